This design comes from an exercise in tuning for small area, a short achievable clock period and few clock cycles per item on the open sky130 flow, not from production work.
At most, simulation tests tie the RTL to the original design; equivalence was not proved.
The runs stand in the order in which they began. Some may have run side by side, so a run need not build on the results above it, and the first need not be the original design.
Some runs may be left out. An edit can pass the tests and still lose a function that they never use.
The RTL of runs 1 to 5 and 7 to 10 was laid out without a check of its function.
Power and IR drop assume default switching activity.

### run.sh
#!/bin/bash
# synth_recipe.tcl (not shown) runs the flow's synth.tcl, then flattens the netlist and writes it again
# the make line also repeats each setting of config.mk as NAME=value (left out here)
make -C /OpenROAD-flow-scripts/flow DESIGN_CONFIG=/design/flow/config.mk WORK_HOME=/design/flow/orfs CLKGATE_MAP_FILE= SYNTH_SCRIPT=/design/flow/synth_recipe.tcl finish
### config.mk
export PLATFORM = sky130hd
export DESIGN_NAME = img_sha256
export DESIGN_NICKNAME = img_sha256
export VERILOG_FILES = /design/flow/design.v
export SDC_FILE = /design/flow/constraint.sdc
export NUM_CORES = 4
export LEC_CHECK = 0
export CAP_MARGIN = 20
export CORE_MARGIN = 2
export CORE_UTILIZATION = 40
export PLACE_DENSITY = 0.6
export SLEW_MARGIN = 20
### constraint.sdc
create_clock -name core_clock -period 10.0 [get_ports {clk}]
set_input_delay 2.0000 -clock core_clock [delete_from_list [all_inputs] [get_ports {clk}]]
set_output_delay 2.0000 -clock core_clock [all_outputs]
set_load 0.01 [all_outputs]
### design.v
module img_sha256 (
    input  wire         clk,
    input  wire         rst,         
    input  wire         in_valid,
    output wire         in_ready,
    input  wire [31:0]  in_data,
    input  wire         in_last,
    output reg          out_valid,
    output wire [255:0] out_digest
);
    localparam [1:0] S_LOAD = 2'd0,    
                     S_RND  = 2'd1,    
                     S_ADD  = 2'd2;    
    reg [1:0]  state;
    reg [3:0]  wcnt;         
    reg [5:0]  rnd;          
    reg        padding;      
    reg        marker_done;  
    reg        len_blk;      
    reg        fresh;        
    reg [31:0] nwords;       
    reg [31:0] w [0:15];     
    reg [31:0] H [0:7];      
    reg [31:0] a, b, c, d, e, f, g, h;
    integer i;
    function [31:0] rotr(input [31:0] x, input integer n);
        rotr = (x >> n) | (x << (32 - n));
    endfunction
    function [31:0] bsig0(input [31:0] x);
        bsig0 = rotr(x, 2) ^ rotr(x, 13) ^ rotr(x, 22);
    endfunction
    function [31:0] bsig1(input [31:0] x);
        bsig1 = rotr(x, 6) ^ rotr(x, 11) ^ rotr(x, 25);
    endfunction
    function [31:0] ssig0(input [31:0] x);
        ssig0 = rotr(x, 7) ^ rotr(x, 18) ^ (x >> 3);
    endfunction
    function [31:0] ssig1(input [31:0] x);
        ssig1 = rotr(x, 17) ^ rotr(x, 19) ^ (x >> 10);
    endfunction
    function [31:0] iv(input [2:0] k);
        case (k)
            3'd0: iv = 32'h6a09e667; 3'd1: iv = 32'hbb67ae85;
            3'd2: iv = 32'h3c6ef372; 3'd3: iv = 32'ha54ff53a;
            3'd4: iv = 32'h510e527f; 3'd5: iv = 32'h9b05688c;
            3'd6: iv = 32'h1f83d9ab; default: iv = 32'h5be0cd19;
        endcase
    endfunction
    reg [31:0] k_t;
    always @(*) begin
        case (rnd)
            6'd0:  k_t = 32'h428a2f98; 6'd1:  k_t = 32'h71374491;
            6'd2:  k_t = 32'hb5c0fbcf; 6'd3:  k_t = 32'he9b5dba5;
            6'd4:  k_t = 32'h3956c25b; 6'd5:  k_t = 32'h59f111f1;
            6'd6:  k_t = 32'h923f82a4; 6'd7:  k_t = 32'hab1c5ed5;
            6'd8:  k_t = 32'hd807aa98; 6'd9:  k_t = 32'h12835b01;
            6'd10: k_t = 32'h243185be; 6'd11: k_t = 32'h550c7dc3;
            6'd12: k_t = 32'h72be5d74; 6'd13: k_t = 32'h80deb1fe;
            6'd14: k_t = 32'h9bdc06a7; 6'd15: k_t = 32'hc19bf174;
            6'd16: k_t = 32'he49b69c1; 6'd17: k_t = 32'hefbe4786;
            6'd18: k_t = 32'h0fc19dc6; 6'd19: k_t = 32'h240ca1cc;
            6'd20: k_t = 32'h2de92c6f; 6'd21: k_t = 32'h4a7484aa;
            6'd22: k_t = 32'h5cb0a9dc; 6'd23: k_t = 32'h76f988da;
            6'd24: k_t = 32'h983e5152; 6'd25: k_t = 32'ha831c66d;
            6'd26: k_t = 32'hb00327c8; 6'd27: k_t = 32'hbf597fc7;
            6'd28: k_t = 32'hc6e00bf3; 6'd29: k_t = 32'hd5a79147;
            6'd30: k_t = 32'h06ca6351; 6'd31: k_t = 32'h14292967;
            6'd32: k_t = 32'h27b70a85; 6'd33: k_t = 32'h2e1b2138;
            6'd34: k_t = 32'h4d2c6dfc; 6'd35: k_t = 32'h53380d13;
            6'd36: k_t = 32'h650a7354; 6'd37: k_t = 32'h766a0abb;
            6'd38: k_t = 32'h81c2c92e; 6'd39: k_t = 32'h92722c85;
            6'd40: k_t = 32'ha2bfe8a1; 6'd41: k_t = 32'ha81a664b;
            6'd42: k_t = 32'hc24b8b70; 6'd43: k_t = 32'hc76c51a3;
            6'd44: k_t = 32'hd192e819; 6'd45: k_t = 32'hd6990624;
            6'd46: k_t = 32'hf40e3585; 6'd47: k_t = 32'h106aa070;
            6'd48: k_t = 32'h19a4c116; 6'd49: k_t = 32'h1e376c08;
            6'd50: k_t = 32'h2748774c; 6'd51: k_t = 32'h34b0bcb5;
            6'd52: k_t = 32'h391c0cb3; 6'd53: k_t = 32'h4ed8aa4a;
            6'd54: k_t = 32'h5b9cca4f; 6'd55: k_t = 32'h682e6ff3;
            6'd56: k_t = 32'h748f82ee; 6'd57: k_t = 32'h78a5636f;
            6'd58: k_t = 32'h84c87814; 6'd59: k_t = 32'h8cc70208;
            6'd60: k_t = 32'h90befffa; 6'd61: k_t = 32'ha4506ceb;
            6'd62: k_t = 32'hbef9a3f7; default: k_t = 32'hc67178f2;
        endcase
    end
    assign in_ready = (state == S_LOAD) && !padding;
    wire        take     = in_valid && in_ready;
    wire [63:0] bitlen   = {27'd0, nwords, 5'd0};
    wire        len_here = padding && marker_done && (wcnt == 4'd14);
    reg [31:0] load_word;
    always @(*) begin
        if (!padding)
            load_word = in_data;
        else if (!marker_done)
            load_word = 32'h80000000;
        else if (wcnt == 4'd14 && len_here)
            load_word = bitlen[63:32];
        else if (wcnt == 4'd15 && len_blk)
            load_word = bitlen[31:0];
        else
            load_word = 32'd0;
    end
    wire load_step = (state == S_LOAD) && (take || padding);
    wire [31:0] ch  = (e & f) ^ (~e & g);
    wire [31:0] maj = (a & b) ^ (a & c) ^ (b & c);
    wire [31:0] t1  = h + bsig1(e) + ch + k_t + w[0];
    wire [31:0] t2  = bsig0(a) + maj;
    wire [31:0] wnext = ssig1(w[14]) + w[9] + ssig0(w[1]) + w[0];
    always @(posedge clk) begin
        if (rst) begin
            state       <= S_LOAD;
            wcnt        <= 4'd0;
            rnd         <= 6'd0;
            padding     <= 1'b0;
            marker_done <= 1'b0;
            len_blk     <= 1'b0;
            fresh       <= 1'b1;
            nwords      <= 32'd0;
            out_valid   <= 1'b0;
        end else begin
            out_valid <= 1'b0;
            case (state)
                S_LOAD: begin
                    if (load_step) begin
                        for (i = 0; i < 15; i = i + 1)
                            w[i] <= w[i + 1];
                        w[15] <= load_word;
                        wcnt  <= wcnt + 4'd1;
                        if (take) begin
                            nwords <= nwords + 32'd1;
                            if (in_last)
                                padding <= 1'b1;
                        end
                        if (padding)
                            marker_done <= 1'b1;
                        if (len_here)
                            len_blk <= 1'b1;
                        if (wcnt == 4'd15) begin
                            state <= S_RND;
                            rnd   <= 6'd0;
                            a <= fresh ? iv(0) : H[0];
                            b <= fresh ? iv(1) : H[1];
                            c <= fresh ? iv(2) : H[2];
                            d <= fresh ? iv(3) : H[3];
                            e <= fresh ? iv(4) : H[4];
                            f <= fresh ? iv(5) : H[5];
                            g <= fresh ? iv(6) : H[6];
                            h <= fresh ? iv(7) : H[7];
                        end
                    end
                end
                S_RND: begin
                    h <= g;
                    g <= f;
                    f <= e;
                    e <= d + t1;
                    d <= c;
                    c <= b;
                    b <= a;
                    a <= t1 + t2;
                    for (i = 0; i < 15; i = i + 1)
                        w[i] <= w[i + 1];
                    w[15] <= wnext;
                    rnd <= rnd + 6'd1;
                    if (rnd == 6'd63)
                        state <= S_ADD;
                end
                default: begin  
                    H[0] <= (fresh ? iv(0) : H[0]) + a;
                    H[1] <= (fresh ? iv(1) : H[1]) + b;
                    H[2] <= (fresh ? iv(2) : H[2]) + c;
                    H[3] <= (fresh ? iv(3) : H[3]) + d;
                    H[4] <= (fresh ? iv(4) : H[4]) + e;
                    H[5] <= (fresh ? iv(5) : H[5]) + f;
                    H[6] <= (fresh ? iv(6) : H[6]) + g;
                    H[7] <= (fresh ? iv(7) : H[7]) + h;
                    state <= S_LOAD;
                    wcnt  <= 4'd0;
                    if (len_blk) begin
                        out_valid   <= 1'b1;
                        fresh       <= 1'b1;
                        padding     <= 1'b0;
                        marker_done <= 1'b0;
                        len_blk     <= 1'b0;
                        nwords      <= 32'd0;
                    end else begin
                        fresh <= 1'b0;
                    end
                end
            endcase
        end
    end
    assign out_digest = {H[0], H[1], H[2], H[3], H[4], H[5], H[6], H[7]};
endmodule
==> impl_metrics.py, run 1 <==
metrics = {
    "timing": {
        "setup_viol": 0,
        "period_minus_slack_ps": 8040,
        "max_slew_margin_pct": 21.3,
        "worst_clock_skew_ps": 43.0,
        "setup_tns_ps": 0,
        "final_hold_viol_count": 0,
        "setup_ws_ps": 1960,
        "timing.hold.ws_ps": 404,
        "fmax_ghz": 0.124,
        "grt_setup_unrepaired": "no",
        "period_share_pct": 80.4,
        "worstMarginPinSlew_ps": 1180,
        "drv_slew": 0,
    },
    "placement": {
        "place_congestion": 0.969,
        "hpwl_mm": 170,
        "dp.cells": 8523,
        "preCtsSetupSlack_ps": 2070,
        "io_buffer_count": 293,
        "postPlaceCellArea_sq_um": 72000,
    },
    "detailed_routing": {
        "drt-met1-wl_mm": 102,
        "ant_nets": 0,
        "routed_wl_mm": 227,
        "dr_wl_met2_mm": 96.2,
        "dr.pass1.iters": 6,
        "vias_per_cell": 5.59,
        "wl_met3_mm": 19.5,
        "drc": 0,
        "top_layer_used": "met5",
        "detail_route.iter0.violations": 5215,
        "vias": 49009,
        "post_drt_wl_per_cell_um": 25.9,
    },
    "synthesis": {
        "async_flop_share_pct": 0,
        "synthDistinctLibCells": 80,
        "synth_nets": 6862,
        "synth_edf_count": 1024,
        "ys.flop_type": "edfxtp_1",
        "synth_area_sq_um": 66800,
        "avgSynthCellArea_sq_um": 10.7,
        "yosys_warnings": 3,
        "seq_area_frac_synth_pct": 48.5,
        "ys_ff_latch": 1105,
        "syn_inst": 6239,
    },
    "layout": {
        "final_common_cell": "edfxtp_1",
        "layout-drive-gt1-share_pct": 6.42,
        "layout_common_cells": "1024 x edfxtp_1, 652 x nor2_1, 530 x nand2_1",
        "area_growth_pct": 14.6,
        "final_nets": 7091,
        "stdcell_area_sq_um": 76500,
        "final_cells": 8768,
        "fin_util_pct": 46.3,
    },
    "critical_path": {
        "slowest_delay_ps": 610,
        "rr_startpoint": "e[1]",
        "required_ps": 10470,
        "crit_top_cell": "fa_1",
        "crit_type": "register to register",
        "path_max_fanout": 7,
        "start_kind": "register",
        "critPathLaunch": "e[1]",
        "critPathSlowestCell": "edfxtp_1",
        "cp-end-kind": "register",
        "worstPathArrival_ps": 8510,
        "rr_worst_depth": 29,
    },
    "cts": {
        "cts_buffer_depth": 3,
        "cts_tree": "built",
        "clk_pin_slew_ps": 60,
        "cts_hold_buf": 0,
        "cts_root_buf": "clkbuf_16",
        "numCtsBuffers": 132,
        "cts_setup_buffers": 0,
        "cts_resized": 0,
        "clkSinkCount": 1105,
        "htreeDepth": 4,
        "insertion_delay_ps": 790,
    },
    "grt": {
        "grt_pass1_wl_mm": 325,
        "grt_antenna_before_repair": 10,
        "grt_max_degree": 187,
        "grt-ovfl-total": 0,
        "grt_pass1_vias": 46970,
        "track_usage_pct": 26.3,
    },
    "power_and_ir_drop": {
        "intPower_mw": 8.71,
        "p_total_mw": 11.8,
        "p_leak_nw": 29.1,
        "power_density_nw_per_um2": 155,
        "p_comb_share_pct": 13.8,
        "ir_drop_mv": 0.180,
        "swShare_pct": 26.5,
        "p_clk_share_pct": 41.9,
        "seqPwrFrac_pct": 44.2,
        "p_sw_mw": 3.14,
    },
    "min_path": {
        "whs_path_depth": 0,
        "hold_path_class": "register to register",
        "worstHoldStart": "w[6][11]",
    },
    "die": {
        "rows": 149,
        "die_w_um": 413,
        "fp.dieH_um": 413,
        "die-area_sq_um": 170000,
        "pin_count": 294,
        "core-area_sq_um": 165000,
        "initial_core_util_pct": 40.4,
    },
    "job": {
        "max-cap-violations": 0,
    },
    "status": {
        "status": "complete, no violations",
    },
}
sequential cells by signal (all words and copies together) (netlist names), 2 cells and up:
signal / count
e: 32
state: 2
a: 32
k_t: 32
rnd: 6
d: 32
w: 512
b: 32
nwords: 32
c: 32
H: 256
f: 32
wcnt: 4
g: 32
h: 32
path summary, 6_finish.rpt:
kind,slack (ps),end
worst max-delay path,1960,a[29]
worst min-delay path,400,w[5][11]
worst max register to register,1960,a[29]
worst min register to register,400,w[5][11]
routing by layer:
layer,vias up,track usage (%)
li1,22485,-
met1,24060,37.9
met2,2080,38.6
met3,382,5.74
met4,2,9.78
met5,-,0
kinds of logic after synthesis:
kind of cell    synth area share [%]
compound gates                  13.1
mux                            0.759
flops                           48.5
buf+inv                         3.73
simple gates                    12.7
fa+ha+maj                       13.2
xor+xnor                        8.02
synthesized netlist by cell type, drive strengths merged (7+ instances only):
master,instances,share of area (%)
o21ai,290,2.2
o31a,9,0.12
fa,195,5.8
o21bai,54,0.61
a31oi,45,0.42
mux2i,36,0.54
a311oi,16,0.21
mux2,13,0.22
nand2b,55,0.52
o211ai,30,0.34
xnor2,434,5.7
nor4,11,0.10
o21a,70,0.79
a211oi,38,0.43
nand4,22,0.21
o2111ai,11,0.14
and3,44,0.41
a21o,195,2.2
edfxtp,1024,46
nor2,656,3.7
a21boi,18,0.20
o31ai,15,0.17
nor3,69,0.52
and4,7,0.092
and2,23,0.22
nand3,76,0.57
ha,392,7.3
a21oi,415,3.1
or3,28,0.26
dfxtp,81,2.4
a221oi,46,0.60
o22ai,18,0.17
inv,420,2.4
o221ai,8,0.10
buf,12,0.069
nand2,531,3.0
o311ai,16,0.21
clkbuf,231,1.3
xor2,177,2.3
or2,148,1.4
a2111oi,13,0.18
nor2b,161,1.5
worst max-delay path, delay by kind of cell (launching register included):
kind	cells	cell delay, ps
adders and majority gates	7	2730
AOI/OAI and AO/OA	11	2190
buffers and inverters	4	360
muxes	1	260
and+or+nand+nor	4	790
xor gates and xnor gates	2	770
DFF	1	610
power groups by stage:
| stage | combinational, mW | clock [mW] | sequential, mW |
|---|---|---|---|
| 2_1_floorplan | 1.20 | 0 | 5.32 |
| 3_3_place_gp | 1.62 | 0 | 5.33 |
| 3_5_place_dp | 1.62 | 0 | 5.34 |
| 4_1_cts | 1.64 | 5.06 | 5.24 |
| 5_1_grt | 1.82 | 5.22 | 5.25 |
| 6_report | 1.64 | 4.97 | 5.24 |
cell type report:
class | count | area, sq um
fill | 15326 | 88900
sequential | 1105 | 32400
multi-input combinational | 4471 | 32000
clock buffer | 178 | 3640
timing repair buffer | 338 | 3380
tap | 2189 | 2740
inverter | 420 | 1580
clock inverter | 64 | 796
antenna | 3 | 7.51
==> inputs of run 2 (changes only) <==
==> design.v (replaced) <==
module img_sha256 (
    input  wire         clk,
    input  wire         rst,         
    input  wire         in_valid,
    output wire         in_ready,
    input  wire [31:0]  in_data,
    input  wire         in_last,
    output reg          out_valid,
    output wire [255:0] out_digest
);
    localparam [1:0] C_IDLE = 2'd0,    
                     C_RND  = 2'd1,    
                     C_ADD  = 2'd2;    
    function [31:0] rotr(input [31:0] x, input integer n);
        rotr = (x >> n) | (x << (32 - n));
    endfunction
    function [31:0] bsig0(input [31:0] x);
        bsig0 = rotr(x, 2) ^ rotr(x, 13) ^ rotr(x, 22);
    endfunction
    function [31:0] bsig1(input [31:0] x);
        bsig1 = rotr(x, 6) ^ rotr(x, 11) ^ rotr(x, 25);
    endfunction
    function [31:0] ssig0(input [31:0] x);
        ssig0 = rotr(x, 7) ^ rotr(x, 18) ^ (x >> 3);
    endfunction
    function [31:0] ssig1(input [31:0] x);
        ssig1 = rotr(x, 17) ^ rotr(x, 19) ^ (x >> 10);
    endfunction
    function [31:0] iv(input [2:0] k);
        case (k)
            3'd0: iv = 32'h6a09e667; 3'd1: iv = 32'hbb67ae85;
            3'd2: iv = 32'h3c6ef372; 3'd3: iv = 32'ha54ff53a;
            3'd4: iv = 32'h510e527f; 3'd5: iv = 32'h9b05688c;
            3'd6: iv = 32'h1f83d9ab; default: iv = 32'h5be0cd19;
        endcase
    endfunction
    reg [5:0]  kc;           
    reg [31:0] k_t;          
    always @(*) begin
        case (kc)
            6'd0:  k_t = 32'h428a2f98; 6'd1:  k_t = 32'h71374491;
            6'd2:  k_t = 32'hb5c0fbcf; 6'd3:  k_t = 32'he9b5dba5;
            6'd4:  k_t = 32'h3956c25b; 6'd5:  k_t = 32'h59f111f1;
            6'd6:  k_t = 32'h923f82a4; 6'd7:  k_t = 32'hab1c5ed5;
            6'd8:  k_t = 32'hd807aa98; 6'd9:  k_t = 32'h12835b01;
            6'd10: k_t = 32'h243185be; 6'd11: k_t = 32'h550c7dc3;
            6'd12: k_t = 32'h72be5d74; 6'd13: k_t = 32'h80deb1fe;
            6'd14: k_t = 32'h9bdc06a7; 6'd15: k_t = 32'hc19bf174;
            6'd16: k_t = 32'he49b69c1; 6'd17: k_t = 32'hefbe4786;
            6'd18: k_t = 32'h0fc19dc6; 6'd19: k_t = 32'h240ca1cc;
            6'd20: k_t = 32'h2de92c6f; 6'd21: k_t = 32'h4a7484aa;
            6'd22: k_t = 32'h5cb0a9dc; 6'd23: k_t = 32'h76f988da;
            6'd24: k_t = 32'h983e5152; 6'd25: k_t = 32'ha831c66d;
            6'd26: k_t = 32'hb00327c8; 6'd27: k_t = 32'hbf597fc7;
            6'd28: k_t = 32'hc6e00bf3; 6'd29: k_t = 32'hd5a79147;
            6'd30: k_t = 32'h06ca6351; 6'd31: k_t = 32'h14292967;
            6'd32: k_t = 32'h27b70a85; 6'd33: k_t = 32'h2e1b2138;
            6'd34: k_t = 32'h4d2c6dfc; 6'd35: k_t = 32'h53380d13;
            6'd36: k_t = 32'h650a7354; 6'd37: k_t = 32'h766a0abb;
            6'd38: k_t = 32'h81c2c92e; 6'd39: k_t = 32'h92722c85;
            6'd40: k_t = 32'ha2bfe8a1; 6'd41: k_t = 32'ha81a664b;
            6'd42: k_t = 32'hc24b8b70; 6'd43: k_t = 32'hc76c51a3;
            6'd44: k_t = 32'hd192e819; 6'd45: k_t = 32'hd6990624;
            6'd46: k_t = 32'hf40e3585; 6'd47: k_t = 32'h106aa070;
            6'd48: k_t = 32'h19a4c116; 6'd49: k_t = 32'h1e376c08;
            6'd50: k_t = 32'h2748774c; 6'd51: k_t = 32'h34b0bcb5;
            6'd52: k_t = 32'h391c0cb3; 6'd53: k_t = 32'h4ed8aa4a;
            6'd54: k_t = 32'h5b9cca4f; 6'd55: k_t = 32'h682e6ff3;
            6'd56: k_t = 32'h748f82ee; 6'd57: k_t = 32'h78a5636f;
            6'd58: k_t = 32'h84c87814; 6'd59: k_t = 32'h8cc70208;
            6'd60: k_t = 32'h90befffa; 6'd61: k_t = 32'ha4506ceb;
            6'd62: k_t = 32'hbef9a3f7; default: k_t = 32'hc67178f2;
        endcase
    end
    reg [1:0]  ph;           
    reg [1:0]  cm;           
    reg        cur_first;    
    reg        cur_last;     
    reg        quiet;        
    reg [31:0] w [0:15];     
    reg [15:0] v;            
    reg [4:0]  nbc;          
    reg        pad;          
    reg        mk_done;      
    reg        len_here;     
    reg        fill_first;   
    reg        fill_last;    
    reg [20:0] nwords;       
    reg [31:0] a, b, c, d, e, f, g, h;
    reg [31:0] H0, H1, H2, H3, H4, H5, H6, H7;
    reg [31:0] P;            
    integer i;
    wire start = (ph == 2'd3) && (cm != C_RND) && nbc[4];
    wire wact  = start || ((cm == C_RND) && (kc != 6'd0));   
    wire sched = wact && !(kc[5] && kc[4]);                   
    wire room  = wact ? (kc[5] && kc[4]) : (!v[15] && !nbc[4]);
    assign in_ready = room && !pad;
    wire take    = in_valid && in_ready;
    wire padpush = room && pad;
    wire push_in = take || padpush;
    reg [31:0] pad_word;
    always @(*) begin
        if (!mk_done)
            pad_word = 32'h80000000;
        else if (len_here && nbc[3:0] == 4'd15)
            pad_word = {6'd0, nwords, 5'd0};
        else
            pad_word = 32'd0;
    end
    wire [31:0] in_word = pad ? pad_word : in_data;
    wire [31:0] wnext   = ssig1(w[14]) + w[9] + ssig0(w[1]) + w[0];
    reg [15:0] mv;
    always @(*) begin
        mv[0] = wact || !v[0];
        for (i = 1; i < 16; i = i + 1)
            mv[i] = mv[i - 1] || !v[i];
    end
    wire [31:0] ch  = (e & f) ^ (~e & g);
    wire [31:0] maj = (a & b) ^ (a & c) ^ (b & c);
    wire [31:0] s1  = bsig1(e);
    wire [31:0] s0  = bsig0(a);
    wire [31:0] a_rnd = s1 + ch + P + s0 + maj;
    wire [31:0] e_rnd = s1 + ch + P + d;
    wire [31:0] iv_a = iv({1'b0, ~ph});      
    wire [31:0] iv_e = iv({1'b1, ~ph});      
    wire [31:0] ya   = cur_first ? iv_a : H3;
    wire [31:0] ye   = cur_first ? iv_e : H7;
    wire [31:0] sa   = ya + d;
    wire [31:0] se   = ye + h;
    always @(posedge clk) begin
        b <= a; c <= b; d <= c;
        f <= e; g <= f; h <= g;
        H1 <= H0; H2 <= H1; H3 <= H2;
        H5 <= H4; H6 <= H5; H7 <= H6;
        P <= g + k_t + w[0];
        case (cm)
            C_RND: begin
                a <= a_rnd;
                e <= e_rnd;
                H0 <= H3;
                H4 <= H7;
            end
            C_ADD: begin
                a <= cur_last ? iv_a : sa;
                e <= cur_last ? iv_e : se;
                H0 <= sa;
                H4 <= se;
            end
            default: begin
                a <= d;
                e <= h;
                H0 <= H3;
                H4 <= H7;
            end
        endcase
        for (i = 0; i < 15; i = i + 1)
            if (mv[i]) w[i] <= w[i + 1];
        if (mv[15]) w[15] <= sched ? wnext : in_word;
        if (rst) begin
            ph         <= 2'd0;
            cm         <= C_ADD;
            cur_first  <= 1'b1;
            cur_last   <= 1'b1;
            quiet      <= 1'b1;
            kc         <= 6'd0;
            v          <= 16'd0;
            nbc        <= 5'd0;
            pad        <= 1'b0;
            mk_done    <= 1'b0;
            len_here   <= 1'b0;
            fill_first <= 1'b1;
            fill_last  <= 1'b0;
            nwords     <= 21'd0;
            out_valid  <= 1'b0;
        end else begin
            ph <= ph + 2'd1;
            out_valid <= (cm == C_ADD) && (ph == 2'd3) && cur_last && !quiet;
            if (wact)
                kc <= kc + 6'd1;
            for (i = 0; i < 15; i = i + 1)
                if (mv[i]) v[i] <= v[i + 1];
            if (mv[15]) v[15] <= sched || push_in;
            case (cm)
                C_RND: if (kc == 6'd0) cm <= C_ADD;
                C_ADD: if (ph == 2'd3) cm <= start ? C_RND : C_IDLE;
                default: if (start) cm <= C_RND;
            endcase
            if (start) begin
                quiet      <= 1'b0;
                cur_first  <= fill_first;
                cur_last   <= fill_last;
                fill_first <= fill_last;
                fill_last  <= 1'b0;
                nbc        <= 5'd0;
            end else if (push_in) begin
                nbc <= nbc + 5'd1;
            end
            if (take) begin
                nwords <= nwords + 21'd1;
                if (in_last)
                    pad <= 1'b1;
            end
            if (padpush) begin
                mk_done <= 1'b1;
                if (mk_done && nbc[3:0] == 4'd14)
                    len_here <= 1'b1;
                if (len_here && nbc[3:0] == 4'd15) begin
                    pad       <= 1'b0;
                    mk_done   <= 1'b0;
                    len_here  <= 1'b0;
                    fill_last <= 1'b1;
                    nwords    <= 21'd0;
                end
            end
        end
    end
    assign out_digest = {H0, H1, H2, H3, H4, H5, H6, H7};
endmodule
==> impl_metrics.py, run 2 <==
metrics = {
    "status": {
        "status": "complete, no violations",
    },
    "detailed_routing": {
        "detail_route.iter0.violations": 3727,
        "post_drt_wl_per_cell_um": 24.5,
        "drc": 0,
        "dr.pass1.iters": 8,
        "ant_nets": 0,
        "vias": 35863,
        "vias_per_cell": 5.44,
        "routed_wl_mm": 161,
    },
    "timing": {
        "grt_setup_unrepaired": "no",
        "setup_tns_ps": 0,
        "setup_viol": 0,
        "fmax_ghz": 0.142,
        "final_hold_viol_count": 0,
        "period_minus_slack_ps": 7020,
        "max_slew_margin_pct": 20.8,
        "drv_slew": 0,
        "period_share_pct": 70.2,
        "worst_clock_skew_ps": 80.4,
        "worstMarginPinSlew_ps": 1180,
    },
    "critical_path": {
        "cp_num_cells": 26,
        "required_ps": 10600,
        "r2r_end": "a[28]",
        "cp_num_buf_inv": 0,
        "r2r_slack_ps": 2980,
        "crit_type": "register to register",
        "critPathSlowestCell": "fa_1",
        "slowest_delay_ps": 470,
        "cp-end-kind": "register",
        "path_max_fanout": 5,
        "start_kind": "register",
        "rr_startpoint": "e[7]",
        "cp_top_family": "compound AO/OA/AOI/OAI gates",
        "rr_worst_depth": 26,
        "worstPathArrival_ps": 7620,
    },
    "cts": {
        "numCtsBuffers": 117,
        "cts_resized": 0,
        "clkSinkCount": 1148,
        "clk_pin_slew_ps": 60,
        "cts_hold_buf": 0,
        "htreeDepth": 3,
        "cts_tree": "built",
        "cts_root_buf": "clkbuf_16",
        "cts_setup_buffers": 0,
        "cts_buffer_depth": 3,
        "insertion_delay_ps": 780,
    },
    "die": {
        "fp.dieH_um": 366,
        "core-area_sq_um": 130000,
        "rows": 132,
        "pin_count": 294,
        "die-area_sq_um": 134000,
        "initial_core_util_pct": 40.4,
        "die_w_um": 366,
    },
    "grt": {
        "grt_pass1_wl_mm": 235,
        "grt_antenna_before_repair": 6,
        "grt_max_degree": 78,
        "grt_pass1_vias": 34637,
        "grt-ovfl-total": 0,
        "track_usage_pct": 23.6,
    },
    "synthesis": {
        "synth_area_sq_um": 52300,
        "synth_edf_count": 512,
        "yosysTopAreaCellShare_pct": 29.4,
        "async_flop_share_pct": 0,
        "synth.largest_area_cell": "edfxtp_1",
        "synth_common_cells": "636 x dfxtp_1, 512 x edfxtp_1, 342 x xnor2_1, 316 x a21oi_1, 262 x o21ai_0",
        "syn_inst": 4451,
        "yosys_warnings": 2,
        "seq_area_frac_synth_pct": 53.7,
        "ys_ff_latch": 1148,
        "yosysMostFrequentCell": "dfxtp_1",
        "avgSynthCellArea_sq_um": 11.8,
        "synthDistinctLibCells": 92,
        "ys.flop_type": "dfxtp_1",
        "synth_nets": 4893,
        "synth.area.top_cells": "edfxtp_1 29%, dfxtp_1 24%, fa_1 6.2%, ha_1 5.9%, xnor2_1 5.7%",
    },
    "min_path": {
        "whs_path_depth": 0,
        "worstHoldStart": "H4[29]",
        "hold_end": "H5[29]",
        "hold_path_class": "register to register",
    },
    "layout": {
        "top_register": "w",
        "final_nets": 5198,
        "largest_reg_flops": 512,
        "n_antenna_cell": 0,
        "regArea_sq_um": 28100,
        "final_common_cell": "dfxtp_1",
        "fin_util_pct": 47.2,
        "n_fill_cell": 11742,
        "multiInputGateArea_sq_um": 22900,
        "layout-drive-gt1-share_pct": 6.88,
        "stdcell_area_sq_um": 61200,
        "layout_common_cells": "634 x dfxtp_1, 512 x edfxtp_1, 342 x xnor2_1",
        "area_growth_pct": 17.0,
    },
    "placement": {
        "hpwl_mm": 123,
        "io_buffer_count": 293,
        "place_congestion": 0.983,
        "postPlaceCellArea_sq_um": 57200,
    },
    "job": {
        "max-cap-violations": 0,
    },
}
==> run 2: cell types whose count changed after synthesis, sizes merged, moves of 76 or more <==
cell / delta
a21o: -76
a21oi: -99
clkbuf: -131
dfxtp: +555
edfxtp: -512
ha: -147
inv: -234
nand2: -271
nor2: -411
nor2b: -133
or2: -128
xnor2: -92
==> run 2: cells by family after synthesis <==
| logic type | share of synthesized area (%) |
|---|---|
| fa+ha+maj | 12.4 |
| buf+inv | 2.58 |
| simple gates | 7.45 |
| flops | 53.7 |
| xor+xnor | 7.93 |
| mux | 2.06 |
| compound gates | 13.8 |
==> run 2: final cells by class <==
class	count	area share, %
clock buffers	156	5.32
clock inverters	60	1.30
inverters	188	1.15
multi-input cells	2965	37.4
flip-flops and latches	1148	45.9
well taps	1742	3.56
repair buffers	336	5.32
==> run 2: per-layer routing <==
layer	share of wire [%]	GRT usage, %
met3	6.8	3.40
met1	45	33.7
met4	3.6	8.07
met2	44	36.6
met5	0	0
==> run 2: stage by stage <==
| step | hold WS [ps] | cells | setup WS [ps] |
|---|---|---|---|
| after global routing | 315 | 6595 | 2530 |
| after global placement | 330 | 6379 | 2960 |
| after detailed placement | 331 | 6379 | 3040 |
| after CTS | 310 | 6595 | 2980 |
| final | 313 | 6595 | 2980 |
| after floorplan | 326 | 4451 | 4100 |
==> run 2: worst reg2reg max path: stages, from the launching register on <==
cell and delay (ps):
dfxtp_1 450, xnor2_1 110, xnor2_1 300, fa_1 470, ha_1 230, fa_1 460
a21oi_1 260, o22ai_1 150, o41a_1 370, a221o_1 410, a21oi_1 180, nor2_1 70
o21ai_0 140, nand2b_1 70, a21oi_1 170, xnor2_1 230, fa_1 470, ha_1 360
nand2_1 110, nor3_1 320, o311ai_0 370, a21o_1 280, nand3_1 70, o211ai_1 200
mux2i_1 200, a31oi_1 100, a211o_1 300
==> run 2: worst max-delay path by stage <==
stage,endpoint,slack [ps],from
6_report,a[28],2980,e[7]
4_1_cts,a[28],2980,e[7]
2_1_floorplan,a[29],4100,e[1]
5_1_grt,a[28],2530,e[12]
3_3_place_gp,a[28],2960,e[12]
3_5_place_dp,a[28],3040,e[12]
Power of run 2 is not shown: the default activity estimate is doubtful for this run.
==> inputs of run 3 (changes only) <==
--- a/design.v
+++ b/design.v
@@ -119,8 +119,16 @@
     wire [31:0] maj = (a & b) ^ (a & c) ^ (b & c);
     wire [31:0] s1  = bsig1(e);
     wire [31:0] s0  = bsig0(a);
-    wire [31:0] a_rnd = s1 + ch + P + s0 + maj;
-    wire [31:0] e_rnd = s1 + ch + P + d;
+    wire [31:0] t1s = s1 ^ ch ^ P;
+    wire [31:0] t1c = {((s1[30:0] & ch[30:0]) | (s1[30:0] & P[30:0]) | (ch[30:0] & P[30:0])), 1'b0};
+    wire [31:0] es  = t1s ^ t1c ^ d;
+    wire [31:0] ec  = {((t1s[30:0] & t1c[30:0]) | (t1s[30:0] & d[30:0]) | (t1c[30:0] & d[30:0])), 1'b0};
+    wire [31:0] us  = t1s ^ s0 ^ maj;
+    wire [31:0] uc  = {((t1s[30:0] & s0[30:0]) | (t1s[30:0] & maj[30:0]) | (s0[30:0] & maj[30:0])), 1'b0};
+    wire [31:0] as_ = us ^ uc ^ t1c;
+    wire [31:0] ac  = {((us[30:0] & uc[30:0]) | (us[30:0] & t1c[30:0]) | (uc[30:0] & t1c[30:0])), 1'b0};
+    wire [31:0] a_rnd = as_ + ac;
+    wire [31:0] e_rnd = es + ec;
     wire [31:0] iv_a = iv({1'b0, ~ph});      
     wire [31:0] iv_e = iv({1'b1, ~ph});      
     wire [31:0] ya   = cur_first ? iv_a : H3;
==> impl_metrics.py, run 3 <==
metrics = {
    "synthesis": {
        "synth_area_sq_um": 52900,
        "syn_inst": 4583,
        "async_flop_share_pct": 0,
        "yosysTopAreaCellShare_pct": 29.1,
        "synth.area.top_cells": "edfxtp_1 29%, dfxtp_1 24%, fa_1 6.7%, xnor2_1 5.7%, ha_1 5.1%",
        "synth_nets": 5009,
        "synth.largest_area_cell": "edfxtp_1",
        "ys_ff_latch": 1148,
        "synthDistinctLibCells": 90,
        "synth_common_cells": "636 x dfxtp_1, 512 x edfxtp_1, 344 x xnor2_1, 295 x nor2_1, 284 x o21ai_0",
        "ys.flop_type": "dfxtp_1",
        "synth_edf_count": 512,
        "avgSynthCellArea_sq_um": 11.5,
        "seq_area_frac_synth_pct": 53.1,
        "yosys_warnings": 2,
        "yosysMostFrequentCell": "dfxtp_1",
    },
    "grt": {
        "grt_pass1_wl_mm": 253,
        "grt-ovfl-total": 0,
        "grt_pass1_vias": 36137,
        "track_usage_pct": 25.7,
        "grt_max_degree": 75,
        "grt_antenna_before_repair": 2,
    },
    "timing": {
        "setup_viol": 0,
        "max_slew_margin_pct": 22.6,
        "timing.hold.ws_ps": 310,
        "final_hold_viol_count": 0,
        "period_minus_slack_ps": 6070,
        "grt_setup_unrepaired": "no",
        "fmax_ghz": 0.165,
        "worstMarginPinSlew_ps": 1160,
        "setup_tns_ps": 0,
        "period_share_pct": 60.7,
        "worst_clock_skew_ps": 47.7,
        "drv_slew": 0,
    },
    "layout": {
        "area_growth_pct": 16.8,
        "multiInputGateArea_sq_um": 23200,
        "n_fill_cell": 11933,
        "final_cells": 6748,
        "top_register": "w",
        "stdcell_area_sq_um": 61800,
        "layout_common_cells": "634 x dfxtp_1, 512 x edfxtp_1, 344 x xnor2_1",
        "largest_reg_flops": 512,
        "final_nets": 5314,
        "final_common_cell": "dfxtp_1",
        "layout-drive-gt1-share_pct": 6.51,
        "regArea_sq_um": 28100,
    },
    "cts": {
        "cts_setup_buffers": 0,
        "numCtsBuffers": 117,
        "clkSinkCount": 1148,
        "insertion_delay_ps": 770,
        "clk_pin_slew_ps": 70,
        "cts_root_buf": "clkbuf_16",
        "cts_tree": "built",
        "cts_resized": 0,
        "cts_buffer_depth": 3,
        "cts_hold_buf": 0,
        "htreeDepth": 3,
    },
    "critical_path": {
        "path_max_fanout": 54,
        "required_ps": 8000,
        "crit_type": "register to output pin",
        "cp-end-kind": "output pin",
        "start_kind": "register",
        "worstPathArrival_ps": 4070,
    },
    "status": {
        "status": "complete, no violations",
    },
    "placement": {
        "dp.cells": 6524,
        "place_congestion": 0.979,
        "hpwl_mm": 137,
        "postPlaceCellArea_sq_um": 57800,
        "io_buffer_count": 293,
    },
    "die": {
        "rows": 133,
        "die-area_sq_um": 135000,
        "initial_core_util_pct": 40.3,
        "core-area_sq_um": 131000,
        "pin_count": 294,
        "die_w_um": 368,
        "fp.dieH_um": 368,
    },
    "detailed_routing": {
        "vias": 37140,
        "routed_wl_mm": 177,
        "vias_per_cell": 5.50,
        "ant_nets": 0,
        "dr.pass1.iters": 6,
        "detail_route.iter0.violations": 3741,
        "post_drt_wl_per_cell_um": 26.2,
        "drc": 0,
    },
    "job": {
        "max-cap-violations": 0,
    },
    "min_path": {
        "hold_path_class": "register to register",
    },
}
## run 3: per-stage QoR
step	worst slack, ps	util, %
2_1_floorplan	5110	-
3_3_place_gp	4220	44.0
3_5_place_dp	4210	44.0
4_1_cts	4020	47.0
5_1_grt	3820	47.0
6_report	3930	47.0
## run 3: kinds of logic (layout without fill, tap and decap cells)
family | after synthesis | count (layout) | synth area share, %
xor+xnor | 512 | 512 | 8.48
buf+inv | 428 | 837 | 3.10
flops | 1148 | 1148 | 53.1
simple gates | 887 | 887 | 7.78
mux | 89 | 89 | 1.77
other cells | 0 | 1 | 0
fa+ha+maj | 441 | 441 | 12.7
compound gates | 1078 | 1078 | 13.0
## run 3: final cells by class
cell class / instances / share of cell area [%]
flip-flops and latches: 1148 / 45.5
multi-input cells: 3007 / 37.5
repair buffers: 344 / 5.36
clock buffers: 152 / 5.16
well taps: 1755 / 3.56
inverters: 270 / 1.64
clock inverters: 71 / 1.24
diodes: 1 / 0.00405
## run 3: critical path: stages, from the launching register on
cell and delay (ps):
dfxtp_1 550, ha_1 800, nand3_1 410, a22oi_2 250
buf_4 520, a21oi_4 110, and2_1 200, clkdlybuf4s50_1 490
## run 3: worst paths after layout
kind	cells past startpoint	end	startpoint	slack (ps)
worst min register to register	0	H7[27]	H6[27]	310
worst min-delay path	0	H7[27]	H6[27]	310
worst max-delay path	7	in_ready	ph[0]	3930
worst max register to register	19	a[30]	e[11]	4180
## run 3: per-layer routing
layer / up-vias / GRT usage, % / share of wire (%)
met5: - / 0 / 0.023
met2: 1609 / 39.9 / 44
met3: 319 / 4.41 / 7.4
met1: 18266 / 35.4 / 43
met4: 6 / 11.1 / 4.7
li1: 16940 / - / -
Power of run 3 is not shown: the default activity estimate is doubtful for this run.
==> inputs of run 4 (changes only) <==
--- a/config.mk
+++ b/config.mk
@@ -9,4 +9,5 @@
 export CORE_MARGIN = 2
 export CORE_UTILIZATION = 40
 export PLACE_DENSITY = 0.6
+export SETUP_SLACK_MARGIN = 5
 export SLEW_MARGIN = 20
==> impl_metrics.py, run 4 <==
metrics = {
    "status": {
        "status": "complete, no violations",
    },
    "timing": {
        "max_slew_margin_pct": 21.0,
        "drv_slew": 0,
        "setup_tns_ps": 0,
        "period_minus_slack_ps": 4950,
        "period_share_pct": 49.5,
        "fmax_ghz": 0.202,
        "final_hold_viol_count": 0,
        "worst_clock_skew_ps": 54.0,
        "worstMarginPinSlew_ps": 1180,
        "grt_setup_unrepaired": "yes",
        "setup_viol": 0,
    },
    "cts": {
        "cts_hold_buf": 0,
        "clkSinkCount": 1148,
        "numCtsBuffers": 117,
        "htreeDepth": 3,
        "clk_pin_slew_ps": 70,
        "cts_buffer_depth": 3,
        "cts_tree": "built",
        "cts_root_buf": "clkbuf_16",
        "insertion_delay_ps": 780,
    },
    "synthesis": {
        "synth.area.top_cells": "edfxtp_1 29%, dfxtp_1 24%, fa_1 6.7%, xnor2_1 5.7%, ha_1 5.1%",
        "synth.largest_area_cell": "edfxtp_1",
        "async_flop_share_pct": 0,
        "yosysMostFrequentCell": "dfxtp_1",
        "synthDistinctLibCells": 90,
        "synth_nets": 5009,
        "yosys_warnings": 2,
        "avgSynthCellArea_sq_um": 11.5,
        "synth_area_sq_um": 52900,
        "synth_common_cells": "636 x dfxtp_1, 512 x edfxtp_1, 344 x xnor2_1, 295 x nor2_1, 284 x o21ai_0",
        "ys_ff_latch": 1148,
        "syn_inst": 4583,
        "synth_edf_count": 512,
        "ys.flop_type": "dfxtp_1",
        "seq_area_frac_synth_pct": 53.1,
        "yosysTopAreaCellShare_pct": 29.1,
    },
    "critical_path": {
        "path_max_fanout": 8,
        "crit_chain": "inv_1 > ha_1 > nand2b_1 > o21ai_0 > ha_1 > nand4_1 > nor4_1 > nand3_1 > a21oi_1 > o31a_1 > o2111a_1 > nand4_1 > nand2_1 > xor2_1 > mux2_2",
        "worstPathArrival_ps": 5660,
        "critPathSlowestCell": "ha_1",
        "cp-end-kind": "register",
        "slowest_delay_ps": 580,
        "start_kind": "register",
        "crit_type": "register to register",
        "required_ps": 10710,
    },
    "die": {
        "die_w_um": 368,
        "initial_core_util_pct": 40.3,
        "core-area_sq_um": 131000,
        "die-area_sq_um": 135000,
        "fp.dieH_um": 368,
        "rows": 133,
        "pin_count": 294,
    },
    "job": {
        "max-cap-violations": 0,
    },
    "detailed_routing": {
        "post_drt_wl_per_cell_um": 26.2,
        "drc": 0,
        "vias": 37253,
        "routed_wl_mm": 178,
        "dr.pass1.iters": 5,
        "vias_per_cell": 5.49,
        "detail_route.iter0.violations": 3742,
        "ant_nets": 0,
    },
    "grt": {
        "grt_max_degree": 75,
        "track_usage_pct": 25.8,
        "grt_antenna_before_repair": 1,
        "grt_pass1_wl_mm": 254,
        "grt-ovfl-total": 0,
        "grt_pass1_vias": 36257,
    },
    "layout": {
        "layout-drive-gt1-share_pct": 9.90,
        "largest_reg_flops": 512,
        "layout_common_cells": "605 x dfxtp_1, 512 x edfxtp_1, 325 x xnor2_1",
        "area_growth_pct": 18.8,
        "final_nets": 5352,
        "final_common_cell": "dfxtp_1",
        "top_register": "w",
    },
    "min_path": {
        "hold_path_class": "register to register",
    },
    "placement": {
        "place_congestion": 0.979,
        "io_buffer_count": 293,
        "hpwl_mm": 137,
    },
}
-- run 4: cell counts after synthesis --
Identical to the previous run, type by type.
-- run 4: final timing paths --
check / startpoint / to / slack (ps) / cells past startpoint
setup / recovery: ph[0] / H0[31] / 5050 / 15
hold / removal: H6[27] / H7[27] / 300 / 0
setup reg to reg: ph[0] / H0[31] / 5050 / 15
hold reg to reg: H6[27] / H7[27] / 300 / 0
-- run 4: layout make-up --
cell class | instances | area, sq um
Timing Repair Buffer | 382 | 3650
Tap cell | 1755 | 2200
Multi-Input combinational cell | 3007 | 23800
Clock inverter | 71 | 763
Sequential cell | 1148 | 28200
Fill cell | 11815 | 68500
Clock buffer | 152 | 3190
Inverter | 270 | 1020
Antenna cell | 2 | 5.00
-- run 4: kinds of logic after synthesis --
logic type	share of synthesized area, %
AND/OR/NAND/NOR	7.78
AO/OA/AOI/OAI	13.0
buffers and inverters	3.10
multiplexers	1.77
adder cells (fa/ha/maj)	12.7
XOR/XNOR	8.48
flip-flops	53.1
-- run 4: metrics by stage --
step	utilization [%]	worst slack [ps]	std cells	hold slack [ps]	cell area (sq um)
final	47.9	5050	6787	301	62800
after global routing	47.9	4910	6785	304	62800
after CTS	47.3	4860	6762	302	62100
after detailed placement	44.0	4210	6524	331	57800
after global placement	44.0	4220	6524	331	57800
after floorplan	-	5110	4583	326	52900
-- run 4: critical path: cells and delay by family, from the launching register on --
family	cells	cell delay, ps
AO/OA/AOI/OAI	4	1170
XOR/XNOR	1	430
adder cells (fa/ha/maj)	2	1010
buffers and inverters	1	150
flip-flops	1	390
multiplexers	1	240
AND/OR/NAND/NOR	6	1520
-- run 4: metal layers --
layer,GRT usage [%],up-vias,part of all wire [%]
met5,0,-,0.0073
met4,11.1,2,4.7
met3,4.43,310,7.4
met2,40.1,1574,45
met1,35.4,18392,43
li1,-,16975,-
-- run 4: what timing repair did --
item                                    4_1_cts  5_1_grt
gates cloned                                  1        0
endpoints found under the setup margin       18       32
setup buffers                                14       23
resized for setup                            63      121
pin swaps                                    14       41
Power of run 4 is not shown: the default activity estimate is doubtful for this run.
==> inputs of run 5 (changes only) <==
--- a/design.v
+++ b/design.v
@@ -25,6 +25,57 @@
     endfunction
     function [31:0] ssig1(input [31:0] x);
         ssig1 = rotr(x, 17) ^ rotr(x, 19) ^ (x >> 10);
+    endfunction
+    function [31:0] csum(input [31:0] x, input [31:0] y, input [31:0] z);
+        csum = x ^ y ^ z;
+    endfunction
+    function [31:0] ccar(input [31:0] x, input [31:0] y, input [31:0] z);
+        ccar = {(x[30:0] & y[30:0]) | (x[30:0] & z[30:0]) | (y[30:0] & z[30:0]), 1'b0};
+    endfunction
+    function [31:0] add_bk(input [31:0] x, input [31:0] y);
+        reg [31:0] gg, pp;
+        integer j;
+        begin
+            gg = x & y;
+            pp = x ^ y;
+            for (j = 1; j < 32; j = j + 2) begin
+                gg[j] = gg[j] | (pp[j] & gg[j - 1]);
+                pp[j] = pp[j] & pp[j - 1];
+            end
+            for (j = 3; j < 32; j = j + 4) begin
+                gg[j] = gg[j] | (pp[j] & gg[j - 2]);
+                pp[j] = pp[j] & pp[j - 2];
+            end
+            for (j = 7; j < 32; j = j + 8) begin
+                gg[j] = gg[j] | (pp[j] & gg[j - 4]);
+                pp[j] = pp[j] & pp[j - 4];
+            end
+            for (j = 15; j < 32; j = j + 16) begin
+                gg[j] = gg[j] | (pp[j] & gg[j - 8]);
+                pp[j] = pp[j] & pp[j - 8];
+            end
+            for (j = 31; j < 32; j = j + 32) begin
+                gg[j] = gg[j] | (pp[j] & gg[j - 16]);
+                pp[j] = pp[j] & pp[j - 16];
+            end
+            for (j = 23; j < 32; j = j + 16) begin
+                gg[j] = gg[j] | (pp[j] & gg[j - 8]);
+                pp[j] = pp[j] & pp[j - 8];
+            end
+            for (j = 11; j < 32; j = j + 8) begin
+                gg[j] = gg[j] | (pp[j] & gg[j - 4]);
+                pp[j] = pp[j] & pp[j - 4];
+            end
+            for (j = 5; j < 32; j = j + 4) begin
+                gg[j] = gg[j] | (pp[j] & gg[j - 2]);
+                pp[j] = pp[j] & pp[j - 2];
+            end
+            for (j = 2; j < 32; j = j + 2) begin
+                gg[j] = gg[j] | (pp[j] & gg[j - 1]);
+                pp[j] = pp[j] & pp[j - 1];
+            end
+            add_bk = x ^ y ^ {gg[30:0], 1'b0};
+        end
     endfunction
     function [31:0] iv(input [2:0] k);
         case (k)
@@ -72,14 +123,15 @@
             6'd62: k_t = 32'hbef9a3f7; default: k_t = 32'hc67178f2;
         endcase
     end
-    reg [1:0]  ph;           
+    reg [3:0]  t;            
+    wire [1:0] ph = t[1:0];  
     reg [1:0]  cm;           
     reg        cur_first;    
     reg        cur_last;     
     reg        quiet;        
     reg [31:0] w [0:15];     
-    reg [15:0] v;            
     reg [4:0]  nbc;          
+    reg [3:0]  base;         
     reg        pad;          
     reg        mk_done;      
     reg        len_here;     
@@ -90,10 +142,12 @@
     reg [31:0] H0, H1, H2, H3, H4, H5, H6, H7;
     reg [31:0] P;            
     integer i;
-    wire start = (ph == 2'd3) && (cm != C_RND) && nbc[4];
+    wire start = nbc[4] && (t == base) && (cm != C_RND);
     wire wact  = start || ((cm == C_RND) && (kc != 6'd0));   
     wire sched = wact && !(kc[5] && kc[4]);                   
-    wire room  = wact ? (kc[5] && kc[4]) : (!v[15] && !nbc[4]);
+    wire first_ok = (t[1:0] == 2'd3) && !(wact && !(kc[3] || kc[2]));
+    wire room  = !sched && !nbc[4] &&
+                 ((nbc == 5'd0) ? first_ok : (t == base + nbc[3:0]));
     assign in_ready = room && !pad;
     wire take    = in_valid && in_ready;
     wire padpush = room && pad;
@@ -108,13 +162,11 @@
             pad_word = 32'd0;
     end
     wire [31:0] in_word = pad ? pad_word : in_data;
-    wire [31:0] wnext   = ssig1(w[14]) + w[9] + ssig0(w[1]) + w[0];
-    reg [15:0] mv;
-    always @(*) begin
-        mv[0] = wact || !v[0];
-        for (i = 1; i < 16; i = i + 1)
-            mv[i] = mv[i - 1] || !v[i];
-    end
+    wire [31:0] wn_s1  = ssig1(w[14]);
+    wire [31:0] wn_s0  = ssig0(w[1]);
+    wire [31:0] wn_xs  = csum(wn_s0, w[9], w[0]);
+    wire [31:0] wn_xc  = ccar(wn_s0, w[9], w[0]);
+    wire [31:0] wnext  = add_bk(csum(wn_xs, wn_xc, wn_s1), ccar(wn_xs, wn_xc, wn_s1));
     wire [31:0] ch  = (e & f) ^ (~e & g);
     wire [31:0] maj = (a & b) ^ (a & c) ^ (b & c);
     wire [31:0] s1  = bsig1(e);
@@ -133,14 +185,14 @@
     wire [31:0] iv_e = iv({1'b1, ~ph});      
     wire [31:0] ya   = cur_first ? iv_a : H3;
     wire [31:0] ye   = cur_first ? iv_e : H7;
-    wire [31:0] sa   = ya + d;
-    wire [31:0] se   = ye + h;
+    wire [31:0] sa   = add_bk(ya, d);
+    wire [31:0] se   = add_bk(ye, h);
     always @(posedge clk) begin
         b <= a; c <= b; d <= c;
         f <= e; g <= f; h <= g;
         H1 <= H0; H2 <= H1; H3 <= H2;
         H5 <= H4; H6 <= H5; H7 <= H6;
-        P <= g + k_t + w[0];
+        P <= add_bk(csum(g, k_t, w[0]), ccar(g, k_t, w[0]));
         case (cm)
             C_RND: begin
                 a <= a_rnd;
@@ -162,16 +214,16 @@
             end
         endcase
         for (i = 0; i < 15; i = i + 1)
-            if (mv[i]) w[i] <= w[i + 1];
-        if (mv[15]) w[15] <= sched ? wnext : in_word;
+            w[i] <= w[i + 1];
+        w[15] <= sched ? wnext : push_in ? in_word : w[0];
         if (rst) begin
-            ph         <= 2'd0;
+            t          <= 4'd0;
+            base       <= 4'd0;
             cm         <= C_ADD;
             cur_first  <= 1'b1;
             cur_last   <= 1'b1;
             quiet      <= 1'b1;
             kc         <= 6'd0;
-            v          <= 16'd0;
             nbc        <= 5'd0;
             pad        <= 1'b0;
             mk_done    <= 1'b0;
@@ -181,13 +233,10 @@
             nwords     <= 21'd0;
             out_valid  <= 1'b0;
         end else begin
-            ph <= ph + 2'd1;
+            t <= t + 4'd1;
             out_valid <= (cm == C_ADD) && (ph == 2'd3) && cur_last && !quiet;
             if (wact)
                 kc <= kc + 6'd1;
-            for (i = 0; i < 15; i = i + 1)
-                if (mv[i]) v[i] <= v[i + 1];
-            if (mv[15]) v[15] <= sched || push_in;
             case (cm)
                 C_RND: if (kc == 6'd0) cm <= C_ADD;
                 C_ADD: if (ph == 2'd3) cm <= start ? C_RND : C_IDLE;
@@ -202,6 +251,8 @@
                 nbc        <= 5'd0;
             end else if (push_in) begin
                 nbc <= nbc + 5'd1;
+                if (nbc == 5'd0)
+                    base <= t;
             end
             if (take) begin
                 nwords <= nwords + 21'd1;
==> impl_metrics.py, run 5 <==
metrics = {
    "synthesis": {
        "yosysTopAreaCellShare_pct": 48.6,
        "ys.flop_type": "dfxtp_1",
        "ys_ff_latch": 1138,
        "seq_area_frac_synth_pct": 48.6,
        "synth_nets": 4812,
        "yosys_warnings": 2,
        "async_flop_share_pct": 0,
        "synth_area_sq_um": 46800,
        "synthDistinctLibCells": 93,
        "syn_inst": 4285,
        "synth.largest_area_cell": "dfxtp_1",
        "synth_common_cells": "1138 x dfxtp_1, 323 x inv_1, 279 x fa_1, 265 x nand2_1, 259 x o21ai_0",
        "synth.area.top_cells": "dfxtp_1 49%, fa_1 12%, ha_1 5.7%, xnor2_1 4.6%, xor2_1 3.0%",
        "synth_edf_count": 0,
        "avgSynthCellArea_sq_um": 10.9,
        "yosysMostFrequentCell": "dfxtp_1",
    },
    "detailed_routing": {
        "drc": 0,
        "dr.pass1.iters": 8,
        "ant_nets": 0,
        "vias_per_cell": 5.27,
        "post_drt_wl_per_cell_um": 24.8,
        "detail_route.iter0.violations": 2924,
        "routed_wl_mm": 156,
        "vias": 33009,
    },
    "cts": {
        "cts_tree": "built",
        "htreeDepth": 3,
        "clk_pin_slew_ps": 70,
        "cts_buffer_depth": 3,
        "clkSinkCount": 1138,
        "insertion_delay_ps": 740,
        "cts_root_buf": "clkbuf_16",
        "cts_hold_buf": 0,
        "numCtsBuffers": 114,
    },
    "timing": {
        "timing.hold.ws_ps": 290,
        "worst_clock_skew_ps": 68.3,
        "worstMarginPinSlew_ps": 1210,
        "final_hold_viol_count": 0,
        "max_slew_margin_pct": 18.2,
        "period_minus_slack_ps": 5070,
        "period_share_pct": 50.7,
        "drv_slew": 0,
        "grt_setup_unrepaired": "yes",
        "setup_tns_ps": 0,
        "fmax_ghz": 0.197,
        "setup_viol": 0,
    },
    "critical_path": {
        "cp_top_family": "simple AND/OR/NAND/NOR gates",
        "cp-end-kind": "output pin",
        "path_max_fanout": 2,
        "critPathSlowestCell": "fa_1",
        "crit_chain": "ha_4 > inv_2 > fa_1 > xnor2_1 > or4_4 > nor3_4 > nor2_2 > nor3_2 > buf_2",
        "required_ps": 8000,
        "crit_type": "register to output pin",
        "cp_num_buf_inv": 2,
        "start_kind": "register",
        "slowest_delay_ps": 450,
        "worstPathArrival_ps": 3070,
        "cp_num_cells": 9,
        "rr_worst_depth": 15,
    },
    "layout": {
        "layout-drive-gt1-share_pct": 12.3,
        "final_common_cell": "dfxtp_1",
        "layout_common_cells": "1091 x dfxtp_1, 320 x inv_1, 292 x clkdlybuf4s50_1",
        "area_growth_pct": 21.2,
        "final_nets": 5165,
        "n_antenna_cell": 0,
        "top_register": "w",
        "largest_reg_flops": 512,
    },
    "min_path": {
        "whs_path_depth": 0,
        "hold_path_class": "register to register",
    },
    "die": {
        "fp.dieH_um": 346,
        "core-area_sq_um": 116000,
        "initial_core_util_pct": 40.3,
        "die-area_sq_um": 120000,
        "die_w_um": 346,
        "rows": 125,
        "pin_count": 294,
    },
    "grt": {
        "grt_pass1_vias": 32709,
        "grt_antenna_before_repair": 2,
        "grt-ovfl-total": 0,
        "track_usage_pct": 25.6,
        "grt_pass1_wl_mm": 225,
        "grt_max_degree": 71,
    },
    "placement": {
        "io_buffer_count": 293,
        "hpwl_mm": 120,
        "place_congestion": 0.950,
    },
    "job": {
        "max-cap-violations": 0,
    },
    "status": {
        "status": "complete, no violations",
    },
}
## run 5: cell count changes after synthesis, sizes merged, moves of 21 or more
cell | before | now
a21oi | 277 | 249
dfxtp | 636 | 1138
edfxtp | 512 | 0
fa | 176 | 279
inv | 268 | 329
maj3 | 51 | 13
mux2 | 28 | 59
mux2i | 60 | 23
nor2 | 297 | 208
o21ai | 289 | 268
xnor2 | 344 | 248
## run 5: final cells by class
type	count	area, sq um
Sequential cell	1138	22900
Timing Repair Buffer	390	3710
Clock buffer	144	3160
Tap cell	1524	1910
Inverter	332	1260
Fill cell	10630	59400
Clock inverter	72	927
Multi-Input combinational cell	2662	22900
## run 5: layer usage
layer	vias up	global-route usage [%]	wire [um]
li1	15183	-	-
met1	16183	32.9	65300
met2	1322	41.8	72100
met3	319	4.38	9550
met4	2	12.2	8580
met5	-	0	19
## run 5: cell families after synthesis
family,count (synthesis),share of synthesized area (%)
and+or+nand+nor,723,7.04
xor gates and xnor gates,407,7.64
muxes,82,1.94
DFF,1138,48.6
adders and majority gates,504,17.9
AOI/OAI and AO/OA,946,12.9
buffers and inverters,485,4.00
## run 5: stage by stage
step / setup WS (ps) / area (sq um) / util, % / cells
after floorplan: 4980 / 46900 / - / 4285
after global placement: 3920 / 51400 / 44.2 / 5986
after detailed placement: 3880 / 51400 / 44.2 / 5986
after CTS: 4830 / 56200 / 48.4 / 6234
after global routing: 4770 / 56800 / 48.9 / 6262
final: 4930 / 56800 / 48.9 / 6262
## run 5: final timing paths
kind	start	end	slack [ps]
max	nbc[0]	in_ready	4930
min	w[13][10]	w[12][10]	290
max reg2reg	e[1]	e[31]	4960
min reg2reg	w[13][10]	w[12][10]	290
## run 5: repair_timing
item	in CTS	in global routing
hold endpoints to repair	0	0
resized for setup	131	94
setup buffers	32	28
endpoints found under the setup margin	67	55
pin swaps	44	70
Power of run 5 is left out: the tool's default activity adds up to more than one toggle a clock period on the data nets, which glitch-free logic cannot reach.
==> inputs of run 6 (changes only) <==
--- a/design.v
+++ b/design.v
@@ -25,57 +25,6 @@
     endfunction
     function [31:0] ssig1(input [31:0] x);
         ssig1 = rotr(x, 17) ^ rotr(x, 19) ^ (x >> 10);
-    endfunction
-    function [31:0] csum(input [31:0] x, input [31:0] y, input [31:0] z);
-        csum = x ^ y ^ z;
-    endfunction
-    function [31:0] ccar(input [31:0] x, input [31:0] y, input [31:0] z);
-        ccar = {(x[30:0] & y[30:0]) | (x[30:0] & z[30:0]) | (y[30:0] & z[30:0]), 1'b0};
-    endfunction
-    function [31:0] add_bk(input [31:0] x, input [31:0] y);
-        reg [31:0] gg, pp;
-        integer j;
-        begin
-            gg = x & y;
-            pp = x ^ y;
-            for (j = 1; j < 32; j = j + 2) begin
-                gg[j] = gg[j] | (pp[j] & gg[j - 1]);
-                pp[j] = pp[j] & pp[j - 1];
-            end
-            for (j = 3; j < 32; j = j + 4) begin
-                gg[j] = gg[j] | (pp[j] & gg[j - 2]);
-                pp[j] = pp[j] & pp[j - 2];
-            end
-            for (j = 7; j < 32; j = j + 8) begin
-                gg[j] = gg[j] | (pp[j] & gg[j - 4]);
-                pp[j] = pp[j] & pp[j - 4];
-            end
-            for (j = 15; j < 32; j = j + 16) begin
-                gg[j] = gg[j] | (pp[j] & gg[j - 8]);
-                pp[j] = pp[j] & pp[j - 8];
-            end
-            for (j = 31; j < 32; j = j + 32) begin
-                gg[j] = gg[j] | (pp[j] & gg[j - 16]);
-                pp[j] = pp[j] & pp[j - 16];
-            end
-            for (j = 23; j < 32; j = j + 16) begin
-                gg[j] = gg[j] | (pp[j] & gg[j - 8]);
-                pp[j] = pp[j] & pp[j - 8];
-            end
-            for (j = 11; j < 32; j = j + 8) begin
-                gg[j] = gg[j] | (pp[j] & gg[j - 4]);
-                pp[j] = pp[j] & pp[j - 4];
-            end
-            for (j = 5; j < 32; j = j + 4) begin
-                gg[j] = gg[j] | (pp[j] & gg[j - 2]);
-                pp[j] = pp[j] & pp[j - 2];
-            end
-            for (j = 2; j < 32; j = j + 2) begin
-                gg[j] = gg[j] | (pp[j] & gg[j - 1]);
-                pp[j] = pp[j] & pp[j - 1];
-            end
-            add_bk = x ^ y ^ {gg[30:0], 1'b0};
-        end
     endfunction
     function [31:0] iv(input [2:0] k);
         case (k)
@@ -162,11 +111,7 @@
             pad_word = 32'd0;
     end
     wire [31:0] in_word = pad ? pad_word : in_data;
-    wire [31:0] wn_s1  = ssig1(w[14]);
-    wire [31:0] wn_s0  = ssig0(w[1]);
-    wire [31:0] wn_xs  = csum(wn_s0, w[9], w[0]);
-    wire [31:0] wn_xc  = ccar(wn_s0, w[9], w[0]);
-    wire [31:0] wnext  = add_bk(csum(wn_xs, wn_xc, wn_s1), ccar(wn_xs, wn_xc, wn_s1));
+    wire [31:0] wnext   = ssig1(w[14]) + w[9] + ssig0(w[1]) + w[0];
     wire [31:0] ch  = (e & f) ^ (~e & g);
     wire [31:0] maj = (a & b) ^ (a & c) ^ (b & c);
     wire [31:0] s1  = bsig1(e);
@@ -185,14 +130,14 @@
     wire [31:0] iv_e = iv({1'b1, ~ph});      
     wire [31:0] ya   = cur_first ? iv_a : H3;
     wire [31:0] ye   = cur_first ? iv_e : H7;
-    wire [31:0] sa   = add_bk(ya, d);
-    wire [31:0] se   = add_bk(ye, h);
+    wire [31:0] sa   = ya + d;
+    wire [31:0] se   = ye + h;
     always @(posedge clk) begin
         b <= a; c <= b; d <= c;
         f <= e; g <= f; h <= g;
         H1 <= H0; H2 <= H1; H3 <= H2;
         H5 <= H4; H6 <= H5; H7 <= H6;
-        P <= add_bk(csum(g, k_t, w[0]), ccar(g, k_t, w[0]));
+        P <= g + k_t + w[0];
         case (cm)
             C_RND: begin
                 a <= a_rnd;
==> impl_metrics.py, run 6 <==
metrics = {
    "placement": {
        "io_buffer_count": 293,
        "place_congestion": 0.942,
        "hpwl_mm": 127,
        "postPlaceCellArea_sq_um": 52200,
    },
    "layout": {
        "final_nets": 5340,
        "final_common_cell": "dfxtp_1",
        "layout_common_cells": "1103 x dfxtp_1, 371 x xnor2_1, 305 x a21oi_1",
        "stdcell_area_sq_um": 56800,
        "n_fill_cell": 10848,
        "largest_reg_flops": 512,
        "layout-drive-gt1-share_pct": 8.59,
        "top_register": "w",
        "area_growth_pct": 19.1,
    },
    "timing": {
        "max_slew_margin_pct": 27.0,
        "drv_slew": 0,
        "setup_viol": 0,
        "setup_tns_ps": 0,
        "period_share_pct": 49.4,
        "final_hold_viol_count": 0,
        "fmax_ghz": 0.202,
        "timing.hold.ws_ps": 275,
        "worst_clock_skew_ps": 63.6,
        "period_minus_slack_ps": 4940,
        "worstMarginPinSlew_ps": 1090,
        "grt_setup_unrepaired": "yes",
    },
    "synthesis": {
        "ys_ff_latch": 1138,
        "synth_common_cells": "1138 x dfxtp_1, 375 x xnor2_1, 315 x a21oi_1, 306 x o21ai_0, 273 x inv_1",
        "synthDistinctLibCells": 85,
        "synth.largest_area_cell": "dfxtp_1",
        "yosys_warnings": 2,
        "async_flop_share_pct": 0,
        "seq_area_frac_synth_pct": 47.8,
        "ys.flop_type": "dfxtp_1",
        "synth_edf_count": 0,
        "syn_inst": 4605,
        "avgSynthCellArea_sq_um": 10.3,
        "synth.area.top_cells": "dfxtp_1 48%, fa_1 7.4%, xnor2_1 6.9%, ha_1 5.7%, a21oi_1 3.3%",
        "yosysTopAreaCellShare_pct": 47.8,
        "synth_nets": 5036,
        "synth_area_sq_um": 47700,
        "yosysMostFrequentCell": "dfxtp_1",
    },
    "cts": {
        "clkSinkCount": 1138,
        "htreeDepth": 3,
        "cts_buffer_depth": 3,
        "cts_tree": "built",
        "cts_root_buf": "clkbuf_16",
        "insertion_delay_ps": 760,
        "numCtsBuffers": 116,
        "clk_pin_slew_ps": 60,
        "cts_hold_buf": 0,
    },
    "die": {
        "rows": 126,
        "die-area_sq_um": 122000,
        "core-area_sq_um": 118000,
        "initial_core_util_pct": 40.4,
        "pin_count": 294,
        "die_w_um": 349,
        "fp.dieH_um": 349,
    },
    "grt": {
        "grt_max_degree": 72,
        "track_usage_pct": 26.5,
        "grtUsageMet1_pct": 35.6,
        "grt_use_met3_pct": 4.19,
        "use_met2_pct": 41.7,
        "grt_antenna_before_repair": 7,
        "grt-ovfl-total": 0,
        "grt_pass1_vias": 34426,
        "busiest_layer": "met2",
        "grt_pass1_wl_mm": 236,
    },
    "critical_path": {
        "rr_startpoint": "e[13]",
        "required_ps": 10560,
        "cp_top_family": "compound AO/OA/AOI/OAI gates",
        "r2r_end": "a[16]",
        "cp_num_buf_inv": 2,
        "crit_top_cell": "a21o_1",
        "worstPathArrival_ps": 5500,
        "critPathSlowestCell": "fa_2",
        "path_max_fanout": 4,
        "r2r_slack_ps": 5060,
        "crit_type": "register to register",
        "cp-end-kind": "register",
        "crit_chain": "xor2_2 > xnor2_2 > fa_2 > xnor2_2 > xnor2_1 > fa_1 > ha_2 > inv_1 > fa_2 > nor2b_1 > o21a_1 > a311oi_2 > a21oi_2 > buf_4 > a31o_2 > a21o_1 > a21o_1 > a21o_1 > a21oi_1 > xor2_1 > o21ai_0",
        "start_kind": "register",
        "slowest_delay_ps": 670,
        "rr_worst_depth": 21,
    },
    "detailed_routing": {
        "ant_nets": 0,
        "drc": 0,
        "routed_wl_mm": 164,
        "detail_route.iter0.violations": 3088,
        "vias_per_cell": 5.37,
        "post_drt_wl_per_cell_um": 25.1,
        "dr.pass1.iters": 6,
        "vias": 35163,
    },
    "min_path": {
        "whs_path_depth": 0,
        "worstHoldStart": "w[5][16]",
        "hold_path_class": "register to register",
        "hold_end": "w[4][16]",
    },
    "status": {
        "status": "complete, no violations",
    },
    "job": {
        "max-cap-violations": 0,
    },
}
## run 6: through the flow
| stage | std cells | utilization, % | worst slack (ps) |
|---|---|---|---|
| 2_1_floorplan | 4605 | - | 5250 |
| 3_3_place_gp | 6303 | 44.2 | 3540 |
| 3_5_place_dp | 6303 | 44.2 | 3530 |
| 4_1_cts | 6525 | 47.7 | 4980 |
| 5_1_grt | 6544 | 48.1 | 4840 |
| 6_report | 6545 | 48.1 | 5060 |
## run 6: worst reg2reg max path, delay by kind of cell, from the launching register on
| family | cells | cell delay, ps |
|---|---|---|
| compound gates | 9 | 1750 |
| xor+xnor | 5 | 800 |
| fa+ha+maj | 4 | 1520 |
| buf+inv | 2 | 230 |
| flops | 1 | 380 |
| simple gates | 1 | 50 |
## run 6: logic make-up after synthesis
group                      Yosys count  synth area share, %
AOI/OAI and AO/OA                 1102                 14.4
buffers and inverters              446                 3.58
muxes                               95                 2.07
DFF                               1138                 47.8
xor gates and xnor gates           541                 9.94
and+or+nand+nor                    839                 8.00
adders and majority gates          444                 14.2
## run 6: cell type report
class                      count  area, sq um  area share [%]
sequential                  1138        22900            40.3
inverter                     278         1050            1.85
timing repair buffer         354         3400            5.99
clock buffer                 157         3290            5.79
tap                         1536         1920            3.39
clock inverter                58          692            1.22
antenna                        3         7.51          0.0132
multi-input combinational   3021        23600            41.5
## run 6: timing repair
action	4_1_cts	5_1_grt
setup buffers	7	17
endpoints found under the setup margin	88	63
resized for setup	61	76
pin swaps	9	27
## run 6: worst max path at each step
stage               cells past startpoint  start  slack [ps]  endpoint
CTS                                    10    rst        4980   k_t[17]
finish                                 21  e[13]        5060     a[16]
global route                           18   t[0]        4840     e[30]
detailed placement                      9    rst        3530   k_t[10]
floorplan                              20   e[2]        5250     a[30]
global placement                        9    rst        3540   k_t[10]
## run 6: layer usage
metal / wire length [um] / vias up / share of wire (%)
met3: 10600 / 333 / 6.4
met2: 73400 / 1397 / 45
met1: 71900 / 17078 / 44
li1: - / 16355 / -
met5: 0 / - / 0
met4: 8420 / 0 / 5.1
Testbench counts for the RTL of run 6, summed over its fixed seeds: cycles 64,020, words 14,230.
Power of run 6 is left out for the same reason.
==> inputs of run 7 (changes only) <==
--- a/design.v
+++ b/design.v
@@ -8,9 +8,6 @@
     output reg          out_valid,
     output wire [255:0] out_digest
 );
-    localparam [1:0] C_IDLE = 2'd0,    
-                     C_RND  = 2'd1,    
-                     C_ADD  = 2'd2;    
     function [31:0] rotr(input [31:0] x, input integer n);
         rotr = (x >> n) | (x << (32 - n));
     endfunction
@@ -25,6 +22,57 @@
     endfunction
     function [31:0] ssig1(input [31:0] x);
         ssig1 = rotr(x, 17) ^ rotr(x, 19) ^ (x >> 10);
+    endfunction
+    function [31:0] csum(input [31:0] x, input [31:0] y, input [31:0] z);
+        csum = x ^ y ^ z;
+    endfunction
+    function [31:0] ccar(input [31:0] x, input [31:0] y, input [31:0] z);
+        ccar = {(x[30:0] & y[30:0]) | (x[30:0] & z[30:0]) | (y[30:0] & z[30:0]), 1'b0};
+    endfunction
+    function [31:0] add_bk(input [31:0] x, input [31:0] y);
+        reg [31:0] gg, pp;
+        integer j;
+        begin
+            gg = x & y;
+            pp = x ^ y;
+            for (j = 1; j < 32; j = j + 2) begin
+                gg[j] = gg[j] | (pp[j] & gg[j - 1]);
+                pp[j] = pp[j] & pp[j - 1];
+            end
+            for (j = 3; j < 32; j = j + 4) begin
+                gg[j] = gg[j] | (pp[j] & gg[j - 2]);
+                pp[j] = pp[j] & pp[j - 2];
+            end
+            for (j = 7; j < 32; j = j + 8) begin
+                gg[j] = gg[j] | (pp[j] & gg[j - 4]);
+                pp[j] = pp[j] & pp[j - 4];
+            end
+            for (j = 15; j < 32; j = j + 16) begin
+                gg[j] = gg[j] | (pp[j] & gg[j - 8]);
+                pp[j] = pp[j] & pp[j - 8];
+            end
+            for (j = 31; j < 32; j = j + 32) begin
+                gg[j] = gg[j] | (pp[j] & gg[j - 16]);
+                pp[j] = pp[j] & pp[j - 16];
+            end
+            for (j = 23; j < 32; j = j + 16) begin
+                gg[j] = gg[j] | (pp[j] & gg[j - 8]);
+                pp[j] = pp[j] & pp[j - 8];
+            end
+            for (j = 11; j < 32; j = j + 8) begin
+                gg[j] = gg[j] | (pp[j] & gg[j - 4]);
+                pp[j] = pp[j] & pp[j - 4];
+            end
+            for (j = 5; j < 32; j = j + 4) begin
+                gg[j] = gg[j] | (pp[j] & gg[j - 2]);
+                pp[j] = pp[j] & pp[j - 2];
+            end
+            for (j = 2; j < 32; j = j + 2) begin
+                gg[j] = gg[j] | (pp[j] & gg[j - 1]);
+                pp[j] = pp[j] & pp[j - 1];
+            end
+            add_bk = x ^ y ^ {gg[30:0], 1'b0};
+        end
     endfunction
     function [31:0] iv(input [2:0] k);
         case (k)
@@ -74,13 +122,15 @@
     end
     reg [3:0]  t;            
     wire [1:0] ph = t[1:0];  
-    reg [1:0]  cm;           
+    reg        m_rnd;        
+    reg        m_add;        
     reg        cur_first;    
     reg        cur_last;     
     reg        quiet;        
     reg [31:0] w [0:15];     
     reg [4:0]  nbc;          
-    reg [3:0]  base;         
+    reg [3:0]  fp;           
+    reg        room;         
     reg        pad;          
     reg        mk_done;      
     reg        len_here;     
@@ -91,16 +141,23 @@
     reg [31:0] H0, H1, H2, H3, H4, H5, H6, H7;
     reg [31:0] P;            
     integer i;
-    wire start = nbc[4] && (t == base) && (cm != C_RND);
-    wire wact  = start || ((cm == C_RND) && (kc != 6'd0));   
+    wire start = nbc[4] && (t == fp) && !m_rnd;
+    wire wact  = start || (m_rnd && (kc != 6'd0));           
     wire sched = wact && !(kc[5] && kc[4]);                   
-    wire first_ok = (t[1:0] == 2'd3) && !(wact && !(kc[3] || kc[2]));
-    wire room  = !sched && !nbc[4] &&
-                 ((nbc == 5'd0) ? first_ok : (t == base + nbc[3:0]));
     assign in_ready = room && !pad;
     wire take    = in_valid && in_ready;
     wire padpush = room && pad;
     wire push_in = take || padpush;
+    wire [3:0] t_n   = t + 4'd1;
+    wire [5:0] kc_n  = wact ? kc + 6'd1 : kc;
+    wire       rnd_n = start || (m_rnd && (kc != 6'd0));
+    wire [4:0] nbc_n = start ? 5'd0 : push_in ? nbc + 5'd1 : nbc;
+    wire [3:0] fp_n  = push_in ? t_n : fp;
+    wire       wact_n   = rnd_n && (kc_n != 6'd0);
+    wire       sched_n  = wact_n && !(kc_n[5] && kc_n[4]);
+    wire       first_ok = (t_n[1:0] == 2'd3) && !(wact_n && !(kc_n[3] || kc_n[2]));
+    wire       room_n   = !sched_n && !nbc_n[4] &&
+                          ((nbc_n == 5'd0) ? first_ok : (t_n == fp_n));
     reg [31:0] pad_word;
     always @(*) begin
         if (!mk_done)
@@ -111,60 +168,53 @@
             pad_word = 32'd0;
     end
     wire [31:0] in_word = pad ? pad_word : in_data;
-    wire [31:0] wnext   = ssig1(w[14]) + w[9] + ssig0(w[1]) + w[0];
+    wire [31:0] wn_s1  = ssig1(w[14]);
+    wire [31:0] wn_s0  = ssig0(w[1]);
+    wire [31:0] wn_xs  = csum(wn_s0, w[9], w[0]);
+    wire [31:0] wn_xc  = ccar(wn_s0, w[9], w[0]);
+    wire [31:0] wnext  = add_bk(csum(wn_xs, wn_xc, wn_s1), ccar(wn_xs, wn_xc, wn_s1));
     wire [31:0] ch  = (e & f) ^ (~e & g);
     wire [31:0] maj = (a & b) ^ (a & c) ^ (b & c);
     wire [31:0] s1  = bsig1(e);
     wire [31:0] s0  = bsig0(a);
-    wire [31:0] t1s = s1 ^ ch ^ P;
-    wire [31:0] t1c = {((s1[30:0] & ch[30:0]) | (s1[30:0] & P[30:0]) | (ch[30:0] & P[30:0])), 1'b0};
-    wire [31:0] es  = t1s ^ t1c ^ d;
-    wire [31:0] ec  = {((t1s[30:0] & t1c[30:0]) | (t1s[30:0] & d[30:0]) | (t1c[30:0] & d[30:0])), 1'b0};
-    wire [31:0] us  = t1s ^ s0 ^ maj;
-    wire [31:0] uc  = {((t1s[30:0] & s0[30:0]) | (t1s[30:0] & maj[30:0]) | (s0[30:0] & maj[30:0])), 1'b0};
-    wire [31:0] as_ = us ^ uc ^ t1c;
-    wire [31:0] ac  = {((us[30:0] & uc[30:0]) | (us[30:0] & t1c[30:0]) | (uc[30:0] & t1c[30:0])), 1'b0};
-    wire [31:0] a_rnd = as_ + ac;
-    wire [31:0] e_rnd = es + ec;
+    wire [31:0] t1s = csum(s1, ch, P);
+    wire [31:0] t1c = ccar(s1, ch, P);
+    wire [31:0] es  = csum(t1s, t1c, d);
+    wire [31:0] ec  = ccar(t1s, t1c, d);
+    wire [31:0] us  = csum(t1s, s0, maj);
+    wire [31:0] uc  = ccar(t1s, s0, maj);
+    wire [31:0] as_ = csum(us, uc, t1c);
+    wire [31:0] ac  = ccar(us, uc, t1c);
     wire [31:0] iv_a = iv({1'b0, ~ph});      
     wire [31:0] iv_e = iv({1'b1, ~ph});      
     wire [31:0] ya   = cur_first ? iv_a : H3;
     wire [31:0] ye   = cur_first ? iv_e : H7;
-    wire [31:0] sa   = ya + d;
-    wire [31:0] se   = ye + h;
+    wire [31:0] a_x  = m_rnd ? as_ : d;
+    wire [31:0] a_y  = m_rnd ? ac : m_add ? ya : 32'd0;
+    wire [31:0] e_x  = m_rnd ? es : h;
+    wire [31:0] e_y  = m_rnd ? ec : m_add ? ye : 32'd0;
+    wire [31:0] a_s  = a_x + a_y;
+    wire [31:0] e_s  = e_x + e_y;
+    wire        ivld = m_add && cur_last;    
     always @(posedge clk) begin
+        a <= ivld ? iv_a : a_s;
         b <= a; c <= b; d <= c;
+        e <= ivld ? iv_e : e_s;
         f <= e; g <= f; h <= g;
+        H0 <= m_add ? a_s : H3;
         H1 <= H0; H2 <= H1; H3 <= H2;
+        H4 <= m_add ? e_s : H7;
         H5 <= H4; H6 <= H5; H7 <= H6;
-        P <= g + k_t + w[0];
-        case (cm)
-            C_RND: begin
-                a <= a_rnd;
-                e <= e_rnd;
-                H0 <= H3;
-                H4 <= H7;
-            end
-            C_ADD: begin
-                a <= cur_last ? iv_a : sa;
-                e <= cur_last ? iv_e : se;
-                H0 <= sa;
-                H4 <= se;
-            end
-            default: begin
-                a <= d;
-                e <= h;
-                H0 <= H3;
-                H4 <= H7;
-            end
-        endcase
+        P <= add_bk(csum(g, k_t, w[0]), ccar(g, k_t, w[0]));
         for (i = 0; i < 15; i = i + 1)
             w[i] <= w[i + 1];
         w[15] <= sched ? wnext : push_in ? in_word : w[0];
         if (rst) begin
             t          <= 4'd0;
-            base       <= 4'd0;
-            cm         <= C_ADD;
+            fp         <= 4'd0;
+            room       <= 1'b0;
+            m_rnd      <= 1'b0;
+            m_add      <= 1'b1;      
             cur_first  <= 1'b1;
             cur_last   <= 1'b1;
             quiet      <= 1'b1;
@@ -178,26 +228,23 @@
             nwords     <= 21'd0;
             out_valid  <= 1'b0;
         end else begin
-            t <= t + 4'd1;
-            out_valid <= (cm == C_ADD) && (ph == 2'd3) && cur_last && !quiet;
-            if (wact)
-                kc <= kc + 6'd1;
-            case (cm)
-                C_RND: if (kc == 6'd0) cm <= C_ADD;
-                C_ADD: if (ph == 2'd3) cm <= start ? C_RND : C_IDLE;
-                default: if (start) cm <= C_RND;
-            endcase
+            t     <= t_n;
+            kc    <= kc_n;
+            nbc   <= nbc_n;
+            fp    <= fp_n;
+            room  <= room_n;
+            m_rnd <= rnd_n;
+            if (m_rnd && kc == 6'd0)
+                m_add <= 1'b1;
+            else if (ph == 2'd3)
+                m_add <= 1'b0;
+            out_valid <= m_add && (ph == 2'd3) && cur_last && !quiet;
             if (start) begin
                 quiet      <= 1'b0;
                 cur_first  <= fill_first;
                 cur_last   <= fill_last;
                 fill_first <= fill_last;
                 fill_last  <= 1'b0;
-                nbc        <= 5'd0;
-            end else if (push_in) begin
-                nbc <= nbc + 5'd1;
-                if (nbc == 5'd0)
-                    base <= t;
             end
             if (take) begin
                 nwords <= nwords + 21'd1;
==> impl_metrics.py, run 7 <==
metrics = {
    "status": {
        "status": "complete, no violations",
    },
    "cts": {
        "clkSinkCount": 1139,
        "cts_root_buf": "clkbuf_16",
        "cts_buffer_depth": 3,
        "htreeDepth": 3,
        "numCtsBuffers": 116,
        "clk_pin_slew_ps": 70,
        "insertion_delay_ps": 750,
        "cts_tree": "built",
        "cts_hold_buf": 0,
    },
    "die": {
        "initial_core_util_pct": 40.3,
        "die-area_sq_um": 116000,
        "die_w_um": 340,
        "fp.dieH_um": 340,
        "core-area_sq_um": 112000,
        "pin_count": 294,
        "rows": 123,
    },
    "timing": {
        "final_hold_viol_count": 0,
        "setup_ws_ps": 4960,
        "max_slew_margin_pct": 20.8,
        "drv_slew": 0,
        "timing.hold.ws_ps": 308,
        "fmax_ghz": 0.198,
        "grt_setup_unrepaired": "yes",
        "period_share_pct": 50.4,
        "setup_viol": 0,
        "worstMarginPinSlew_ps": 1190,
        "period_minus_slack_ps": 5040,
        "setup_tns_ps": 0,
        "worst_clock_skew_ps": 74.8,
    },
    "grt": {
        "grt_max_degree": 72,
        "grt_antenna_before_repair": 1,
        "busiest_layer": "met2",
        "use_met2_pct": 43.4,
        "track_usage_pct": 26.1,
        "grt_pass1_wl_mm": 221,
        "grtUsageMet1_pct": 32.7,
        "grt-ovfl-total": 0,
        "grt_pass1_vias": 31865,
        "grt_use_met3_pct": 3.65,
    },
    "job": {
        "max-cap-violations": 0,
    },
    "detailed_routing": {
        "detail_route.iter0.violations": 2703,
        "ant_nets": 0,
        "vias": 31833,
        "vias_per_cell": 5.33,
        "routed_wl_mm": 154,
        "dr.pass1.iters": 5,
        "drc": 0,
        "post_drt_wl_per_cell_um": 25.8,
    },
    "synthesis": {
        "synth.area.top_cells": "dfxtp_1 50%, fa_1 11%, xnor2_1 4.2%, ha_1 4.1%, xor2_1 3.2%",
        "syn_inst": 4075,
        "synth_common_cells": "1139 x dfxtp_1, 262 x inv_1, 260 x nand2_1, 246 x fa_1, 220 x o21ai_0",
        "synth_nets": 4505,
        "async_flop_share_pct": 0,
        "synth_area_sq_um": 45200,
        "yosysMostFrequentCell": "dfxtp_1",
        "ys.flop_type": "dfxtp_1",
        "synth_edf_count": 0,
        "yosysTopAreaCellShare_pct": 50.4,
        "ys_ff_latch": 1139,
        "seq_area_frac_synth_pct": 50.4,
        "yosys_warnings": 2,
        "synthDistinctLibCells": 95,
        "avgSynthCellArea_sq_um": 11.1,
        "synth.largest_area_cell": "dfxtp_1",
    },
    "power_and_ir_drop": {
        "p_total_mw": 15.7,
        "p_leak_nw": 22.4,
        "power_density_nw_per_um2": 290,
        "ir_drop_mv": 0.189,
    },
    "layout": {
        "layout_common_cells": "1096 x dfxtp_1, 292 x clkdlybuf4s50_1, 260 x inv_1",
        "final_cells": 5967,
        "fin_util_pct": 48.3,
        "layout-drive-gt1-share_pct": 11.7,
        "top_register": "w",
        "final_nets": 4798,
        "largest_reg_flops": 512,
        "stdcell_area_sq_um": 54200,
        "area_growth_pct": 19.9,
        "final_common_cell": "dfxtp_1",
    },
    "critical_path": {
        "start_kind": "register",
        "cp_num_buf_inv": 1,
        "path_max_fanout": 6,
        "slowest_delay_ps": 580,
        "required_ps": 10590,
        "worstPathArrival_ps": 5630,
        "critPathSlowestCell": "fa_1",
        "cp-end-kind": "register",
        "rr_startpoint": "e[27]",
        "critPathLaunch": "e[27]",
        "crit_type": "register to register",
        "cp_top_family": "adder cells",
        "crit_chain": "xnor2_1 > xnor2_2 > fa_1 > inv_1 > fa_1 > fa_1 > a21oi_1 > ha_1 > a21o_1 > a21o_1 > a21o_1 > nor4_2 > a21oi_2 > a31oi_1 > xnor2_1 > mux2_2",
    },
    "placement": {
        "preCtsSetupSlack_ps": 4050,
        "io_buffer_count": 293,
        "dp.cells": 5744,
        "hpwl_mm": 118,
        "postPlaceCellArea_sq_um": 49700,
        "place_congestion": 0.968,
    },
    "min_path": {
        "hold_path_class": "register to register",
        "worstHoldStart": "w[6][7]",
    },
}
[run 7: worst register-to-register path, delay by kind of cell, from the launching register on]
| family | cells | cell delay (ps) |
|---|---|---|
| adder cells (fa/ha/maj) | 4 | 1990 |
| flip-flops | 1 | 380 |
| buffers and inverters | 1 | 80 |
| AND/OR/NAND/NOR | 1 | 350 |
| AO/OA/AOI/OAI | 6 | 1080 |
| multiplexers | 1 | 290 |
| XOR/XNOR | 3 | 730 |
[run 7: area by class of cell]
cell class                      instances  area [sq um]
Inverter                              268          1010
Timing Repair Buffer                  348          3360
Tap cell                             1500          1880
Clock inverter                         66           742
Sequential cell                      1139         22900
Antenna cell                            1          2.50
Clock buffer                          150          3230
Multi-Input combinational cell       2495         21100
Fill cell                           10305         58100
[run 7: power breakdown]
| group | total [mW] | internal [mW] | switching, mW |
|---|---|---|---|
| logic | 5.23 | 2.45 | 2.77 |
| clock network | 4.43 | 2.52 | 1.91 |
| registers | 6.07 | 5.40 | 0.667 |
[run 7: logic make-up (layout without fill, tap and decap cells)]
| logic type | after synthesis | in the layout | share of synthesized area [%] |
|---|---|---|---|
| AOI/OAI and AO/OA | 879 | 879 | 12.7 |
| buffers and inverters | 441 | 832 | 3.93 |
| xor gates and xnor gates | 380 | 380 | 7.37 |
| other | 0 | 1 | 0 |
| and+or+nand+nor | 689 | 689 | 6.95 |
| DFF | 1139 | 1139 | 50.4 |
| adders and majority gates | 397 | 397 | 15.0 |
| muxes | 150 | 150 | 3.63 |
[run 7: metal layers]
layer / part of all wire [%] / vias to the layer above / wire (um)
met2: 47 / 1394 / 72700
met1: 41 / 15597 / 62500
met4: 6.2 / 0 / 9630
met5: 0 / - / 0
met3: 6.1 / 401 / 9400
li1: - / 14441 / -
[run 7: timing repair]
item                                    4_1_cts  5_1_grt
endpoints found under the setup margin       76       78
gates resized for setup                      41       99
pin swaps                                     2       10
setup buffers                                 2        4
[run 7: path summary, 6_finish.rpt]
kind	slack, ps	to	cells past startpoint
setup / recovery	4960	H0[27]	16
hold / removal	310	w[5][7]	0
setup reg to reg	4960	H0[27]	16
hold reg to reg	310	w[5][7]	0
==> inputs of run 8 (changes only) <==
==> flow/run.sh (new file) <==
#!/bin/bash
# Standard layout, with the port buffers made from the smallest buffer.
set -euo pipefail
export BUFFER_PORTS_ARGS="-buffer_cell sky130_fd_sc_hd__buf_1"
bash standard.sh > standard_flow.log 2>&1
==> standard.sh (new file) <==
#!/bin/bash
# synth_recipe.tcl (not shown) runs the flow's synth.tcl, then flattens the netlist and writes it again
# the make line also repeats each setting of config.mk as NAME=value (left out here)
make -C /OpenROAD-flow-scripts/flow DESIGN_CONFIG=/design/flow/config.mk WORK_HOME=/design/flow/orfs CLKGATE_MAP_FILE= SYNTH_SCRIPT=/design/flow/synth_recipe.tcl "${@:-finish}"
removed: run.sh
==> impl_metrics.py, run 8 <==
metrics = {
    "status": {
        "status": "complete, no violations",
    },
    "synthesis": {
        "async_flop_share_pct": 0,
        "synth_common_cells": "1139 x dfxtp_1, 262 x inv_1, 260 x nand2_1, 246 x fa_1, 220 x o21ai_0",
        "yosys_warnings": 2,
        "synth.area.top_cells": "dfxtp_1 50%, fa_1 11%, xnor2_1 4.2%, ha_1 4.1%, xor2_1 3.2%",
        "synthDistinctLibCells": 95,
        "yosysMostFrequentCell": "dfxtp_1",
        "avgSynthCellArea_sq_um": 11.1,
        "syn_inst": 4075,
        "synth_area_sq_um": 45200,
        "ys.flop_type": "dfxtp_1",
        "synth.largest_area_cell": "dfxtp_1",
        "yosysTopAreaCellShare_pct": 50.4,
        "ys_ff_latch": 1139,
        "seq_area_frac_synth_pct": 50.4,
        "synth_edf_count": 0,
        "synth_nets": 4505,
    },
    "placement": {
        "place_congestion": 0.989,
        "io_buffer_count": 293,
        "hpwl_mm": 115,
    },
    "layout": {
        "final_common_cell": "dfxtp_1",
        "top_register": "w",
        "layout_common_cells": "1101 x dfxtp_1, 292 x buf_1, 260 x inv_1",
        "fin_util_pct": 46.6,
        "area_growth_pct": 15.7,
        "final_nets": 4797,
        "n_fill_cell": 10456,
        "largest_reg_flops": 512,
        "layout-drive-gt1-share_pct": 11.4,
        "multiInputGateArea_sq_um": 21100,
        "regArea_sq_um": 22900,
    },
    "critical_path": {
        "path_max_fanout": 6,
        "rr_worst_depth": 15,
        "cp-end-kind": "register",
        "r2r_end": "H0[27]",
        "start_kind": "register",
        "worstPathArrival_ps": 5540,
        "required_ps": 10590,
        "r2r_slack_ps": 5060,
        "rr_startpoint": "e[21]",
        "crit_type": "register to register",
    },
    "die": {
        "rows": 123,
        "pin_count": 294,
        "fp.dieH_um": 340,
        "core-area_sq_um": 112000,
        "initial_core_util_pct": 40.3,
        "die_w_um": 340,
        "die-area_sq_um": 116000,
    },
    "cts": {
        "clkSinkCount": 1139,
        "insertion_delay_ps": 740,
        "cts_root_buf": "clkbuf_16",
        "htreeDepth": 3,
        "cts_tree": "built",
        "cts_buffer_depth": 3,
        "clk_pin_slew_ps": 80,
        "numCtsBuffers": 114,
    },
    "timing": {
        "max_slew_margin_pct": 22.2,
        "worst_clock_skew_ps": 48.6,
        "period_share_pct": 49.4,
        "drv_slew": 0,
        "final_hold_viol_count": 0,
        "fmax_ghz": 0.202,
        "period_minus_slack_ps": 4940,
        "worstMarginPinSlew_ps": 1160,
        "setup_tns_ps": 0,
        "timing.hold.ws_ps": 316,
        "grt_setup_unrepaired": "yes",
        "setup_viol": 0,
    },
    "grt": {
        "grt_antenna_before_repair": 1,
        "grt-ovfl-total": 0,
        "grt_max_degree": 77,
        "grt_pass1_vias": 31437,
        "track_usage_pct": 25.8,
        "grt_pass1_wl_mm": 219,
    },
    "detailed_routing": {
        "vias_per_cell": 5.33,
        "vias": 31789,
        "drc": 0,
        "ant_nets": 0,
        "post_drt_wl_per_cell_um": 25.4,
        "routed_wl_mm": 152,
        "dr.pass1.iters": 6,
        "detail_route.iter0.violations": 2827,
    },
    "power_and_ir_drop": {
        "power_density_nw_per_um2": 289,
        "p_comb_share_pct": 30.7,
        "p_sw_mw": 5.37,
        "ir_drop_mv": 0.159,
        "intPower_mw": 9.78,
        "p_clk_share_pct": 29.1,
        "p_leak_nw": 21.6,
        "seqPwrFrac_pct": 40.1,
        "swShare_pct": 35.4,
    },
    "min_path": {
        "whs_path_depth": 0,
        "worstHoldStart": "w[12][9]",
        "hold_end": "w[11][9]",
        "hold_path_class": "register to register",
    },
    "job": {
        "max-cap-violations": 0,
    },
}
[run 8: cell counts after synthesis]
No cell type changed its count.
[run 8: cells by family (layout without fill, tap and decap cells)]
| kind of cell | count (synthesis) | in the layout | share of synthesized area, % |
|---|---|---|---|
| flops | 1139 | 1139 | 50.4 |
| compound gates | 879 | 879 | 12.7 |
| simple gates | 689 | 689 | 6.95 |
| buf+inv | 441 | 831 | 3.93 |
| fa+ha+maj | 397 | 397 | 15.0 |
| xor+xnor | 380 | 380 | 7.37 |
| mux | 150 | 150 | 3.63 |
| other cells | 0 | 2 | 0 |
[run 8: per-stage QoR]
step / instance area, sq um / instances / setup slack, ps / total power, mW
global route: 52400 / 5965 / 4890 / 15.9
finish: 52400 / 5967 / 5060 / 15.2
detailed placement: 47800 / 5739 / 4080 / 10.6
global placement: 47800 / 5739 / 4030 / 10.6
CTS: 52000 / 5958 / 4910 / 15.2
floorplan: 45200 / 4075 / 5290 / 8.71
[run 8: repair_timing]
item / 4_1_cts / 5_1_grt
hold buffers: 0 / 0
gates resized for setup: 43 / 78
setup endpoints to repair: 58 / 60
setup buffers: 5 / 7
pin swaps: 1 / 8
[run 8: final cells by class]
cell class	instances	share of cell area (%)
flip-flops and latches	1139	43.7
multi-input cells	2495	40.2
clock buffers	148	6.12
well taps	1500	3.58
repair buffers	349	2.97
inverters	268	1.93
clock inverters	66	1.48
diodes	2	0.00956
[run 8: worst max-delay path, cell delays in order (launching register included)]
cell and delay, ps:
dfxtp_2 470, mux2_2 380, fa_1 600, inv_1 80, fa_1 460, fa_1 440
o22ai_1 270, ha_2 380, a21o_1 170, a21o_1 170, a21o_1 200, nor4_2 390
a21oi_4 140, a31oi_1 220, xnor2_1 140, mux2_2 280
[run 8: power groups by stage]
| stage | logic, mW | registers [mW] | clock network, mW |
|---|---|---|---|
| 6_report | 4.66 | 6.08 | 4.42 |
| 5_1_grt | 5.08 | 6.17 | 4.68 |
| 4_1_cts | 4.55 | 6.09 | 4.51 |
| 3_5_place_dp | 4.47 | 6.18 | 0 |
| 3_3_place_gp | 4.45 | 6.16 | 0 |
| 2_1_floorplan | 2.63 | 6.08 | 0 |
[run 8: worst max path at each step]
stage	from	to	depth (start not counted)
finish	e[21]	H0[27]	15
global placement	e[24]	H4[28]	15
CTS	e[7]	H4[28]	15
floorplan	rst	k_t[7]	13
detailed placement	m_add	H4[28]	16
global route	e[6]	H0[23]	17
[run 8: metal layers]
metal  track usage (%)  wire, um  vias up
met5             0.572       128        -
met4              11.6      7820        4
met3              3.74     10000      338
met2              42.6     71200     1381
met1              33.5     62500    15629
li1                  -         -    14437
==> inputs of run 9 (changes only) <==
--- a/design.v
+++ b/design.v
@@ -140,6 +140,8 @@
     reg [31:0] a, b, c, d, e, f, g, h;
     reg [31:0] H0, H1, H2, H3, H4, H5, H6, H7;
     reg [31:0] P;            
+    reg [31:0] S1e;          
+    reg [31:0] CHe;          
     integer i;
     wire start = nbc[4] && (t == fp) && !m_rnd;
     wire wact  = start || (m_rnd && (kc != 6'd0));           
@@ -173,12 +175,10 @@
     wire [31:0] wn_xs  = csum(wn_s0, w[9], w[0]);
     wire [31:0] wn_xc  = ccar(wn_s0, w[9], w[0]);
     wire [31:0] wnext  = add_bk(csum(wn_xs, wn_xc, wn_s1), ccar(wn_xs, wn_xc, wn_s1));
-    wire [31:0] ch  = (e & f) ^ (~e & g);
     wire [31:0] maj = (a & b) ^ (a & c) ^ (b & c);
-    wire [31:0] s1  = bsig1(e);
     wire [31:0] s0  = bsig0(a);
-    wire [31:0] t1s = csum(s1, ch, P);
-    wire [31:0] t1c = ccar(s1, ch, P);
+    wire [31:0] t1s = csum(S1e, CHe, P);
+    wire [31:0] t1c = ccar(S1e, CHe, P);
     wire [31:0] es  = csum(t1s, t1c, d);
     wire [31:0] ec  = ccar(t1s, t1c, d);
     wire [31:0] us  = csum(t1s, s0, maj);
@@ -196,11 +196,15 @@
     wire [31:0] a_s  = a_x + a_y;
     wire [31:0] e_s  = e_x + e_y;
     wire        ivld = m_add && cur_last;    
+    wire [31:0] a_d  = ivld ? iv_a : a_s;
+    wire [31:0] e_d  = ivld ? iv_e : e_s;
     always @(posedge clk) begin
-        a <= ivld ? iv_a : a_s;
+        a <= a_d;
         b <= a; c <= b; d <= c;
-        e <= ivld ? iv_e : e_s;
+        e <= e_d;
         f <= e; g <= f; h <= g;
+        S1e <= bsig1(e_d);
+        CHe <= (e_d & e) ^ (~e_d & f);
         H0 <= m_add ? a_s : H3;
         H1 <= H0; H2 <= H1; H3 <= H2;
         H4 <= m_add ? e_s : H7;
==> impl_metrics.py, run 9 <==
metrics = {
    "synthesis": {
        "synth_common_cells": "1203 x dfxtp_1, 246 x fa_1, 244 x inv_1, 240 x nand2_1, 234 x xnor2_1",
        "ys_ff_latch": 1203,
        "synth.area.top_cells": "dfxtp_1 52%, fa_1 11%, xnor2_1 4.4%, ha_1 4.0%, mux2_2 2.8%",
        "yosysMostFrequentCell": "dfxtp_1",
        "async_flop_share_pct": 0,
        "synth.largest_area_cell": "dfxtp_1",
        "synthDistinctLibCells": 94,
        "synth_nets": 4502,
        "synth_area_sq_um": 46100,
        "avgSynthCellArea_sq_um": 11.3,
        "yosys_warnings": 2,
        "yosysTopAreaCellShare_pct": 52.2,
        "seq_area_frac_synth_pct": 52.2,
        "syn_inst": 4072,
        "synth_edf_count": 0,
        "ys.flop_type": "dfxtp_1",
    },
    "layout": {
        "final_common_cell": "dfxtp_1",
        "final_nets": 4818,
        "layout-drive-gt1-share_pct": 11.5,
        "layout_common_cells": "1176 x dfxtp_1, 293 x buf_1, 244 x inv_1",
        "top_register": "w",
        "largest_reg_flops": 512,
        "n_antenna_cell": 0,
        "area_growth_pct": 16.5,
    },
    "die": {
        "core-area_sq_um": 114000,
        "rows": 124,
        "pin_count": 294,
        "fp.dieH_um": 344,
        "die_w_um": 344,
        "die-area_sq_um": 118000,
        "initial_core_util_pct": 40.3,
    },
    "timing": {
        "grt_setup_unrepaired": "yes",
        "worstMarginPinSlew_ps": 1140,
        "setup_tns_ps": 0,
        "final_hold_viol_count": 0,
        "period_share_pct": 50.3,
        "setup_viol": 0,
        "fmax_ghz": 0.199,
        "worst_clock_skew_ps": 59.4,
        "max_slew_margin_pct": 23.1,
        "drv_slew": 0,
        "period_minus_slack_ps": 5030,
    },
    "cts": {
        "cts_buffer_depth": 3,
        "clk_pin_slew_ps": 60,
        "htreeDepth": 3,
        "numCtsBuffers": 120,
        "cts_tree": "built",
        "clkSinkCount": 1203,
        "cts_root_buf": "clkbuf_16",
        "insertion_delay_ps": 750,
    },
    "critical_path": {
        "worstPathArrival_ps": 5640,
        "start_kind": "register",
        "path_max_fanout": 4,
        "r2r_slack_ps": 4970,
        "crit_type": "register to register",
        "required_ps": 10610,
        "cp-end-kind": "register",
    },
    "grt": {
        "track_usage_pct": 24.2,
        "grt_pass1_wl_mm": 209,
        "grt-ovfl-total": 0,
        "grt_max_degree": 71,
        "grt_antenna_before_repair": 1,
        "grt_pass1_vias": 30676,
    },
    "placement": {
        "place_congestion": 0.973,
        "hpwl_mm": 110,
        "io_buffer_count": 293,
    },
    "power_and_ir_drop": {
        "power_density_nw_per_um2": 300,
        "p_total_mw": 16.1,
        "p_leak_nw": 22.1,
        "ir_drop_mv": 0.162,
    },
    "min_path": {
        "hold_path_class": "register to register",
    },
    "job": {
        "max-cap-violations": 0,
    },
    "detailed_routing": {
        "vias_per_cell": 5.19,
        "detail_route.iter0.violations": 2438,
        "ant_nets": 0,
        "routed_wl_mm": 145,
        "drc": 0,
        "post_drt_wl_per_cell_um": 24.2,
        "vias": 31149,
        "dr.pass1.iters": 5,
    },
    "status": {
        "status": "complete, no violations",
    },
}
## run 9: cell count changes in the layout (fill, tap and decap cells not counted), moves of 14 or more
cell	before	now
nand3_1	68	36
and3_1	30	16
mux2_2	92	116
o21ai_0	209	192
nand2_1	257	237
a21o_1	86	117
xor2_1	159	142
a21oi_1	189	208
mux2i_1	56	28
dfxtp_1	1101	1176
xnor2_1	201	223
inv_1	260	244
nor2_1	175	211
## run 9: cells by family (layout without fill, tap and decap cells)
kind of cell	after synthesis	after routing	synth area share [%]
AND/OR/NAND/NOR	649	649	6.29
buffers and inverters	413	830	3.53
flip-flops	1203	1203	52.2
multiplexers	149	149	3.57
XOR/XNOR	382	382	7.33
AO/OA/AOI/OAI	881	881	12.4
adder cells (fa/ha/maj)	395	395	14.7
## run 9: layout make-up
type                            instances  area (sq um)
Sequential cell                      1203         24100
Clock buffer                          155          3400
Multi-Input combinational cell       2456         20800
Clock inverter                         68           928
Fill cell                           10494         60600
Tap cell                             1512          1890
Inverter                              252           958
Timing Repair Buffer                  355          1650
## run 9: critical path: stages, from the launching register on
cell and delay, ps:
dfxtp_1 460, fa_2 550, fa_1 440, mux2_2 270, ha_1 340, o21ai_0 140, o21ai_1 270, a21oi_2 140
a21oi_1 330, a41o_2 360, a221oi_4 120, o41ai_4 580, xnor2_2 220, o21ai_4 270, mux2_1 390
## run 9: path summary, 6_finish.rpt
check | startpoint | endpoint | cells past startpoint
setup reg to reg | S1e[3] | CHe[31] | 14
hold / removal | w[12][1] | w[11][1] | 0
hold reg to reg | w[12][1] | w[11][1] | 0
setup / recovery | S1e[3] | CHe[31] | 14
## run 9: through the flow
stage / instance area [sq um] / std cells / hold slack (ps) / util (%) / setup slack [ps]
floorplan: 46100 / 4072 / 310 / - / 5430
global placement: 48800 / 5755 / 310 / 42.7 / 3800
detailed placement: 48800 / 5755 / 312 / 42.7 / 3800
CTS: 53500 / 5987 / 292 / 46.8 / 4800
global route: 53800 / 6001 / 293 / 47.0 / 4950
finish: 53800 / 6001 / 288 / 47.0 / 4970
## run 9: power breakdown
part	internal, mW	switching, mW	total, mW	leakage (nW)
clock network	2.77	2.00	4.77	2.08
logic	2.01	2.83	4.83	10.1
registers	5.76	0.746	6.50	9.97
total	10.5	5.57	16.1	22.1
## run 9: layer usage
metal | share of wire (%) | vias to the layer above | global-route usage [%]
met5 | 0 | - | 0
met4 | 3.7 | 0 | 8.80
met3 | 6.0 | 246 | 3.33
met2 | 46 | 1218 | 39.5
met1 | 44 | 15274 | 32.8
li1 | - | 14411 | -
## run 9: timing repair
action / CTS / global route
setup endpoints to repair: 153 / 67
pin swaps: 7 / 13
setup buffers: 9 / 14
resized for setup: 63 / 56
hold buffers: 0 / 0
==> inputs of run 10 (changes only) <==
--- a/config.mk
+++ b/config.mk
@@ -8,6 +8,9 @@
 export CAP_MARGIN = 20
 export CORE_MARGIN = 2
 export CORE_UTILIZATION = 40
+export CTS_BUF_LIST = sky130_fd_sc_hd__clkbuf_16
+export CTS_CLUSTER_DIAMETER = 80
+export CTS_CLUSTER_SIZE = 22
 export PLACE_DENSITY = 0.6
 export SETUP_SLACK_MARGIN = 5
 export SLEW_MARGIN = 20
==> impl_metrics.py, run 10 <==
metrics = {
    "status": {
        "status": "failed layout checks",
        "so.violations": "antenna rules",
    },
    "min_path": {
        "hold_path_class": "register to register",
    },
    "critical_path": {
        "cp-end-kind": "register",
        "cp_top_family": "compound AO/OA/AOI/OAI gates",
        "crit_type": "register to register",
        "worstPathArrival_ps": 5590,
        "required_ps": 10570,
        "start_kind": "register",
        "path_max_fanout": 7,
        "cp_num_buf_inv": 0,
        "slowest_delay_ps": 640,
        "crit_chain": "fa_2 > fa_1 > mux2_2 > ha_2 > o211ai_1 > nor3_2 > a21oi_2 > a21oi_1 > a41o_2 > a221oi_4 > o41ai_4 > xnor2_1 > o21ai_4 > mux2_1",
        "critPathSlowestCell": "fa_2",
    },
    "detailed_routing": {
        "ant_nets": 1,
        "post_drt_wl_per_cell_um": 24.5,
        "detail_route.iter0.violations": 2683,
        "routed_wl_mm": 144,
        "vias_per_cell": 5.23,
        "drc": 0,
        "vias": 30799,
        "dr.pass1.iters": 7,
    },
    "layout": {
        "final_common_cell": "dfxtp_1",
        "multiInputGateArea_sq_um": 20900,
        "top_register": "w",
        "fin_util_pct": 45.4,
        "regArea_sq_um": 24100,
        "stdcell_area_sq_um": 51900,
        "area_growth_pct": 12.6,
        "final_nets": 4773,
        "largest_reg_flops": 512,
        "n_fill_cell": 10690,
        "layout-drive-gt1-share_pct": 9.69,
        "layout_common_cells": "1173 x dfxtp_1, 293 x buf_1, 246 x inv_1",
    },
    "synthesis": {
        "synth_common_cells": "1203 x dfxtp_1, 246 x fa_1, 244 x inv_1, 240 x nand2_1, 234 x xnor2_1",
        "synth-xor-area-share_pct": 7.33,
        "synthSimpleGateAreaFrac_pct": 6.29,
        "synth_comb_area_leader": "adder cells",
        "avgSynthCellArea_sq_um": 11.3,
        "async_flop_share_pct": 0,
        "synth_mux_area_share_pct": 3.57,
        "yosys_warnings": 2,
        "seq_area_frac_synth_pct": 52.2,
        "synth_edf_count": 0,
        "synth.area.top_cells": "dfxtp_1 52%, fa_1 11%, xnor2_1 4.4%, ha_1 4.0%, mux2_2 2.8%",
        "synthDistinctLibCells": 94,
        "synth.largest_area_cell": "dfxtp_1",
        "yosysTopAreaCellShare_pct": 52.2,
        "ys_ff_latch": 1203,
        "ys.flop_type": "dfxtp_1",
        "synth_compound_area_share_pct": 12.4,
        "synthAdderAreaFrac_pct": 14.7,
        "syn_inst": 4072,
        "synth_nets": 4502,
        "synth_area_sq_um": 46100,
        "yosysMostFrequentCell": "dfxtp_1",
    },
    "timing": {
        "worstMarginPinSlew_ps": 1090,
        "final_hold_viol_count": 0,
        "setup_viol": 0,
        "setup_tns_ps": 0,
        "timing.hold.ws_ps": 312,
        "worst_clock_skew_ps": 37.8,
        "drv_slew": 0,
        "max_slew_margin_pct": 26.4,
        "setup_ws_ps": 4970,
        "grt_setup_unrepaired": "yes",
        "fmax_ghz": 0.199,
        "period_minus_slack_ps": 5030,
        "period_share_pct": 50.3,
    },
    "cts": {
        "numCtsBuffers": 77,
        "cts_tree": "built",
        "htreeDepth": 3,
        "insertion_delay_ps": 690,
        "cts_buffer_depth": 3,
        "clkSinkCount": 1203,
        "clk_pin_slew_ps": 90,
        "cts_root_buf": "clkbuf_16",
    },
    "die": {
        "initial_core_util_pct": 40.3,
        "die-area_sq_um": 118000,
        "core-area_sq_um": 114000,
        "die_w_um": 344,
        "rows": 124,
        "pin_count": 294,
        "fp.dieH_um": 344,
    },
    "placement": {
        "io_buffer_count": 293,
        "preCtsSetupSlack_ps": 3800,
        "hpwl_mm": 110,
        "postPlaceCellArea_sq_um": 48800,
        "place_congestion": 0.973,
    },
    "grt": {
        "track_usage_pct": 24.1,
        "grt-ovfl-total": 0,
        "grt_antenna_before_repair": 2,
        "grt_pass1_wl_mm": 207,
        "grt_max_degree": 71,
        "grt_pass1_vias": 30030,
    },
    "power_and_ir_drop": {
        "p_leak_nw": 21.3,
        "ir_drop_mv": 0.142,
        "power_density_nw_per_um2": 281,
    },
    "job": {
        "max-cap-violations": 0,
    },
}
run 10: cells by family after synthesis:
family                     after synthesis
AOI/OAI and AO/OA                      881
xor gates and xnor gates               382
adders and majority gates              395
buffers and inverters                  413
DFF                                   1203
muxes                                  149
and+or+nand+nor                        649
run 10: path summary, 6_finish.rpt:
kind             start   endpoint  slack (ps)  depth (start not counted)
max               P[6]    CHe[31]        4970                         14
min          w[12][20]  w[11][20]         310                          0
max reg2reg       P[6]    CHe[31]        4970                         14
min reg2reg  w[12][20]  w[11][20]         310                          0
run 10: repair_timing:
| action | in CTS | in global routing |
|---|---|---|
| pin swaps | 7 | 17 |
| gates resized for setup | 79 | 54 |
| endpoints found under the setup margin | 156 | 55 |
| setup buffers | 10 | 11 |
| hold buffers | 0 | 0 |
run 10: stage by stage:
step | cells | power (mW)
after global placement | 5755 | 11.2
after global routing | 5888 | 15.5
after CTS | 5877 | 14.6
after floorplan | 4072 | 9.26
after detailed placement | 5755 | 11.2
final | 5893 | 14.6
run 10: area by class of cell:
type | count | area share [%]
multi-input combinational | 2456 | 40.2
tap | 1512 | 3.64
timing repair buffer | 353 | 3.18
clock inverter | 35 | 0.930
sequential | 1203 | 46.5
clock buffer | 77 | 3.71
inverter | 252 | 1.84
antenna | 5 | 0.0241
run 10: power by group:
part	switching, mW	total (mW)	internal (mW)
logic	2.82	4.83	2.01
clock network	1.78	3.29	1.51
registers	0.741	6.49	5.75
total	5.34	14.6	9.27
run 10: routing by layer:
metal | vias to the layer above | global-route usage, % | wire length, um
met4 | 0 | 8.42 | 5430
met3 | 248 | 3.32 | 8910
met5 | - | 0 | 0
met2 | 1153 | 39.3 | 67000
met1 | 15143 | 32.7 | 62900
li1 | 14255 | - | -
==> inputs of run 11 (changes only) <==
--- a/design.v
+++ b/design.v
@@ -72,6 +72,40 @@
                 pp[j] = pp[j] & pp[j - 1];
             end
             add_bk = x ^ y ^ {gg[30:0], 1'b0};
+        end
+    endfunction
+    function [31:0] add_sk(input [31:0] x, input [31:0] y);
+        reg [31:0] gg, pp;
+        integer j;
+        begin
+            gg = x & y;
+            pp = x ^ y;
+            for (j = 0; j < 32; j = j + 1)
+                if (j[0]) begin
+                    gg[j] = gg[j] | (pp[j] & gg[((j >> 0) << 0) - 1]);
+                    pp[j] = pp[j] & pp[((j >> 0) << 0) - 1];
+                end
+            for (j = 0; j < 32; j = j + 1)
+                if (j[1]) begin
+                    gg[j] = gg[j] | (pp[j] & gg[((j >> 1) << 1) - 1]);
+                    pp[j] = pp[j] & pp[((j >> 1) << 1) - 1];
+                end
+            for (j = 0; j < 32; j = j + 1)
+                if (j[2]) begin
+                    gg[j] = gg[j] | (pp[j] & gg[((j >> 2) << 2) - 1]);
+                    pp[j] = pp[j] & pp[((j >> 2) << 2) - 1];
+                end
+            for (j = 0; j < 32; j = j + 1)
+                if (j[3]) begin
+                    gg[j] = gg[j] | (pp[j] & gg[((j >> 3) << 3) - 1]);
+                    pp[j] = pp[j] & pp[((j >> 3) << 3) - 1];
+                end
+            for (j = 0; j < 32; j = j + 1)
+                if (j[4]) begin
+                    gg[j] = gg[j] | (pp[j] & gg[((j >> 4) << 4) - 1]);
+                    pp[j] = pp[j] & pp[((j >> 4) << 4) - 1];
+                end
+            add_sk = x ^ y ^ {gg[30:0], 1'b0};
         end
     endfunction
     function [31:0] iv(input [2:0] k);
@@ -140,8 +174,6 @@
     reg [31:0] a, b, c, d, e, f, g, h;
     reg [31:0] H0, H1, H2, H3, H4, H5, H6, H7;
     reg [31:0] P;            
-    reg [31:0] S1e;          
-    reg [31:0] CHe;          
     integer i;
     wire start = nbc[4] && (t == fp) && !m_rnd;
     wire wact  = start || (m_rnd && (kc != 6'd0));           
@@ -175,10 +207,12 @@
     wire [31:0] wn_xs  = csum(wn_s0, w[9], w[0]);
     wire [31:0] wn_xc  = ccar(wn_s0, w[9], w[0]);
     wire [31:0] wnext  = add_bk(csum(wn_xs, wn_xc, wn_s1), ccar(wn_xs, wn_xc, wn_s1));
+    wire [31:0] ch  = (e & f) ^ (~e & g);
     wire [31:0] maj = (a & b) ^ (a & c) ^ (b & c);
+    wire [31:0] s1  = bsig1(e);
     wire [31:0] s0  = bsig0(a);
-    wire [31:0] t1s = csum(S1e, CHe, P);
-    wire [31:0] t1c = ccar(S1e, CHe, P);
+    wire [31:0] t1s = csum(s1, ch, P);
+    wire [31:0] t1c = ccar(s1, ch, P);
     wire [31:0] es  = csum(t1s, t1c, d);
     wire [31:0] ec  = ccar(t1s, t1c, d);
     wire [31:0] us  = csum(t1s, s0, maj);
@@ -193,18 +227,14 @@
     wire [31:0] a_y  = m_rnd ? ac : m_add ? ya : 32'd0;
     wire [31:0] e_x  = m_rnd ? es : h;
     wire [31:0] e_y  = m_rnd ? ec : m_add ? ye : 32'd0;
-    wire [31:0] a_s  = a_x + a_y;
-    wire [31:0] e_s  = e_x + e_y;
+    wire [31:0] a_s  = add_sk(a_x, a_y);
+    wire [31:0] e_s  = add_sk(e_x, e_y);
     wire        ivld = m_add && cur_last;    
-    wire [31:0] a_d  = ivld ? iv_a : a_s;
-    wire [31:0] e_d  = ivld ? iv_e : e_s;
     always @(posedge clk) begin
-        a <= a_d;
+        a <= ivld ? iv_a : a_s;
         b <= a; c <= b; d <= c;
-        e <= e_d;
+        e <= ivld ? iv_e : e_s;
         f <= e; g <= f; h <= g;
-        S1e <= bsig1(e_d);
-        CHe <= (e_d & e) ^ (~e_d & f);
         H0 <= m_add ? a_s : H3;
         H1 <= H0; H2 <= H1; H3 <= H2;
         H4 <= m_add ? e_s : H7;
--- a/config.mk
+++ b/config.mk
@@ -8,9 +8,6 @@
 export CAP_MARGIN = 20
 export CORE_MARGIN = 2
 export CORE_UTILIZATION = 40
-export CTS_BUF_LIST = sky130_fd_sc_hd__clkbuf_16
-export CTS_CLUSTER_DIAMETER = 80
-export CTS_CLUSTER_SIZE = 22
 export PLACE_DENSITY = 0.6
 export SETUP_SLACK_MARGIN = 5
 export SLEW_MARGIN = 20
==> impl_metrics.py, run 11 <==
metrics = {
    "die": {
        "core-area_sq_um": 109000,
        "fp.dieH_um": 336,
        "die_w_um": 336,
        "die-area_sq_um": 113000,
        "pin_count": 294,
        "initial_core_util_pct": 40.5,
        "rows": 121,
    },
    "detailed_routing": {
        "post_drt_wl_per_cell_um": 24.6,
        "vias_per_cell": 5.22,
        "ant_nets": 0,
        "routed_wl_mm": 142,
        "detail_route.iter0.violations": 2452,
        "dr.pass1.iters": 5,
        "drc": 0,
        "vias": 30194,
    },
    "placement": {
        "dp.cells": 5544,
        "hpwl_mm": 106,
        "preCtsSetupSlack_ps": 4490,
        "io_buffer_count": 293,
        "place_congestion": 0.957,
    },
    "synthesis": {
        "synth_area_sq_um": 44200,
        "synth_nets": 4326,
        "yosysMostFrequentCell": "dfxtp_1",
        "synth.area.top_cells": "dfxtp_1 52%, fa_1 12%, xnor2_1 4.3%, ha_1 4.1%, xor2_1 3.1%",
        "synth_edf_count": 0,
        "ys.flop_type": "dfxtp_1",
        "avgSynthCellArea_sq_um": 11.4,
        "ys_ff_latch": 1139,
        "yosysTopAreaCellShare_pct": 51.6,
        "yosys_warnings": 2,
        "seq_area_frac_synth_pct": 51.6,
        "synthDistinctLibCells": 97,
        "syn_inst": 3890,
        "synth_common_cells": "1139 x dfxtp_1, 269 x inv_1, 254 x fa_1, 216 x xnor2_1, 209 x nor2_1",
        "synth.largest_area_cell": "dfxtp_1",
        "async_flop_share_pct": 0,
    },
    "cts": {
        "cts_tree": "built",
        "numCtsBuffers": 114,
        "htreeDepth": 3,
        "insertion_delay_ps": 730,
        "clk_pin_slew_ps": 70,
        "clkSinkCount": 1139,
        "cts_buffer_depth": 3,
        "cts_root_buf": "clkbuf_16",
    },
    "timing": {
        "fmax_ghz": 0.199,
        "setup_tns_ps": 0,
        "worstMarginPinSlew_ps": 1050,
        "setup_viol": 0,
        "max_slew_margin_pct": 30.3,
        "drv_slew": 0,
        "period_share_pct": 50.3,
        "final_hold_viol_count": 0,
        "setup_ws_ps": 4970,
        "worst_clock_skew_ps": 59.3,
        "grt_setup_unrepaired": "yes",
        "period_minus_slack_ps": 5030,
    },
    "layout": {
        "top_register": "w",
        "area_growth_pct": 16.8,
        "fin_util_pct": 47.3,
        "layout-drive-gt1-share_pct": 12.2,
        "largest_reg_flops": 512,
        "final_cells": 5783,
        "final_common_cell": "dfxtp_1",
        "final_nets": 4648,
        "layout_common_cells": "1102 x dfxtp_1, 292 x buf_1, 266 x inv_1",
        "n_fill_cell": 10015,
    },
    "grt": {
        "grt_pass1_vias": 29600,
        "grt_max_degree": 81,
        "track_usage_pct": 24.8,
        "grt_pass1_wl_mm": 203,
        "grt-ovfl-total": 0,
        "grt_antenna_before_repair": 3,
    },
    "critical_path": {
        "cp_top_family": "compound AO/OA/AOI/OAI gates",
        "required_ps": 10580,
        "critPathSlowestCell": "fa_1",
        "worstPathArrival_ps": 5610,
        "rr_startpoint": "w[1][10]",
        "r2r_slack_ps": 4970,
        "cp_num_cells": 20,
        "critPathLaunch": "w[1][10]",
        "start_kind": "register",
        "crit_chain": "xor2_1 > xnor2_1 > fa_1 > fa_1 > inv_1 > ha_1 > a21oi_1 > nor2_1 > a211o_1 > a21oi_4 > o32a_1 > o31ai_1 > o41a_1 > a21boi_2 > o21ai_2 > fa_2 > xnor2_2 > xnor2_2 > xnor2_1 > o21ai_1",
        "path_max_fanout": 4,
        "r2r_end": "w[15][31]",
        "rr_worst_depth": 20,
        "crit_type": "register to register",
        "cp-end-kind": "register",
        "cp_num_buf_inv": 1,
        "slowest_delay_ps": 500,
    },
    "power_and_ir_drop": {
        "ir_drop_mv": 0.158,
        "p_leak_nw": 21.0,
        "power_density_nw_per_um2": 297,
        "p_total_mw": 15.3,
    },
    "min_path": {
        "hold_path_class": "register to register",
        "worstHoldStart": "f[7]",
        "hold_end": "g[7]",
        "whs_path_depth": 0,
    },
    "job": {
        "max-cap-violations": 0,
    },
    "status": {
        "status": "complete, no violations",
    },
}
==> run 11: changes by cell type after synthesis, sizes merged, moves of 17 or more <==
cell | previous run | this run
nand3 | 36 | 57
mux2 | 120 | 92
dfxtp | 1203 | 1139
nand2 | 244 | 210
a21o | 118 | 66
a21oi | 219 | 176
xnor2 | 235 | 218
inv | 249 | 273
==> run 11: cells by family (layout without fill, tap and decap cells) <==
family	count (synthesis)	count (layout)	synth area share [%]
DFF	1139	1139	51.6
AOI/OAI and AO/OA	766	766	11.4
and+or+nand+nor	640	640	6.54
xor gates and xnor gates	373	373	7.43
other	0	1	0
buffers and inverters	434	850	3.97
adders and majority gates	401	401	15.7
muxes	137	137	3.37
==> run 11: worst max path at each step <==
stage,to,slack (ps)
after global routing,w[15][31],4760
final,w[15][31],4970
after CTS,w[15][31],4830
after floorplan,w[15][31],5110
after global placement,k_t[28],4330
after detailed placement,k_t[24],4490
==> run 11: final cells by class <==
class	count	area, sq um	area share [%]
Tap cell	1476	1850	3.58
Antenna cell	1	2.50	0.00485
Timing Repair Buffer	366	1710	3.31
Sequential cell	1139	22900	44.3
Multi-Input combinational cell	2317	20100	39.0
Inverter	274	1030	2.00
Clock buffer	151	3160	6.13
Clock inverter	59	833	1.61
==> run 11: per-stage QoR <==
stage / cell area (sq um) / hold WS, ps
2_1_floorplan: 44200 / 310
3_3_place_gp: 46800 / 310
3_5_place_dp: 46800 / 312
4_1_cts: 51100 / 313
5_1_grt: 51600 / 321
6_report: 51600 / 315
==> run 11: power by group <==
group / total [mW] / leakage, nW / internal (mW) / switching (mW)
Combinational: 4.73 / 9.68 / 1.99 / 2.74
Sequential: 6.11 / 9.43 / 5.43 / 0.683
Clock: 4.49 / 1.93 / 2.61 / 1.88
==> run 11: repair_timing <==
| action | 4_1_cts | 5_1_grt |
|---|---|---|
| gates resized for setup | 62 | 80 |
| hold buffers | 0 | 0 |
| gates cloned | 0 | 0 |
| pin swaps | 11 | 25 |
| endpoints found under the setup margin | 45 | 59 |
| setup buffers | 6 | 22 |
==> run 11: routing by layer <==
metal  share of wire, %  GRT usage (%)  up-vias
li1                   -              -    13742
met1                 41           32.0    14836
met2                 46           39.9     1312
met3                7.9           5.22      300
met4                4.6           11.1        4
met5              0.033              0        -
Testbench counts for the RTL of run 11, summed over its fixed seeds: cycles 64,020, words 14,230.
==> inputs of run 12 (changes only) <==
--- a/config.mk
+++ b/config.mk
@@ -8,6 +8,9 @@
 export CAP_MARGIN = 20
 export CORE_MARGIN = 2
 export CORE_UTILIZATION = 40
+export CTS_BUF_LIST = sky130_fd_sc_hd__clkbuf_16
+export CTS_CLUSTER_DIAMETER = 70
+export CTS_CLUSTER_SIZE = 20
 export PLACE_DENSITY = 0.6
 export SETUP_SLACK_MARGIN = 5
 export SLEW_MARGIN = 20
==> impl_metrics.py, run 12 <==
metrics = {
    "status": {
        "status": "complete, no violations",
    },
    "placement": {
        "dp.cells": 5544,
        "preCtsSetupSlack_ps": 4490,
        "hpwl_mm": 106,
        "io_buffer_count": 293,
        "postPlaceCellArea_sq_um": 46800,
        "place_congestion": 0.957,
    },
    "synthesis": {
        "synthDistinctLibCells": 97,
        "synth_common_cells": "1139 x dfxtp_1, 269 x inv_1, 254 x fa_1, 216 x xnor2_1, 209 x nor2_1",
        "synth_edf_count": 0,
        "async_flop_share_pct": 0,
        "synth_nets": 4326,
        "seq_area_frac_synth_pct": 51.6,
        "yosysTopAreaCellShare_pct": 51.6,
        "synth.area.top_cells": "dfxtp_1 52%, fa_1 12%, xnor2_1 4.3%, ha_1 4.1%, xor2_1 3.1%",
        "avgSynthCellArea_sq_um": 11.4,
        "syn_inst": 3890,
        "ys.flop_type": "dfxtp_1",
        "yosysMostFrequentCell": "dfxtp_1",
        "synth_area_sq_um": 44200,
        "synth.largest_area_cell": "dfxtp_1",
        "ys_ff_latch": 1139,
        "yosys_warnings": 2,
    },
    "min_path": {
        "whs_path_depth": 0,
        "worstHoldStart": "w[7][13]",
        "hold_path_class": "register to register",
    },
    "critical_path": {
        "worstPathArrival_ps": 5650,
        "cp_num_buf_inv": 0,
        "rr_worst_depth": 16,
        "rr_startpoint": "e[21]",
        "crit_type": "register to register",
        "slowest_delay_ps": 530,
        "critPathLaunch": "e[21]",
        "required_ps": 10550,
        "cp-end-kind": "register",
        "crit_top_cell": "fa_1",
        "cp_num_cells": 16,
        "cp_top_family": "adder cells",
        "start_kind": "register",
        "crit_chain": "xor2_2 > xnor2_2 > fa_2 > fa_1 > fa_1 > a21oi_2 > ha_4 > and3_1 > a221o_1 > a221oi_2 > o21ai_4 > o211ai_1 > nand2_1 > o41ai_2 > xnor2_1 > mux2i_1",
        "critPathSlowestCell": "fa_2",
        "path_max_fanout": 5,
    },
    "die": {
        "rows": 121,
        "fp.dieH_um": 336,
        "initial_core_util_pct": 40.5,
        "pin_count": 294,
        "die_w_um": 336,
        "core-area_sq_um": 109000,
        "die-area_sq_um": 113000,
    },
    "timing": {
        "setup_viol": 0,
        "setup_tns_ps": 0,
        "drv_slew": 0,
        "timing.hold.ws_ps": 311,
        "worstMarginPinSlew_ps": 1060,
        "worst_clock_skew_ps": 34.2,
        "period_share_pct": 51.0,
        "max_slew_margin_pct": 29.6,
        "setup_ws_ps": 4900,
        "period_minus_slack_ps": 5100,
        "grt_setup_unrepaired": "yes",
        "fmax_ghz": 0.196,
        "final_hold_viol_count": 0,
    },
    "power_and_ir_drop": {
        "p_total_mw": 14.2,
        "p_leak_nw": 20.4,
        "power_density_nw_per_um2": 282,
        "ir_drop_mv": 0.137,
    },
    "detailed_routing": {
        "detail_route.iter0.violations": 2480,
        "drc": 0,
        "vias_per_cell": 5.24,
        "ant_nets": 0,
        "post_drt_wl_per_cell_um": 24.6,
        "routed_wl_mm": 140,
        "dr.pass1.iters": 9,
        "vias": 29951,
    },
    "layout": {
        "fin_util_pct": 46.2,
        "largest_reg_flops": 512,
        "final_common_cell": "dfxtp_1",
        "layout_common_cells": "1099 x dfxtp_1, 292 x buf_1, 268 x inv_1",
        "layout-drive-gt1-share_pct": 11.4,
        "top_register": "w",
        "final_cells": 5712,
        "n_fill_cell": 10095,
        "area_growth_pct": 14.0,
        "final_nets": 4625,
        "stdcell_area_sq_um": 50400,
    },
    "cts": {
        "numCtsBuffers": 82,
        "htreeDepth": 3,
        "clkSinkCount": 1139,
        "clk_pin_slew_ps": 80,
        "cts_root_buf": "clkbuf_16",
        "cts_hold_buf": 0,
        "cts_tree": "built",
        "insertion_delay_ps": 700,
        "cts_buffer_depth": 3,
    },
    "job": {
        "max-cap-violations": 0,
    },
    "grt": {
        "track_usage_pct": 24.6,
        "grt_antenna_before_repair": 3,
        "grt-ovfl-total": 0,
        "grt_max_degree": 81,
        "grt_pass1_wl_mm": 201,
        "grt_pass1_vias": 29138,
    },
}
==> run 12: cell count changes in the layout (fill, tap and decap cells not counted), moves of 9 or more <==
cell and change:
clkbuf_1 -22, clkbuf_16 -34, bufinv_16 -13, clkinv_2 -9
buf_4 +10, clkbuf_8 -13
==> run 12: final cells by class <==
cell class                      count  area [sq um]  area share, %
Clock inverter                     47           598           1.19
Antenna cell                        2          5.00        0.00993
Sequential cell                  1139         22900           45.5
Timing Repair Buffer              375          1750           3.48
Inverter                          274          1030           2.05
Multi-Input combinational cell   2317         20200           40.1
Clock buffer                       82          2050           4.07
Tap cell                         1476          1850           3.67
==> run 12: kinds of logic (layout without fill, tap and decap cells) <==
family          count (synthesis)  after routing  share of synthesized area (%)
flops                        1139           1139                           51.6
mux                           137            137                           3.37
compound gates                766            766                           11.4
fa+ha+maj                     401            401                           15.7
other cells                     0              2                              0
simple gates                  640            640                           6.54
buf+inv                       434            778                           3.97
xor+xnor                      373            373                           7.43
==> run 12: path summary, 6_finish.rpt <==
| path | endpoint | slack, ps |
|---|---|---|
| worst max-delay path | a[31] | 4900 |
| worst min-delay path | w[6][13] | 310 |
| worst max register to register | a[31] | 4900 |
| worst min register to register | w[6][13] | 310 |
==> run 12: where the power goes <==
group	switching [mW]	internal, mW
combinational	2.74	2.00
sequential	0.682	5.42
clock	1.76	1.61
==> run 12: metal layers <==
layer	vias to the layer above	part of all wire, %	GRT usage [%]
met5	-	0	0
met4	0	4.6	10.6
met3	277	7.8	4.75
met2	1276	46	39.8
met1	14751	41	31.9
li1	13647	-	-
==> run 12: repair_timing <==
| item | in CTS | in global routing |
|---|---|---|
| pin swaps | 23 | 25 |
| gates resized for setup | 77 | 82 |
| gates cloned | 0 | 0 |
| endpoints found under the hold margin | 0 | 0 |
| endpoints found under the setup margin | 48 | 64 |
| setup buffers | 14 | 23 |
==> inputs of run 13 (changes only) <==
--- a/config.mk
+++ b/config.mk
@@ -5,6 +5,7 @@
 export SDC_FILE = /design/flow/constraint.sdc
 export NUM_CORES = 4
 export LEC_CHECK = 0
+export ABC_AREA = 1
 export CAP_MARGIN = 20
 export CORE_MARGIN = 2
 export CORE_UTILIZATION = 40
==> impl_metrics.py, run 13 <==
metrics = {
    "power_and_ir_drop": {
        "p_total_mw": 17.1,
        "power_density_nw_per_um2": 344,
        "p_leak_nw": 21.6,
        "ir_drop_mv": 0.237,
    },
    "layout": {
        "fin_util_pct": 45.1,
        "stdcell_area_sq_um": 49800,
        "regArea_sq_um": 22800,
        "area_growth_pct": 11.9,
        "n_fill_cell": 10683,
        "final_nets": 5154,
        "final_common_cell": "dfxtp_1",
        "layout-drive-gt1-share_pct": 5.61,
        "top_register": "w",
        "final_cells": 6251,
        "layout_common_cells": "1119 x dfxtp_1, 836 x nand2_1, 445 x inv_1",
        "multiInputGateArea_sq_um": 19400,
        "largest_reg_flops": 512,
    },
    "timing": {
        "final_hold_viol_count": 0,
        "period_share_pct": 47.7,
        "max_slew_margin_pct": 26.1,
        "setup_viol": 0,
        "timing.hold.ws_ps": 307,
        "fmax_ghz": 0.210,
        "period_minus_slack_ps": 4770,
        "setup_ws_ps": 5230,
        "drv_slew": 0,
        "worstMarginPinSlew_ps": 1110,
        "setup_tns_ps": 0,
        "grt_setup_unrepaired": "yes",
        "worst_clock_skew_ps": 65.3,
    },
    "critical_path": {
        "cp-end-kind": "register",
        "rr_worst_depth": 14,
        "worstPathArrival_ps": 5370,
        "r2r_slack_ps": 5230,
        "rr_startpoint": "m_rnd",
        "required_ps": 10600,
        "path_max_fanout": 62,
        "crit_type": "register to register",
        "r2r_end": "k_t[8]",
        "start_kind": "register",
    },
    "detailed_routing": {
        "routed_wl_mm": 140,
        "detail_route.iter0.violations": 2609,
        "ant_nets": 0,
        "post_drt_wl_per_cell_um": 22.4,
        "dr.pass1.iters": 6,
        "vias_per_cell": 4.98,
        "vias": 31102,
        "drc": 0,
    },
    "synthesis": {
        "seq_area_frac_synth_pct": 51.2,
        "ys.flop_type": "dfxtp_1",
        "synth_common_cells": "1139 x dfxtp_1, 842 x nand2_1, 446 x inv_1, 312 x nand3_1, 254 x fa_1",
        "synthAdderAreaFrac_pct": 15.5,
        "synthSimpleGateAreaFrac_pct": 13.9,
        "synth_mux_area_share_pct": 0.728,
        "syn_inst": 4470,
        "synth.largest_area_cell": "dfxtp_1",
        "synthDistinctLibCells": 57,
        "yosysTopAreaCellShare_pct": 51.2,
        "async_flop_share_pct": 0,
        "synth.area.top_cells": "dfxtp_1 51%, fa_1 11%, nand2_1 7.1%, ha_1 4.1%, inv_1 3.8%",
        "synth_area_sq_um": 44500,
        "synth-xor-area-share_pct": 6.19,
        "yosysMostFrequentCell": "dfxtp_1",
        "synth_comb_area_leader": "adder cells",
        "ys_ff_latch": 1139,
        "avgSynthCellArea_sq_um": 9.96,
        "synth_compound_area_share_pct": 7.00,
        "yosys_warnings": 2,
        "synth_edf_count": 0,
        "synth_nets": 4906,
    },
    "cts": {
        "cts_tree": "built",
        "cts_buffer_depth": 3,
        "htreeDepth": 3,
        "cts_root_buf": "clkbuf_16",
        "cts_hold_buf": 0,
        "insertion_delay_ps": 710,
        "clk_pin_slew_ps": 80,
        "clkSinkCount": 1139,
        "numCtsBuffers": 83,
    },
    "placement": {
        "postPlaceCellArea_sq_um": 47000,
        "io_buffer_count": 293,
        "dp.cells": 6120,
        "place_congestion": 0.969,
        "preCtsSetupSlack_ps": 4390,
        "hpwl_mm": 109,
    },
    "grt": {
        "grt_pass1_vias": 30069,
        "grt_antenna_before_repair": 1,
        "grt-ovfl-total": 0,
        "track_usage_pct": 24.4,
        "grt_max_degree": 73,
        "grt_pass1_wl_mm": 202,
    },
    "min_path": {
        "hold_end": "w[4][20]",
        "whs_path_depth": 0,
        "worstHoldStart": "w[5][20]",
        "hold_path_class": "register to register",
    },
    "die": {
        "rows": 122,
        "core-area_sq_um": 111000,
        "die_w_um": 338,
        "pin_count": 294,
        "initial_core_util_pct": 40.3,
        "die-area_sq_um": 114000,
        "fp.dieH_um": 338,
    },
    "job": {
        "max-cap-violations": 0,
    },
    "status": {
        "status": "complete, no violations",
    },
}
==> run 13: power by group <==
part / internal, mW / leakage (nW) / total (mW) / switching [mW]
Clock: 1.71 / 1.31 / 3.45 / 1.75
Combinational: 2.82 / 10.8 / 7.02 / 4.20
Sequential: 5.74 / 9.47 / 6.65 / 0.911
==> run 13: worst max-delay path by stage <==
stage	startpoint	endpoint	slack, ps	depth (start not counted)
2_1_floorplan	e[12]	H0[16]	5540	18
3_5_place_dp	rst	k_t[8]	4390	13
3_3_place_gp	rst	k_t[14]	4370	12
4_1_cts	e[5]	a[17]	5010	15
6_report	m_rnd	k_t[8]	5230	14
5_1_grt	w[1][10]	w[15][31]	4960	23
==> run 13: kinds of logic (layout without fill, tap and decap cells) <==
| group | Yosys count | after routing |
|---|---|---|
| mux | 31 | 31 |
| flops | 1139 | 1139 |
| simple gates | 1433 | 1433 |
| compound gates | 538 | 538 |
| fa+ha+maj | 400 | 400 |
| other cells | 0 | 1 |
| buf+inv | 614 | 906 |
| xor+xnor | 315 | 315 |
==> run 13: worst max-delay path: stages, from the launching register on <==
cell	delay, ps
dfxtp_2	640
buf_4	670
nand2_2	390
nand3_1	240
nand3_2	420
inv_1	470
ha_1	320
nand4_1	590
nand2_1	420
nand2_1	90
nand2_1	90
nand2_1	60
nand2_1	90
nand2_1	50
nand2_1	70
==> run 13: final cells by class <==
type,count,share of cell area (%)
multi-input cells,2717,38.9
clock inverters,45,1.27
diodes,1,0.00502
clock buffers,84,4.22
flip-flops and latches,1139,45.8
inverters,461,3.48
repair buffers,316,2.55
well taps,1488,3.74
==> run 13: metal layers <==
layer / wire length [um] / global-route usage (%) / vias up
met3: 8370 / 3.43 / 288
met1: 58400 / 31.3 / 14961
li1: - / - / 14728
met2: 66000 / 40.4 / 1125
met5: 0 / 0 / -
met4: 7350 / 12.0 / 0
==> run 13: timing repair <==
| item | in CTS | in global routing |
|---|---|---|
| pin swaps | 0 | 1 |
| resized for setup | 10 | 28 |
| setup buffers | 0 | 1 |
| setup endpoints to repair | 38 | 34 |
==> inputs of run 14 (changes only) <==
--- a/config.mk
+++ b/config.mk
@@ -15,3 +15,4 @@
 export PLACE_DENSITY = 0.6
 export SETUP_SLACK_MARGIN = 5
 export SLEW_MARGIN = 20
+export TNS_END_PERCENT = 5
==> impl_metrics.py, run 14 <==
metrics = {
    "synthesis": {
        "syn_inst": 4470,
        "seq_area_frac_synth_pct": 51.2,
        "synthDistinctLibCells": 57,
        "yosysMostFrequentCell": "dfxtp_1",
        "async_flop_share_pct": 0,
        "synth_nets": 4906,
        "yosys_warnings": 2,
        "synth.area.top_cells": "dfxtp_1 51%, fa_1 11%, nand2_1 7.1%, ha_1 4.1%, inv_1 3.8%",
        "yosysTopAreaCellShare_pct": 51.2,
        "synth_common_cells": "1139 x dfxtp_1, 842 x nand2_1, 446 x inv_1, 312 x nand3_1, 254 x fa_1",
        "synth.largest_area_cell": "dfxtp_1",
        "avgSynthCellArea_sq_um": 9.96,
        "synth_edf_count": 0,
        "ys_ff_latch": 1139,
        "synth_area_sq_um": 44500,
        "ys.flop_type": "dfxtp_1",
    },
    "critical_path": {
        "critPathSlowestCell": "dfxtp_1",
        "crit_type": "register to register",
        "r2r_slack_ps": 4930,
        "rr_startpoint": "w[1][8]",
        "crit_top_cell": "nand2_1",
        "worstPathArrival_ps": 5660,
        "slowest_delay_ps": 550,
        "crit_chain": "xnor2_1 > xor2_1 > fa_1 > fa_1 > inv_1 > ha_1 > a21o_1 > a31oi_4 > o21ai_0 > nand2_1 > nand2_1 > nand2_1 > nand2_1 > nand2_1 > nand2_1 > nand2_1 > nand2_1 > fa_1 > xnor2_1 > or2_2 > nand3_1 > o21ai_0",
        "cp_num_buf_inv": 1,
        "required_ps": 10590,
        "start_kind": "register",
        "r2r_end": "w[15][31]",
        "rr_worst_depth": 22,
        "cp_top_family": "adder cells",
        "cp-end-kind": "register",
        "path_max_fanout": 4,
    },
    "min_path": {
        "whs_path_depth": 0,
        "hold_path_class": "register to register",
        "hold_end": "w[4][20]",
        "worstHoldStart": "w[5][20]",
    },
    "detailed_routing": {
        "post_drt_wl_per_cell_um": 22.4,
        "routed_wl_mm": 140,
        "vias_per_cell": 5.00,
        "detail_route.iter0.violations": 2658,
        "vias": 31221,
        "drc": 0,
        "ant_nets": 0,
        "dr.pass1.iters": 6,
    },
    "cts": {
        "htreeDepth": 3,
        "cts_tree": "built",
        "cts_setup_buffers": 0,
        "clkSinkCount": 1139,
        "cts_root_buf": "clkbuf_16",
        "numCtsBuffers": 83,
        "clk_pin_slew_ps": 80,
        "insertion_delay_ps": 710,
        "cts_hold_buf": 0,
        "cts_buffer_depth": 3,
    },
    "die": {
        "rows": 122,
        "die_w_um": 338,
        "core-area_sq_um": 111000,
        "pin_count": 294,
        "fp.dieH_um": 338,
        "initial_core_util_pct": 40.3,
        "die-area_sq_um": 114000,
    },
    "layout": {
        "area_growth_pct": 11.8,
        "largest_reg_flops": 512,
        "layout-drive-gt1-share_pct": 5.34,
        "n_antenna_cell": 0,
        "top_register": "w",
        "final_common_cell": "dfxtp_1",
        "final_nets": 5153,
        "layout_common_cells": "1125 x dfxtp_1, 838 x nand2_1, 445 x inv_1",
    },
    "timing": {
        "grt_setup_unrepaired": "yes",
        "drv_slew": 0,
        "final_hold_viol_count": 0,
        "period_share_pct": 50.7,
        "timing.hold.ws_ps": 304,
        "fmax_ghz": 0.197,
        "period_minus_slack_ps": 5070,
        "worst_clock_skew_ps": 66.4,
        "max_slew_margin_pct": 29.3,
        "setup_tns_ps": 0,
        "setup_viol": 0,
        "worstMarginPinSlew_ps": 1060,
    },
    "grt": {
        "grt_pass1_vias": 30053,
        "grt_max_degree": 73,
        "track_usage_pct": 24.4,
        "grt-ovfl-total": 0,
        "grt_antenna_before_repair": 1,
        "grt_pass1_wl_mm": 202,
    },
    "status": {
        "status": "complete, no violations",
    },
    "placement": {
        "hpwl_mm": 109,
        "place_congestion": 0.969,
        "io_buffer_count": 293,
    },
    "power_and_ir_drop": {
        "p_leak_nw": 21.6,
        "ir_drop_mv": 0.242,
        "power_density_nw_per_um2": 343,
    },
    "job": {
        "max-cap-violations": 0,
    },
}
## run 14: cell counts after synthesis
Identical to the previous run, type by type.
## run 14: worst max-delay path by stage
stage,startpoint,end,slack (ps),cells after the start
finish,w[1][8],w[15][31],4930,22
floorplan,e[12],H0[16],5540,18
CTS,w[1][6],w[15][31],4870,23
detailed placement,rst,k_t[8],4390,13
global placement,rst,k_t[14],4370,12
global route,w[1][8],w[15][31],4660,22
## run 14: logic make-up after synthesis
kind of cell | after synthesis | synth area share (%)
fa+ha+maj | 400 | 15.5
compound gates | 538 | 7.00
xor+xnor | 315 | 6.19
simple gates | 1433 | 13.9
mux | 31 | 0.728
flops | 1139 | 51.2
buf+inv | 614 | 5.47
## run 14: area by class of cell
class	instances	area, sq um
Fill cell	10689	60700
Sequential cell	1139	22800
Multi-Input combinational cell	2717	19400
Clock buffer	84	2100
Tap cell	1488	1860
Inverter	461	1740
Timing Repair Buffer	315	1260
Clock inverter	45	632
## run 14: repair_timing
action,in CTS,in global routing
endpoints found under the setup margin,38,73
resized for setup,3,20
hold endpoints to repair,0,0
## run 14: metrics by stage
step,worst slack [ps],instance area [sq um],power [mW],cells,util (%)
finish,4930,49800,17.1,6249,45.0
global placement,4370,47000,13.5,6119,42.5
detailed placement,4390,47000,13.6,6120,42.5
floorplan,5540,44500,11.0,4470,-
global route,4660,49800,18.3,6249,45.0
CTS,4870,49700,17.1,6249,45.0
## run 14: worst reg2reg max path, delay by kind of cell, from the launching register on
family | cells | cell delay (ps)
compound gates | 4 | 780
flops | 1 | 550
simple gates | 10 | 1240
buf+inv | 1 | 40
xor+xnor | 3 | 580
fa+ha+maj | 4 | 1760
## run 14: per-layer routing
layer  wire length, um  track usage (%)  vias up
met1             58000             31.2    14953
li1                  -                -    14731
met4              7430             12.0        0
met2             65800             40.4     1241
met5                 0                0        -
met3              8680             3.48      296
## run 14: where the power goes
| group | switching (mW) | internal [mW] |
|---|---|---|
| Clock | 1.75 | 1.71 |
| Combinational | 4.19 | 2.79 |
| Sequential | 0.908 | 5.73 |
==> inputs of run 15 (changes only) <==
--- a/design.v
+++ b/design.v
@@ -183,7 +183,7 @@
     wire padpush = room && pad;
     wire push_in = take || padpush;
     wire [3:0] t_n   = t + 4'd1;
-    wire [5:0] kc_n  = wact ? kc + 6'd1 : kc;
+    wire [5:0] kc_n  = (kc == 6'd0) ? {5'd0, start} : kc + 6'd1;
     wire       rnd_n = start || (m_rnd && (kc != 6'd0));
     wire [4:0] nbc_n = start ? 5'd0 : push_in ? nbc + 5'd1 : nbc;
     wire [3:0] fp_n  = push_in ? t_n : fp;
--- a/config.mk
+++ b/config.mk
@@ -15,4 +15,3 @@
 export PLACE_DENSITY = 0.6
 export SETUP_SLACK_MARGIN = 5
 export SLEW_MARGIN = 20
-export TNS_END_PERCENT = 5
==> impl_metrics.py, run 15 <==
metrics = {
    "power_and_ir_drop": {
        "power_density_nw_per_um2": 332,
        "ir_drop_mv": 0.194,
        "p_total_mw": 16.6,
        "p_leak_nw": 21.9,
    },
    "timing": {
        "setup_tns_ps": 0,
        "final_hold_viol_count": 0,
        "setup_ws_ps": 5210,
        "period_minus_slack_ps": 4790,
        "worst_clock_skew_ps": 47.0,
        "grt_setup_unrepaired": "no",
        "timing.hold.ws_ps": 300,
        "fmax_ghz": 0.209,
        "period_share_pct": 47.9,
        "drv_slew": 0,
        "worstMarginPinSlew_ps": 1010,
        "max_slew_margin_pct": 32.2,
        "setup_viol": 0,
    },
    "placement": {
        "preCtsSetupSlack_ps": 4510,
        "place_congestion": 0.959,
        "dp.cells": 6080,
        "postPlaceCellArea_sq_um": 46800,
        "hpwl_mm": 107,
        "io_buffer_count": 293,
    },
    "synthesis": {
        "syn_inst": 4419,
        "synth_nets": 4855,
        "synth.area.top_cells": "dfxtp_1 52%, fa_1 11%, nand2_1 6.6%, ha_1 4.1%, inv_1 4.0%",
        "synth_edf_count": 0,
        "yosysMostFrequentCell": "dfxtp_1",
        "ys.flop_type": "dfxtp_1",
        "async_flop_share_pct": 0,
        "synth.largest_area_cell": "dfxtp_1",
        "synth_common_cells": "1139 x dfxtp_1, 782 x nand2_1, 466 x inv_1, 254 x fa_1, 239 x nand3_1",
        "synth_area_sq_um": 44300,
        "yosysTopAreaCellShare_pct": 51.5,
        "avgSynthCellArea_sq_um": 10.0,
        "synthDistinctLibCells": 59,
        "ys_ff_latch": 1139,
        "yosys_warnings": 2,
        "seq_area_frac_synth_pct": 51.5,
    },
    "layout": {
        "layout_common_cells": "1110 x dfxtp_1, 775 x nand2_1, 466 x inv_1",
        "regArea_sq_um": 22900,
        "layout-drive-gt1-share_pct": 6.21,
        "final_nets": 5120,
        "multiInputGateArea_sq_um": 19200,
        "area_growth_pct": 12.8,
        "n_antenna_cell": 0,
        "largest_reg_flops": 512,
        "top_register": "w",
        "stdcell_area_sq_um": 49900,
        "final_cells": 6222,
        "fin_util_pct": 45.3,
        "n_fill_cell": 10640,
        "final_common_cell": "dfxtp_1",
    },
    "grt": {
        "grt_pass1_wl_mm": 199,
        "grt_antenna_before_repair": 0,
        "grt_pass1_vias": 29969,
        "grt-ovfl-total": 0,
        "grt_max_degree": 68,
        "track_usage_pct": 24.0,
    },
    "critical_path": {
        "crit_type": "register to register",
        "r2r_slack_ps": 5210,
        "required_ps": 10580,
        "cp-end-kind": "register",
        "worstPathArrival_ps": 5370,
        "path_max_fanout": 16,
        "start_kind": "register",
    },
    "job": {
        "max-cap-violations": 0,
    },
    "die": {
        "pin_count": 294,
        "initial_core_util_pct": 40.2,
        "die_w_um": 337,
        "rows": 122,
        "fp.dieH_um": 337,
        "core-area_sq_um": 110000,
        "die-area_sq_um": 113000,
    },
    "cts": {
        "cts_root_buf": "clkbuf_16",
        "cts_buffer_depth": 3,
        "cts_hold_buf": 0,
        "cts_tree": "built",
        "clk_pin_slew_ps": 80,
        "insertion_delay_ps": 720,
        "htreeDepth": 3,
        "numCtsBuffers": 86,
        "clkSinkCount": 1139,
    },
    "detailed_routing": {
        "detail_route.iter0.violations": 2474,
        "vias": 30598,
        "ant_nets": 0,
        "drc": 0,
        "vias_per_cell": 4.92,
        "routed_wl_mm": 137,
        "post_drt_wl_per_cell_um": 22.0,
        "dr.pass1.iters": 6,
    },
    "min_path": {
        "hold_path_class": "register to register",
    },
    "status": {
        "status": "complete, no violations",
    },
}
==> run 15: worst paths after layout <==
| check | start | depth (start not counted) | end |
|---|---|---|---|
| worst max-delay path | e[13] | 16 | H0[17] |
| worst min-delay path | w[11][12] | 0 | w[10][12] |
| worst max register to register | e[13] | 16 | H0[17] |
| worst min register to register | w[11][12] | 0 | w[10][12] |
==> run 15: routing by layer <==
layer | GRT usage [%] | part of all wire, %
met1 | 32.2 | 44
met3 | 3.94 | 6.3
met2 | 39.0 | 46
met5 | 0 | 0
met4 | 8.71 | 3.7
==> run 15: area by class of cell <==
class / count / area share (%)
Clock buffer: 86 / 4.31
Clock inverter: 52 / 1.41
Inverter: 483 / 3.65
Multi-Input combinational cell: 2652 / 38.5
Sequential cell: 1139 / 45.8
Tap cell: 1488 / 3.73
Timing Repair Buffer: 322 / 2.67
==> run 15: worst max-delay path, stage by stage (launching register included) <==
cell and delay (ps):
dfxtp_1 550, xnor2_1 180, xor2_1 430, fa_1 570, fa_1 420, fa_1 540
o21ai_0 90, ha_1 340, a21oi_1 180, o21ai_2 110, nand3_1 80, nand2_1 130
nand3_1 150, nand2_4 150, fa_1 460, xnor2_1 170, o21ai_0 100
==> run 15: cells by family (layout without fill, tap and decap cells) <==
| logic type | after synthesis | in the layout | share of synthesized area (%) |
|---|---|---|---|
| AO/OA/AOI/OAI | 627 | 627 | 8.17 |
| XOR/XNOR | 320 | 320 | 6.35 |
| adder cells (fa/ha/maj) | 400 | 400 | 15.6 |
| buffers and inverters | 628 | 943 | 5.48 |
| flip-flops | 1139 | 1139 | 51.5 |
| multiplexers | 30 | 30 | 0.707 |
| AND/OR/NAND/NOR | 1275 | 1275 | 12.1 |
==> run 15: power by group <==
group	total (mW)	switching, mW	internal, mW
registers	6.42	0.824	5.60
clock network	3.56	1.86	1.70
logic	6.57	3.95	2.61
==> run 15: repair_timing <==
| item | in CTS | in global routing |
|---|---|---|
| setup buffers | 2 | 1 |
| hold endpoints to repair | 0 | 0 |
| endpoints found under the setup margin | 63 | 40 |
| pin swaps | 0 | 3 |
| gates resized for setup | 18 | 51 |
Testbench counts for the RTL of run 15, summed over its fixed seeds: cycles 64,020, words 14,230.
==> inputs of run 16 (changes only) <==
--- a/config.mk
+++ b/config.mk
@@ -8,10 +8,10 @@
 export ABC_AREA = 1
 export CAP_MARGIN = 20
 export CORE_MARGIN = 2
-export CORE_UTILIZATION = 40
+export CORE_UTILIZATION = 65
 export CTS_BUF_LIST = sky130_fd_sc_hd__clkbuf_16
 export CTS_CLUSTER_DIAMETER = 70
 export CTS_CLUSTER_SIZE = 20
-export PLACE_DENSITY = 0.6
+export PLACE_DENSITY = 0.8
 export SETUP_SLACK_MARGIN = 5
 export SLEW_MARGIN = 20
==> impl_metrics.py, run 16 <==
metrics = {
    "layout": {
        "layout_common_cells": "1115 x dfxtp_1, 774 x nand2_1, 465 x inv_1",
        "stdcell_area_sq_um": 48200,
        "area_growth_pct": 8.87,
        "final_common_cell": "dfxtp_1",
        "layout-drive-gt1-share_pct": 4.89,
        "final_nets": 5099,
        "final_cells": 5555,
        "top_register": "w",
        "largest_reg_flops": 512,
        "n_fill_cell": 4966,
    },
    "timing": {
        "max_slew_margin_pct": 29.1,
        "setup_tns_ps": 0,
        "drv_slew": 0,
        "period_share_pct": 49.2,
        "setup_viol": 0,
        "worstMarginPinSlew_ps": 1060,
        "grt_setup_unrepaired": "yes",
        "fmax_ghz": 0.203,
        "final_hold_viol_count": 0,
        "worst_clock_skew_ps": 35.2,
        "period_minus_slack_ps": 4920,
    },
    "power_and_ir_drop": {
        "ir_drop_mv": 0.246,
        "p_total_mw": 16.1,
        "p_leak_nw": 21.4,
        "power_density_nw_per_um2": 334,
    },
    "critical_path": {
        "start_kind": "register",
        "rr_worst_depth": 24,
        "crit_top_cell": "nand2_1",
        "path_max_fanout": 4,
        "critPathSlowestCell": "dfxtp_1",
        "crit_chain": "xnor2_1 > xor2_1 > fa_1 > fa_1 > inv_1 > ha_1 > nand3_1 > nand2_2 > nand2_1 > nand2_2 > a21oi_4 > o21bai_2 > nand2_1 > nand2_2 > nand2_1 > nand2_2 > nand2_1 > nand2_1 > fa_1 > xnor2_1 > xnor2_1 > buf_4 > a21oi_2 > o21bai_1",
        "rr_startpoint": "w[1][8]",
        "required_ps": 10530,
        "r2r_end": "w[15][31]",
        "crit_type": "register to register",
        "worstPathArrival_ps": 5450,
        "cp-end-kind": "register",
        "slowest_delay_ps": 520,
        "r2r_slack_ps": 5080,
    },
    "grt": {
        "grt-ovfl-total": 0,
        "grt_antenna_before_repair": 3,
        "track_usage_pct": 37.4,
        "grt_pass1_wl_mm": 194,
        "grt_max_degree": 82,
        "grt_pass1_vias": 31306,
    },
    "detailed_routing": {
        "vias": 31835,
        "detail_route.iter0.violations": 3172,
        "post_drt_wl_per_cell_um": 23.8,
        "drc": 0,
        "routed_wl_mm": 132,
        "dr.pass1.iters": 5,
        "ant_nets": 0,
        "vias_per_cell": 5.73,
    },
    "synthesis": {
        "synthDistinctLibCells": 59,
        "synth_area_sq_um": 44300,
        "synth_comb_area_leader": "adder cells",
        "synth_mux_area_share_pct": 0.707,
        "synth_compound_area_share_pct": 8.17,
        "synth.area.top_cells": "dfxtp_1 52%, fa_1 11%, nand2_1 6.6%, ha_1 4.1%, inv_1 4.0%",
        "synth.largest_area_cell": "dfxtp_1",
        "yosysMostFrequentCell": "dfxtp_1",
        "ys.flop_type": "dfxtp_1",
        "yosys_warnings": 2,
        "synth_edf_count": 0,
        "synth_nets": 4855,
        "synthSimpleGateAreaFrac_pct": 12.1,
        "synthAdderAreaFrac_pct": 15.6,
        "synth_common_cells": "1139 x dfxtp_1, 782 x nand2_1, 466 x inv_1, 254 x fa_1, 239 x nand3_1",
        "async_flop_share_pct": 0,
        "avgSynthCellArea_sq_um": 10.0,
        "ys_ff_latch": 1139,
        "yosysTopAreaCellShare_pct": 51.5,
        "syn_inst": 4419,
        "seq_area_frac_synth_pct": 51.5,
        "synth-xor-area-share_pct": 6.35,
    },
    "die": {
        "core-area_sq_um": 67300,
        "rows": 95,
        "die-area_sq_um": 70200,
        "die_w_um": 265,
        "pin_count": 294,
        "fp.dieH_um": 265,
        "initial_core_util_pct": 65.8,
    },
    "min_path": {
        "whs_path_depth": 0,
        "worstHoldStart": "w[6][12]",
        "hold_end": "w[5][12]",
        "hold_path_class": "register to register",
    },
    "cts": {
        "htreeDepth": 3,
        "insertion_delay_ps": 660,
        "clk_pin_slew_ps": 90,
        "cts_buffer_depth": 3,
        "cts_root_buf": "clkbuf_16",
        "cts_tree": "built",
        "numCtsBuffers": 71,
        "clkSinkCount": 1139,
    },
    "job": {
        "max-cap-violations": 0,
    },
    "placement": {
        "postPlaceCellArea_sq_um": 46000,
        "hpwl_mm": 101,
        "place_congestion": 1.02,
        "dp.cells": 5461,
        "io_buffer_count": 293,
    },
    "status": {
        "status": "complete, no violations",
    },
}
==> run 16: stage by stage <==
step,worst slack [ps],hold WS (ps),utilization (%)
4_1_cts,4850,311,71.4
5_1_grt,4900,318,71.6
2_1_floorplan,5620,310,-
3_3_place_gp,4750,310,68.4
6_report,5080,304,71.6
3_5_place_dp,4840,312,68.4
==> run 16: logic make-up (layout without fill, tap and decap cells) <==
group,count (synthesis),in the layout
other cells,0,2
buf+inv,628,889
compound gates,627,627
xor+xnor,320,320
fa+ha+maj,400,400
mux,30,30
simple gates,1275,1275
flops,1139,1139
==> run 16: layout make-up <==
type	instances	area, sq um	area share [%]
clock inverter	18	208	0.431
timing repair buffer	316	1270	2.64
tap	873	1090	2.27
inverter	483	1820	3.77
multi-input combinational	2652	19200	39.7
sequential	1139	22800	47.4
antenna	2	5.00	0.0104
clock buffer	72	1800	3.74
==> run 16: per-layer routing <==
layer | part of all wire [%] | vias to the layer above | track usage [%]
li1 | - | 14515 | -
met3 | 9.7 | 405 | 7.91
met1 | 39 | 15153 | 47.8
met4 | 6.2 | 4 | 21.5
met2 | 45 | 1758 | 59.4
met5 | 0.020 | - | 0
==> run 16: where the power goes <==
part | internal [mW] | total (mW) | switching, mW
sequential | 5.60 | 6.45 | 0.852
combinational | 2.66 | 6.74 | 4.08
clock | 1.33 | 2.89 | 1.55
==> run 16: critical path, delay by kind of cell, from the launching register on <==
family / cells / cell delay [ps]
fa+ha+maj: 4 / 1620
simple gates: 10 / 980
xor+xnor: 4 / 910
buf+inv: 2 / 280
compound gates: 4 / 510
flops: 1 / 520
==> run 16: worst max-delay path by stage <==
stage               startpoint  cells after the start         to
floorplan             w[1][23]                     23  w[15][31]
global placement     cur_first                     12      e[17]
detailed placement        t[0]                     16      e[17]
CTS                   w[1][10]                     24  w[15][31]
global route          w[1][12]                     23  w[15][31]
finish                 w[1][8]                     24  w[15][31]
==> run 16: repair_timing <==
item	in CTS	in global routing
pin swaps	2	3
gates resized for setup	6	42
setup buffers	1	1
endpoints found under the setup margin	12	36
hold buffers	0	0
==> inputs of run 17 (changes only) <==
--- a/config.mk
+++ b/config.mk
@@ -8,10 +8,10 @@
 export ABC_AREA = 1
 export CAP_MARGIN = 20
 export CORE_MARGIN = 2
-export CORE_UTILIZATION = 65
+export CORE_UTILIZATION = 55
 export CTS_BUF_LIST = sky130_fd_sc_hd__clkbuf_16
-export CTS_CLUSTER_DIAMETER = 70
-export CTS_CLUSTER_SIZE = 20
-export PLACE_DENSITY = 0.8
+export CTS_CLUSTER_DIAMETER = 90
+export CTS_CLUSTER_SIZE = 28
+export PLACE_DENSITY = 0.7
 export SETUP_SLACK_MARGIN = 5
 export SLEW_MARGIN = 20
==> impl_metrics.py, run 17 <==
metrics = {
    "detailed_routing": {
        "post_drt_wl_per_cell_um": 23.0,
        "vias_per_cell": 5.39,
        "drc": 0,
        "dr.pass1.iters": 5,
        "ant_nets": 0,
        "vias": 30827,
        "detail_route.iter0.violations": 2636,
        "routed_wl_mm": 132,
    },
    "critical_path": {
        "start_kind": "register",
        "path_max_fanout": 39,
        "rr_startpoint": "cur_first",
        "worstPathArrival_ps": 5390,
        "cp-end-kind": "register",
        "required_ps": 10530,
        "critPathLaunch": "cur_first",
        "crit_type": "register to register",
    },
    "synthesis": {
        "synth.largest_area_cell": "dfxtp_1",
        "ys.flop_type": "dfxtp_1",
        "seq_area_frac_synth_pct": 51.5,
        "avgSynthCellArea_sq_um": 10.0,
        "synth_area_sq_um": 44300,
        "synth_common_cells": "1139 x dfxtp_1, 782 x nand2_1, 466 x inv_1, 254 x fa_1, 239 x nand3_1",
        "async_flop_share_pct": 0,
        "synth.area.top_cells": "dfxtp_1 52%, fa_1 11%, nand2_1 6.6%, ha_1 4.1%, inv_1 4.0%",
        "synth_nets": 4855,
        "synth_edf_count": 0,
        "syn_inst": 4419,
        "synthDistinctLibCells": 59,
        "yosysMostFrequentCell": "dfxtp_1",
        "yosys_warnings": 2,
        "ys_ff_latch": 1139,
        "yosysTopAreaCellShare_pct": 51.5,
    },
    "cts": {
        "numCtsBuffers": 50,
        "htreeDepth": 2,
        "cts_tree": "built",
        "cts_hold_buf": 0,
        "clk_pin_slew_ps": 110,
        "clkSinkCount": 1139,
        "insertion_delay_ps": 660,
        "cts_root_buf": "clkbuf_16",
        "cts_buffer_depth": 3,
    },
    "die": {
        "rows": 104,
        "fp.dieH_um": 288,
        "die-area_sq_um": 82700,
        "die_w_um": 288,
        "core-area_sq_um": 80000,
        "initial_core_util_pct": 55.3,
        "pin_count": 294,
    },
    "placement": {
        "dp.cells": 5649,
        "hpwl_mm": 103,
        "io_buffer_count": 293,
        "preCtsSetupSlack_ps": 4350,
        "place_congestion": 1.04,
        "postPlaceCellArea_sq_um": 46300,
    },
    "power_and_ir_drop": {
        "p_leak_nw": 21.1,
        "ir_drop_mv": 0.200,
        "p_clk_share_pct": 15.6,
        "p_sw_mw": 6.22,
        "p_comb_share_pct": 42.6,
        "p_total_mw": 15.4,
        "swShare_pct": 40.5,
        "power_density_nw_per_um2": 321,
        "intPower_mw": 9.13,
        "seqPwrFrac_pct": 41.8,
    },
    "timing": {
        "drv_slew": 0,
        "max_slew_margin_pct": 22.6,
        "period_minus_slack_ps": 4860,
        "final_hold_viol_count": 0,
        "fmax_ghz": 0.206,
        "grt_setup_unrepaired": "yes",
        "setup_ws_ps": 5140,
        "setup_tns_ps": 0,
        "worstMarginPinSlew_ps": 1160,
        "period_share_pct": 48.6,
        "setup_viol": 0,
        "timing.hold.ws_ps": 312,
        "worst_clock_skew_ps": 50.9,
    },
    "layout": {
        "final_common_cell": "dfxtp_1",
        "layout_common_cells": "1127 x dfxtp_1, 777 x nand2_1, 464 x inv_1",
        "top_register": "w",
        "fin_util_pct": 59.8,
        "final_nets": 5078,
        "final_cells": 5715,
        "n_antenna_cell": 0,
        "layout-drive-gt1-share_pct": 4.00,
        "n_fill_cell": 7015,
        "largest_reg_flops": 512,
        "area_growth_pct": 8.07,
        "stdcell_area_sq_um": 47800,
    },
    "grt": {
        "grt_antenna_before_repair": 0,
        "grt-ovfl-total": 0,
        "grt_pass1_wl_mm": 191,
        "grt_max_degree": 91,
        "track_usage_pct": 31.5,
        "grt_pass1_vias": 29746,
    },
    "min_path": {
        "worstHoldStart": "f[10]",
        "hold_path_class": "register to register",
    },
    "job": {
        "max-cap-violations": 0,
    },
    "status": {
        "status": "complete, no violations",
    },
}
[run 17: path summary, 6_finish.rpt]
kind         endpoint  slack, ps  depth (start not counted)
min             g[10]        310                          0
max             e[17]       5140                         13
max reg2reg     e[17]       5140                         13
min reg2reg     g[10]        310                          0
[run 17: per-layer routing]
metal / global-route usage, % / share of wire, % / wire length [um] / vias to the layer above
met3: 4.52 / 6.8 / 8920 / 297
met5: 0 / 0 / 0 / -
met4: 13.7 / 5.0 / 6520 / 0
li1: - / - / - / 14459
met2: 52.4 / 47 / 61900 / 1247
met1: 41.1 / 41 / 54200 / 14824
[run 17: area by class of cell]
cell class / count / area (sq um) / share of cell area (%)
Timing Repair Buffer: 316 / 1270 / 2.66
Clock buffer: 50 / 1250 / 2.62
Multi-Input combinational cell: 2652 / 19100 / 40.0
Clock inverter: 15 / 224 / 0.468
Tap cell: 1060 / 1330 / 2.77
Sequential cell: 1139 / 22800 / 47.7
Inverter: 483 / 1820 / 3.80
[run 17: timing repair]
action | in CTS | in global routing
pin swaps | 0 | 1
setup endpoints to repair | 58 | 12
setup buffers | 0 | 1
resized for setup | 7 | 20
[run 17: power groups by stage]
stage | Combinational, mW | Clock, mW | Sequential [mW]
after floorplan | 4.10 | 0 | 6.34
after global routing | 7.34 | 2.60 | 6.51
after detailed placement | 6.35 | 0 | 6.52
after global placement | 6.23 | 0 | 6.48
final | 6.55 | 2.40 | 6.41
after CTS | 6.43 | 2.44 | 6.42
[run 17: cell families (layout without fill, tap and decap cells)]
| kind of cell | count (synthesis) | in the layout | synth area share, % |
|---|---|---|---|
| adder cells (fa/ha/maj) | 400 | 400 | 15.6 |
| buffers and inverters | 628 | 864 | 5.48 |
| AND/OR/NAND/NOR | 1275 | 1275 | 12.1 |
| multiplexers | 30 | 30 | 0.707 |
| flip-flops | 1139 | 1139 | 51.5 |
| XOR/XNOR | 320 | 320 | 6.35 |
| AO/OA/AOI/OAI | 627 | 627 | 8.17 |
[run 17: worst max-delay path, cell delays in order (launching register included)]
cell	delay (ps)
dfxtp_2	390
buf_4	470
clkinv_2	400
o21ai_1	800
o21ai_0	200
ha_1	390
a21oi_1	90
o21ai_0	540
a21oi_1	240
nand2_4	260
inv_1	100
fa_1	440
xor2_1	240
o21ai_0	130
==> inputs of run 18 (changes only) <==
--- a/config.mk
+++ b/config.mk
@@ -10,8 +10,8 @@
 export CORE_MARGIN = 2
 export CORE_UTILIZATION = 55
 export CTS_BUF_LIST = sky130_fd_sc_hd__clkbuf_16
-export CTS_CLUSTER_DIAMETER = 90
-export CTS_CLUSTER_SIZE = 28
+export CTS_CLUSTER_DIAMETER = 70
+export CTS_CLUSTER_SIZE = 20
 export PLACE_DENSITY = 0.7
 export SETUP_SLACK_MARGIN = 5
 export SLEW_MARGIN = 20
==> impl_metrics.py, run 18 <==
metrics = {
    "status": {
        "status": "complete, no violations",
    },
    "synthesis": {
        "seq_area_frac_synth_pct": 51.5,
        "syn_inst": 4419,
        "yosys_warnings": 2,
        "yosysTopAreaCellShare_pct": 51.5,
        "ys_ff_latch": 1139,
        "async_flop_share_pct": 0,
        "synth_edf_count": 0,
        "avgSynthCellArea_sq_um": 10.0,
        "synth_nets": 4855,
        "synthDistinctLibCells": 59,
        "yosysMostFrequentCell": "dfxtp_1",
        "synth_area_sq_um": 44300,
        "synth.area.top_cells": "dfxtp_1 52%, fa_1 11%, nand2_1 6.6%, ha_1 4.1%, inv_1 4.0%",
        "ys.flop_type": "dfxtp_1",
        "synth.largest_area_cell": "dfxtp_1",
        "synth_common_cells": "1139 x dfxtp_1, 782 x nand2_1, 466 x inv_1, 254 x fa_1, 239 x nand3_1",
    },
    "cts": {
        "clk_pin_slew_ps": 90,
        "insertion_delay_ps": 650,
        "cts_hold_buf": 0,
        "cts_tree": "built",
        "numCtsBuffers": 72,
        "htreeDepth": 3,
        "cts_buffer_depth": 3,
        "clkSinkCount": 1139,
        "cts_root_buf": "clkbuf_16",
    },
    "placement": {
        "io_buffer_count": 293,
        "place_congestion": 1.04,
        "preCtsSetupSlack_ps": 4350,
        "hpwl_mm": 103,
    },
    "power_and_ir_drop": {
        "p_total_mw": 16.0,
        "p_clk_share_pct": 18.8,
        "swShare_pct": 39.6,
        "p_leak_nw": 21.5,
        "seqPwrFrac_pct": 40.2,
        "p_comb_share_pct": 41.0,
        "power_density_nw_per_um2": 329,
        "ir_drop_mv": 0.220,
        "intPower_mw": 9.65,
        "p_sw_mw": 6.33,
    },
    "critical_path": {
        "crit_type": "register to register",
        "cp-end-kind": "register",
        "critPathSlowestCell": "fa_1",
        "worstPathArrival_ps": 5290,
        "crit_top_cell": "fa_1",
        "cp_top_family": "adder cells",
        "start_kind": "register",
        "required_ps": 10510,
        "slowest_delay_ps": 560,
        "crit_chain": "xnor2_1 > xor2_1 > fa_1 > fa_1 > fa_1 > o21ai_0 > ha_1 > a21oi_1 > o21ai_2 > nand3_1 > nand2_1 > nand3_1 > nand2_4 > fa_1 > xnor2_1 > o21ai_0",
        "path_max_fanout": 16,
        "cp_num_buf_inv": 0,
    },
    "detailed_routing": {
        "routed_wl_mm": 132,
        "dr.pass1.iters": 5,
        "vias_per_cell": 5.40,
        "ant_nets": 0,
        "vias": 31039,
        "detail_route.iter0.violations": 2811,
        "drc": 0,
        "post_drt_wl_per_cell_um": 23.0,
    },
    "layout": {
        "final_common_cell": "dfxtp_1",
        "largest_reg_flops": 512,
        "final_nets": 5100,
        "area_growth_pct": 9.66,
        "layout-drive-gt1-share_pct": 4.74,
        "n_antenna_cell": 0,
        "layout_common_cells": "1125 x dfxtp_1, 777 x nand2_1, 464 x inv_1",
        "top_register": "w",
        "n_fill_cell": 6918,
    },
    "timing": {
        "grt_setup_unrepaired": "yes",
        "period_share_pct": 47.8,
        "drv_slew": 0,
        "worst_clock_skew_ps": 30.3,
        "max_slew_margin_pct": 23.4,
        "final_hold_viol_count": 0,
        "timing.hold.ws_ps": 319,
        "setup_ws_ps": 5220,
        "setup_tns_ps": 0,
        "period_minus_slack_ps": 4780,
        "worstMarginPinSlew_ps": 1150,
        "setup_viol": 0,
        "fmax_ghz": 0.209,
    },
    "min_path": {
        "hold_path_class": "register to register",
    },
    "die": {
        "pin_count": 294,
        "fp.dieH_um": 288,
        "rows": 104,
        "die_w_um": 288,
        "core-area_sq_um": 80000,
        "initial_core_util_pct": 55.3,
        "die-area_sq_um": 82700,
    },
    "grt": {
        "grt_pass1_wl_mm": 193,
        "grt_pass1_vias": 30009,
        "grt_antenna_before_repair": 0,
        "track_usage_pct": 31.8,
        "grt_max_degree": 91,
        "grt-ovfl-total": 0,
    },
    "job": {
        "max-cap-violations": 0,
    },
}
[run 18: cell count changes in the layout (fill, tap and decap cells not counted), sizes merged]
cell      change
clkinvlp      +3
bufinv        +4
inv           +3
clkbuf       +23
[run 18: area by class of cell]
class / instances / area [sq um] / area share, %
inverter: 483 / 1820 / 3.75
clock buffer: 73 / 1830 / 3.76
clock inverter: 25 / 348 / 0.717
multi-input combinational: 2652 / 19100 / 39.4
timing repair buffer: 316 / 1270 / 2.62
sequential: 1139 / 22800 / 47.0
tap: 1060 / 1330 / 2.73
[run 18: routing by layer]
metal	wire length, um	track usage [%]	up-vias
li1	-	-	14520
met1	54200	41.2	14898
met2	61800	52.7	1304
met3	9090	4.71	317
met4	7140	14.6	0
met5	0	0	-
[run 18: kinds of logic (layout without fill, tap and decap cells)]
logic type,after synthesis,in the layout,synth area share (%)
adder cells (fa/ha/maj),400,400,15.6
AO/OA/AOI/OAI,627,627,8.17
buffers and inverters,628,897,5.48
flip-flops,1139,1139,51.5
XOR/XNOR,320,320,6.35
AND/OR/NAND/NOR,1275,1275,12.1
multiplexers,30,30,0.707
[run 18: timing repair]
item | CTS | global route
setup buffers | 0 | 1
endpoints found under the hold margin | 0 | 0
endpoints found under the setup margin | 48 | 29
resized for setup | 5 | 24
pin swaps | 0 | 1
[run 18: final timing paths]
kind	cells after the start	slack, ps	startpoint	to
max	16	5220	e[28]	a[17]
min	0	320	w[10][12]	w[9][12]
max reg2reg	16	5220	e[28]	a[17]
min reg2reg	0	320	w[10][12]	w[9][12]
[run 18: per-stage QoR]
step	instance area [sq um]	instances	util, %
after floorplan	44300	4419	-
after global placement	46200	5648	57.8
after detailed placement	46300	5649	57.8
after CTS	48400	5747	60.5
after global routing	48500	5748	60.6
final	48500	5748	60.6
[run 18: power groups by stage]
stage,clock network (mW),registers [mW],logic [mW]
floorplan,0,6.34,4.10
global placement,0,6.48,6.23
detailed placement,0,6.52,6.35
CTS,3.05,6.42,6.45
global route,3.22,6.51,7.35
finish,3.00,6.42,6.56
==> inputs of run 19 (changes only) <==
--- a/config.mk
+++ b/config.mk
@@ -12,6 +12,7 @@
 export CTS_BUF_LIST = sky130_fd_sc_hd__clkbuf_16
 export CTS_CLUSTER_DIAMETER = 70
 export CTS_CLUSTER_SIZE = 20
+export GPL_TIMING_DRIVEN = 0
 export PLACE_DENSITY = 0.7
 export SETUP_SLACK_MARGIN = 5
 export SLEW_MARGIN = 20
==> impl_metrics.py, run 19 <==
metrics = {
    "status": {
        "status": "complete, no violations",
    },
    "synthesis": {
        "synth_edf_count": 0,
        "synthSimpleGateAreaFrac_pct": 12.1,
        "synth-xor-area-share_pct": 6.35,
        "yosys_warnings": 2,
        "synth_nets": 4855,
        "synthDistinctLibCells": 59,
        "synth_comb_area_leader": "adder cells",
        "synth.area.top_cells": "dfxtp_1 52%, fa_1 11%, nand2_1 6.6%, ha_1 4.1%, inv_1 4.0%",
        "avgSynthCellArea_sq_um": 10.0,
        "synth_compound_area_share_pct": 8.17,
        "synthAdderAreaFrac_pct": 15.6,
        "synth_mux_area_share_pct": 0.707,
        "syn_inst": 4419,
        "ys.flop_type": "dfxtp_1",
        "seq_area_frac_synth_pct": 51.5,
        "synth_common_cells": "1139 x dfxtp_1, 782 x nand2_1, 466 x inv_1, 254 x fa_1, 239 x nand3_1",
        "synth_area_sq_um": 44300,
        "yosysTopAreaCellShare_pct": 51.5,
        "async_flop_share_pct": 0,
        "yosysMostFrequentCell": "dfxtp_1",
        "ys_ff_latch": 1139,
        "synth.largest_area_cell": "dfxtp_1",
    },
    "timing": {
        "worstMarginPinSlew_ps": 1280,
        "fmax_ghz": 0.199,
        "setup_viol": 0,
        "final_hold_viol_count": 0,
        "drv_slew": 0,
        "period_share_pct": 50.4,
        "max_slew_margin_pct": 15.0,
        "grt_setup_unrepaired": "yes",
        "worst_clock_skew_ps": 66.5,
        "period_minus_slack_ps": 5040,
        "setup_tns_ps": 0,
    },
    "critical_path": {
        "cp_num_cells": 14,
        "critPathSlowestCell": "clkbuf_1",
        "worstPathArrival_ps": 5550,
        "crit_chain": "clkbuf_1 > clkbuf_1 > clkbuf_1 > nand2_1 > nand2_1 > ha_1 > nand2_1 > o21ai_0 > a21oi_1 > nand2_4 > buf_6 > inv_1 > fa_1 > o21ai_0",
        "slowest_delay_ps": 650,
        "start_kind": "register",
        "cp_num_buf_inv": 5,
        "path_max_fanout": 10,
        "required_ps": 10510,
        "rr_worst_depth": 14,
        "cp_top_family": "buffers and inverters",
        "crit_type": "register to register",
        "cp-end-kind": "register",
    },
    "power_and_ir_drop": {
        "p_comb_share_pct": 42.1,
        "swShare_pct": 40.2,
        "p_total_mw": 16.1,
        "p_leak_nw": 21.8,
        "seqPwrFrac_pct": 39.6,
        "p_sw_mw": 6.45,
        "p_clk_share_pct": 18.2,
        "ir_drop_mv": 0.267,
        "intPower_mw": 9.61,
        "power_density_nw_per_um2": 326,
    },
    "cts": {
        "htreeDepth": 3,
        "cts_hold_buf": 0,
        "cts_root_buf": "clkbuf_16",
        "cts_tree": "built",
        "cts_buffer_depth": 3,
        "clkSinkCount": 1139,
        "clk_pin_slew_ps": 80,
        "numCtsBuffers": 71,
        "insertion_delay_ps": 670,
    },
    "die": {
        "pin_count": 294,
        "core-area_sq_um": 80000,
        "fp.dieH_um": 288,
        "rows": 104,
        "die-area_sq_um": 82700,
        "initial_core_util_pct": 55.3,
        "die_w_um": 288,
    },
    "layout": {
        "largest_reg_flops": 512,
        "layout-drive-gt1-share_pct": 5.92,
        "top_register": "w",
        "area_growth_pct": 11.4,
        "final_nets": 5230,
        "final_common_cell": "dfxtp_1",
        "layout_common_cells": "1122 x dfxtp_1, 777 x nand2_1, 467 x inv_1",
    },
    "detailed_routing": {
        "ant_nets": 0,
        "routed_wl_mm": 152,
        "post_drt_wl_per_cell_um": 25.8,
        "drc": 0,
        "detail_route.iter0.violations": 3123,
        "dr.pass1.iters": 6,
        "vias_per_cell": 5.52,
        "vias": 32446,
    },
    "grt": {
        "grt_use_met3_pct": 6.84,
        "grt-ovfl-total": 0,
        "grt_pass1_vias": 31390,
        "grt_pass1_wl_mm": 214,
        "grtUsageMet1_pct": 46.0,
        "grt_antenna_before_repair": 6,
        "grt_max_degree": 21,
        "use_met2_pct": 57.8,
        "track_usage_pct": 36.2,
        "busiest_layer": "met2",
    },
    "min_path": {
        "whs_path_depth": 0,
        "hold_path_class": "register to register",
    },
    "placement": {
        "place_congestion": 1.05,
        "hpwl_mm": 120,
        "io_buffer_count": 293,
    },
    "job": {
        "max-cap-violations": 0,
    },
}
==> run 19: cell families after synthesis <==
group / Yosys count
and+or+nand+nor: 1275
DFF: 1139
buffers and inverters: 628
AOI/OAI and AO/OA: 627
adders and majority gates: 400
xor gates and xnor gates: 320
muxes: 30
==> run 19: worst paths after layout <==
check	startpoint	end	slack [ps]
worst max-delay path	m_rnd	H4[16]	4960
worst max register to register	m_rnd	H4[16]	4960
worst min register to register	H6[6]	H7[6]	300
worst min-delay path	H6[6]	H7[6]	300
==> run 19: layer usage <==
layer | vias up | share of wire (%) | routed length [um]
li1 | 14778 | - | -
met1 | 15506 | 39 | 59300
met2 | 1713 | 45 | 68100
met3 | 445 | 8.7 | 13100
met4 | 4 | 7.3 | 11000
met5 | - | 0.018 | 27
==> run 19: timing repair <==
action | 4_1_cts | 5_1_grt
endpoints found under the setup margin | 59 | 29
setup buffers | 1 | 8
gates resized for setup | 57 | 81
endpoints found under the hold margin | 0 | 0
pin swaps | 4 | 15
==> run 19: per-stage QoR <==
stage / std cells / util [%] / setup slack, ps / hold WS (ps) / instance area, sq um
2_1_floorplan: 4419 / - / 5620 / 310 / 44300
3_3_place_gp: 5772 / 58.3 / 3730 / 309 / 46700
3_5_place_dp: 5772 / 58.3 / 4200 / 312 / 46700
4_1_cts: 5865 / 61.2 / 5000 / 306 / 49000
5_1_grt: 5873 / 61.6 / 4910 / 310 / 49300
6_report: 5875 / 61.6 / 4960 / 302 / 49300
==> run 19: final cells by class <==
type                            instances  area [sq um]
Fill cell                            6850         30700
Sequential cell                      1139         22800
Multi-Input combinational cell       2652         19400
Inverter                              483          1820
Clock buffer                           71          1780
Tap cell                             1060          1330
Timing Repair Buffer                  302          1170
Buffer                                145           673
Clock inverter                         21           328
Antenna cell                            2          5.00
==> run 19: worst register-to-register path, cell delays in order (launching register included) <==
cell and delay, ps:
dfxtp_1 510, clkbuf_1 510, clkbuf_1 590, clkbuf_1 660, nand2_1 150, nand2_1 120
ha_1 180, nand2_1 90, o21ai_0 490, a21oi_1 210, nand2_4 190, buf_6 180
inv_1 90, fa_1 550, o21ai_0 390
==> run 19: power by group through the flow <==
stage / Combinational, mW / Clock (mW) / Sequential, mW
2_1_floorplan: 4.10 / 0 / 6.34
3_3_place_gp: 6.33 / 0 / 6.40
3_5_place_dp: 6.42 / 0 / 6.44
4_1_cts: 6.58 / 2.96 / 6.35
5_1_grt: 7.51 / 3.13 / 6.45
6_report: 6.77 / 2.93 / 6.36

## port drivers added, routing unchanged
In the flow no input, the clock included, has a driving cell. The finished layouts below were timed again as built, in two steps. Step 1, drivers: a clkbuf_16 drives clk and a buf_2 each remaining input, both assumed. Step 2 times the ports against the registers' clock, not the clock port: input delays grow and output delays shrink by t, the midpoint of the rising clock arrivals with the driver on. a / b / c = ideal / step 1 / step 2; a / b = the first two.
| run | t (ns) | setup slack, ns | hold WS [ns] | slew at the worst register clock pin (ns) |
|---|---|---|---|---|
| run 1 | 0.859 | 1.962 / 1.962 / 1.962 | 0.404 / 0.404 / 0.404 | 0.07 / 0.07 |
| run 2 | 0.819 | 2.976 / 2.976 / 2.976 | 0.313 / 0.313 / 0.313 | 0.08 / 0.08 |
| run 3 | 0.823 | 3.929 / 3.851 / 4.183 | 0.310 / 0.310 / 0.310 | 0.07 / 0.07 |
| run 4 | 0.828 | 5.052 / 5.052 / 4.540 | 0.301 / 0.301 / 0.301 | 0.07 / 0.07 |
| run 5 | 0.781 | 4.927 / 4.854 / 4.403 | 0.290 / 0.290 / 0.290 | 0.08 / 0.08 |
| run 6 | 0.809 | 5.058 / 5.058 / 4.429 | 0.275 / 0.275 / 0.275 | 0.07 / 0.07 |
| run 7 | 0.779 | 4.956 / 4.956 / 4.677 | 0.308 / 0.308 / 0.308 | 0.08 / 0.08 |
| run 8 | 0.780 | 5.055 / 5.055 / 4.424 | 0.316 / 0.316 / 0.316 | 0.08 / 0.08 |
| run 9 | 0.788 | 4.967 / 4.967 / 4.654 | 0.288 / 0.288 / 0.288 | 0.07 / 0.07 |
| run 10 | 0.742 | 4.972 / 4.972 / 4.660 | 0.312 / 0.312 / 0.312 | 0.09 / 0.09 |
| run 11 | 0.763 | 4.969 / 4.969 / 4.572 | 0.315 / 0.315 / 0.315 | 0.07 / 0.07 |
| run 12 | 0.746 | 4.902 / 4.902 / 4.660 | 0.311 / 0.311 / 0.311 | 0.08 / 0.08 |
| run 13 | 0.743 | 5.229 / 5.229 / 4.617 | 0.307 / 0.307 / 0.307 | 0.09 / 0.09 |
| run 14 | 0.745 | 4.927 / 4.927 / 4.640 | 0.304 / 0.304 / 0.304 | 0.09 / 0.09 |
| run 15 | 0.765 | 5.210 / 5.210 / 4.941 | 0.300 / 0.300 / 0.300 | 0.09 / 0.09 |
| run 16 | 0.706 | 5.080 / 5.080 / 5.080 | 0.304 / 0.304 / 0.304 | 0.09 / 0.09 |
| run 17 | 0.710 | 5.143 / 5.143 / 5.143 | 0.312 / 0.312 / 0.312 | 0.12 / 0.12 |
| run 18 | 0.706 | 5.218 / 5.218 / 5.157 | 0.319 / 0.319 / 0.319 | 0.09 / 0.09 |
| run 19 | 0.708 | 4.962 / 4.962 / 4.753 | 0.302 / 0.302 / 0.302 | 0.09 / 0.09 |
The setup slack of run 8, which loses most, moves by 0.000 ns with the drivers and by -0.631 ns with both steps.
